Context: an optimization exercise on an open-source flow, tuned for small area, a short achievable clock period and few clock cycles per item. The choices shown serve that exercise and are no tape-out recipe.
The RTL was checked by simulation tests, not by an equivalence proof against the original design.
The runs stand in the order in which they began. Some may have run side by side, so a run need not build on the results above it, and the first need not be the original design.
Some runs may be left out. An edit can pass the tests and still lose a function that they never use.
Power and IR drop assume default switching activity.

==> design.v <==
module frb64_encoder (
    input  wire        clk,
    input  wire        rst,           
    input  wire        in_valid,
    output wire        in_ready,
    input  wire [23:0] in_value,
    input  wire [7:0]  in_flags,
    input  wire [2:0]  cfg_ratio,     
    input  wire        cfg_raw,       
    output reg         out_valid,
    input  wire        out_ready,
    output reg  [31:0] out_data,
    output reg         out_last
);
    localparam [1:0] S_IN = 2'd0, S_DEC = 2'd1, S_OUT = 2'd2;
    localparam [1:0] KIND_PACK = 2'd0, KIND_RAW = 2'd2, KIND_CONST = 2'd3;
    localparam [1:0] FM_UNIFORM = 2'd0, FM_SIDEBAR = 2'd1, FM_MERGED = 2'd2;
    function [15:0] crc16_value;
        input [15:0] crc_in;
        input [23:0] v;
        reg   [15:0] c;
        integer      b, j;
        begin
            c = crc_in;
            for (b = 0; b < 3; b = b + 1) begin
                c = c ^ {v[8*b +: 8], 8'h00};
                for (j = 0; j < 8; j = j + 1)
                    c = c[15] ? ((c << 1) ^ 16'h1021) : (c << 1);
            end
            crc16_value = c;
        end
    endfunction
    function [22:0] mag;
        input [23:0] r;
        begin
            mag = r[23] ? ~r[22:0] : r[22:0];
        end
    endfunction
    function [4:0] bitlen23;
        input [22:0] v;
        integer      j;
        begin
            bitlen23 = 5'd0;
            for (j = 0; j < 23; j = j + 1)
                if (v[j]) bitlen23 = j + 1;
        end
    endfunction
    function [5:0] words_of_ratio;
        input [2:0] ratio;
        begin
            case (ratio)
                3'd0:    words_of_ratio = 6'd51;
                3'd1:    words_of_ratio = 6'd27;
                3'd2:    words_of_ratio = 6'd19;
                3'd3:    words_of_ratio = 6'd15;
                3'd4:    words_of_ratio = 6'd11;
                default: words_of_ratio = 6'd9;
            endcase
        end
    endfunction
    function [4:0] wmax_of;
        input [2:0] ratio;
        input       sidebar;
        begin
            case (ratio)
                3'd0:    wmax_of = sidebar ? 5'd16 : 5'd24;
                3'd1:    wmax_of = sidebar ? 5'd4  : 5'd12;
                3'd2:    wmax_of = 5'd8;
                3'd3:    wmax_of = 5'd6;
                3'd4:    wmax_of = 5'd4;
                default: wmax_of = 5'd3;
            endcase
        end
    endfunction
    reg [1:0]  state;
    reg [5:0]  in_cnt;            
    reg [23:0] val_buf  [0:63];
    reg [7:0]  flag_buf [0:63];
    reg [2:0]  ratio_r;
    reg        raw_r;
    reg [23:0] x0_r;              
    reg [7:0]  f0_r;              
    reg [23:0] xp1, xp2;          
    reg        all_const;         
    reg        all_uniform;       
    reg [4:0]  flag_or;           
    reg [2:0]  flag_min_hi;       
    reg [1:0]  flag_min_lo;       
    reg        flag_live;         
    reg [15:0] crc;
    reg [22:0] trk0 [0:23];
    reg [22:0] trk1 [0:23];
    reg [22:0] trk2 [0:23];
    reg [1:0]  kind_r;
    reg [4:0]  k_r;
    reg [4:0]  w_r;
    reg [1:0]  p_r;
    reg [1:0]  fm_r;
    reg [7:0]  hflags_r;
    reg [5:0]  nwords_r;
    reg [5:0]  widx;              
    reg [6:0]  res_idx;           
    reg [55:0] acc;               
    reg [5:0]  acc_cnt;           
    reg [23:0] qp1, qp2;          
    reg [23:0] seed_r;
    assign in_ready = (state == S_IN);
    wire in_fire = in_valid && in_ready;
    wire [23:0] r0 [0:23];
    wire [23:0] r1 [0:23];
    wire [23:0] r2 [0:23];
    genvar gk;
    generate
        for (gk = 0; gk < 24; gk = gk + 1) begin : g_res
            wire signed [23:0] qi  = $signed(in_value) >>> gk;
            wire signed [23:0] qm1 = $signed(xp1) >>> gk;
            wire signed [23:0] qm2 = $signed(xp2) >>> gk;
            assign r0[gk] = qi;
            assign r1[gk] = qi - qm1;
            assign r2[gk] = (in_cnt == 6'd1) ? (qi - qm1) : (qi - (qm1 <<< 1) + qm2);
        end
    endgenerate
    reg        d_sidebar;
    reg [1:0]  d_fm;
    reg [4:0]  d_wmax;
    reg [4:0]  d_k, d_w;
    reg [1:0]  d_p;
    reg        d_found;
    reg [4:0]  wk0, wk1, wk2, wk;
    reg [1:0]  pk;
    reg [7:0]  d_merged;
    integer    kk;
    always @* begin
        d_sidebar = !all_uniform && (ratio_r <= 3'd1);
        d_fm      = all_uniform ? FM_UNIFORM : (d_sidebar ? FM_SIDEBAR : FM_MERGED);
        d_wmax    = wmax_of(ratio_r, d_sidebar);
        d_k       = 5'd23;
        d_w       = 5'd1;
        d_p       = 2'd0;
        d_found   = 1'b0;
        for (kk = 0; kk < 24; kk = kk + 1) begin
            wk0 = bitlen23(trk0[kk]) + 5'd1;
            wk1 = bitlen23(trk1[kk]) + 5'd1;
            wk2 = bitlen23(trk2[kk]) + 5'd1;
            wk  = wk0;
            pk  = 2'd0;
            if (wk1 < wk) begin wk = wk1; pk = 2'd1; end
            if (wk2 < wk) begin wk = wk2; pk = 2'd2; end
            if (!d_found && wk <= d_wmax) begin
                d_found = 1'b1;
                d_k     = kk[4:0];
                d_w     = wk;
                d_p     = pk;
            end
        end
        if (raw_r)
            d_merged = {3'b000, flag_or[4:2], flag_live ? flag_min_lo : 2'b00};
        else
            d_merged = {flag_min_hi, flag_or};
    end
    wire [23:0] cur_x  = val_buf[res_idx[5:0]];
    wire signed [23:0] cur_q = $signed(cur_x) >>> k_r;
    wire [23:0] pred_q = (p_r == 2'd0) ? 24'd0 :
                         (p_r == 2'd1 || res_idx == 7'd1) ? qp1 :
                         ((qp1 << 1) - qp2);
    wire [23:0] cur_r  = cur_q - pred_q;
    wire [23:0] w_mask = ~(24'hFFFFFF << w_r);
    wire [55:0] r_bits = {32'd0, cur_r & w_mask};
    wire        has_sidebar = (fm_r == FM_SIDEBAR);
    wire [5:0]  body_start  = has_sidebar ? 6'd19 : 6'd3;
    wire        in_body     = (widx >= body_start);
    wire        res_done    = (res_idx == 7'd64);
    wire        body_word_ok = (acc_cnt >= 6'd32) || res_done;
    wire [3:0]  sb_idx      = widx[3:0] - 4'd3;
    wire [31:0] header0 = {4'd0, hflags_r, fm_r, 4'd0, p_r, w_r, k_r, kind_r};
    reg  [31:0] next_word;
    reg         next_ok;
    always @* begin
        next_ok   = 1'b1;
        next_word = 32'd0;
        if (widx == 6'd0)
            next_word = header0;
        else if (widx == 6'd1)
            next_word = {16'd0, crc};
        else if (widx == 6'd2)
            next_word = {8'd0, seed_r};
        else if (!in_body)
            next_word = {flag_buf[{sb_idx, 2'd3}], flag_buf[{sb_idx, 2'd2}],
                         flag_buf[{sb_idx, 2'd1}], flag_buf[{sb_idx, 2'd0}]};
        else begin
            next_word = acc[31:0];
            next_ok   = body_word_ok;
        end
    end
    wire out_free  = !out_valid || out_ready;
    wire load_word = (state == S_OUT) && out_free && next_ok && (widx != nwords_r);
    wire take_body = load_word && in_body;
    wire append    = (state == S_OUT) && !take_body && !res_done && (acc_cnt < 6'd32);
    integer t;
    always @(posedge clk) begin
        if (rst) begin
            state     <= S_IN;
            in_cnt    <= 6'd0;
            out_valid <= 1'b0;
            out_last  <= 1'b0;
            out_data  <= 32'd0;
        end else begin
            case (state)
            S_IN: begin
                if (in_fire) begin
                    val_buf[in_cnt]  <= in_value;
                    flag_buf[in_cnt] <= in_flags;
                    xp1 <= in_value;
                    xp2 <= xp1;
                    if (in_cnt == 6'd0) begin
                        ratio_r     <= cfg_ratio;
                        raw_r       <= cfg_raw;
                        x0_r        <= in_value;
                        f0_r        <= in_flags;
                        all_const   <= 1'b1;
                        all_uniform <= 1'b1;
                        flag_or     <= in_flags[4:0];
                        flag_min_hi <= in_flags[7:5];
                        flag_min_lo <= in_flags[1:0];
                        flag_live   <= !in_flags[4];
                        crc         <= crc16_value(16'hFFFF, in_value);
                        for (t = 0; t < 24; t = t + 1) begin
                            trk0[t] <= 23'd0;
                            trk1[t] <= 23'd0;
                            trk2[t] <= 23'd0;
                        end
                    end else begin
                        if (in_value != x0_r) all_const   <= 1'b0;
                        if (in_flags != f0_r) all_uniform <= 1'b0;
                        flag_or <= flag_or | in_flags[4:0];
                        if (in_flags[7:5] < flag_min_hi) flag_min_hi <= in_flags[7:5];
                        if (!in_flags[4]) begin
                            if (!flag_live || in_flags[1:0] < flag_min_lo)
                                flag_min_lo <= in_flags[1:0];
                            flag_live <= 1'b1;
                        end
                        crc <= crc16_value(crc, in_value);
                        for (t = 0; t < 24; t = t + 1) begin
                            trk0[t] <= trk0[t] | mag(r0[t]);
                            trk1[t] <= trk1[t] | mag(r1[t]);
                            trk2[t] <= trk2[t] | mag(r2[t]);
                        end
                    end
                    in_cnt <= in_cnt + 6'd1;
                    if (in_cnt == 6'd63)
                        state <= S_DEC;
                end
            end
            S_DEC: begin
                nwords_r <= words_of_ratio(ratio_r);
                if (all_const && all_uniform) begin
                    kind_r   <= KIND_CONST;
                    k_r      <= 5'd0;
                    w_r      <= 5'd0;
                    p_r      <= 2'd0;
                    fm_r     <= FM_UNIFORM;
                    hflags_r <= f0_r;
                    res_idx  <= 7'd64;          
                    seed_r   <= x0_r;
                end else begin
                    kind_r   <= (d_k == 5'd0 && d_w == 5'd24) ? KIND_RAW : KIND_PACK;
                    k_r      <= d_k;
                    w_r      <= d_w;
                    p_r      <= d_p;
                    fm_r     <= d_fm;
                    hflags_r <= (d_fm == FM_UNIFORM) ? f0_r :
                                (d_fm == FM_MERGED)  ? d_merged : 8'd0;
                    res_idx  <= 7'd0;
                end
                widx    <= 6'd0;
                acc     <= 56'd0;
                acc_cnt <= 6'd0;
                state   <= S_OUT;
            end
            S_OUT: begin
                if (out_valid && out_ready)
                    out_valid <= 1'b0;
                if (load_word) begin
                    out_valid <= 1'b1;
                    out_data  <= next_word;
                    out_last  <= (widx == nwords_r - 6'd1);
                    widx      <= widx + 6'd1;
                    if (in_body) begin
                        acc     <= acc >> 32;
                        acc_cnt <= (acc_cnt >= 6'd32) ? acc_cnt - 6'd32 : 6'd0;
                    end
                end
                if (append) begin
                    if (res_idx == 7'd0) begin
                        seed_r <= cur_q;
                    end else begin
                        acc     <= acc | (r_bits << acc_cnt);
                        acc_cnt <= acc_cnt + {1'b0, w_r};
                    end
                    qp1     <= cur_q;
                    qp2     <= qp1;
                    res_idx <= res_idx + 7'd1;
                end
                if (widx == nwords_r && (!out_valid || out_ready)) begin
                    state  <= S_IN;
                    in_cnt <= 6'd0;
                end
            end
            default: state <= S_IN;
            endcase
        end
    end
endmodule
==> constraint.sdc <==
create_clock -name core_clock -period 14.0 [get_ports {clk}]
set_input_delay 2.8000 -clock core_clock [delete_from_list [all_inputs] [get_ports {clk}]]
set_output_delay 2.8000 -clock core_clock [all_outputs]
set_load 0.01 [all_outputs]
==> config.mk <==
export PLATFORM = sky130hd
export DESIGN_NAME = frb64_encoder
export DESIGN_NICKNAME = frb64_encoder
export VERILOG_FILES = /design/flow/design.v
export SDC_FILE = /design/flow/constraint.sdc
export NUM_CORES = 4
export LEC_CHECK = 0
export CAP_MARGIN = 40
export CORE_MARGIN = 2
export CORE_UTILIZATION = 25
export PLACE_DENSITY = 0.45
export SLEW_MARGIN = 20
==> run.sh <==
#!/bin/bash
# synth_recipe.tcl (not shown) runs the flow's synth.tcl, then flattens the netlist and writes it again
# the make line also repeats each setting of config.mk as NAME=value (left out here)
make -C /OpenROAD-flow-scripts/flow DESIGN_CONFIG=/design/flow/config.mk WORK_HOME=/design/flow/orfs CLKGATE_MAP_FILE= SYNTH_SCRIPT=/design/flow/synth_recipe.tcl finish
==> impl_metrics.tcl, run 1 <==
set metrics [dict create \
    ys_async_sr_fraction_pct 0 \
    max_freq_ghz 0.0875 \
    finalWorstSetupSlack_ns 2.57 \
    cap_viol_max_count 0 \
    intPower_w 0.0198 \
    yosysWarningCount 4 \
    power.switching_w 0.0103 \
    clk_pin_slew_ns 0.06 \
    path_class "reg -> reg" \
    rows 310 \
    ys_ff_latch 3302 \
    area_growth_pct 16.1 \
    grt_max_degree 175 \
    syn_area_um2 179000 \
    final_cell_area_um2 208000 \
    drc 0 \
    path_common_cell "a21oi_1" \
    power_frac_seq_pct 38.5 \
    synth-xor-area-share_pct 7.26 \
    critPathLaunch "trk0[1][20]" \
    min_period_over_period_pct 81.6 \
    synth_edf_count 3254 \
    numClockSinks 3302 \
    die_area_um2 723000 \
    ys_seq_area_share_pct 55.1 \
    dp_hpwl_um 533000 \
    drt_iter0_markers 16200 \
    totalWireLength_um 746000 \
    final_cell_mix "edfxtp_1, nor2_1, a21oi_1" \
    period_needed_ns 11.43 \
    hp-start "qp1[19]" \
    final_max_slew_viol_count 0 \
    syn_inst 14900 \
    holdWs_ns 0.461 \
    start_kind "register" \
    synth_adder_area_share_pct 4.60 \
    via_per_inst 5.07 \
    r2r_start "trk0[1][20]" \
    first_global_vias 123000 \
    wl_per_cell_um 29.5 \
    relSlewSlack_pct 27.3 \
    dieWidth_um 850 \
    yosysUniqueCellTypes 116 \
    ant_nets 0 \
    clk_latency_ns 1.03 \
    clock_power_share_pct 32.6 \
    crit_slowest_cell "o21ai_1" \
    holdBufCountCts 0 \
    cp_num_buf_inv 4 \
    max_slew.worst_pin.slew_ns 1.06 \
    finalSetupViolCount 0 \
    die_h_um 850 \
    cts_tree "done" \
    cts_setup_buffers 0 \
    layout-drive-gt1-share_pct 13.8 \
    fin_nets 16100 \
    synth_comb_area_leader "simple AND/OR/NAND/NOR gates" \
    syn_area_per_cell_um2 12.0 \
    yosys.area_share.simple_pct 10.6 \
    clock_path_buffers 4 \
    max_stage_delay_ns 0.65 \
    dp_worst_setup_slack_ns 2.74 \
    crit_required_ns 14.75 \
    r2r_slack_ns 2.57 \
    gp_congestion 1.02 \
    switching_share_pct 34.2 \
    synthMuxAreaShare_pct 9.80 \
    vdd_drop_max_v 0.000190 \
    cts.repair.resized 0 \
    rsz0062_at_grt "false" \
    fin_skew_ns 0.105 \
    hold_viol_final 0 \
    grt_use_total_pct 19.8 \
    tns_ns 0 \
    leakagePower_nw 70.5 \
    placed_cell_area_um2 195000 \
    pin_count 75 \
    critPathTopFamily "compound AO/OA/AOI/OAI gates" \
    vias 128000 \
    synth_flop_cell "edfxtp_1" \
    layout_commonest_cell "edfxtp_1" \
    first_pass_iters 8 \
    worstSetupEndpointType "register" \
    utilization_pct 29.2 \
    grt_pass1_wl_um 1020000 \
    cp_data_arrival_time_ns 12.18 \
    clockRootBuffer "clkbuf_16" \
    antenna_found_initial 92 \
    p_comb_share_pct 28.9 \
    powerDensity_nw_per_um2 145 \
    hold_class "reg -> reg" \
    outcome "no timing/DRC/antenna violations" \
    htreeDepth 5 \
    cts_made_buffers 365 \
    core_um2 713000 \
    port_buffers 74 \
    start_util_pct 25.1 \
    overflow 0 \
    synth-compound-area-share_pct 9.81 \
    worstPathMaxFanout 16 \
]
==> registers in the layout, indices dropped and copies added, names as in the netlist, 6 cells and up, named ones only <==
signal and count:
trk2 342, qp2 24, widx 6, xp1 24
acc_cnt 6, flag_buf 512, val_buf 1536, crc 16
acc 56, res_idx 7, trk0 276, seed_r 24
in_cnt 6, out_data 32, hflags_r 8, trk1 299
x0_r 24, xp2 24, f0_r 8, qp1 24
==> through the flow <==
stage | cells | power, W
5_1_grt | 25300 | 0.0313
3_5_place_dp | 24500 | 0.0203
3_3_place_gp | 24400 | 0.0202
2_1_floorplan | 15000 | 0.0171
6_report | 25300 | 0.0302
4_1_cts | 25200 | 0.0302
==> cells by family (layout without fill, tap and decap cells) <==
| kind of cell | count (synthesis) | in the layout |
|---|---|---|
| other | 2 | 181 |
| flip-flops | 3302 | 3302 |
| adder cells (fa/ha/maj) | 629 | 629 |
| AO/OA/AOI/OAI | 2897 | 2897 |
| multiplexers | 907 | 907 |
| AND/OR/NAND/NOR | 4404 | 4404 |
| buffers and inverters | 1307 | 1986 |
| XOR/XNOR | 1485 | 1485 |
==> area by class of cell <==
class / count / area (um^2)
well taps: 9516 / 11900
flip-flops and latches: 3302 / 98700
diodes: 103 / 258
multi-input cells: 10400 / 76700
inverters: 645 / 2430
fillers: 73100 / 505000
repair buffers: 669 / 6030
clock buffers: 437 / 9480
clock inverters: 235 / 2390
==> power by group through the flow <==
stage	logic, W	clock network, W	registers, W
floorplan	0.00530	0	0.0118
global placement	0.00844	0	0.0118
detailed placement	0.00851	0	0.0118
CTS	0.00856	0.0100	0.0116
global route	0.00929	0.0104	0.0116
finish	0.00873	0.00982	0.0116
==> Yosys cell counts, types with 33 or more instances <==
| library cell | instances | area (um^2) |
|---|---|---|
| a211oi_1 | 112 | 841 |
| a21boi_0 | 38 | 285 |
| a21o_1 | 164 | 1230 |
| a21oi_1 | 1081 | 5410 |
| a221oi_1 | 35 | 307 |
| a31oi_1 | 73 | 457 |
| and2_1 | 53 | 332 |
| and3_1 | 33 | 206 |
| buf_1 | 98 | 368 |
| buf_2 | 47 | 235 |
| clkbuf_1 | 507 | 1900 |
| dfxtp_1 | 48 | 961 |
| edfxtp_1 | 3254 | 97700 |
| fa_1 | 50 | 1000 |
| ha_1 | 578 | 7230 |
| inv_1 | 634 | 2380 |
| mux2_2 | 67 | 754 |
| mux2i_1 | 170 | 1700 |
| mux4_2 | 669 | 15100 |
| nand2_1 | 738 | 2770 |
| nand2b_1 | 111 | 694 |
| nand3_1 | 115 | 576 |
| nand4_1 | 77 | 482 |
| nor2_1 | 2615 | 9820 |
| nor2b_1 | 116 | 726 |
| nor3_1 | 216 | 1080 |
| nor4_1 | 118 | 738 |
| o211ai_1 | 38 | 285 |
| o21a_1 | 103 | 773 |
| o21ai_0 | 725 | 3630 |
| o21bai_1 | 83 | 623 |
| o31ai_1 | 102 | 766 |
| or2_2 | 50 | 313 |
| or3_1 | 43 | 269 |
| or4_1 | 41 | 308 |
| xnor2_1 | 1024 | 8970 |
| xor2_1 | 461 | 4040 |
==> layer usage <==
layer  global-route usage, %  vias to the layer above  share of wire [%]
li1                        -                    56000                  -
met3                    3.77                     1241                7.8
met1                    27.7                    65600                 44
met4                    9.47                       34                5.9
met2                    29.5                     5356                 43
met5                       0                        -              0.046
==> worst paths after layout <==
path / cells after the start / end
setup / recovery: 39 / kind_r[1]
hold / removal: 0 / qp2[19]
setup reg to reg: 39 / kind_r[1]
hold reg to reg: 0 / qp2[19]
Testbench counts, summed over its fixed seeds: cycles 55,839, blocks 384.
==> run 2: changes to the inputs <==
==> design.v (replaced) <==
module frb64_encoder (
    input  wire        clk,
    input  wire        rst,           
    input  wire        in_valid,
    output reg         in_ready,
    input  wire [23:0] in_value,
    input  wire [7:0]  in_flags,
    input  wire [2:0]  cfg_ratio,     
    input  wire        cfg_raw,       
    output reg         out_valid,
    input  wire        out_ready,
    output reg  [31:0] out_data,
    output reg         out_last
);
    localparam integer F   = 4;       
    localparam integer THR = 68;      
    localparam [1:0] KIND_PACK = 2'd0, KIND_RAW = 2'd2, KIND_CONST = 2'd3;
    localparam [1:0] FM_UNIFORM = 2'd0, FM_SIDEBAR = 2'd1, FM_MERGED = 2'd2;
    function [15:0] crc16_value;
        input [15:0] crc_in;
        input [23:0] v;
        reg   [15:0] c;
        integer      b, j;
        begin
            c = crc_in;
            for (b = 0; b < 3; b = b + 1) begin
                c = c ^ {v[8*b +: 8], 8'h00};
                for (j = 0; j < 8; j = j + 1)
                    c = c[15] ? ((c << 1) ^ 16'h1021) : (c << 1);
            end
            crc16_value = c;
        end
    endfunction
    function [22:0] mag;
        input [23:0] r;
        begin
            mag = r[23] ? ~r[22:0] : r[22:0];
        end
    endfunction
    function [4:0] bitlen23;
        input [22:0] v;
        integer      j;
        begin
            bitlen23 = 5'd0;
            for (j = 0; j < 23; j = j + 1)
                if (v[j]) bitlen23 = j + 1;
        end
    endfunction
    function [5:0] words_of_ratio;
        input [2:0] ratio;
        begin
            case (ratio)
                3'd0:    words_of_ratio = 6'd51;
                3'd1:    words_of_ratio = 6'd27;
                3'd2:    words_of_ratio = 6'd19;
                3'd3:    words_of_ratio = 6'd15;
                3'd4:    words_of_ratio = 6'd11;
                default: words_of_ratio = 6'd9;
            endcase
        end
    endfunction
    function [4:0] wmax_of;
        input [2:0] ratio;
        input       sidebar;
        begin
            case (ratio)
                3'd0:    wmax_of = sidebar ? 5'd16 : 5'd24;
                3'd1:    wmax_of = sidebar ? 5'd4  : 5'd12;
                3'd2:    wmax_of = 5'd8;
                3'd3:    wmax_of = 5'd6;
                3'd4:    wmax_of = 5'd4;
                default: wmax_of = 5'd3;
            endcase
        end
    endfunction
    function [5:0] body_words;
        input [4:0] w;
        reg   [10:0] bits;
        begin
            bits = 11'd63 * w + 11'd31;
            body_words = bits[10:5];
        end
    endfunction
    reg [24*64-1:0] xring;
    reg [8*64-1:0]  fring;
    wire [23:0] x63 = xring[24*63 +: 24];
    wire [7:0]  f63 = fring[8*63 +: 8];
    wire [23:0] x0  = xring[0 +: 24];
    wire [23:0] x1  = xring[24 +: 24];
    wire [23:0] x2  = xring[48 +: 24];
    wire [7:0]  f0s = fring[0 +: 8];
    wire in_fire = in_valid && in_ready;
    always @(posedge clk) begin
        xring <= {xring[24*63-1:0], in_fire ? in_value : x63};
        fring <= {fring[8*63-1:0],  in_fire ? in_flags : f63};
    end
    reg  [5:0] ph;           
    reg        wact;         
    reg  [5:0] wi;           
    reg  [5:0] wbase;
    reg        ract;         
    reg        rpass1;       
    reg  [5:0] ri;
    reg  [5:0] rbase;
    reg        go;           
    reg        undecided;    
    reg        dec_trig;     
    reg        dec_pend;     
    reg        hdr_pend;     
    reg  [7:0] busy;
    reg  [2:0] wr_ratio;
    reg        wr_raw;
    reg  [1:0] d_kind;
    reg  [4:0] d_K, d_W;
    reg  [1:0] d_P, d_fm;
    reg  [7:0] d_hflags;
    reg [15:0] d_crc;
    reg  [5:0] d_B, d_nf;
    reg        d_sb;
    reg        pv;           
    reg  [5:0] pidx;         
    reg        all_const, all_uniform;
    reg  [7:0] f0_r;
    reg  [4:0] flag_or;
    reg  [2:0] flag_min_hi;
    reg  [1:0] flag_min_lo;
    reg        flag_live;
    reg [15:0] crc;
    reg [22:0] trk0;
    reg [22:0] trk1 [0:23];
    reg [22:0] trk2 [0:23];
    wire [23:0] r1v [0:23];
    wire [23:0] r2v [0:23];
    genvar gk;
    generate
        for (gk = 0; gk < 24; gk = gk + 1) begin : g_res
            wire signed [23:0] qi  = $signed(x0) >>> gk;
            wire signed [23:0] qm1 = $signed(x1) >>> gk;
            wire signed [23:0] qm2 = $signed(x2) >>> gk;
            assign r1v[gk] = qi - qm1;
            assign r2v[gk] = (pidx == 6'd1) ? (qi - qm1) : (qi - (qm1 <<< 1) + qm2);
        end
    endgenerate
    integer t;
    always @(posedge clk) begin
        if (pv) begin
            if (pidx == 6'd0) begin
                all_const   <= 1'b1;
                all_uniform <= 1'b1;
                f0_r        <= f0s;
                flag_or     <= f0s[4:0];
                flag_min_hi <= f0s[7:5];
                flag_min_lo <= f0s[1:0];
                flag_live   <= !f0s[4];
                crc         <= crc16_value(16'hFFFF, x0);
                trk0        <= 23'd0;
                for (t = 0; t < 24; t = t + 1) begin
                    trk1[t] <= 23'd0;
                    trk2[t] <= 23'd0;
                end
            end else begin
                if (x0 != x1)   all_const   <= 1'b0;
                if (f0s != f0_r) all_uniform <= 1'b0;
                flag_or <= flag_or | f0s[4:0];
                if (f0s[7:5] < flag_min_hi) flag_min_hi <= f0s[7:5];
                if (!f0s[4]) begin
                    if (!flag_live || f0s[1:0] < flag_min_lo)
                        flag_min_lo <= f0s[1:0];
                    flag_live <= 1'b1;
                end
                crc  <= crc16_value(crc, x0);
                trk0 <= trk0 | mag(x0);
                for (t = 0; t < 24; t = t + 1) begin
                    trk1[t] <= trk1[t] | mag(r1v[t]);
                    trk2[t] <= trk2[t] | mag(r2v[t]);
                end
            end
        end
    end
    reg        c_sidebar;
    reg [1:0]  c_fm;
    reg [4:0]  c_wmax;
    reg [4:0]  c_k, c_w;
    reg [1:0]  c_p;
    reg        c_found;
    reg [4:0]  wk0, wk1, wk2, wk;
    reg [1:0]  pk;
    reg [7:0]  c_merged;
    reg        c_const;
    reg [5:0]  c_B, c_nf, c_pads;
    reg [7:0]  c_dend, c_est;
    integer    kk;
    always @* begin
        c_sidebar = !all_uniform && (wr_ratio <= 3'd1);
        c_fm      = all_uniform ? FM_UNIFORM : (c_sidebar ? FM_SIDEBAR : FM_MERGED);
        c_wmax    = wmax_of(wr_ratio, c_sidebar);
        c_k       = 5'd23;
        c_w       = 5'd1;
        c_p       = 2'd0;
        c_found   = 1'b0;
        for (kk = 0; kk < 24; kk = kk + 1) begin
            wk0 = bitlen23(trk0 >> kk) + 5'd1;
            wk1 = bitlen23(trk1[kk]) + 5'd1;
            wk2 = bitlen23(trk2[kk]) + 5'd1;
            wk  = wk0;
            pk  = 2'd0;
            if (wk1 < wk) begin wk = wk1; pk = 2'd1; end
            if (wk2 < wk) begin wk = wk2; pk = 2'd2; end
            if (!c_found && wk <= c_wmax) begin
                c_found = 1'b1;
                c_k     = kk[4:0];
                c_w     = wk;
                c_p     = pk;
            end
        end
        if (wr_raw)
            c_merged = {3'b000, flag_or[4:2], flag_live ? flag_min_lo : 2'b00};
        else
            c_merged = {flag_min_hi, flag_or};
        c_const = all_const && all_uniform;
        c_B     = words_of_ratio(wr_ratio);
        c_nf    = (c_const ? 6'd0 : body_words(c_w)) + (c_sidebar ? 6'd16 : 6'd0);
        c_pads  = c_B - 6'd3 - c_nf;
        c_dend  = (c_sidebar ? 8'd132 : 8'd68) + {2'b00, c_pads};
        c_est   = ({2'b00, busy} + {2'b00, c_B} > {1'b0, c_dend}) ? busy + {2'b00, c_B} : c_dend;
    end
    reg         va, vb, vc, vr;
    reg  [23:0] xa, xb, qc;
    reg  [7:0]  fa, fb, fc;
    reg         fa_first, fb_first, fc_first;
    reg         fa_last,  fb_last,  fc_last;
    reg         fa_p1,    fb_p1,    fc_p1;
    reg  [4:0]  Ka, Wa;
    reg  [1:0]  Pa;
    reg  [23:0] pred, qprev;
    reg  [23:0] rr_bits;
    reg  [4:0]  rr_w;
    reg         rr_last;
    reg  [55:0] acc;
    reg  [5:0]  acnt;
    reg         flush_pend;
    reg  [23:0] seed_r;
    reg         seed_v;
    reg  [31:0] fifo [0:F-1];
    reg  [2:0]  fcount;
    reg  [1:0]  fwp, frp;
    wire [55:0] comb_acc  = acc | ({32'd0, rr_bits} << acnt);
    wire [5:0]  comb_cnt  = acnt + (vr ? {1'b0, rr_w} : 6'd0);
    wire        push_full = vr && (comb_cnt >= 6'd32);
    wire        push_need = flush_pend ? (acnt != 6'd0) : (push_full || (vr && rr_last && comb_cnt != 6'd0));
    wire [31:0] push_word = flush_pend ? acc[31:0] : comb_acc[31:0];
    wire        ffull     = (fcount == F);
    wire        stall     = push_need && ffull;
    wire        push      = push_need && !ffull;
    wire [4:0]  k_use = fb_first ? d_K : Ka;
    wire [23:0] q_new = $signed(xb) >>> k_use;
    wire [1:0]  p_use   = fc_first ? d_P : Pa;
    wire [4:0]  w_use   = fc_first ? d_W : Wa;
    wire        is_flag = fc_p1 && d_sb;
    wire [23:0] r_new   = qc - pred;
    wire [23:0] w_mask  = ~(24'hFFFFFF << w_use);
    reg         s_act;
    reg  [5:0]  widx, s_B, s_nf;
    wire        out_free = !out_valid || out_ready;
    wire        seq_fifo = s_act && (widx >= 6'd3) && (widx - 6'd3 < s_nf);
    wire        pop      = out_free && seq_fifo && (fcount != 0);
    reg  [5:0] n_ph, n_wi, n_wbase, n_ri, n_rbase;
    reg        n_wact, n_ract, n_rpass1, n_go, n_undecided, n_inr;
    reg  [7:0] n_busy;
    reg  [2:0] n_fcount;
    reg        n_hdr_pend;
    reg  [5:0] rel;
    reg        freeing, slot_free;
    always @* begin
        n_ph        = ph + 6'd1;
        n_wact      = wact;
        n_wi        = wi;
        n_wbase     = wbase;
        n_ract      = ract;
        n_rpass1    = rpass1;
        n_ri        = ri;
        n_rbase     = rbase;
        n_undecided = undecided;
        n_hdr_pend  = hdr_pend;
        n_busy      = (busy != 8'd0) ? busy - 8'd1 : 8'd0;
        if (dec_trig) begin
            n_undecided = 1'b0;
            n_busy      = c_est;
            n_hdr_pend  = 1'b1;
        end
        if (s_act && widx == 6'd2 && out_free && seed_v)
            n_hdr_pend  = 1'b0;
        if (go) begin
            n_ri = ri + 6'd1;
            if (ri == 6'd63) begin
                if (rpass1 && d_sb)
                    n_rpass1 = 1'b0;
                else
                    n_ract = 1'b0;
            end
        end
        if (in_fire) begin
            if (!wact) begin
                n_wact  = 1'b1;
                n_wbase = ph;
                n_wi    = 6'd1;
            end else begin
                n_wi = wi + 6'd1;
                if (wi == 6'd63) begin
                    n_wact      = 1'b0;
                    n_wi        = 6'd0;
                    n_ract      = 1'b1;
                    n_rpass1    = 1'b1;
                    n_ri        = 6'd0;
                    n_rbase     = wbase;
                    n_undecided = 1'b1;
                end
            end
        end
        n_fcount = fcount + (push ? 3'd1 : 3'd0) - (pop ? 3'd1 : 3'd0);
        n_go     = n_ract && (n_ph == n_rbase + n_ri) &&
                   ((fcount + (push ? 3'd1 : 3'd0)) < F);
        rel       = n_ph - n_rbase;
        freeing   = !n_rpass1 || !d_sb;
        slot_free = !n_ract || (freeing && !n_undecided &&
                                ((rel < n_ri) || (rel == n_ri && n_go)));
        if (!n_wact)
            n_inr = slot_free && !n_undecided && !dec_trig && (n_busy <= THR);
        else
            n_inr = slot_free && (n_ph == n_wbase + n_wi) &&
                    !(n_wi == 6'd63 && (n_hdr_pend || n_undecided || dec_trig));
    end
    always @(posedge clk) begin
        if (rst) begin
            ph        <= 6'd0;
            wact      <= 1'b0;
            wi        <= 6'd0;
            wbase     <= 6'd0;
            ract      <= 1'b0;
            rpass1    <= 1'b0;
            ri        <= 6'd0;
            rbase     <= 6'd0;
            go        <= 1'b0;
            in_ready  <= 1'b0;
            undecided <= 1'b0;
            dec_trig  <= 1'b0;
            dec_pend  <= 1'b0;
            hdr_pend  <= 1'b0;
            busy      <= 8'd0;
            pv        <= 1'b0;
        end else begin
            ph        <= n_ph;
            wact      <= n_wact;
            wi        <= n_wi;
            wbase     <= n_wbase;
            ract      <= n_ract;
            rpass1    <= n_rpass1;
            ri        <= n_ri;
            rbase     <= n_rbase;
            go        <= n_go;
            in_ready  <= n_inr;
            undecided <= n_undecided;
            hdr_pend  <= n_hdr_pend;
            busy      <= n_busy;
            pv        <= in_fire;
            dec_trig  <= pv && (pidx == 6'd63);
            if (dec_trig)
                dec_pend <= 1'b1;
            else if (!s_act && out_free && dec_pend)
                dec_pend <= 1'b0;
        end
        if (in_fire) begin
            pidx <= wact ? wi : 6'd0;
            if (!wact) begin
                wr_ratio <= cfg_ratio;
                wr_raw   <= cfg_raw;
            end
        end
        if (dec_trig) begin
            d_sb   <= c_sidebar;
            d_B    <= c_B;
            d_nf   <= c_nf;
            d_crc  <= crc;
            if (c_const) begin
                d_kind   <= KIND_CONST;
                d_K      <= 5'd0;
                d_W      <= 5'd0;
                d_P      <= 2'd0;
                d_fm     <= FM_UNIFORM;
                d_hflags <= f0_r;
            end else begin
                d_kind   <= (c_k == 5'd0 && c_w == 5'd24) ? KIND_RAW : KIND_PACK;
                d_K      <= c_k;
                d_W      <= c_w;
                d_P      <= c_p;
                d_fm     <= c_fm;
                d_hflags <= (c_fm == FM_UNIFORM) ? f0_r :
                            (c_fm == FM_MERGED)  ? c_merged : 8'd0;
            end
        end
    end
    always @(posedge clk) begin
        if (rst) begin
            va <= 1'b0; vb <= 1'b0; vc <= 1'b0; vr <= 1'b0;
            acnt <= 6'd0;
            acc  <= 56'd0;
            flush_pend <= 1'b0;
            seed_v <= 1'b0;
            fcount <= 3'd0;
            fwp <= 2'd0;
            frp <= 2'd0;
        end else begin
            if (!stall) begin
                va       <= go;
                xa       <= x63;
                fa       <= f63;
                fa_first <= (ri == 6'd0);
                fa_last  <= (ri == 6'd63);
                fa_p1    <= rpass1;
                vb <= va; xb <= xa; fb <= fa;
                fb_first <= fa_first; fb_last <= fa_last; fb_p1 <= fa_p1;
                vc <= vb; qc <= q_new; fc <= fb;
                fc_first <= fb_first; fc_last <= fb_last; fc_p1 <= fb_p1;
                if (vb && fb_first) Ka <= d_K;
                vr      <= 1'b0;
                rr_last <= 1'b0;
                if (vc) begin
                    if (fc_first) begin
                        Pa <= d_P;
                        Wa <= d_W;
                    end
                    if (fc_first && fc_p1) begin
                        seed_r <= qc;
                        seed_v <= 1'b1;
                    end
                    if (is_flag) begin
                        vr      <= 1'b1;
                        rr_bits <= {16'd0, fc};
                        rr_w    <= 5'd8;
                        rr_last <= fc_last;
                    end else if (fc_first) begin
                        pred  <= (p_use == 2'd0) ? 24'd0 : qc;
                        qprev <= qc;
                    end else begin
                        vr      <= (w_use != 5'd0);
                        rr_bits <= r_new & w_mask;
                        rr_w    <= w_use;
                        rr_last <= fc_last;
                        pred    <= (p_use == 2'd0) ? 24'd0 :
                                   (p_use == 2'd1) ? qc : ((qc << 1) - qprev);
                        qprev   <= qc;
                    end
                end
                if (flush_pend) begin
                    acc        <= vr ? {32'd0, rr_bits} : 56'd0;
                    acnt       <= vr ? {1'b0, rr_w} : 6'd0;
                    flush_pend <= 1'b0;
                end else if (vr) begin
                    if (comb_cnt >= 6'd32) begin
                        acc        <= comb_acc >> 32;
                        acnt       <= comb_cnt - 6'd32;
                        flush_pend <= rr_last && (comb_cnt != 6'd32);
                    end else if (rr_last) begin
                        acc  <= 56'd0;
                        acnt <= 6'd0;
                    end else begin
                        acc  <= comb_acc;
                        acnt <= comb_cnt;
                    end
                end
            end
            if (push) begin
                fifo[fwp] <= push_word;
                fwp <= fwp + 2'd1;
            end
            if (pop)
                frp <= frp + 2'd1;
            fcount <= n_fcount;
            if (s_act && widx == 6'd2 && out_free && seed_v)
                seed_v <= 1'b0;
        end
    end
    wire [31:0] header0 = {4'd0, d_hflags, d_fm, 4'd0, d_P, d_W, d_K, d_kind};
    always @(posedge clk) begin
        if (rst) begin
            out_valid <= 1'b0;
            out_last  <= 1'b0;
            out_data  <= 32'd0;
            s_act     <= 1'b0;
            widx      <= 6'd0;
        end else if (out_free) begin
            out_valid <= 1'b0;
            if (!s_act) begin
                if (dec_pend) begin
                    out_valid <= 1'b1;
                    out_data  <= header0;
                    out_last  <= 1'b0;
                    s_act     <= 1'b1;
                    widx      <= 6'd1;
                    s_B       <= d_B;
                    s_nf      <= d_nf;
                end
            end else if (widx == 6'd1) begin
                out_valid <= 1'b1;
                out_data  <= {16'd0, d_crc};
                widx      <= 6'd2;
            end else if (widx == 6'd2) begin
                if (seed_v) begin
                    out_valid <= 1'b1;
                    out_data  <= {8'd0, seed_r};
                    widx      <= 6'd3;
                end
            end else if (!seq_fifo || fcount != 0) begin
                out_valid <= 1'b1;
                out_data  <= seq_fifo ? fifo[frp] : 32'd0;
                out_last  <= (widx == s_B - 6'd1);
                widx      <= widx + 6'd1;
                if (widx == s_B - 6'd1)
                    s_act <= 1'b0;
            end
        end
    end
endmodule
==> run 2 against run 1 <==
Worst setup slack got worse by 3.0 ns. Die area decreased by 20%. Now fails the layout checks on negative setup slack. Cell count decreased by 8.1%.
==> impl_metrics.tcl, run 2 <==
set metrics [dict create \
    r2r_slack_ns -0.40 \
    min_period_over_period_pct 103 \
    synth_top_area_share_pct 30.9 \
    crit_required_ns 14.92 \
    cp_num_buf_inv 23 \
    max_stage_delay_ns 0.56 \
    ys_ff_latch 3335 \
    first_pass_iters 7 \
    final_cell_mix "dfxtp_1, nor2_1, buf_4" \
    grt_max_degree 178 \
    fin_skew_ns 0.141 \
    gp_congestion 1.02 \
    relSlewSlack_pct 25.2 \
    finalWorstSetupSlack_ns -0.396 \
    clk_latency_ns 1.05 \
    clockRootBuffer "clkbuf_16" \
    largest-register "xring" \
    pin_count 75 \
    cts_tree "done" \
    final_cells 23300 \
    start_util_pct 25.1 \
    synth_flop_cell "dfxtp_1" \
    cap_viol_max_count 0 \
    overflow 0 \
    top_regs "xring: 1536 flops, fring: 512 flops, trk2: 342 flops" \
    critPathTopFamily "simple AND/OR/NAND/NOR gates" \
    wl_per_cell_um 23.4 \
    layout-drive-gt1-share_pct 16.5 \
    dp_hpwl_um 415000 \
    holdBufCountCts 0 \
    ant_nets 0 \
    synthTopCellsByArea "dfxtp_1, edfxtp_1, xnor2_1, ha_1, nor2_1" \
    synth_common_cells "dfxtp_1, nor2_1, edfxtp_1" \
    start_kind "register" \
    yosys.cell_count.top_type "dfxtp_1" \
    hold_viol_final 0 \
    yosysTopAreaCell "dfxtp_1" \
    area_growth_pct 24.0 \
    worstPathMaxFanout 5 \
    synth_edf_count 1121 \
    vias 109000 \
    hold_class "reg -> reg" \
    fin_nets 16100 \
    worstSetupEndpointType "register" \
    grt_use_total_pct 18.0 \
    cp_data_arrival_time_ns 15.31 \
    syn_area_per_cell_um2 10.3 \
    outcome "failed layout checks" \
    ys_async_sr_fraction_pct 0 \
    path_common_cell "buf_4" \
    finalSetupViolCount 3 \
    period_needed_ns 14.40 \
    max_freq_ghz 0.0695 \
    final_max_slew_viol_count 0 \
    grt_pass1_wl_um 767000 \
    syn_area_um2 144000 \
    numClockSinks 3335 \
    rows 278 \
    first_global_vias 105000 \
    port_buffers 74 \
    max_slew.worst_pin.slew_ns 1.12 \
    nFillCells 59300 \
    yosysUniqueCellTypes 109 \
    antenna_found_initial 42 \
    largest_reg_flops 1536 \
    clk_pin_slew_ns 0.06 \
    via_per_inst 4.69 \
    die_area_um2 581000 \
    core_um2 573000 \
    totalWireLength_um 544000 \
    yosysWarningCount 3 \
    layout_commonest_cell "dfxtp_1" \
    cts_made_buffers 350 \
    dp_cells 22500 \
    placed_cell_area_um2 164000 \
    clock_path_buffers 4 \
    tns_ns -0.660 \
    die_h_um 762 \
    so_faults "negative setup slack" \
    drc 0 \
    drt_iter0_markers 9854 \
    htreeDepth 5 \
    crit_slowest_cell "or4_4" \
    syn_inst 13900 \
    rsz0062_at_grt "true" \
    dieWidth_um 762 \
    final_cell_area_um2 178000 \
    path_class "reg -> reg" \
    ys_seq_area_share_pct 54.3 \
]
-- run 2: cell count changes after synthesis, sizes merged, moves of 55 or more --
cell,previous run,this run
dfxtp,48,2214
edfxtp,3254,1121
mux4,669,46
nor2,2615,2040
nand2,738,840
clkbuf,510,440
xnor2,1024,1094
buf,152,88
o21ai,757,702
-- run 2: kinds of logic after synthesis --
logic type	count (synthesis)	share of synthesized area [%]
other	2	0.00523
buffers and inverters	1209	3.18
AO/OA/AOI/OAI	2895	12.3
XOR/XNOR	1516	9.26
adder cells (fa/ha/maj)	699	6.43
multiplexers	291	2.49
AND/OR/NAND/NOR	3952	12.1
flip-flops	3335	54.3
-- run 2: area by class of cell --
| type | count | area (um^2) | share of cell area, % |
|---|---|---|---|
| Clock buffer | 492 | 10100 | 5.70 |
| Timing Repair Buffer | 1599 | 13000 | 7.32 |
| Inverter | 681 | 2570 | 1.44 |
| Sequential cell | 3335 | 78000 | 43.8 |
| Multi-Input combinational cell | 9416 | 63200 | 35.5 |
| Tap cell | 7560 | 9460 | 5.31 |
| Clock inverter | 151 | 1680 | 0.941 |
| Antenna cell | 25 | 62.6 | 0.0351 |
-- run 2: worst register-to-register path, delay by kind of cell, from the launching register on --
family	cells	cell delay, ns
flip-flops	1	0.38
adder cells (fa/ha/maj)	10	2.85
buffers and inverters	23	2.89
AO/OA/AOI/OAI	18	3.19
AND/OR/NAND/NOR	23	4.02
multiplexers	1	0.25
XOR/XNOR	4	0.76
-- run 2: what timing repair did --
item                                    in CTS  in global routing
endpoints found under the setup margin       9                  9
endpoints found under the hold margin        0                  0
resized for setup                          127                123
pin swaps                                   56                 42
setup buffers                               51                 25
-- run 2: final timing paths --
kind / from / to / depth (start not counted)
max: trk1[3][11] / in_ready / 79
min: xring[982] / xring[1006] / 0
max reg2reg: trk1[3][11] / in_ready / 79
min reg2reg: xring[982] / xring[1006] / 0
-- run 2: layer usage --
layer  vias up  global-route usage [%]  wire length [um]  part of all wire (%)
met5         -                       0               121                 0.022
met1     52700                    24.2            239000                    44
met3      1184                    3.79             41800                   7.7
met2      4033                    27.6            234000                    43
met4        12                    8.51             29900                   5.5
li1      51100                       -                 -                     -
-- run 2: metrics by stage --
stage | utilization, % | worst slack (ns) | hold slack [ns]
after floorplan | - | -0.172 | 0.310
after global placement | 28.5 | -1.02 | 0.310
after detailed placement | 28.7 | -1.11 | 0.312
after CTS | 30.9 | -0.307 | 0.249
after global routing | 31.1 | -0.979 | 0.257
final | 31.1 | -0.396 | 0.251
Testbench counts for the RTL of run 2, summed over its fixed seeds: cycles 29,053, blocks 384.
Power of run 2 is left out: the tool's default activity adds up to more than one toggle a clock period on the data nets, which glitch-free logic cannot reach.
==> run 3: changes to the inputs <==
--- a/design.v
+++ b/design.v
@@ -12,8 +12,7 @@
     output reg  [31:0] out_data,
     output reg         out_last
 );
-    localparam integer F   = 4;       
-    localparam integer THR = 68;      
+    localparam integer F   = 8;       
     localparam [1:0] KIND_PACK = 2'd0, KIND_RAW = 2'd2, KIND_CONST = 2'd3;
     localparam [1:0] FM_UNIFORM = 2'd0, FM_SIDEBAR = 2'd1, FM_MERGED = 2'd2;
     function [15:0] crc16_value;
@@ -73,14 +72,6 @@
             endcase
         end
     endfunction
-    function [5:0] body_words;
-        input [4:0] w;
-        reg   [10:0] bits;
-        begin
-            bits = 11'd63 * w + 11'd31;
-            body_words = bits[10:5];
-        end
-    endfunction
     reg [24*64-1:0] xring;
     reg [8*64-1:0]  fring;
     wire [23:0] x63 = xring[24*63 +: 24];
@@ -103,15 +94,15 @@
     reg  [5:0] ri;
     reg  [5:0] rbase;
     reg        go;           
-    reg        undecided;    
+    reg        rdec;         
+    reg        busy;         
     reg        dec_trig;     
     reg        dec_pend;     
     reg        hdr_pend;     
-    reg  [7:0] busy;
     reg  [2:0] wr_ratio;
     reg        wr_raw;
     reg  [1:0] d_kind;
-    reg  [4:0] d_K, d_W;
+    reg  [4:0] d_W;
     reg  [1:0] d_P, d_fm;
     reg  [7:0] d_hflags;
     reg [15:0] d_crc;
@@ -126,22 +117,16 @@
     reg  [1:0] flag_min_lo;
     reg        flag_live;
     reg [15:0] crc;
-    reg [22:0] trk0;
-    reg [22:0] trk1 [0:23];
-    reg [22:0] trk2 [0:23];
-    wire [23:0] r1v [0:23];
-    wire [23:0] r2v [0:23];
-    genvar gk;
-    generate
-        for (gk = 0; gk < 24; gk = gk + 1) begin : g_res
-            wire signed [23:0] qi  = $signed(x0) >>> gk;
-            wire signed [23:0] qm1 = $signed(x1) >>> gk;
-            wire signed [23:0] qm2 = $signed(x2) >>> gk;
-            assign r1v[gk] = qi - qm1;
-            assign r2v[gk] = (pidx == 6'd1) ? (qi - qm1) : (qi - (qm1 <<< 1) + qm2);
-        end
-    endgenerate
-    integer t;
+    wire [22:0] bm0, bm10, bm20, bm21;
+    wire [25:0] tl1, tl2;
+    wire [71:0] tc1, tc2;
+    wire [23:0] x2m = (pidx == 6'd1) ? x1 : x2;
+    frb64_trk u_trk (
+        .clk(clk), .clr(pv && pidx == 6'd0), .upd(pv && pidx != 6'd0),
+        .xi(x0), .xm1(x1), .xm2(x2m),
+        .bm0(bm0), .bm10(bm10), .bm20(bm20), .bm21(bm21),
+        .tl1(tl1), .tl2(tl2), .tc1(tc1), .tc2(tc2)
+    );
     always @(posedge clk) begin
         if (pv) begin
             if (pidx == 6'd0) begin
@@ -153,11 +138,6 @@
                 flag_min_lo <= f0s[1:0];
                 flag_live   <= !f0s[4];
                 crc         <= crc16_value(16'hFFFF, x0);
-                trk0        <= 23'd0;
-                for (t = 0; t < 24; t = t + 1) begin
-                    trk1[t] <= 23'd0;
-                    trk2[t] <= 23'd0;
-                end
             end else begin
                 if (x0 != x1)   all_const   <= 1'b0;
                 if (f0s != f0_r) all_uniform <= 1'b0;
@@ -169,61 +149,27 @@
                     flag_live <= 1'b1;
                 end
                 crc  <= crc16_value(crc, x0);
-                trk0 <= trk0 | mag(x0);
-                for (t = 0; t < 24; t = t + 1) begin
-                    trk1[t] <= trk1[t] | mag(r1v[t]);
-                    trk2[t] <= trk2[t] | mag(r2v[t]);
-                end
-            end
-        end
-    end
-    reg        c_sidebar;
-    reg [1:0]  c_fm;
-    reg [4:0]  c_wmax;
-    reg [4:0]  c_k, c_w;
-    reg [1:0]  c_p;
-    reg        c_found;
-    reg [4:0]  wk0, wk1, wk2, wk;
-    reg [1:0]  pk;
-    reg [7:0]  c_merged;
-    reg        c_const;
-    reg [5:0]  c_B, c_nf, c_pads;
-    reg [7:0]  c_dend, c_est;
-    integer    kk;
-    always @* begin
-        c_sidebar = !all_uniform && (wr_ratio <= 3'd1);
-        c_fm      = all_uniform ? FM_UNIFORM : (c_sidebar ? FM_SIDEBAR : FM_MERGED);
-        c_wmax    = wmax_of(wr_ratio, c_sidebar);
-        c_k       = 5'd23;
-        c_w       = 5'd1;
-        c_p       = 2'd0;
-        c_found   = 1'b0;
-        for (kk = 0; kk < 24; kk = kk + 1) begin
-            wk0 = bitlen23(trk0 >> kk) + 5'd1;
-            wk1 = bitlen23(trk1[kk]) + 5'd1;
-            wk2 = bitlen23(trk2[kk]) + 5'd1;
-            wk  = wk0;
-            pk  = 2'd0;
-            if (wk1 < wk) begin wk = wk1; pk = 2'd1; end
-            if (wk2 < wk) begin wk = wk2; pk = 2'd2; end
-            if (!c_found && wk <= c_wmax) begin
-                c_found = 1'b1;
-                c_k     = kk[4:0];
-                c_w     = wk;
-                c_p     = pk;
             end
         end
-        if (wr_raw)
-            c_merged = {3'b000, flag_or[4:2], flag_live ? flag_min_lo : 2'b00};
-        else
-            c_merged = {flag_min_hi, flag_or};
-        c_const = all_const && all_uniform;
-        c_B     = words_of_ratio(wr_ratio);
-        c_nf    = (c_const ? 6'd0 : body_words(c_w)) + (c_sidebar ? 6'd16 : 6'd0);
-        c_pads  = c_B - 6'd3 - c_nf;
-        c_dend  = (c_sidebar ? 8'd132 : 8'd68) + {2'b00, c_pads};
-        c_est   = ({2'b00, busy} + {2'b00, c_B} > {1'b0, c_dend}) ? busy + {2'b00, c_B} : c_dend;
     end
+    reg  [2:0] rd_ratio;
+    reg        rd_raw;
+    wire       c_sidebar = !all_uniform && (rd_ratio <= 3'd1);
+    wire [1:0] c_fm      = all_uniform ? FM_UNIFORM : (c_sidebar ? FM_SIDEBAR : FM_MERGED);
+    wire [4:0] c_wmax    = wmax_of(rd_ratio, c_sidebar);
+    wire [7:0] c_merged  = rd_raw ? {3'b000, flag_or[4:2], flag_live ? flag_min_lo : 2'b00}
+                                  : {flag_min_hi, flag_or};
+    wire [4:0] k_r, w_r;
+    wire [1:0] p_r;
+    frb64_dec u_dec (
+        .clk(clk), .go1(dec_trig), .wmax(c_wmax),
+        .bm0(bm0), .bm10(bm10), .bm20(bm20), .bm21(bm21),
+        .tl1(tl1), .tl2(tl2), .tc1(tc1), .tc2(tc2),
+        .k_r(k_r), .w_r(w_r), .p_r(p_r)
+    );
+    reg        d_const;
+    reg        dec2;
+    wire [4:0] d_Kw = d_const ? 5'd0 : k_r;
     reg         va, vb, vc, vr;
     reg  [23:0] xa, xb, qc;
     reg  [7:0]  fa, fb, fc;
@@ -232,6 +178,7 @@
     reg         fa_p1,    fb_p1,    fc_p1;
     reg  [4:0]  Ka, Wa;
     reg  [1:0]  Pa;
+    reg         Sa;
     reg  [23:0] pred, qprev;
     reg  [23:0] rr_bits;
     reg  [4:0]  rr_w;
@@ -242,8 +189,8 @@
     reg  [23:0] seed_r;
     reg         seed_v;
     reg  [31:0] fifo [0:F-1];
-    reg  [2:0]  fcount;
-    reg  [1:0]  fwp, frp;
+    reg  [3:0]  fcount;
+    reg  [2:0]  fwp, frp;
     wire [55:0] comb_acc  = acc | ({32'd0, rr_bits} << acnt);
     wire [5:0]  comb_cnt  = acnt + (vr ? {1'b0, rr_w} : 6'd0);
     wire        push_full = vr && (comb_cnt >= 6'd32);
@@ -252,11 +199,11 @@
     wire        ffull     = (fcount == F);
     wire        stall     = push_need && ffull;
     wire        push      = push_need && !ffull;
-    wire [4:0]  k_use = fb_first ? d_K : Ka;
+    wire [4:0]  k_use = fb_first ? d_Kw : Ka;
     wire [23:0] q_new = $signed(xb) >>> k_use;
     wire [1:0]  p_use   = fc_first ? d_P : Pa;
     wire [4:0]  w_use   = fc_first ? d_W : Wa;
-    wire        is_flag = fc_p1 && d_sb;
+    wire        is_flag = fc_p1 && (fc_first ? d_sb : Sa);
     wire [23:0] r_new   = qc - pred;
     wire [23:0] w_mask  = ~(24'hFFFFFF << w_use);
     reg         s_act;
@@ -265,9 +212,9 @@
     wire        seq_fifo = s_act && (widx >= 6'd3) && (widx - 6'd3 < s_nf);
     wire        pop      = out_free && seq_fifo && (fcount != 0);
     reg  [5:0] n_ph, n_wi, n_wbase, n_ri, n_rbase;
-    reg        n_wact, n_ract, n_rpass1, n_go, n_undecided, n_inr;
-    reg  [7:0] n_busy;
-    reg  [2:0] n_fcount;
+    reg        n_wact, n_ract, n_rpass1, n_go, n_inr, n_rdec, n_busy;
+    reg  [2:0] n_rd_ratio;
+    reg  [3:0] n_fcount;
     reg        n_hdr_pend;
     reg  [5:0] rel;
     reg        freeing, slot_free;
@@ -280,14 +227,10 @@
         n_rpass1    = rpass1;
         n_ri        = ri;
         n_rbase     = rbase;
-        n_undecided = undecided;
-        n_hdr_pend  = hdr_pend;
-        n_busy      = (busy != 8'd0) ? busy - 8'd1 : 8'd0;
-        if (dec_trig) begin
-            n_undecided = 1'b0;
-            n_busy      = c_est;
-            n_hdr_pend  = 1'b1;
-        end
+        n_rd_ratio  = rd_ratio;
+        n_rdec      = rdec || dec_trig;
+        n_busy      = (busy && !dec2) || dec_trig;
+        n_hdr_pend  = hdr_pend || dec_trig;
         if (s_act && widx == 6'd2 && out_free && seed_v)
             n_hdr_pend  = 1'b0;
         if (go) begin
@@ -307,28 +250,30 @@
             end else begin
                 n_wi = wi + 6'd1;
                 if (wi == 6'd63) begin
-                    n_wact      = 1'b0;
-                    n_wi        = 6'd0;
-                    n_ract      = 1'b1;
-                    n_rpass1    = 1'b1;
-                    n_ri        = 6'd0;
-                    n_rbase     = wbase;
-                    n_undecided = 1'b1;
+                    n_wact     = 1'b0;
+                    n_wi       = 6'd0;
+                    n_ract     = 1'b1;
+                    n_rpass1   = 1'b1;
+                    n_ri       = 6'd0;
+                    n_rbase    = wbase;
+                    n_rd_ratio = wr_ratio;
+                    n_rdec     = 1'b0;
                 end
             end
         end
-        n_fcount = fcount + (push ? 3'd1 : 3'd0) - (pop ? 3'd1 : 3'd0);
+        n_fcount = fcount + (push ? 4'd1 : 4'd0) - (pop ? 4'd1 : 4'd0);
         n_go     = n_ract && (n_ph == n_rbase + n_ri) &&
-                   ((fcount + (push ? 3'd1 : 3'd0)) < F);
+                   ((fcount + (push ? 4'd1 : 4'd0)) < F);
         rel       = n_ph - n_rbase;
-        freeing   = !n_rpass1 || !d_sb;
-        slot_free = !n_ract || (freeing && !n_undecided &&
+        freeing   = !n_rpass1 || (n_rd_ratio >= 3'd2) ||
+                    (n_rdec && !(dec_trig ? c_sidebar : d_sb));
+        slot_free = !n_ract || (freeing &&
                                 ((rel < n_ri) || (rel == n_ri && n_go)));
         if (!n_wact)
-            n_inr = slot_free && !n_undecided && !dec_trig && (n_busy <= THR);
+            n_inr = slot_free;
         else
             n_inr = slot_free && (n_ph == n_wbase + n_wi) &&
-                    !(n_wi == 6'd63 && (n_hdr_pend || n_undecided || dec_trig));
+                    !(n_wi == 6'd63 && (n_hdr_pend || n_busy));
     end
     always @(posedge clk) begin
         if (rst) begin
@@ -342,11 +287,12 @@
             rbase     <= 6'd0;
             go        <= 1'b0;
             in_ready  <= 1'b0;
-            undecided <= 1'b0;
+            rdec      <= 1'b0;
+            busy      <= 1'b0;
             dec_trig  <= 1'b0;
+            dec2      <= 1'b0;
             dec_pend  <= 1'b0;
             hdr_pend  <= 1'b0;
-            busy      <= 8'd0;
             pv        <= 1'b0;
         end else begin
             ph        <= n_ph;
@@ -359,43 +305,47 @@
             rbase     <= n_rbase;
             go        <= n_go;
             in_ready  <= n_inr;
-            undecided <= n_undecided;
-            hdr_pend  <= n_hdr_pend;
+            rdec      <= n_rdec;
             busy      <= n_busy;
+            hdr_pend  <= n_hdr_pend;
             pv        <= in_fire;
             dec_trig  <= pv && (pidx == 6'd63);
-            if (dec_trig)
+            dec2      <= dec_trig;
+            if (dec2)
                 dec_pend <= 1'b1;
             else if (!s_act && out_free && dec_pend)
                 dec_pend <= 1'b0;
         end
+        rd_ratio <= n_rd_ratio;
         if (in_fire) begin
             pidx <= wact ? wi : 6'd0;
             if (!wact) begin
                 wr_ratio <= cfg_ratio;
                 wr_raw   <= cfg_raw;
             end
+            if (wact && wi == 6'd63)
+                rd_raw <= wr_raw;
         end
         if (dec_trig) begin
-            d_sb   <= c_sidebar;
-            d_B    <= c_B;
-            d_nf   <= c_nf;
-            d_crc  <= crc;
-            if (c_const) begin
-                d_kind   <= KIND_CONST;
-                d_K      <= 5'd0;
-                d_W      <= 5'd0;
-                d_P      <= 2'd0;
-                d_fm     <= FM_UNIFORM;
-                d_hflags <= f0_r;
+            d_const <= all_const && all_uniform;
+            d_sb    <= c_sidebar;
+            d_B     <= words_of_ratio(rd_ratio);
+            d_crc   <= crc;
+            d_fm    <= c_fm;
+            d_hflags <= (c_fm == FM_UNIFORM) ? f0_r :
+                        (c_fm == FM_MERGED)  ? c_merged : 8'd0;
+        end
+        if (dec2) begin
+            if (d_const) begin
+                d_kind <= KIND_CONST;
+                d_W    <= 5'd0;
+                d_P    <= 2'd0;
+                d_nf   <= 6'd0;
             end else begin
-                d_kind   <= (c_k == 5'd0 && c_w == 5'd24) ? KIND_RAW : KIND_PACK;
-                d_K      <= c_k;
-                d_W      <= c_w;
-                d_P      <= c_p;
-                d_fm     <= c_fm;
-                d_hflags <= (c_fm == FM_UNIFORM) ? f0_r :
-                            (c_fm == FM_MERGED)  ? c_merged : 8'd0;
+                d_kind <= (k_r == 5'd0 && w_r == 5'd24) ? KIND_RAW : KIND_PACK;
+                d_W    <= w_r;
+                d_P    <= p_r;
+                d_nf   <= {w_r, 1'b0} + (d_sb ? 6'd16 : 6'd0);    
             end
         end
     end
@@ -406,9 +356,9 @@
             acc  <= 56'd0;
             flush_pend <= 1'b0;
             seed_v <= 1'b0;
-            fcount <= 3'd0;
-            fwp <= 2'd0;
-            frp <= 2'd0;
+            fcount <= 4'd0;
+            fwp <= 3'd0;
+            frp <= 3'd0;
         end else begin
             if (!stall) begin
                 va       <= go;
@@ -421,13 +371,14 @@
                 fb_first <= fa_first; fb_last <= fa_last; fb_p1 <= fa_p1;
                 vc <= vb; qc <= q_new; fc <= fb;
                 fc_first <= fb_first; fc_last <= fb_last; fc_p1 <= fb_p1;
-                if (vb && fb_first) Ka <= d_K;
+                if (vb && fb_first) Ka <= d_Kw;
                 vr      <= 1'b0;
                 rr_last <= 1'b0;
                 if (vc) begin
                     if (fc_first) begin
                         Pa <= d_P;
                         Wa <= d_W;
+                        Sa <= d_sb;
                     end
                     if (fc_first && fc_p1) begin
                         seed_r <= qc;
@@ -471,16 +422,16 @@
             end
             if (push) begin
                 fifo[fwp] <= push_word;
-                fwp <= fwp + 2'd1;
+                fwp <= fwp + 3'd1;
             end
             if (pop)
-                frp <= frp + 2'd1;
+                frp <= frp + 3'd1;
             fcount <= n_fcount;
             if (s_act && widx == 6'd2 && out_free && seed_v)
                 seed_v <= 1'b0;
         end
     end
-    wire [31:0] header0 = {4'd0, d_hflags, d_fm, 4'd0, d_P, d_W, d_K, d_kind};
+    wire [31:0] header0 = {4'd0, d_hflags, d_fm, 4'd0, d_P, d_W, d_Kw, d_kind};
     always @(posedge clk) begin
         if (rst) begin
             out_valid <= 1'b0;
@@ -521,3 +472,407 @@
         end
     end
 endmodule
+module frb64_trk (
+    input  wire         clk,
+    input  wire         clr,         
+    input  wire         upd,         
+    input  wire [23:0]  xi,
+    input  wire [23:0]  xm1,
+    input  wire [23:0]  xm2,         
+    output reg  [22:0]  bm0,         
+    output reg  [22:0]  bm10,        
+    output reg  [22:0]  bm20,        
+    output reg  [22:0]  bm21,        
+    output reg  [25:0]  tl1,         
+    output reg  [25:0]  tl2,
+    output wire [71:0]  tc1,         
+    output wire [71:0]  tc2
+);
+    function [1:0] cs1_tab;
+        input [3:0] a;    
+        begin
+            case (a)
+            4'd0: cs1_tab = 2'd0;
+            4'd1: cs1_tab = 2'd1;
+            4'd2: cs1_tab = 2'd1;
+            4'd3: cs1_tab = 2'd2;
+            4'd4: cs1_tab = 2'd2;
+            4'd5: cs1_tab = 2'd2;
+            4'd6: cs1_tab = 2'd2;
+            4'd7: cs1_tab = 2'd3;
+            4'd8: cs1_tab = 2'd0;
+            4'd9: cs1_tab = 2'd0;
+            4'd10: cs1_tab = 2'd1;
+            4'd11: cs1_tab = 2'd0;
+            4'd12: cs1_tab = 2'd2;
+            4'd13: cs1_tab = 2'd1;
+            4'd14: cs1_tab = 2'd2;
+            4'd15: cs1_tab = 2'd2;
+            endcase
+        end
+    endfunction
+    function [1:0] cs2_tab;
+        input [5:0] a;    
+        begin
+            case (a)
+            6'd0: cs2_tab = 2'd0;
+            6'd1: cs2_tab = 2'd0;
+            6'd2: cs2_tab = 2'd1;
+            6'd3: cs2_tab = 2'd0;
+            6'd4: cs2_tab = 2'd1;
+            6'd5: cs2_tab = 2'd0;
+            6'd6: cs2_tab = 2'd2;
+            6'd7: cs2_tab = 2'd1;
+            6'd8: cs2_tab = 2'd1;
+            6'd9: cs2_tab = 2'd0;
+            6'd10: cs2_tab = 2'd2;
+            6'd11: cs2_tab = 2'd1;
+            6'd12: cs2_tab = 2'd2;
+            6'd13: cs2_tab = 2'd1;
+            6'd14: cs2_tab = 2'd2;
+            6'd15: cs2_tab = 2'd2;
+            6'd16: cs2_tab = 2'd2;
+            6'd17: cs2_tab = 2'd1;
+            6'd18: cs2_tab = 2'd2;
+            6'd19: cs2_tab = 2'd2;
+            6'd20: cs2_tab = 2'd2;
+            6'd21: cs2_tab = 2'd2;
+            6'd22: cs2_tab = 2'd3;
+            6'd23: cs2_tab = 2'd2;
+            6'd24: cs2_tab = 2'd2;
+            6'd25: cs2_tab = 2'd2;
+            6'd26: cs2_tab = 2'd3;
+            6'd27: cs2_tab = 2'd2;
+            6'd28: cs2_tab = 2'd3;
+            6'd29: cs2_tab = 2'd2;
+            6'd30: cs2_tab = 2'd3;
+            6'd31: cs2_tab = 2'd3;
+            6'd32: cs2_tab = 2'd0;
+            6'd33: cs2_tab = 2'd1;
+            6'd34: cs2_tab = 2'd0;
+            6'd35: cs2_tab = 2'd0;
+            6'd36: cs2_tab = 2'd0;
+            6'd37: cs2_tab = 2'd0;
+            6'd38: cs2_tab = 2'd1;
+            6'd39: cs2_tab = 2'd0;
+            6'd40: cs2_tab = 2'd1;
+            6'd41: cs2_tab = 2'd2;
+            6'd42: cs2_tab = 2'd0;
+            6'd43: cs2_tab = 2'd1;
+            6'd44: cs2_tab = 2'd0;
+            6'd45: cs2_tab = 2'd1;
+            6'd46: cs2_tab = 2'd0;
+            6'd47: cs2_tab = 2'd0;
+            6'd48: cs2_tab = 2'd2;
+            6'd49: cs2_tab = 2'd2;
+            6'd50: cs2_tab = 2'd1;
+            6'd51: cs2_tab = 2'd2;
+            6'd52: cs2_tab = 2'd1;
+            6'd53: cs2_tab = 2'd2;
+            6'd54: cs2_tab = 2'd0;
+            6'd55: cs2_tab = 2'd1;
+            6'd56: cs2_tab = 2'd2;
+            6'd57: cs2_tab = 2'd3;
+            6'd58: cs2_tab = 2'd2;
+            6'd59: cs2_tab = 2'd2;
+            6'd60: cs2_tab = 2'd2;
+            6'd61: cs2_tab = 2'd2;
+            6'd62: cs2_tab = 2'd1;
+            6'd63: cs2_tab = 2'd2;
+            endcase
+        end
+    endfunction
+    function [22:0] mag24;
+        input [23:0] r;
+        begin
+            mag24 = r[23] ? ~r[22:0] : r[22:0];
+        end
+    endfunction
+    function [25:0] sufor;
+        input [25:0] v;
+        reg   [25:0] s;
+        begin
+            s = v;
+            s = s | (s >> 1);
+            s = s | (s >> 2);
+            s = s | (s >> 4);
+            s = s | (s >> 8);
+            s = s | (s >> 16);
+            sufor = s;
+        end
+    endfunction
+    wire [25:0] xi_e  = {{2{xi[23]}},  xi};
+    wire [25:0] xm1_e = {{2{xm1[23]}}, xm1};
+    wire [25:0] xm2_e = {{2{xm2[23]}}, xm2};
+    wire [25:0] d1  = xi_e - xm1_e;
+    wire [25:0] bw1 = d1 ^ xi_e ^ xm1_e;             
+    wire [25:0] o3  = ~{xm1_e[24:0], 1'b0};
+    wire [25:0] cs  = xi_e ^ xm2_e ^ o3;
+    wire [25:0] cv  = {(xi_e[24:0] & xm2_e[24:0]) | (xi_e[24:0] & o3[24:0]) |
+                       (xm2_e[24:0] & o3[24:0]), 1'b0};
+    wire [25:0] d2  = cs + cv + 26'd1;
+    wire [25:0] cc  = d2 ^ cs ^ cv;                  
+    wire        s1 = d1[25];
+    wire        s2 = d2[25];
+    wire [25:0] m1 = s1 ? ~d1 : d1;
+    wire [25:0] m2 = s2 ? ~d2 : d2;
+    wire [25:0] so1  = sufor(m1);
+    wire [25:0] so2  = sufor(m2);
+    wire [25:0] so1u = {1'b0, so1[25:1]};
+    wire [25:0] so2u = {1'b0, so2[25:1]};
+    wire [25:0] nao1 = sufor({1'b0, m1[25:1] & ~m1[24:0]});
+    wire [25:0] nao2 = sufor({1'b0, m2[25:1] & ~m2[24:0]});
+    wire [25:0] dd1  = sufor(m1 & so1u);
+    wire [25:0] dd2  = sufor(m2 & so2u);
+    wire [25:0] tl1n = tl1 | so1;
+    wire [25:0] tl2n = tl2 | so2;
+    wire [2:0]  g1  = {|(tl1n & ~{so1[23:0], 2'b11}), |(tl1n & ~{so1[24:0], 1'b1}), |(tl1n & ~so1)};
+    wire [2:0]  g2  = {|(tl2n & ~{so2[23:0], 2'b11}), |(tl2n & ~{so2[24:0], 1'b1}), |(tl2n & ~so2)};
+    wire [2:0]  dl1 = {|(tl1n & ~{tl1[23:0], 2'b11}), |(tl1n & ~{tl1[24:0], 1'b1}), |(tl1n & ~tl1)};
+    wire [2:0]  dl2 = {|(tl2n & ~{tl2[23:0], 2'b11}), |(tl2n & ~{tl2[24:0], 1'b1}), |(tl2n & ~tl2)};
+    wire [28:0] tl1x = {3'b000, tl1n};
+    wire [28:0] tl2x = {3'b000, tl2n};
+    wire [23:0] r21 = ($signed(xi) >>> 1) - (($signed(xm1) >>> 1) <<< 1) + ($signed(xm2) >>> 1);
+    always @(posedge clk) begin
+        if (clr) begin
+            bm0  <= 23'd0;
+            bm10 <= 23'd0;
+            bm20 <= 23'd0;
+            bm21 <= 23'd0;
+            tl1  <= 26'd0;
+            tl2  <= 26'd0;
+        end else if (upd) begin
+            bm0  <= bm0  | mag24(xi);
+            bm10 <= bm10 | mag24(d1[23:0]);
+            bm20 <= bm20 | mag24(d2[23:0]);
+            bm21 <= bm21 | mag24(r21);
+            tl1  <= tl1n;
+            tl2  <= tl2n;
+        end
+    end
+    function [2:0] merge;
+        input [2:0] c, d, n;      
+        reg d0, d1, d2;
+        begin
+            d0 = !d[0];
+            d1 = d[0] && !d[1];
+            d2 = d[1] && !d[2];
+            merge[0] = n[0] | (d0 & c[0]) | (d1 & c[1]) | (d2 & c[2]);
+            merge[1] = n[1] | (d0 & c[1]) | (d1 & c[2]);
+            merge[2] = n[2] | (d0 & c[2]);
+        end
+    endfunction
+    function [2:0] cn_main;
+        input [2:0] g;
+        input       dp, dm;       
+        begin
+            if (dp)      cn_main = {!g[0], !g[1], !g[2]};
+            else if (dm) cn_main = {1'b0, 1'b0, !g[0]};
+            else         cn_main = {1'b0, !g[0], !g[1]};
+        end
+    endfunction
+    function [2:0] cn_small;
+        input [1:0] c;
+        input [2:0] r;
+        reg   [2:0] t;
+        reg r0, r1, r2;
+        begin
+            t  = {c == 2'd3, c >= 2'd2, c != 2'd0};
+            r0 = !r[0];
+            r1 = r[0] && !r[1];
+            r2 = r[1] && !r[2];
+            cn_small[0] = (r0 & t[0]) | (r1 & t[1]) | (r2 & t[2]);
+            cn_small[1] = (r0 & t[1]) | (r1 & t[2]);
+            cn_small[2] = (r0 & t[2]);
+        end
+    endfunction
+    genvar k;
+    generate
+        for (k = 0; k < 24; k = k + 1) begin : gp1
+            if (k == 0) begin : lo
+                assign tc1[2:0] = 3'b000;
+            end else begin : hi
+                wire       e   = bw1[k];
+                wire       ao  = !nao1[k];
+                wire       pw  = so1[k] && !dd1[k];
+                wire       sml = !so1[k+2];
+                wire [2:0] rr  = {tl1x[k+4], tl1x[k+3], tl1x[k+2]};
+                wire [2:0] dk  = tl1[k+1] ? dl1 : rr;
+                wire       dp  = e && !s1 && ao;
+                wire       dm  = e &&  s1 && pw;
+                wire [1:0] csm = cs1_tab({s1, m1[k+1], m1[k], e});
+                wire [2:0] cn  = sml ? cn_small(csm, rr) : cn_main(g1, dp, dm);
+                reg  [2:0] c;
+                always @(posedge clk) begin
+                    if (clr)
+                        c <= 3'b000;
+                    else if (upd)
+                        c <= merge(c, dk, cn);
+                end
+                assign tc1[3*k +: 3] = c;
+            end
+        end
+        for (k = 0; k < 24; k = k + 1) begin : gp2
+            if (k < 2) begin : lo
+                assign tc2[3*k +: 3] = 3'b000;
+            end else begin : hi
+                wire       xk  = xm1[k-1];
+                wire       a   = cv[k];
+                wire       b   = cc[k];
+                wire       em1 = !xk && a && b;
+                wire       ep1 = (xk && (a ^ b)) || (!xk && !a && !b);
+                wire       ep2 = xk && !a && !b;
+                wire       ao  = !nao2[k];
+                wire       pw  = so2[k] && !dd2[k];
+                wire       ao1 = !nao2[k+1];
+                wire       pw1 = so2[k+1] && !dd2[k+1];
+                wire       sml = !so2[k+2];
+                wire [2:0] rr  = {tl2x[k+4], tl2x[k+3], tl2x[k+2]};
+                wire [2:0] dk  = tl2[k+1] ? dl2 : rr;
+                wire       dp  = (!s2 && ((ep1 && ao) || (ep2 && ao1))) || (s2 && em1 && ao);
+                wire       dm  = (!s2 && em1 && pw) || (s2 && ((ep1 && pw) || (ep2 && pw1)));
+                wire       tb  = ep1 || ep2;
+                wire       tx  = ep2;
+                wire       tcy = em1;
+                wire [1:0] csm = cs2_tab({s2, m2[k+1], m2[k], tb, tx, tcy});
+                wire [2:0] cn  = sml ? cn_small(csm, rr) : cn_main(g2, dp, dm);
+                reg  [2:0] c;
+                always @(posedge clk) begin
+                    if (clr)
+                        c <= 3'b000;
+                    else if (upd)
+                        c <= merge(c, dk, cn);
+                end
+                assign tc2[3*k +: 3] = c;
+            end
+        end
+    endgenerate
+endmodule
+module frb64_dec (
+    input  wire        clk,
+    input  wire        go1,          
+    input  wire [4:0]  wmax,         
+    input  wire [22:0] bm0, bm10, bm20, bm21,
+    input  wire [25:0] tl1, tl2,
+    input  wire [71:0] tc1, tc2,
+    output reg  [4:0]  k_r,          
+    output reg  [4:0]  w_r,          
+    output reg  [1:0]  p_r
+);
+    function [25:0] sufor;
+        input [25:0] v;
+        reg   [25:0] s;
+        begin
+            s = v;
+            s = s | (s >> 1);
+            s = s | (s >> 2);
+            s = s | (s >> 4);
+            s = s | (s >> 8);
+            s = s | (s >> 16);
+            sufor = s;
+        end
+    endfunction
+    function [4:0] tcount;
+        input [25:0] t;
+        integer j;
+        begin
+            tcount = 5'd0;
+            for (j = 0; j < 26; j = j + 1)
+                if (t[j] && (j == 25 || !t[j+1])) tcount = tcount | (j + 1);
+        end
+    endfunction
+    function [25:0] shw;
+        input [25:0] v;
+        input [4:0]  w;
+        input        m2;         
+        begin
+            case (w)
+                5'd3:    shw = m2 ? v >> 1  : v >> 2;
+                5'd4:    shw = m2 ? v >> 2  : v >> 3;
+                5'd6:    shw = m2 ? v >> 4  : v >> 5;
+                5'd8:    shw = m2 ? v >> 6  : v >> 7;
+                5'd12:   shw = m2 ? v >> 10 : v >> 11;
+                5'd16:   shw = m2 ? v >> 14 : v >> 15;
+                default: shw = m2 ? v >> 22 : v >> 23;
+            endcase
+        end
+    endfunction
+    wire [25:0] t0   = sufor({3'b000, bm0});
+    wire [25:0] t10  = sufor({3'b000, bm10});
+    wire [25:0] t20  = sufor({3'b000, bm20});
+    wire [25:0] t21  = sufor({3'b000, bm21});
+    wire [25:0] z0   = shw(t0,  wmax, 1'b0);
+    wire [25:0] z10  = shw(t10, wmax, 1'b0);
+    wire [25:0] z20  = shw(t20, wmax, 1'b0);
+    wire [25:0] z21  = shw(t21, wmax, 1'b0);
+    wire [28:0] zz1  = {3'b000, shw(tl1, wmax, 1'b1)};
+    wire [28:0] zz2  = {3'b000, shw(tl2, wmax, 1'b1)};
+    wire        w3   = (wmax == 5'd3);
+    reg  [23:0] fits;
+    integer k;
+    reg  [2:0]  c;
+    reg         f1, f2;
+    always @* begin
+        for (k = 0; k < 24; k = k + 1) begin
+            c  = tc1[3*k +: 3];
+            f1 = !c[0] ? !zz1[k+3] : !c[1] ? !zz1[k+2] : !c[2] ? !zz1[k+1] : (!zz1[k] && !w3);
+            if (k == 0) f1 = !z10[0];
+            c  = tc2[3*k +: 3];
+            f2 = !c[0] ? !zz2[k+3] : !c[1] ? !zz2[k+2] : !c[2] ? !zz2[k+1] : (!zz2[k] && !w3);
+            if (k == 0) f2 = !z20[0];
+            if (k == 1) f2 = !z21[0];
+            fits[k] = !z0[k] || f1 || f2;
+        end
+    end
+    wire [25:0] prior = sufor({2'b00, fits[0], fits[1], fits[2], fits[3], fits[4], fits[5],
+                                fits[6], fits[7], fits[8], fits[9], fits[10], fits[11],
+                                fits[12], fits[13], fits[14], fits[15], fits[16], fits[17],
+                                fits[18], fits[19], fits[20], fits[21], fits[22], fits[23]});
+    reg  [23:0] first;
+    reg  [4:0]  kf;
+    reg  [2:0]  c1k, c2k;
+    always @* begin
+        kf  = 5'd0;
+        c1k = 3'd0;
+        c2k = 3'd0;
+        for (k = 0; k < 24; k = k + 1) begin
+            first[k] = fits[k] && (k == 0 || !prior[24-k]);
+            if (first[k]) begin
+                kf  = kf | k;
+                c1k = c1k | tc1[3*k +: 3];
+                c2k = c2k | tc2[3*k +: 3];
+            end
+        end
+    end
+    reg  [4:0] s_l0, s_l1, s_l2, s_b10, s_b20, s_b21;
+    reg  [1:0] s_c1, s_c2;
+    always @(posedge clk) begin
+        if (go1) begin
+            k_r   <= kf;
+            s_c1  <= {c1k[1] & !c1k[2], c1k[0] & !c1k[1]} | {2{c1k[2]}};
+            s_c2  <= {c2k[1] & !c2k[2], c2k[0] & !c2k[1]} | {2{c2k[2]}};
+            s_l0  <= tcount(t0);
+            s_l1  <= tcount(tl1);
+            s_l2  <= tcount(tl2);
+            s_b10 <= tcount(t10);
+            s_b20 <= tcount(t20);
+            s_b21 <= tcount(t21);
+        end
+    end
+    wire [4:0] r1  = (s_l1 > k_r + 5'd2) ? s_l1 - k_r : 5'd2;
+    wire [4:0] r2  = (s_l2 > k_r + 5'd2) ? s_l2 - k_r : 5'd2;
+    wire [4:0] ww0 = ((s_l0 > k_r) ? s_l0 - k_r : 5'd0) + 5'd1;
+    wire [4:0] ww1 = (k_r == 5'd0) ? s_b10 + 5'd1 : r1 + {3'b000, s_c1} - 5'd1;
+    wire [4:0] ww2 = (k_r == 5'd0) ? s_b20 + 5'd1 :
+                     (k_r == 5'd1) ? s_b21 + 5'd1 : r2 + {3'b000, s_c2} - 5'd1;
+    reg  [4:0] wb;
+    reg  [1:0] pb;
+    always @* begin
+        wb = ww0;
+        pb = 2'd0;
+        if (ww1 < wb) begin wb = ww1; pb = 2'd1; end
+        if (ww2 < wb) begin wb = ww2; pb = 2'd2; end
+        w_r = wb;
+        p_r = pb;
+    end
+endmodule
==> run 3 against run 2 <==
The run now finishes clean. Utilization decreased by 1.6 points. Area after synthesis decreased by 15%. Flip-flop and latch count decreased by 239. Non-clock buffer count decreased by 1120. Cell count decreased by 20%. Critical path depth decreased by 52. Worst setup slack improved by 3.8 ns. Worst hold slack improved by 0.015 ns. Register-to-register slack improved by 3.8 ns. Critical path type unchanged. Critical endpoint is now u_trk.gp2[2].hi.c[0]. Largest cell class unchanged.
==> impl_metrics.tcl, run 3 <==
set metrics [dict create \
    outcome "no timing/DRC/antenna violations" \
    relSlewSlack_pct 24.9 \
    cts_made_buffers 330 \
    layout_commonest_cell "dfxtp_1" \
    cts.repair.resized 0 \
    max_slew.worst_pin.slew_ns 1.13 \
    grt_pass1_wl_um 661000 \
    yosysWarningCount 9 \
    top_regs "xring: 1536 flops, fring: 512 flops, fifo: 256 flops" \
    die_area_um2 494000 \
    drc 0 \
    hold_viol_final 0 \
    r2r_start "pidx[2]" \
    clock_path_buffers 4 \
    rows 256 \
    cp_data_arrival_time_ns 11.40 \
    clockRootBuffer "clkbuf_16" \
    hp-start "fring[277]" \
    syn_area_um2 122000 \
    vdd_drop_max_v 0.000262 \
    holdPathStages 0 \
    gp_congestion 0.962 \
    fin_skew_ns 0.0964 \
    cap_viol_max_count 0 \
    worstSetupEndpointType "register" \
    grt_max_degree 110 \
    overflow 0 \
    totalWireLength_um 467000 \
    final_cell_area_um2 143000 \
    first_global_vias 88500 \
    grt_use_total_pct 18.2 \
    synth_top_area_share_pct 40.6 \
    clock_power_share_pct 29.7 \
    cts_tree "done" \
    synthTopCellsByArea "dfxtp_1, edfxtp_1, a21oi_1, ha_1, nor2_1" \
    rsz0062_at_grt "false" \
    yosys.cell_count.top_type "dfxtp_1" \
    period_needed_ns 10.60 \
    ant_nets 0 \
    max_freq_ghz 0.0943 \
    port_buffers 74 \
    holdBufCountCts 0 \
    reg2reg_depth 27 \
    leakagePower_nw 53.7 \
    r2r_slack_ns 3.40 \
    die_h_um 703 \
    hold_class "reg -> reg" \
    path_class "reg -> reg" \
    crit_required_ns 14.80 \
    first_pass_iters 9 \
    total_power_w 0.0301 \
    rr_endpoint "u_trk.gp2[2].hi.c[0]" \
    finalSetupViolCount 0 \
    dieWidth_um 703 \
    syn_inst 11800 \
    start_kind "register" \
    intPower_w 0.0186 \
    yosysUniqueCellTypes 123 \
    layout-drive-gt1-share_pct 10.7 \
    synth_edf_count 617 \
    ys_ff_latch 3096 \
    wl_per_cell_um 25.1 \
    final_cell_mix "dfxtp_1, nor2_1, nand2_1" \
    htreeDepth 5 \
    cts_setup_buffers 0 \
    p_comb_share_pct 35.8 \
    final_max_slew_viol_count 0 \
    numClockSinks 3096 \
    powerDensity_nw_per_um2 210 \
    largest-register "xring" \
    antenna_found_initial 36 \
    drt_iter0_markers 10800 \
    min_period_over_period_pct 75.7 \
    fin_nets 12300 \
    switching_share_pct 38.4 \
    synth_flop_cell "dfxtp_1" \
    ys_async_sr_fraction_pct 0 \
    yosysTopAreaCell "dfxtp_1" \
    pin_count 75 \
    via_per_inst 5.07 \
    placed_cell_area_um2 132000 \
    worstPathMaxFanout 61 \
    power.switching_w 0.0116 \
    ys_seq_area_share_pct 55.8 \
    vias 94400 \
    tns_ns 0 \
    hold_end "fring[285]" \
    start_util_pct 25.1 \
    area_growth_pct 17.3 \
    clk_pin_slew_ns 0.06 \
    power_frac_seq_pct 34.5 \
    core_um2 486000 \
    dp_hpwl_um 343000 \
    syn_area_per_cell_um2 10.4 \
    clk_latency_ns 0.96 \
    largest_reg_flops 1536 \
    synth_common_cells "dfxtp_1, nor2_1, nand2_1" \
]
run 3: cell types whose count changed in the layout (fill, tap and decap cells not counted), sizes merged, moves of 83 or more:
cell    delta
buf     -1124
nor2    -1073
xnor2    -706
edfxtp   -504
ha       -335
xor2     -286
a21oi    -280
dfxtp    +265
inv      -237
nand3    +133
a31oi    +102
nor3      +86
o22ai     +83
run 3: worst max path at each step:
stage / startpoint / depth (start not counted) / slack, ns / end
floorplan: vr / 18 / 3.54 / pred[0]
global placement: pidx[2] / 28 / 3.29 / u_trk.gp2[9].hi.c[1]
detailed placement: pidx[2] / 27 / 3.61 / u_trk.gp2[2].hi.c[0]
CTS: pidx[2] / 27 / 3.57 / u_trk.gp2[2].hi.c[0]
global route: pidx[2] / 29 / 3.00 / u_trk.gp2[4].hi.c[0]
finish: pidx[2] / 27 / 3.40 / u_trk.gp2[2].hi.c[0]
run 3: cells by family (layout without fill, tap and decap cells):
logic type	Yosys count	after routing	synth area share, %
muxes	348	348	3.74
AOI/OAI and AO/OA	3166	3166	17.1
xor gates and xnor gates	523	523	3.77
and+or+nand+nor	3146	3146	12.2
adders and majority gates	343	343	3.73
other	0	8	0
DFF	3096	3096	55.8
buffers and inverters	1165	1547	3.69
run 3: final cells by class:
cell class	count	area, um^2
Sequential cell	3096	68200
Timing Repair Buffer	479	4020
Antenna cell	8	20.0
Clock inverter	135	1690
Fill cell	50500	343000
Inverter	463	1740
Tap cell	6450	8070
Multi-Input combinational cell	7526	50000
Clock buffer	470	9620
run 3: metrics by stage:
stage | hold WS (ns) | utilization, % | std cells | worst slack (ns)
final | 0.266 | 29.5 | 18600 | 3.40
after global routing | 0.282 | 29.5 | 18600 | 3.00
after CTS | 0.255 | 29.4 | 18600 | 3.57
after detailed placement | 0.312 | 27.1 | 18000 | 3.61
after global placement | 0.310 | 27.0 | 17900 | 3.29
after floorplan | 0.310 | - | 11800 | 3.54
run 3: critical path, stage by stage (launching register included):
cell and delay [ns]:
edfxtp_1 0.39, or4_1 0.57, nor2_1 0.13, nand2_2 0.18, buf_4 0.40, nor2_1 0.20
a21oi_1 0.08, fa_1 0.85, clkinv_1 0.38, ha_1 0.55, a21oi_2 0.38, o211ai_1 0.20
a21boi_1 0.30, a21oi_2 0.15, o21ai_4 0.29, mux2i_4 0.76, buf_4 0.40, nor2_4 0.22
buf_4 0.43, o21ai_0 0.80, nand3_1 0.19, nor2_1 0.48, o22ai_1 0.24, or4_4 0.58
o211ai_2 0.61, o221ai_1 0.21, a311oi_1 0.32, a31oi_1 0.11
run 3: layer usage:
metal  share of wire (%)  global-route usage [%]  up-vias
met3                 8.3                    4.07      934
met4                 5.7                    9.04       16
li1                    -                       -    43000
met1                  44                    24.8    46200
met5               0.067                       0        -
met2                  42                    27.1     4213
run 3: power by group through the flow:
| stage | Combinational (W) | Clock (W) | Sequential, W |
|---|---|---|---|
| after floorplan | 0.00671 | 0 | 0.0103 |
| after global placement | 0.0104 | 0 | 0.0106 |
| after detailed placement | 0.0104 | 0 | 0.0106 |
| after CTS | 0.0104 | 0.00922 | 0.0104 |
| after global routing | 0.0114 | 0.00958 | 0.0105 |
| final | 0.0108 | 0.00893 | 0.0104 |
Testbench counts for the RTL of run 3, summed over its fixed seeds: cycles 26,848, blocks 384.
==> run 4: changes to the inputs <==
--- a/design.v
+++ b/design.v
@@ -96,6 +96,7 @@
     reg        go;           
     reg        rdec;         
     reg        busy;         
+    reg        st_trig;      
     reg        dec_trig;     
     reg        dec_pend;     
     reg        hdr_pend;     
@@ -110,6 +111,7 @@
     reg        d_sb;
     reg        pv;           
     reg  [5:0] pidx;         
+    reg        psec;         
     reg        all_const, all_uniform;
     reg  [7:0] f0_r;
     reg  [4:0] flag_or;
@@ -120,7 +122,7 @@
     wire [22:0] bm0, bm10, bm20, bm21;
     wire [25:0] tl1, tl2;
     wire [71:0] tc1, tc2;
-    wire [23:0] x2m = (pidx == 6'd1) ? x1 : x2;
+    wire [23:0] x2m = psec ? x1 : x2;
     frb64_trk u_trk (
         .clk(clk), .clr(pv && pidx == 6'd0), .upd(pv && pidx != 6'd0),
         .xi(x0), .xm1(x1), .xm2(x2m),
@@ -156,26 +158,25 @@
     reg        rd_raw;
     wire       c_sidebar = !all_uniform && (rd_ratio <= 3'd1);
     wire [1:0] c_fm      = all_uniform ? FM_UNIFORM : (c_sidebar ? FM_SIDEBAR : FM_MERGED);
-    wire [4:0] c_wmax    = wmax_of(rd_ratio, c_sidebar);
     wire [7:0] c_merged  = rd_raw ? {3'b000, flag_or[4:2], flag_live ? flag_min_lo : 2'b00}
                                   : {flag_min_hi, flag_or};
     wire [4:0] k_r, w_r;
     wire [1:0] p_r;
     frb64_dec u_dec (
-        .clk(clk), .go1(dec_trig), .wmax(c_wmax),
+        .clk(clk), .go1(dec_trig), .wmax(wmax_of(rd_ratio, d_sb)),
         .bm0(bm0), .bm10(bm10), .bm20(bm20), .bm21(bm21),
         .tl1(tl1), .tl2(tl2), .tc1(tc1), .tc2(tc2),
         .k_r(k_r), .w_r(w_r), .p_r(p_r)
     );
     reg        d_const;
-    reg        dec2;
+    reg        dec2, dec3;
     wire [4:0] d_Kw = d_const ? 5'd0 : k_r;
-    reg         va, vb, vc, vr;
-    reg  [23:0] xa, xb, qc;
-    reg  [7:0]  fa, fb, fc;
-    reg         fa_first, fb_first, fc_first;
-    reg         fa_last,  fb_last,  fc_last;
-    reg         fa_p1,    fb_p1,    fc_p1;
+    reg         va, vd, vb, vc, vr;
+    reg  [23:0] xa, xd, xb, qc;
+    reg  [7:0]  fa, fd, fb, fc;
+    reg         fa_first, fd_first, fb_first, fc_first;
+    reg         fa_last,  fd_last,  fb_last,  fc_last;
+    reg         fa_p1,    fd_p1,    fb_p1,    fc_p1;
     reg  [4:0]  Ka, Wa;
     reg  [1:0]  Pa;
     reg         Sa;
@@ -212,12 +213,10 @@
     wire        seq_fifo = s_act && (widx >= 6'd3) && (widx - 6'd3 < s_nf);
     wire        pop      = out_free && seq_fifo && (fcount != 0);
     reg  [5:0] n_ph, n_wi, n_wbase, n_ri, n_rbase;
-    reg        n_wact, n_ract, n_rpass1, n_go, n_inr, n_rdec, n_busy;
+    reg        n_wact, n_ract, n_rpass1, n_rdec, n_busy;
     reg  [2:0] n_rd_ratio;
     reg  [3:0] n_fcount;
     reg        n_hdr_pend;
-    reg  [5:0] rel;
-    reg        freeing, slot_free;
     always @* begin
         n_ph        = ph + 6'd1;
         n_wact      = wact;
@@ -228,9 +227,9 @@
         n_ri        = ri;
         n_rbase     = rbase;
         n_rd_ratio  = rd_ratio;
-        n_rdec      = rdec || dec_trig;
-        n_busy      = (busy && !dec2) || dec_trig;
-        n_hdr_pend  = hdr_pend || dec_trig;
+        n_rdec      = rdec || st_trig;
+        n_busy      = (busy && !dec3) || st_trig;
+        n_hdr_pend  = hdr_pend || st_trig;
         if (s_act && widx == 6'd2 && out_free && seed_v)
             n_hdr_pend  = 1'b0;
         if (go) begin
@@ -262,19 +261,73 @@
             end
         end
         n_fcount = fcount + (push ? 4'd1 : 4'd0) - (pop ? 4'd1 : 4'd0);
-        n_go     = n_ract && (n_ph == n_rbase + n_ri) &&
-                   ((fcount + (push ? 4'd1 : 4'd0)) < F);
-        rel       = n_ph - n_rbase;
-        freeing   = !n_rpass1 || (n_rd_ratio >= 3'd2) ||
-                    (n_rdec && !(dec_trig ? c_sidebar : d_sb));
-        slot_free = !n_ract || (freeing &&
-                                ((rel < n_ri) || (rel == n_ri && n_go)));
-        if (!n_wact)
-            n_inr = slot_free;
-        else
-            n_inr = slot_free && (n_ph == n_wbase + n_wi) &&
-                    !(n_wi == 6'd63 && (n_hdr_pend || n_busy));
     end
+    wire       room  = (fcount + (push ? 4'd1 : 4'd0)) < F;
+    wire       sb_ok = st_trig ? !c_sidebar : !d_sb;
+    wire [1:0] h_go, h_inr;
+    genvar gh;
+    generate
+        for (gh = 0; gh < 2; gh = gh + 1) begin : g_hyp
+            reg  [5:0] wi_h, wbase_h, ri_h, rbase_h;
+            reg        wact_h, ract_h, rpass1_h, rdec_h, go_h, inr_h;
+            reg  [2:0] ratio_h;
+            reg  [5:0] rel;
+            reg        freeing, slot_free;
+            always @* begin
+                wact_h   = wact;
+                wi_h     = wi;
+                wbase_h  = wbase;
+                ract_h   = ract;
+                rpass1_h = rpass1;
+                ri_h     = ri;
+                rbase_h  = rbase;
+                ratio_h  = rd_ratio;
+                rdec_h   = rdec || st_trig;
+                if (go) begin
+                    ri_h = ri + 6'd1;
+                    if (ri == 6'd63) begin
+                        if (rpass1 && d_sb)
+                            rpass1_h = 1'b0;
+                        else
+                            ract_h = 1'b0;
+                    end
+                end
+                if (gh == 1) begin
+                    if (!wact) begin
+                        wact_h  = 1'b1;
+                        wbase_h = ph;
+                        wi_h    = 6'd1;
+                    end else begin
+                        wi_h = wi + 6'd1;
+                        if (wi == 6'd63) begin
+                            wact_h   = 1'b0;
+                            wi_h     = 6'd0;
+                            ract_h   = 1'b1;
+                            rpass1_h = 1'b1;
+                            ri_h     = 6'd0;
+                            rbase_h  = wbase;
+                            ratio_h  = wr_ratio;
+                            rdec_h   = 1'b0;
+                        end
+                    end
+                end
+                go_h = ract_h && (n_ph == rbase_h + ri_h) && room;
+                rel       = n_ph - rbase_h;
+                freeing   = !rpass1_h || (ratio_h >= 3'd2) || (rdec_h && sb_ok);
+                slot_free = !ract_h || (freeing &&
+                                        ((rel < ri_h) || (rel == ri_h && go_h)));
+                if (!wact_h)
+                    inr_h = slot_free;
+                else
+                    inr_h = slot_free && (n_ph == wbase_h + wi_h) &&
+                            !(wi_h == 6'd63 && (n_hdr_pend || n_busy));
+            end
+            assign h_go[gh]  = go_h;
+            assign h_inr[gh] = inr_h;
+        end
+    endgenerate
+    wire n_go  = in_fire ? h_go[1]  : h_go[0];
+    wire n_inr = in_fire ? h_inr[1] : h_inr[0];
     always @(posedge clk) begin
         if (rst) begin
             ph        <= 6'd0;
@@ -289,8 +342,10 @@
             in_ready  <= 1'b0;
             rdec      <= 1'b0;
             busy      <= 1'b0;
+            st_trig   <= 1'b0;
             dec_trig  <= 1'b0;
             dec2      <= 1'b0;
+            dec3      <= 1'b0;
             dec_pend  <= 1'b0;
             hdr_pend  <= 1'b0;
             pv        <= 1'b0;
@@ -309,9 +364,11 @@
             busy      <= n_busy;
             hdr_pend  <= n_hdr_pend;
             pv        <= in_fire;
-            dec_trig  <= pv && (pidx == 6'd63);
+            st_trig   <= pv && (pidx == 6'd63);
+            dec_trig  <= st_trig;
             dec2      <= dec_trig;
-            if (dec2)
+            dec3      <= dec2;
+            if (dec3)
                 dec_pend <= 1'b1;
             else if (!s_act && out_free && dec_pend)
                 dec_pend <= 1'b0;
@@ -319,6 +376,7 @@
         rd_ratio <= n_rd_ratio;
         if (in_fire) begin
             pidx <= wact ? wi : 6'd0;
+            psec <= wact && (wi == 6'd1);
             if (!wact) begin
                 wr_ratio <= cfg_ratio;
                 wr_raw   <= cfg_raw;
@@ -326,7 +384,7 @@
             if (wact && wi == 6'd63)
                 rd_raw <= wr_raw;
         end
-        if (dec_trig) begin
+        if (st_trig) begin
             d_const <= all_const && all_uniform;
             d_sb    <= c_sidebar;
             d_B     <= words_of_ratio(rd_ratio);
@@ -336,22 +394,18 @@
                         (c_fm == FM_MERGED)  ? c_merged : 8'd0;
         end
         if (dec2) begin
-            if (d_const) begin
-                d_kind <= KIND_CONST;
-                d_W    <= 5'd0;
-                d_P    <= 2'd0;
-                d_nf   <= 6'd0;
-            end else begin
-                d_kind <= (k_r == 5'd0 && w_r == 5'd24) ? KIND_RAW : KIND_PACK;
-                d_W    <= w_r;
-                d_P    <= p_r;
-                d_nf   <= {w_r, 1'b0} + (d_sb ? 6'd16 : 6'd0);    
-            end
+            d_W <= d_const ? 5'd0 : w_r;
+            d_P <= d_const ? 2'd0 : p_r;
+        end
+        if (dec3) begin
+            d_kind <= d_const ? KIND_CONST :
+                      (d_Kw == 5'd0 && d_W == 5'd24) ? KIND_RAW : KIND_PACK;
+            d_nf   <= {d_W, 1'b0} + (d_sb ? 6'd16 : 6'd0);    
         end
     end
     always @(posedge clk) begin
         if (rst) begin
-            va <= 1'b0; vb <= 1'b0; vc <= 1'b0; vr <= 1'b0;
+            va <= 1'b0; vd <= 1'b0; vb <= 1'b0; vc <= 1'b0; vr <= 1'b0;
             acnt <= 6'd0;
             acc  <= 56'd0;
             flush_pend <= 1'b0;
@@ -367,8 +421,10 @@
                 fa_first <= (ri == 6'd0);
                 fa_last  <= (ri == 6'd63);
                 fa_p1    <= rpass1;
-                vb <= va; xb <= xa; fb <= fa;
-                fb_first <= fa_first; fb_last <= fa_last; fb_p1 <= fa_p1;
+                vd <= va; xd <= xa; fd <= fa;
+                fd_first <= fa_first; fd_last <= fa_last; fd_p1 <= fa_p1;
+                vb <= vd; xb <= xd; fb <= fd;
+                fb_first <= fd_first; fb_last <= fd_last; fb_p1 <= fd_p1;
                 vc <= vb; qc <= q_new; fc <= fb;
                 fc_first <= fb_first; fc_last <= fb_last; fc_p1 <= fb_p1;
                 if (vb && fb_first) Ka <= d_Kw;
@@ -488,97 +544,97 @@
     output wire [71:0]  tc1,         
     output wire [71:0]  tc2
 );
-    function [1:0] cs1_tab;
+    function [2:0] cs1_tab;      
         input [3:0] a;    
         begin
             case (a)
-            4'd0: cs1_tab = 2'd0;
-            4'd1: cs1_tab = 2'd1;
-            4'd2: cs1_tab = 2'd1;
-            4'd3: cs1_tab = 2'd2;
-            4'd4: cs1_tab = 2'd2;
-            4'd5: cs1_tab = 2'd2;
-            4'd6: cs1_tab = 2'd2;
-            4'd7: cs1_tab = 2'd3;
-            4'd8: cs1_tab = 2'd0;
-            4'd9: cs1_tab = 2'd0;
-            4'd10: cs1_tab = 2'd1;
-            4'd11: cs1_tab = 2'd0;
-            4'd12: cs1_tab = 2'd2;
-            4'd13: cs1_tab = 2'd1;
-            4'd14: cs1_tab = 2'd2;
-            4'd15: cs1_tab = 2'd2;
+            4'd0: cs1_tab = 3'b000;
+            4'd1: cs1_tab = 3'b001;
+            4'd2: cs1_tab = 3'b001;
+            4'd3: cs1_tab = 3'b011;
+            4'd4: cs1_tab = 3'b011;
+            4'd5: cs1_tab = 3'b011;
+            4'd6: cs1_tab = 3'b011;
+            4'd7: cs1_tab = 3'b111;
+            4'd8: cs1_tab = 3'b000;
+            4'd9: cs1_tab = 3'b000;
+            4'd10: cs1_tab = 3'b001;
+            4'd11: cs1_tab = 3'b000;
+            4'd12: cs1_tab = 3'b011;
+            4'd13: cs1_tab = 3'b001;
+            4'd14: cs1_tab = 3'b011;
+            4'd15: cs1_tab = 3'b011;
             endcase
         end
     endfunction
-    function [1:0] cs2_tab;
+    function [2:0] cs2_tab;      
         input [5:0] a;    
         begin
             case (a)
-            6'd0: cs2_tab = 2'd0;
-            6'd1: cs2_tab = 2'd0;
-            6'd2: cs2_tab = 2'd1;
-            6'd3: cs2_tab = 2'd0;
-            6'd4: cs2_tab = 2'd1;
-            6'd5: cs2_tab = 2'd0;
-            6'd6: cs2_tab = 2'd2;
-            6'd7: cs2_tab = 2'd1;
-            6'd8: cs2_tab = 2'd1;
-            6'd9: cs2_tab = 2'd0;
-            6'd10: cs2_tab = 2'd2;
-            6'd11: cs2_tab = 2'd1;
-            6'd12: cs2_tab = 2'd2;
-            6'd13: cs2_tab = 2'd1;
-            6'd14: cs2_tab = 2'd2;
-            6'd15: cs2_tab = 2'd2;
-            6'd16: cs2_tab = 2'd2;
-            6'd17: cs2_tab = 2'd1;
-            6'd18: cs2_tab = 2'd2;
-            6'd19: cs2_tab = 2'd2;
-            6'd20: cs2_tab = 2'd2;
-            6'd21: cs2_tab = 2'd2;
-            6'd22: cs2_tab = 2'd3;
-            6'd23: cs2_tab = 2'd2;
-            6'd24: cs2_tab = 2'd2;
-            6'd25: cs2_tab = 2'd2;
-            6'd26: cs2_tab = 2'd3;
-            6'd27: cs2_tab = 2'd2;
-            6'd28: cs2_tab = 2'd3;
-            6'd29: cs2_tab = 2'd2;
-            6'd30: cs2_tab = 2'd3;
-            6'd31: cs2_tab = 2'd3;
-            6'd32: cs2_tab = 2'd0;
-            6'd33: cs2_tab = 2'd1;
-            6'd34: cs2_tab = 2'd0;
-            6'd35: cs2_tab = 2'd0;
-            6'd36: cs2_tab = 2'd0;
-            6'd37: cs2_tab = 2'd0;
-            6'd38: cs2_tab = 2'd1;
-            6'd39: cs2_tab = 2'd0;
-            6'd40: cs2_tab = 2'd1;
-            6'd41: cs2_tab = 2'd2;
-            6'd42: cs2_tab = 2'd0;
-            6'd43: cs2_tab = 2'd1;
-            6'd44: cs2_tab = 2'd0;
-            6'd45: cs2_tab = 2'd1;
-            6'd46: cs2_tab = 2'd0;
-            6'd47: cs2_tab = 2'd0;
-            6'd48: cs2_tab = 2'd2;
-            6'd49: cs2_tab = 2'd2;
-            6'd50: cs2_tab = 2'd1;
-            6'd51: cs2_tab = 2'd2;
-            6'd52: cs2_tab = 2'd1;
-            6'd53: cs2_tab = 2'd2;
-            6'd54: cs2_tab = 2'd0;
-            6'd55: cs2_tab = 2'd1;
-            6'd56: cs2_tab = 2'd2;
-            6'd57: cs2_tab = 2'd3;
-            6'd58: cs2_tab = 2'd2;
-            6'd59: cs2_tab = 2'd2;
-            6'd60: cs2_tab = 2'd2;
-            6'd61: cs2_tab = 2'd2;
-            6'd62: cs2_tab = 2'd1;
-            6'd63: cs2_tab = 2'd2;
+            6'd0: cs2_tab = 3'b000;
+            6'd1: cs2_tab = 3'b000;
+            6'd2: cs2_tab = 3'b001;
+            6'd3: cs2_tab = 3'b000;
+            6'd4: cs2_tab = 3'b001;
+            6'd5: cs2_tab = 3'b000;
+            6'd6: cs2_tab = 3'b011;
+            6'd7: cs2_tab = 3'b001;
+            6'd8: cs2_tab = 3'b001;
+            6'd9: cs2_tab = 3'b000;
+            6'd10: cs2_tab = 3'b011;
+            6'd11: cs2_tab = 3'b001;
+            6'd12: cs2_tab = 3'b011;
+            6'd13: cs2_tab = 3'b001;
+            6'd14: cs2_tab = 3'b011;
+            6'd15: cs2_tab = 3'b011;
+            6'd16: cs2_tab = 3'b011;
+            6'd17: cs2_tab = 3'b001;
+            6'd18: cs2_tab = 3'b011;
+            6'd19: cs2_tab = 3'b011;
+            6'd20: cs2_tab = 3'b011;
+            6'd21: cs2_tab = 3'b011;
+            6'd22: cs2_tab = 3'b111;
+            6'd23: cs2_tab = 3'b011;
+            6'd24: cs2_tab = 3'b011;
+            6'd25: cs2_tab = 3'b011;
+            6'd26: cs2_tab = 3'b111;
+            6'd27: cs2_tab = 3'b011;
+            6'd28: cs2_tab = 3'b111;
+            6'd29: cs2_tab = 3'b011;
+            6'd30: cs2_tab = 3'b111;
+            6'd31: cs2_tab = 3'b111;
+            6'd32: cs2_tab = 3'b000;
+            6'd33: cs2_tab = 3'b001;
+            6'd34: cs2_tab = 3'b000;
+            6'd35: cs2_tab = 3'b000;
+            6'd36: cs2_tab = 3'b000;
+            6'd37: cs2_tab = 3'b000;
+            6'd38: cs2_tab = 3'b001;
+            6'd39: cs2_tab = 3'b000;
+            6'd40: cs2_tab = 3'b001;
+            6'd41: cs2_tab = 3'b011;
+            6'd42: cs2_tab = 3'b000;
+            6'd43: cs2_tab = 3'b001;
+            6'd44: cs2_tab = 3'b000;
+            6'd45: cs2_tab = 3'b001;
+            6'd46: cs2_tab = 3'b000;
+            6'd47: cs2_tab = 3'b000;
+            6'd48: cs2_tab = 3'b011;
+            6'd49: cs2_tab = 3'b011;
+            6'd50: cs2_tab = 3'b001;
+            6'd51: cs2_tab = 3'b011;
+            6'd52: cs2_tab = 3'b001;
+            6'd53: cs2_tab = 3'b011;
+            6'd54: cs2_tab = 3'b000;
+            6'd55: cs2_tab = 3'b001;
+            6'd56: cs2_tab = 3'b011;
+            6'd57: cs2_tab = 3'b111;
+            6'd58: cs2_tab = 3'b011;
+            6'd59: cs2_tab = 3'b011;
+            6'd60: cs2_tab = 3'b011;
+            6'd61: cs2_tab = 3'b011;
+            6'd62: cs2_tab = 3'b001;
+            6'd63: cs2_tab = 3'b011;
             endcase
         end
     endfunction
@@ -612,10 +668,25 @@
                        (xm2_e[24:0] & o3[24:0]), 1'b0};
     wire [25:0] d2  = cs + cv + 26'd1;
     wire [25:0] cc  = d2 ^ cs ^ cv;                  
-    wire        s1 = d1[25];
-    wire        s2 = d2[25];
-    wire [25:0] m1 = s1 ? ~d1 : d1;
-    wire [25:0] m2 = s2 ? ~d2 : d2;
+    reg         q_clr, q_upd;
+    reg         s1, s2;
+    reg  [25:0] m1, m2;
+    reg  [23:0] e1;           
+    reg  [47:0] e2;           
+    integer     kq;
+    always @(posedge clk) begin
+        q_clr <= clr;
+        q_upd <= upd;
+        s1    <= d1[25];
+        s2    <= d2[25];
+        m1    <= d1[25] ? ~d1 : d1;
+        m2    <= d2[25] ? ~d2 : d2;
+        e1    <= bw1[23:0];
+        for (kq = 0; kq < 24; kq = kq + 1)
+            e2[2*kq +: 2] <= (kq < 2) ? 2'd0 :
+                {(!xm1_e[kq-1] & !cv[kq] & !cc[kq]) | (xm1_e[kq-1] & !(cv[kq] & cc[kq])),
+                 xm1_e[kq-1] ^ cv[kq] ^ cc[kq]};
+    end
     wire [25:0] so1  = sufor(m1);
     wire [25:0] so2  = sufor(m2);
     wire [25:0] so1u = {1'b0, so1[25:1]};
@@ -634,18 +705,21 @@
     wire [28:0] tl2x = {3'b000, tl2n};
     wire [23:0] r21 = ($signed(xi) >>> 1) - (($signed(xm1) >>> 1) <<< 1) + ($signed(xm2) >>> 1);
     always @(posedge clk) begin
-        if (clr) begin
-            bm0  <= 23'd0;
-            bm10 <= 23'd0;
-            bm20 <= 23'd0;
-            bm21 <= 23'd0;
-            tl1  <= 26'd0;
-            tl2  <= 26'd0;
+        if (q_clr) begin
+            bm0  <= upd ? mag24(xi)        : 23'd0;
+            bm10 <= upd ? mag24(d1[23:0])  : 23'd0;
+            bm20 <= upd ? mag24(d2[23:0])  : 23'd0;
+            bm21 <= upd ? mag24(r21)       : 23'd0;
         end else if (upd) begin
             bm0  <= bm0  | mag24(xi);
             bm10 <= bm10 | mag24(d1[23:0]);
             bm20 <= bm20 | mag24(d2[23:0]);
             bm21 <= bm21 | mag24(r21);
+        end
+        if (q_clr) begin
+            tl1  <= 26'd0;
+            tl2  <= 26'd0;
+        end else if (q_upd) begin
             tl1  <= tl1n;
             tl2  <= tl2n;
         end
@@ -672,12 +746,10 @@
         end
     endfunction
     function [2:0] cn_small;
-        input [1:0] c;
+        input [2:0] t;
         input [2:0] r;
-        reg   [2:0] t;
         reg r0, r1, r2;
         begin
-            t  = {c == 2'd3, c >= 2'd2, c != 2'd0};
             r0 = !r[0];
             r1 = r[0] && !r[1];
             r2 = r[1] && !r[2];
@@ -692,7 +764,7 @@
             if (k == 0) begin : lo
                 assign tc1[2:0] = 3'b000;
             end else begin : hi
-                wire       e   = bw1[k];
+                wire       e   = e1[k];
                 wire       ao  = !nao1[k];
                 wire       pw  = so1[k] && !dd1[k];
                 wire       sml = !so1[k+2];
@@ -700,13 +772,13 @@
                 wire [2:0] dk  = tl1[k+1] ? dl1 : rr;
                 wire       dp  = e && !s1 && ao;
                 wire       dm  = e &&  s1 && pw;
-                wire [1:0] csm = cs1_tab({s1, m1[k+1], m1[k], e});
+                wire [2:0] csm = cs1_tab({s1, m1[k+1], m1[k], e});
                 wire [2:0] cn  = sml ? cn_small(csm, rr) : cn_main(g1, dp, dm);
                 reg  [2:0] c;
                 always @(posedge clk) begin
-                    if (clr)
+                    if (q_clr)
                         c <= 3'b000;
-                    else if (upd)
+                    else if (q_upd)
                         c <= merge(c, dk, cn);
                 end
                 assign tc1[3*k +: 3] = c;
@@ -716,12 +788,10 @@
             if (k < 2) begin : lo
                 assign tc2[3*k +: 3] = 3'b000;
             end else begin : hi
-                wire       xk  = xm1[k-1];
-                wire       a   = cv[k];
-                wire       b   = cc[k];
-                wire       em1 = !xk && a && b;
-                wire       ep1 = (xk && (a ^ b)) || (!xk && !a && !b);
-                wire       ep2 = xk && !a && !b;
+                wire [1:0] ec  = e2[2*k +: 2];
+                wire       em1 = (ec == 2'd0);
+                wire       ep1 = (ec == 2'd2);
+                wire       ep2 = (ec == 2'd3);
                 wire       ao  = !nao2[k];
                 wire       pw  = so2[k] && !dd2[k];
                 wire       ao1 = !nao2[k+1];
@@ -734,13 +804,13 @@
                 wire       tb  = ep1 || ep2;
                 wire       tx  = ep2;
                 wire       tcy = em1;
-                wire [1:0] csm = cs2_tab({s2, m2[k+1], m2[k], tb, tx, tcy});
+                wire [2:0] csm = cs2_tab({s2, m2[k+1], m2[k], tb, tx, tcy});
                 wire [2:0] cn  = sml ? cn_small(csm, rr) : cn_main(g2, dp, dm);
                 reg  [2:0] c;
                 always @(posedge clk) begin
-                    if (clr)
+                    if (q_clr)
                         c <= 3'b000;
-                    else if (upd)
+                    else if (q_upd)
                         c <= merge(c, dk, cn);
                 end
                 assign tc2[3*k +: 3] = c;
--- a/config.mk
+++ b/config.mk
@@ -5,8 +5,10 @@
 export SDC_FILE = /design/flow/constraint.sdc
 export NUM_CORES = 4
 export LEC_CHECK = 0
-export CAP_MARGIN = 40
+export CAP_MARGIN = 25
 export CORE_MARGIN = 2
-export CORE_UTILIZATION = 25
-export PLACE_DENSITY = 0.45
+export CORE_UTILIZATION = 55
+export CTS_CLUSTER_DIAMETER = 100
+export CTS_CLUSTER_SIZE = 20
+export PLACE_DENSITY = 0.65
 export SLEW_MARGIN = 20
==> run 4 against run 3 <==
Non-clock buffer count down 186. Critical path depth down 13. Highest routed layer unchanged. Via count down 3.5%. Sequential share of layout area up 6.7 points. Sequential power up 14%. Synthesized cell count down 0.37%. Wire length down 14%. Cell count down 21%. Area after synthesis up 3.4%. Power down 14%. Still clean on timing, DRC and antenna. Combinational power down 24%. Count of clock-buffer cells in the layout down 212.
==> impl_metrics.tcl, run 4 <==
set metrics [dict create \
    grt_use_total_pct 33.6 \
    relSlewSlack_pct 15.3 \
    dp_worst_setup_slack_ns 7.87 \
    yosys.cell_count.top_type "dfxtp_1" \
    final_max_slew_viol_count 0 \
    drt_iter0_markers 11500 \
    port_buffers 74 \
    powerDensity_nw_per_um2 190 \
    cts.repair.resized 0 \
    largest-register "xring" \
    pin_count 75 \
    area_growth_pct 7.87 \
    gp_congestion 1.05 \
    totalWireLength_um 402000 \
    htreeDepth 4 \
    hold_viol_final 0 \
    synthTopCellsByArea "dfxtp_1, edfxtp_1, ha_1, a21oi_1, nand2_1" \
    layout-drive-gt1-share_pct 6.62 \
    top_regs "xring: 1536 flops, fring: 512 flops, fifo: 256 flops" \
    start_util_pct 55.4 \
    ant_nets 0 \
    synth_common_cells "dfxtp_1, nand2_1, nor2_1" \
    path_class "reg -> reg" \
    grt_max_degree 145 \
    vdd_drop_max_v 0.000199 \
    ys_async_sr_fraction_pct 0 \
    overflow 0 \
    fin_nets 12100 \
    cts_setup_buffers 0 \
    gr-usage-met1_pct 44.2 \
    drc 0 \
    fin_skew_ns 0.0446 \
    max_stage_delay_ns 0.86 \
    wl_per_cell_um 27.2 \
    cts_made_buffers 191 \
    crit_required_ns 14.61 \
    tns_ns 0 \
    synth_edf_count 750 \
    placed_cell_area_um2 130000 \
    syn_area_per_cell_um2 10.8 \
    yosysWarningCount 9 \
    r2r_slack_ns 7.78 \
    dp_hpwl_um 295000 \
    start_kind "register" \
    worstPathMaxFanout 48 \
    dieWidth_um 483 \
    ys_seq_area_share_pct 58.5 \
    leakagePower_nw 52.3 \
    cp_data_arrival_time_ns 6.83 \
    synth_flop_cell "dfxtp_1" \
    finalSetupViolCount 0 \
    grt_pass1_wl_um 585000 \
    path_cells "buf_4, nand3b_1, a21oi_2, buf_4, a211o_1, a2bb2oi_1, a21oi_1, a221o_1, or4b_1, nor4_1, and2_1, a222oi_1, and3b_1, a21o_1" \
    first_pass_iters 12 \
    grtUsageMet3_pct 7.92 \
    vias 91000 \
    final_cell_area_um2 136000 \
    max_slew.worst_pin.slew_ns 1.26 \
    outcome "no timing/DRC/antenna violations" \
    clock_path_buffers 3 \
    first_global_vias 86800 \
    clk_pin_slew_ns 0.08 \
    rsz0062_at_grt "false" \
    worstSetupEndpointType "register" \
    die_h_um 483 \
    numClockSinks 3319 \
    max_freq_ghz 0.161 \
    syn_inst 11700 \
    rows 175 \
    holdBufCountCts 0 \
    clockRootBuffer "clkbuf_16" \
    core_um2 228000 \
    busiest_layer "met2" \
    final_cell_mix "dfxtp_1, nand2_1, nor2_1" \
    hold_class "reg -> reg" \
    nFillCells 18600 \
    period_needed_ns 6.22 \
    ys_ff_latch 3319 \
    yosysUniqueCellTypes 116 \
    largest_reg_flops 1536 \
    finalWorstSetupSlack_ns 7.78 \
    cap_viol_max_count 0 \
    via_per_inst 6.16 \
    synth_top_area_share_pct 40.7 \
    cts_tree "done" \
    clk_latency_ns 0.89 \
    die_area_um2 234000 \
    min_period_over_period_pct 44.4 \
    use_met2_pct 50.5 \
    syn_area_um2 126000 \
    yosysTopAreaCell "dfxtp_1" \
    crit_slowest_cell "nor4_1" \
    path_common_cell "buf_4" \
    antenna_found_initial 31 \
    layout_commonest_cell "dfxtp_1" \
]
-- run 4: final timing paths --
path | from | to | cells past startpoint
setup / recovery | d_fm[0] | u_dec.s_c1[0] | 14
hold / removal | xring[789] | xring[813] | 0
setup reg to reg | d_fm[0] | u_dec.s_c1[0] | 14
hold reg to reg | xring[789] | xring[813] | 0
-- run 4: final cells by class --
| cell class | instances | area (um^2) | area share, % |
|---|---|---|---|
| diodes | 20 | 50.0 | 0.0367 |
| clock buffers | 258 | 5120 | 3.76 |
| clock inverters | 32 | 504 | 0.370 |
| inverters | 542 | 2030 | 1.49 |
| multi-input cells | 7297 | 48300 | 35.5 |
| flip-flops and latches | 3319 | 74000 | 54.3 |
| well taps | 3009 | 3760 | 2.76 |
| repair buffers | 293 | 2500 | 1.84 |
-- run 4: layer usage --
| metal | up-vias | part of all wire (%) | wire length, um |
|---|---|---|---|
| li1 | 41500 | - | - |
| met1 | 43900 | 40 | 163000 |
| met2 | 4616 | 43 | 173000 |
| met3 | 1018 | 9.6 | 38500 |
| met4 | 12 | 6.9 | 27600 |
| met5 | - | 0.018 | 74 |
-- run 4: critical path: cells and delay by family, from the launching register on --
family | cells | cell delay (ns)
simple gates | 5 | 2.98
buf+inv | 2 | 0.86
flops | 1 | 0.33
compound gates | 7 | 1.71
-- run 4: where the power goes --
part | total, W | internal [W] | switching (W)
combinational | 0.00817 | 0.00301 | 0.00516
clock | 0.00573 | 0.00260 | 0.00313
sequential | 0.0119 | 0.0108 | 0.00110
-- run 4: metrics by stage --
| stage | utilization (%) | instances | hold WS [ns] | power, W |
|---|---|---|---|---|
| finish | 59.8 | 14800 | 0.315 | 0.0258 |
| global route | 59.8 | 14800 | 0.315 | 0.0270 |
| CTS | 59.7 | 14700 | 0.312 | 0.0257 |
| detailed placement | 57.2 | 14500 | 0.312 | 0.0200 |
| global placement | 57.2 | 14400 | 0.309 | 0.0198 |
| floorplan | - | 11700 | 0.310 | 0.0173 |
-- run 4: cell families (layout without fill, tap and decap cells) --
group / after synthesis / count (layout) / share of synthesized area (%)
adder cells (fa/ha/maj): 405 / 405 / 4.24
buffers and inverters: 1128 / 1125 / 3.48
XOR/XNOR: 565 / 565 / 3.92
other: 1 / 22 / 0.00297
AND/OR/NAND/NOR: 3211 / 3211 / 12.0
multiplexers: 343 / 343 / 3.55
flip-flops: 3319 / 3319 / 58.5
AO/OA/AOI/OAI: 2771 / 2771 / 14.3
Testbench counts for the RTL of run 4, summed over its fixed seeds: cycles 26,856, blocks 384.
==> run 5: changes to the inputs <==
--- a/design.v
+++ b/design.v
@@ -169,14 +169,14 @@
         .k_r(k_r), .w_r(w_r), .p_r(p_r)
     );
     reg        d_const;
-    reg        dec2, dec3;
+    reg        dec1b, dec2a, dec2, dec3;
     wire [4:0] d_Kw = d_const ? 5'd0 : k_r;
-    reg         va, vd, vb, vc, vr;
-    reg  [23:0] xa, xd, xb, qc;
-    reg  [7:0]  fa, fd, fb, fc;
-    reg         fa_first, fd_first, fb_first, fc_first;
-    reg         fa_last,  fd_last,  fb_last,  fc_last;
-    reg         fa_p1,    fd_p1,    fb_p1,    fc_p1;
+    reg         va, vd, ve, vf, vb, vc, vr;
+    reg  [23:0] xa, xd, xe, xf, xb, qc;
+    reg  [7:0]  fa, fd, fe, ff, fb, fc;
+    reg         fa_first, fd_first, fe_first, ff_first, fb_first, fc_first;
+    reg         fa_last,  fd_last,  fe_last,  ff_last,  fb_last,  fc_last;
+    reg         fa_p1,    fd_p1,    fe_p1,    ff_p1,    fb_p1,    fc_p1;
     reg  [4:0]  Ka, Wa;
     reg  [1:0]  Pa;
     reg         Sa;
@@ -344,6 +344,8 @@
             busy      <= 1'b0;
             st_trig   <= 1'b0;
             dec_trig  <= 1'b0;
+            dec1b     <= 1'b0;
+            dec2a     <= 1'b0;
             dec2      <= 1'b0;
             dec3      <= 1'b0;
             dec_pend  <= 1'b0;
@@ -366,7 +368,9 @@
             pv        <= in_fire;
             st_trig   <= pv && (pidx == 6'd63);
             dec_trig  <= st_trig;
-            dec2      <= dec_trig;
+            dec1b     <= dec_trig;
+            dec2a     <= dec1b;
+            dec2      <= dec2a;
             dec3      <= dec2;
             if (dec3)
                 dec_pend <= 1'b1;
@@ -405,7 +409,7 @@
     end
     always @(posedge clk) begin
         if (rst) begin
-            va <= 1'b0; vd <= 1'b0; vb <= 1'b0; vc <= 1'b0; vr <= 1'b0;
+            va <= 1'b0; vd <= 1'b0; ve <= 1'b0; vf <= 1'b0; vb <= 1'b0; vc <= 1'b0; vr <= 1'b0;
             acnt <= 6'd0;
             acc  <= 56'd0;
             flush_pend <= 1'b0;
@@ -423,8 +427,12 @@
                 fa_p1    <= rpass1;
                 vd <= va; xd <= xa; fd <= fa;
                 fd_first <= fa_first; fd_last <= fa_last; fd_p1 <= fa_p1;
-                vb <= vd; xb <= xd; fb <= fd;
-                fb_first <= fd_first; fb_last <= fd_last; fb_p1 <= fd_p1;
+                ve <= vd; xe <= xd; fe <= fd;
+                fe_first <= fd_first; fe_last <= fd_last; fe_p1 <= fd_p1;
+                vf <= ve; xf <= xe; ff <= fe;
+                ff_first <= fe_first; ff_last <= fe_last; ff_p1 <= fe_p1;
+                vb <= vf; xb <= xf; fb <= ff;
+                fb_first <= ff_first; fb_last <= ff_last; fb_p1 <= ff_p1;
                 vc <= vb; qc <= q_new; fc <= fb;
                 fc_first <= fb_first; fc_last <= fb_last; fc_p1 <= fb_p1;
                 if (vb && fb_first) Ka <= d_Kw;
@@ -669,24 +677,27 @@
     wire [25:0] d2  = cs + cv + 26'd1;
     wire [25:0] cc  = d2 ^ cs ^ cv;                  
     reg         q_clr, q_upd;
-    reg         s1, s2;
-    reg  [25:0] m1, m2;
+    reg  [25:0] q_d1, q_d2;
     reg  [23:0] e1;           
     reg  [47:0] e2;           
     integer     kq;
     always @(posedge clk) begin
         q_clr <= clr;
         q_upd <= upd;
-        s1    <= d1[25];
-        s2    <= d2[25];
-        m1    <= d1[25] ? ~d1 : d1;
-        m2    <= d2[25] ? ~d2 : d2;
+        q_d1  <= d1;
+        q_d2  <= d2;
         e1    <= bw1[23:0];
         for (kq = 0; kq < 24; kq = kq + 1)
-            e2[2*kq +: 2] <= (kq < 2) ? 2'd0 :
+            e2[2*kq +: 2] <= (kq < 1) ? 2'd0 :
                 {(!xm1_e[kq-1] & !cv[kq] & !cc[kq]) | (xm1_e[kq-1] & !(cv[kq] & cc[kq])),
                  xm1_e[kq-1] ^ cv[kq] ^ cc[kq]};
     end
+    wire        s1 = q_d1[25];
+    wire        s2 = q_d2[25];
+    wire [25:0] m1 = s1 ? ~q_d1 : q_d1;
+    wire [25:0] m2 = s2 ? ~q_d2 : q_d2;
+    wire [1:0]  e21 = e2[3:2];
+    wire [23:0] r21 = q_d2[24:1] + {{22{e21 == 2'd0}}, e21 - 2'd1};
     wire [25:0] so1  = sufor(m1);
     wire [25:0] so2  = sufor(m2);
     wire [25:0] so1u = {1'b0, so1[25:1]};
@@ -695,33 +706,33 @@
     wire [25:0] nao2 = sufor({1'b0, m2[25:1] & ~m2[24:0]});
     wire [25:0] dd1  = sufor(m1 & so1u);
     wire [25:0] dd2  = sufor(m2 & so2u);
-    wire [25:0] tl1n = tl1 | so1;
-    wire [25:0] tl2n = tl2 | so2;
+    wire [25:0] tl1o = fresh ? 26'd0 : tl1;
+    wire [25:0] tl2o = fresh ? 26'd0 : tl2;
+    wire [25:0] tl1n = tl1o | so1;
+    wire [25:0] tl2n = tl2o | so2;
     wire [2:0]  g1  = {|(tl1n & ~{so1[23:0], 2'b11}), |(tl1n & ~{so1[24:0], 1'b1}), |(tl1n & ~so1)};
     wire [2:0]  g2  = {|(tl2n & ~{so2[23:0], 2'b11}), |(tl2n & ~{so2[24:0], 1'b1}), |(tl2n & ~so2)};
-    wire [2:0]  dl1 = {|(tl1n & ~{tl1[23:0], 2'b11}), |(tl1n & ~{tl1[24:0], 1'b1}), |(tl1n & ~tl1)};
-    wire [2:0]  dl2 = {|(tl2n & ~{tl2[23:0], 2'b11}), |(tl2n & ~{tl2[24:0], 1'b1}), |(tl2n & ~tl2)};
+    wire [2:0]  dl1 = {|(tl1n & ~{tl1o[23:0], 2'b11}), |(tl1n & ~{tl1o[24:0], 1'b1}), |(tl1n & ~tl1o)};
+    wire [2:0]  dl2 = {|(tl2n & ~{tl2o[23:0], 2'b11}), |(tl2n & ~{tl2o[24:0], 1'b1}), |(tl2n & ~tl2o)};
     wire [28:0] tl1x = {3'b000, tl1n};
     wire [28:0] tl2x = {3'b000, tl2n};
-    wire [23:0] r21 = ($signed(xi) >>> 1) - (($signed(xm1) >>> 1) <<< 1) + ($signed(xm2) >>> 1);
+    reg         fresh0, fresh;
     always @(posedge clk) begin
-        if (q_clr) begin
-            bm0  <= upd ? mag24(xi)        : 23'd0;
-            bm10 <= upd ? mag24(d1[23:0])  : 23'd0;
-            bm20 <= upd ? mag24(d2[23:0])  : 23'd0;
-            bm21 <= upd ? mag24(r21)       : 23'd0;
-        end else if (upd) begin
-            bm0  <= bm0  | mag24(xi);
-            bm10 <= bm10 | mag24(d1[23:0]);
-            bm20 <= bm20 | mag24(d2[23:0]);
-            bm21 <= bm21 | mag24(r21);
-        end
-        if (q_clr) begin
-            tl1  <= 26'd0;
-            tl2  <= 26'd0;
-        end else if (q_upd) begin
-            tl1  <= tl1n;
-            tl2  <= tl2n;
+        if (clr)
+            fresh0 <= 1'b1;
+        else if (upd) begin
+            fresh0 <= 1'b0;
+            bm0    <= (fresh0 ? 23'd0 : bm0) | mag24(xi);
+        end
+        if (q_clr)
+            fresh <= 1'b1;
+        else if (q_upd) begin
+            fresh <= 1'b0;
+            bm10  <= (fresh ? 23'd0 : bm10) | mag24(q_d1[23:0]);
+            bm20  <= (fresh ? 23'd0 : bm20) | mag24(q_d2[23:0]);
+            bm21  <= (fresh ? 23'd0 : bm21) | mag24(r21);
+            tl1   <= tl1n;
+            tl2   <= tl2n;
         end
     end
     function [2:0] merge;
@@ -769,17 +780,15 @@
                 wire       pw  = so1[k] && !dd1[k];
                 wire       sml = !so1[k+2];
                 wire [2:0] rr  = {tl1x[k+4], tl1x[k+3], tl1x[k+2]};
-                wire [2:0] dk  = tl1[k+1] ? dl1 : rr;
+                wire [2:0] dk  = tl1o[k+1] ? dl1 : rr;
                 wire       dp  = e && !s1 && ao;
                 wire       dm  = e &&  s1 && pw;
                 wire [2:0] csm = cs1_tab({s1, m1[k+1], m1[k], e});
                 wire [2:0] cn  = sml ? cn_small(csm, rr) : cn_main(g1, dp, dm);
                 reg  [2:0] c;
                 always @(posedge clk) begin
-                    if (q_clr)
-                        c <= 3'b000;
-                    else if (q_upd)
-                        c <= merge(c, dk, cn);
+                    if (q_upd)
+                        c <= merge(fresh ? 3'b000 : c, dk, cn);
                 end
                 assign tc1[3*k +: 3] = c;
             end
@@ -798,7 +807,7 @@
                 wire       pw1 = so2[k+1] && !dd2[k+1];
                 wire       sml = !so2[k+2];
                 wire [2:0] rr  = {tl2x[k+4], tl2x[k+3], tl2x[k+2]};
-                wire [2:0] dk  = tl2[k+1] ? dl2 : rr;
+                wire [2:0] dk  = tl2o[k+1] ? dl2 : rr;
                 wire       dp  = (!s2 && ((ep1 && ao) || (ep2 && ao1))) || (s2 && em1 && ao);
                 wire       dm  = (!s2 && em1 && pw) || (s2 && ((ep1 && pw) || (ep2 && pw1)));
                 wire       tb  = ep1 || ep2;
@@ -808,10 +817,8 @@
                 wire [2:0] cn  = sml ? cn_small(csm, rr) : cn_main(g2, dp, dm);
                 reg  [2:0] c;
                 always @(posedge clk) begin
-                    if (q_clr)
-                        c <= 3'b000;
-                    else if (q_upd)
-                        c <= merge(c, dk, cn);
+                    if (q_upd)
+                        c <= merge(fresh ? 3'b000 : c, dk, cn);
                 end
                 assign tc2[3*k +: 3] = c;
             end
@@ -894,10 +901,17 @@
             fits[k] = !z0[k] || f1 || f2;
         end
     end
-    wire [25:0] prior = sufor({2'b00, fits[0], fits[1], fits[2], fits[3], fits[4], fits[5],
-                                fits[6], fits[7], fits[8], fits[9], fits[10], fits[11],
-                                fits[12], fits[13], fits[14], fits[15], fits[16], fits[17],
-                                fits[18], fits[19], fits[20], fits[21], fits[22], fits[23]});
+    reg  [23:0] fits_r;
+    reg         go1b;
+    always @(posedge clk) begin
+        go1b <= go1;
+        if (go1)
+            fits_r <= fits;
+    end
+    wire [25:0] prior = sufor({2'b00, fits_r[0], fits_r[1], fits_r[2], fits_r[3], fits_r[4], fits_r[5],
+                                fits_r[6], fits_r[7], fits_r[8], fits_r[9], fits_r[10], fits_r[11],
+                                fits_r[12], fits_r[13], fits_r[14], fits_r[15], fits_r[16], fits_r[17],
+                                fits_r[18], fits_r[19], fits_r[20], fits_r[21], fits_r[22], fits_r[23]});
     reg  [23:0] first;
     reg  [4:0]  kf;
     reg  [2:0]  c1k, c2k;
@@ -906,7 +920,7 @@
         c1k = 3'd0;
         c2k = 3'd0;
         for (k = 0; k < 24; k = k + 1) begin
-            first[k] = fits[k] && (k == 0 || !prior[24-k]);
+            first[k] = fits_r[k] && (k == 0 || !prior[24-k]);
             if (first[k]) begin
                 kf  = kf | k;
                 c1k = c1k | tc1[3*k +: 3];
@@ -917,10 +931,12 @@
     reg  [4:0] s_l0, s_l1, s_l2, s_b10, s_b20, s_b21;
     reg  [1:0] s_c1, s_c2;
     always @(posedge clk) begin
-        if (go1) begin
+        if (go1b) begin
             k_r   <= kf;
             s_c1  <= {c1k[1] & !c1k[2], c1k[0] & !c1k[1]} | {2{c1k[2]}};
             s_c2  <= {c2k[1] & !c2k[2], c2k[0] & !c2k[1]} | {2{c2k[2]}};
+        end
+        if (go1) begin
             s_l0  <= tcount(t0);
             s_l1  <= tcount(tl1);
             s_l2  <= tcount(tl2);
@@ -929,12 +945,23 @@
             s_b21 <= tcount(t21);
         end
     end
-    wire [4:0] r1  = (s_l1 > k_r + 5'd2) ? s_l1 - k_r : 5'd2;
-    wire [4:0] r2  = (s_l2 > k_r + 5'd2) ? s_l2 - k_r : 5'd2;
-    wire [4:0] ww0 = ((s_l0 > k_r) ? s_l0 - k_r : 5'd0) + 5'd1;
-    wire [4:0] ww1 = (k_r == 5'd0) ? s_b10 + 5'd1 : r1 + {3'b000, s_c1} - 5'd1;
-    wire [4:0] ww2 = (k_r == 5'd0) ? s_b20 + 5'd1 :
-                     (k_r == 5'd1) ? s_b21 + 5'd1 : r2 + {3'b000, s_c2} - 5'd1;
+    reg  [4:0] t_d0, t_d1, t_d2, t_b10, t_b20, t_b21, t_k;
+    reg  [1:0] t_c1, t_c2;
+    always @(posedge clk) begin
+        t_d0  <= (s_l0 > k_r) ? s_l0 - k_r : 5'd0;
+        t_d1  <= (s_l1 > k_r + 5'd2) ? s_l1 - k_r : 5'd2;
+        t_d2  <= (s_l2 > k_r + 5'd2) ? s_l2 - k_r : 5'd2;
+        t_b10 <= s_b10;
+        t_b20 <= s_b20;
+        t_b21 <= s_b21;
+        t_k   <= k_r;
+        t_c1  <= s_c1;
+        t_c2  <= s_c2;
+    end
+    wire [4:0] ww0 = t_d0 + 5'd1;
+    wire [4:0] ww1 = (t_k == 5'd0) ? t_b10 + 5'd1 : t_d1 + {3'b000, t_c1} - 5'd1;
+    wire [4:0] ww2 = (t_k == 5'd0) ? t_b20 + 5'd1 :
+                     (t_k == 5'd1) ? t_b21 + 5'd1 : t_d2 + {3'b000, t_c2} - 5'd1;
     reg  [4:0] wb;
     reg  [1:0] pb;
     always @* begin
==> run 5 against run 4 <==
Utilization is 0.17 points higher. Clock power is 7.2% higher. Wire length is 9.0% higher. Synthesized cell count is 0.36% higher. Worst hold slack worse by 0.083 ns. Still clean on timing, DRC and antenna. Global-route usage is 1.9 points higher.
==> impl_metrics.tcl, run 5 <==
set metrics [dict create \
    cap_viol_max_count 0 \
    nFillCells 18800 \
    start_kind "register" \
    numClockSinks 3393 \
    placed_cell_area_um2 135000 \
    top_regs "xring: 1536 flops, fring: 512 flops, fifo: 256 flops" \
    start_util_pct 55.4 \
    grt_pass1_wl_um 632000 \
    outcome "no timing/DRC/antenna violations" \
    path_common_cell "buf_4" \
    leakagePower_nw 53.5 \
    syn_area_um2 131000 \
    fin_skew_ns 0.115 \
    wl_per_cell_um 29.3 \
    worstPathMaxFanout 76 \
    p_comb_share_pct 32.4 \
    overflow 0 \
    dieWidth_um 491 \
    grt_max_degree 175 \
    final_max_slew_viol_count 0 \
    cp_num_buf_inv 4 \
    crit_slowest_cell "or4_1" \
    synth_edf_count 1016 \
    port_buffers 74 \
    rsz0062_at_grt "false" \
    ys_ff_latch 3393 \
    htreeDepth 4 \
    layout-drive-gt1-share_pct 6.86 \
    via_per_inst 6.32 \
    total_power_w 0.0266 \
    relSlewSlack_pct 23.5 \
    powerDensity_nw_per_um2 188 \
    largest_reg_flops 1536 \
    die_h_um 491 \
    gr-usage-met1_pct 45.8 \
    intPower_w 0.0169 \
    yosys.cell_count.top_type "dfxtp_1" \
    ant_nets 0 \
    syn_area_per_cell_um2 11.1 \
    max_stage_delay_ns 0.85 \
    synth_common_cells "dfxtp_1, nand2_1, edfxtp_1" \
    largest-register "xring" \
    ys_async_sr_fraction_pct 0 \
    min_period_over_period_pct 46.6 \
    use_met2_pct 55.3 \
    first_global_vias 91000 \
    tns_ns 0 \
    gp_congestion 1.05 \
    cts_tree "done" \
    cts.repair.resized 0 \
    area_growth_pct 8.16 \
    die_area_um2 241000 \
    period_needed_ns 6.52 \
    clockRootBuffer "clkbuf_16" \
    core_um2 236000 \
    power.switching_w 0.00970 \
    rows 178 \
    drt_iter0_markers 11800 \
    cts_made_buffers 200 \
    hold_class "reg -> reg" \
    yosysTopAreaCell "dfxtp_1" \
    finalSetupViolCount 0 \
    cp_data_arrival_time_ns 7.21 \
    final_cell_area_um2 141000 \
    path_cells "buf_4, buf_4, nand3_1, o22a_2, or4_1, nor3_4, inv_2, a221o_1, nor4_2, and2_1, buf_4, mux2i_1, o311a_1, o211ai_1" \
    synth_top_area_share_pct 36.4 \
    holdBufCountCts 0 \
    syn_inst 11800 \
    yosysWarningCount 9 \
    totalWireLength_um 438000 \
    switching_share_pct 36.5 \
    drc 0 \
    worstSetupEndpointType "register" \
    hold_viol_final 0 \
    vias 94600 \
    grt_use_total_pct 35.4 \
    synth_flop_cell "dfxtp_1" \
    fin_nets 12100 \
    pin_count 75 \
    clock_power_share_pct 23.1 \
    max_slew.worst_pin.slew_ns 1.15 \
    clk_latency_ns 0.95 \
    final_cell_mix "dfxtp_1, nand2_1, edfxtp_1" \
    antenna_found_initial 41 \
    clock_path_buffers 3 \
    critPathTopFamily "simple AND/OR/NAND/NOR gates" \
    cts_setup_buffers 0 \
    clk_pin_slew_ns 0.08 \
    path_class "reg -> reg" \
    ys_seq_area_share_pct 59.8 \
    vdd_drop_max_v 0.000297 \
    dp_hpwl_um 312000 \
    yosysUniqueCellTypes 115 \
    first_pass_iters 13 \
    power_frac_seq_pct 44.5 \
    busiest_layer "met2" \
    synthTopCellsByArea "dfxtp_1, edfxtp_1, ha_1, nand2_1, xnor2_1" \
    max_freq_ghz 0.153 \
    grtUsageMet3_pct 7.80 \
    crit_required_ns 14.68 \
    layout_commonest_cell "dfxtp_1" \
]
-- run 5: power groups by stage --
| stage | combinational, W | sequential [W] | clock [W] |
|---|---|---|---|
| after floorplan | 0.00591 | 0.0115 | 0 |
| after global placement | 0.00810 | 0.0120 | 0 |
| after detailed placement | 0.00824 | 0.0120 | 0 |
| after CTS | 0.00830 | 0.0118 | 0.00623 |
| after global routing | 0.00920 | 0.0119 | 0.00655 |
| final | 0.00860 | 0.0118 | 0.00614 |
-- run 5: logic make-up (layout without fill, tap and decap cells) --
family	Yosys count	after routing	share of synthesized area, %
DFF	3393	3393	59.8
and+or+nand+nor	3091	3091	11.2
xor gates and xnor gates	552	552	3.71
muxes	383	383	3.75
other	0	18	0
adders and majority gates	393	393	3.98
buffers and inverters	1157	1179	3.42
AOI/OAI and AO/OA	2816	2816	14.1
-- run 5: final timing paths --
kind | startpoint | to | slack [ns] | cells past startpoint
max | u_trk.q_d2[25] | u_trk.gp2[18].hi.c[0] | 7.48 | 14
min | fring[76] | fring[84] | 0.23 | 0
max reg2reg | u_trk.q_d2[25] | u_trk.gp2[18].hi.c[0] | 7.48 | 14
min reg2reg | fring[76] | fring[84] | 0.23 | 0
-- run 5: stage by stage --
step | hold slack [ns] | worst slack [ns] | util, % | std cells
floorplan | 0.310 | 2.61 | - | 11800
global placement | 0.309 | 7.80 | 57.3 | 14600
detailed placement | 0.312 | 7.74 | 57.3 | 14600
CTS | 0.218 | 7.70 | 59.9 | 14900
global route | 0.233 | 7.28 | 59.9 | 15000
finish | 0.233 | 7.48 | 59.9 | 15000
-- run 5: per-layer routing --
metal  part of all wire, %  vias to the layer above
met5                 0.073                        -
met4                   6.6                       18
met3                   9.3                     1090
met2                    45                     5038
met1                    39                    46300
li1                      -                    42200
-- run 5: area by class of cell --
cell class              instances  area, um^2  area share [%]
multi-input cells            7235       48300            34.2
inverters                     545        2050            1.45
flip-flops and latches       3393       78100            55.3
well taps                    3150        3940            2.79
clock buffers                 263        5270            3.73
clock inverters                39         781           0.553
repair buffers                332        2770            1.96
diodes                         18        45.0          0.0319
-- run 5: worst register-to-register path, cell delays in order, from the launching register on --
cell and delay, ns:
dfxtp_4 0.68, buf_4 0.57, buf_4 0.78, nand3_1 0.21
o22a_2 0.36, or4_1 0.86, nor3_4 0.59, inv_2 0.16
a221o_1 0.33, nor4_2 0.33, and2_1 0.50, buf_4 0.42
mux2i_1 0.15, o311a_1 0.30, o211ai_1 0.10
Testbench counts for the RTL of run 5, summed over its fixed seeds: cycles 26,872, blocks 384.
==> run 6: changes to the inputs <==
--- a/design.v
+++ b/design.v
@@ -111,7 +111,6 @@
     reg        d_sb;
     reg        pv;           
     reg  [5:0] pidx;         
-    reg        psec;         
     reg        all_const, all_uniform;
     reg  [7:0] f0_r;
     reg  [4:0] flag_or;
@@ -122,7 +121,9 @@
     wire [22:0] bm0, bm10, bm20, bm21;
     wire [25:0] tl1, tl2;
     wire [71:0] tc1, tc2;
-    wire [23:0] x2m = psec ? x1 : x2;
+    reg  [23:0] x2m;
+    always @(posedge clk)
+        x2m <= (wact && wi == 6'd1) ? x0 : x1;
     frb64_trk u_trk (
         .clk(clk), .clr(pv && pidx == 6'd0), .upd(pv && pidx != 6'd0),
         .xi(x0), .xm1(x1), .xm2(x2m),
@@ -380,7 +381,6 @@
         rd_ratio <= n_rd_ratio;
         if (in_fire) begin
             pidx <= wact ? wi : 6'd0;
-            psec <= wact && (wi == 6'd1);
             if (!wact) begin
                 wr_ratio <= cfg_ratio;
                 wr_raw   <= cfg_raw;
@@ -665,16 +665,40 @@
             sufor = s;
         end
     endfunction
+    function [25:0] kadd;
+        input [25:0] a, b;
+        input        cin;
+        reg   [25:0] g, p, gg, pp, gn, pn;
+        integer      i, d;
+        begin
+            g  = a & b;
+            p  = a ^ b;
+            gg = g;
+            pp = p;
+            gg[0] = g[0] | (p[0] & cin);
+            for (d = 1; d < 26; d = d * 2) begin
+                gn = gg;
+                pn = pp;
+                for (i = d; i < 26; i = i + 1) begin
+                    gn[i] = gg[i] | (pp[i] & gg[i-d]);
+                    pn[i] = pp[i] & pp[i-d];
+                end
+                gg = gn;
+                pp = pn;
+            end
+            kadd = p ^ {gg[24:0], cin};
+        end
+    endfunction
     wire [25:0] xi_e  = {{2{xi[23]}},  xi};
     wire [25:0] xm1_e = {{2{xm1[23]}}, xm1};
     wire [25:0] xm2_e = {{2{xm2[23]}}, xm2};
-    wire [25:0] d1  = xi_e - xm1_e;
+    wire [25:0] d1  = kadd(xi_e, ~xm1_e, 1'b1);
     wire [25:0] bw1 = d1 ^ xi_e ^ xm1_e;             
     wire [25:0] o3  = ~{xm1_e[24:0], 1'b0};
     wire [25:0] cs  = xi_e ^ xm2_e ^ o3;
     wire [25:0] cv  = {(xi_e[24:0] & xm2_e[24:0]) | (xi_e[24:0] & o3[24:0]) |
                        (xm2_e[24:0] & o3[24:0]), 1'b0};
-    wire [25:0] d2  = cs + cv + 26'd1;
+    wire [25:0] d2  = kadd(cs, cv, 1'b1);
     wire [25:0] cc  = d2 ^ cs ^ cv;                  
     reg         q_clr, q_upd;
     reg  [25:0] q_d1, q_d2;
@@ -945,23 +969,16 @@
             s_b21 <= tcount(t21);
         end
     end
-    reg  [4:0] t_d0, t_d1, t_d2, t_b10, t_b20, t_b21, t_k;
-    reg  [1:0] t_c1, t_c2;
+    wire [4:0] dd0 = (s_l0 > k_r) ? s_l0 - k_r : 5'd0;
+    wire [4:0] dd1 = (s_l1 > k_r + 5'd2) ? s_l1 - k_r : 5'd2;
+    wire [4:0] dd2 = (s_l2 > k_r + 5'd2) ? s_l2 - k_r : 5'd2;
+    reg  [4:0] ww0, ww1, ww2;
     always @(posedge clk) begin
-        t_d0  <= (s_l0 > k_r) ? s_l0 - k_r : 5'd0;
-        t_d1  <= (s_l1 > k_r + 5'd2) ? s_l1 - k_r : 5'd2;
-        t_d2  <= (s_l2 > k_r + 5'd2) ? s_l2 - k_r : 5'd2;
-        t_b10 <= s_b10;
-        t_b20 <= s_b20;
-        t_b21 <= s_b21;
-        t_k   <= k_r;
-        t_c1  <= s_c1;
-        t_c2  <= s_c2;
-    end
-    wire [4:0] ww0 = t_d0 + 5'd1;
-    wire [4:0] ww1 = (t_k == 5'd0) ? t_b10 + 5'd1 : t_d1 + {3'b000, t_c1} - 5'd1;
-    wire [4:0] ww2 = (t_k == 5'd0) ? t_b20 + 5'd1 :
-                     (t_k == 5'd1) ? t_b21 + 5'd1 : t_d2 + {3'b000, t_c2} - 5'd1;
+        ww0 <= dd0 + 5'd1;
+        ww1 <= (k_r == 5'd0) ? s_b10 + 5'd1 : dd1 + {3'b000, s_c1} - 5'd1;
+        ww2 <= (k_r == 5'd0) ? s_b20 + 5'd1 :
+               (k_r == 5'd1) ? s_b21 + 5'd1 : dd2 + {3'b000, s_c2} - 5'd1;
+    end
     reg  [4:0] wb;
     reg  [1:0] pb;
     always @* begin
==> run 6 against run 5 <==
Critical endpoint is now u_trk.gp2[11].hi.c[0]. Die area decreased by 0.52%. Count of clock-buffer cells in the layout decreased by 6. Largest cell class unchanged. Global-route usage decreased by 0.79 points.
==> impl_metrics.tcl, run 6 <==
set metrics [dict create \
    outcome "no timing/DRC/antenna violations" \
    grt_pass1_wl_um 614000 \
    synth_top_area_share_pct 36.6 \
    die_h_um 490 \
    syn_area_um2 130000 \
    leakagePower_nw 53.0 \
    rows 178 \
    relSlewSlack_pct 15.5 \
    ant_nets 0 \
    clockRootBuffer "clkbuf_16" \
    placed_cell_area_um2 135000 \
    clk_latency_ns 0.96 \
    start_kind "register" \
    numClockSinks 3393 \
    layout_commonest_cell "dfxtp_1" \
    fin_skew_ns 0.133 \
    gp_congestion 1.09 \
    r2r_slack_ns 7.36 \
    critPathLaunch "u_trk.q_d2[25]" \
    hold_class "reg -> reg" \
    rsz0062_at_grt "false" \
    vias 93400 \
    first_pass_iters 26 \
    dp_hpwl_um 310000 \
    grt_use_total_pct 34.6 \
    overflow 0 \
    tns_ns 0 \
    nFillCells 18600 \
    syn_inst 11700 \
    vdd_drop_max_v 0.000185 \
    max_stage_delay_ns 0.84 \
    cp_num_buf_inv 0 \
    synthTopCellsByArea "dfxtp_1, edfxtp_1, ha_1, nand2_1, xnor2_1" \
    max_freq_ghz 0.151 \
    critPathTopFamily "simple AND/OR/NAND/NOR gates" \
    crit_slowest_cell "a211oi_2" \
    dp_cells 14600 \
    worstSetupEndpoint "u_trk.gp2[11].hi.c[0]" \
    syn_area_per_cell_um2 11.1 \
    largest-register "xring" \
    worstPathMaxFanout 88 \
    yosysTopAreaCell "dfxtp_1" \
    layout-drive-gt1-share_pct 6.86 \
    ys_seq_area_share_pct 60.1 \
    synth_flop_cell "dfxtp_1" \
    min_period_over_period_pct 47.4 \
    area_growth_pct 8.28 \
    antenna_found_initial 29 \
    die_area_um2 240000 \
    yosysUniqueCellTypes 107 \
    port_buffers 74 \
    worstSetupEndpointType "register" \
    cp_data_arrival_time_ns 7.39 \
    top_regs "xring: 1536 flops, fring: 512 flops, fifo: 256 flops" \
    path_common_cell "nand4_1" \
    final_cells 14900 \
    dp_worst_setup_slack_ns 7.69 \
    totalWireLength_um 428000 \
    dieWidth_um 490 \
    ys_async_sr_fraction_pct 0 \
    start_util_pct 55.3 \
    cp.depth 11 \
    final_cell_mix "dfxtp_1, edfxtp_1, nand2_1" \
    final_cell_area_um2 141000 \
    drc 0 \
    drt_iter0_markers 12700 \
    powerDensity_nw_per_um2 184 \
    cts_made_buffers 198 \
    yosys.cell_count.top_type "dfxtp_1" \
    max_slew.worst_pin.slew_ns 1.26 \
    clock_path_buffers 3 \
    largest_reg_flops 1536 \
    holdBufCountCts 0 \
    path_cells "or4_1, o22ai_1, nand4_1, a211oi_2, nand2_1, a2111oi_2, and2_1, nor2b_2, a21oi_1, or3_1, nand4_1" \
    yosysWarningCount 9 \
    rr_endpoint "u_trk.gp2[11].hi.c[0]" \
    cts_tree "done" \
    path_class "reg -> reg" \
    synth_common_cells "dfxtp_1, edfxtp_1, nand2_1" \
    grt_max_degree 181 \
    pin_count 75 \
    period_needed_ns 6.64 \
    reg2reg_depth 11 \
    core_um2 235000 \
    htreeDepth 4 \
    ys_ff_latch 3393 \
    finalWorstSetupSlack_ns 7.36 \
    first_global_vias 87800 \
    cts.repair.resized 0 \
    fin_nets 12100 \
    final_max_slew_viol_count 0 \
    hold_viol_final 0 \
    wl_per_cell_um 28.7 \
    cts_setup_buffers 0 \
    clk_pin_slew_ns 0.09 \
    cap_viol_max_count 0 \
    r2r_start "u_trk.q_d2[25]" \
    crit_required_ns 14.75 \
    finalSetupViolCount 0 \
    synth_edf_count 1015 \
    via_per_inst 6.26 \
]
run 6: area by class of cell:
type / instances / area, um^2 / area share [%]
Clock buffer: 257 / 5210 / 3.70
Tap cell: 3150 / 3940 / 2.80
Antenna cell: 18 / 45.0 / 0.0320
Clock inverter: 40 / 793 / 0.564
Multi-Input combinational cell: 7159 / 47600 / 33.8
Sequential cell: 3393 / 78100 / 55.5
Timing Repair Buffer: 333 / 2790 / 1.98
Inverter: 577 / 2170 / 1.54
run 6: routing by layer:
metal  global-route usage, %  part of all wire (%)  up-vias
li1                        -                     -    41800
met1                    46.3                    40    45300
met2                    49.3                    41     5224
met3                    11.8                    12     1023
met4                    19.1                   6.4       30
met5                       0                 0.078        -
run 6: through the flow:
stage          utilization [%]  power [W]  hold WS (ns)
3_3_place_gp              57.2     0.0195         0.309
4_1_cts                   59.8     0.0256         0.197
6_report                  59.9     0.0258         0.212
2_1_floorplan                -     0.0170         0.310
3_5_place_dp              57.2     0.0196         0.312
5_1_grt                   59.9     0.0269         0.214
run 6: worst register-to-register path: cells and delay by family, from the launching register on:
family,cells,cell delay (ns)
simple gates,7,3.69
compound gates,4,2.24
flops,1,0.60
run 6: power by group:
group          switching, W  internal [W]
clock               0.00330       0.00274
combinational       0.00511       0.00289
sequential         0.000803        0.0110
total               0.00922        0.0166
run 6: cell families after synthesis:
logic type	after synthesis	synth area share [%]
buf+inv	1189	3.48
compound gates	2866	14.3
fa+ha+maj	394	4.01
flops	3393	60.1
mux	379	3.77
simple gates	2973	10.6
xor+xnor	547	3.70
run 6: how the worst min path moves through the flow:
stage,slack (ns),cells after the start,endpoint,from
global route,0.21,0,xring[150],xring[126]
floorplan,0.31,0,fring[100],fring[92]
finish,0.21,0,xring[150],xring[126]
CTS,0.20,0,xring[1324],xring[1300]
global placement,0.31,0,xring[1388],xring[1364]
detailed placement,0.31,0,fring[102],fring[94]
Testbench counts for the RTL of run 6, summed over its fixed seeds: cycles 26,872, blocks 384.
==> run 7: changes to the inputs <==
--- a/design.v
+++ b/design.v
@@ -199,7 +199,7 @@
     wire        push_need = flush_pend ? (acnt != 6'd0) : (push_full || (vr && rr_last && comb_cnt != 6'd0));
     wire [31:0] push_word = flush_pend ? acc[31:0] : comb_acc[31:0];
     wire        ffull     = (fcount == F);
-    wire        stall     = push_need && ffull;
+    wire        stall     = ffull && (vr || flush_pend);
     wire        push      = push_need && !ffull;
     wire [4:0]  k_use = fb_first ? d_Kw : Ka;
     wire [23:0] q_new = $signed(xb) >>> k_use;
@@ -261,9 +261,13 @@
                 end
             end
         end
-        n_fcount = fcount + (push ? 4'd1 : 4'd0) - (pop ? 4'd1 : 4'd0);
+        case ({push, pop})
+            2'b10:   n_fcount = fcount + 4'd1;
+            2'b01:   n_fcount = fcount - 4'd1;
+            default: n_fcount = fcount;
+        endcase
     end
-    wire       room  = (fcount + (push ? 4'd1 : 4'd0)) < F;
+    wire       room  = push ? (fcount < F - 1) : (fcount < F);
     wire       sb_ok = st_trig ? !c_sidebar : !d_sb;
     wire [1:0] h_go, h_inr;
     genvar gh;
@@ -689,41 +693,77 @@
             kadd = p ^ {gg[24:0], cin};
         end
     endfunction
+    function [25:0] kcarry;
+        input [25:0] a, b;
+        input        cin;
+        reg   [25:0] g, p, gg, pp, gn, pn;
+        integer      i, d;
+        begin
+            g  = a & b;
+            p  = a ^ b;
+            gg = g;
+            pp = p;
+            gg[0] = g[0] | (p[0] & cin);
+            for (d = 1; d < 26; d = d * 2) begin
+                gn = gg;
+                pn = pp;
+                for (i = d; i < 26; i = i + 1) begin
+                    gn[i] = gg[i] | (pp[i] & gg[i-d]);
+                    pn[i] = pp[i] & pp[i-d];
+                end
+                gg = gn;
+                pp = pn;
+            end
+            kcarry = {gg[24:0], cin};
+        end
+    endfunction
     wire [25:0] xi_e  = {{2{xi[23]}},  xi};
     wire [25:0] xm1_e = {{2{xm1[23]}}, xm1};
     wire [25:0] xm2_e = {{2{xm2[23]}}, xm2};
     wire [25:0] d1  = kadd(xi_e, ~xm1_e, 1'b1);
-    wire [25:0] bw1 = d1 ^ xi_e ^ xm1_e;             
+    wire [25:0] bw1 = ~kcarry(xi_e, ~xm1_e, 1'b1);    
     wire [25:0] o3  = ~{xm1_e[24:0], 1'b0};
     wire [25:0] cs  = xi_e ^ xm2_e ^ o3;
     wire [25:0] cv  = {(xi_e[24:0] & xm2_e[24:0]) | (xi_e[24:0] & o3[24:0]) |
                        (xm2_e[24:0] & o3[24:0]), 1'b0};
     wire [25:0] d2  = kadd(cs, cv, 1'b1);
-    wire [25:0] cc  = d2 ^ cs ^ cv;                  
+    wire [25:0] cc  = kcarry(cs, cv, 1'b1);          
     reg         q_clr, q_upd;
-    reg  [25:0] q_d1, q_d2;
+    reg         q_s1, q_s2;
+    reg  [25:0] q_m1, q_m2;
+    reg  [25:0] q_so1, q_so2;    
     reg  [23:0] e1;           
     reg  [47:0] e2;           
     integer     kq;
     always @(posedge clk) begin
         q_clr <= clr;
         q_upd <= upd;
-        q_d1  <= d1;
-        q_d2  <= d2;
+        q_s1  <= d1[25];
+        q_s2  <= d2[25];
+        q_m1  <= d1[25] ? ~d1 : d1;
+        q_m2  <= d2[25] ? ~d2 : d2;
+        q_so1 <= sufor(d1[25] ? ~d1 : d1);
+        q_so2 <= sufor(d2[25] ? ~d2 : d2);
         e1    <= bw1[23:0];
         for (kq = 0; kq < 24; kq = kq + 1)
             e2[2*kq +: 2] <= (kq < 1) ? 2'd0 :
                 {(!xm1_e[kq-1] & !cv[kq] & !cc[kq]) | (xm1_e[kq-1] & !(cv[kq] & cc[kq])),
                  xm1_e[kq-1] ^ cv[kq] ^ cc[kq]};
     end
-    wire        s1 = q_d1[25];
-    wire        s2 = q_d2[25];
-    wire [25:0] m1 = s1 ? ~q_d1 : q_d1;
-    wire [25:0] m2 = s2 ? ~q_d2 : q_d2;
-    wire [1:0]  e21 = e2[3:2];
-    wire [23:0] r21 = q_d2[24:1] + {{22{e21 == 2'd0}}, e21 - 2'd1};
-    wire [25:0] so1  = sufor(m1);
-    wire [25:0] so2  = sufor(m2);
+    wire        s1 = q_s1;
+    wire        s2 = q_s2;
+    wire [25:0] m1 = q_m1;
+    wire [25:0] m2 = q_m2;
+    wire [23:0] h0  = $signed(xi)  >>> 1;
+    wire [23:0] h1  = $signed(xm1) >>> 1;
+    wire [23:0] h2  = $signed(xm2) >>> 1;
+    wire [23:0] ho3 = ~{h1[22:0], 1'b0};
+    wire [23:0] hcs = h0 ^ h2 ^ ho3;
+    wire [23:0] hcv = {(h0[22:0] & h2[22:0]) | (h0[22:0] & ho3[22:0]) | (h2[22:0] & ho3[22:0]), 1'b0};
+    wire [25:0] r21w = kadd({2'b00, hcs}, {2'b00, hcv}, 1'b1);
+    wire [23:0] r21 = r21w[23:0];
+    wire [25:0] so1  = q_so1;
+    wire [25:0] so2  = q_so2;
     wire [25:0] so1u = {1'b0, so1[25:1]};
     wire [25:0] so2u = {1'b0, so2[25:1]};
     wire [25:0] nao1 = sufor({1'b0, m1[25:1] & ~m1[24:0]});
@@ -746,15 +786,15 @@
             fresh0 <= 1'b1;
         else if (upd) begin
             fresh0 <= 1'b0;
-            bm0    <= (fresh0 ? 23'd0 : bm0) | mag24(xi);
+            bm0    <= (fresh0 ? 23'd0 : bm0)  | mag24(xi);
+            bm10   <= (fresh0 ? 23'd0 : bm10) | mag24(d1[23:0]);
+            bm20   <= (fresh0 ? 23'd0 : bm20) | mag24(d2[23:0]);
+            bm21   <= (fresh0 ? 23'd0 : bm21) | mag24(r21);
         end
         if (q_clr)
             fresh <= 1'b1;
         else if (q_upd) begin
             fresh <= 1'b0;
-            bm10  <= (fresh ? 23'd0 : bm10) | mag24(q_d1[23:0]);
-            bm20  <= (fresh ? 23'd0 : bm20) | mag24(q_d2[23:0]);
-            bm21  <= (fresh ? 23'd0 : bm21) | mag24(r21);
             tl1   <= tl1n;
             tl2   <= tl2n;
         end
--- a/config.mk
+++ b/config.mk
@@ -7,8 +7,8 @@
 export LEC_CHECK = 0
 export CAP_MARGIN = 25
 export CORE_MARGIN = 2
-export CORE_UTILIZATION = 55
+export CORE_UTILIZATION = 50
 export CTS_CLUSTER_DIAMETER = 100
 export CTS_CLUSTER_SIZE = 20
-export PLACE_DENSITY = 0.65
+export PLACE_DENSITY = 0.6
 export SLEW_MARGIN = 20
==> run 7 against run 6 <==
Worst hold slack improved by 0.061 ns. First-iteration DRC count decreased by 19%. Clock power up 3%. Largest power group unchanged. Combinational power decreased by 11%. Utilization decreased by 5.3 points. Critical path type unchanged. Sequential power rose by 3%.
==> impl_metrics.tcl, run 7 <==
set metrics [dict create \
    grt_pass1_wl_um 583000 \
    clk_latency_ns 0.95 \
    layout-drive-gt1-share_pct 6.37 \
    die_h_um 513 \
    clock_path_buffers 4 \
    r2r_slack_ns 7.92 \
    port_buffers 74 \
    hold_class "reg -> reg" \
    holdWs_ns 0.273 \
    syn_area_per_cell_um2 11.5 \
    numClockSinks 3499 \
    dp_hpwl_um 297000 \
    path_class "reg -> reg" \
    synth_flop_cell "dfxtp_1" \
    max_freq_ghz 0.164 \
    vdd_drop_max_v 0.000194 \
    rsz0062_at_grt "false" \
    syn_area_um2 130000 \
    cts.repair.resized 0 \
    wl_per_cell_um 27.2 \
    fin_nets 11700 \
    clockRootBuffer "clkbuf_16" \
    cts_tree "done" \
    cap_viol_max_count 0 \
    ys_async_sr_fraction_pct 0 \
    yosysUniqueCellTypes 111 \
    largest_reg_flops 1536 \
    holdBufCountCts 0 \
    crit_required_ns 14.72 \
    max_slew.worst_pin.slew_ns 1.16 \
    intPower_w 0.0170 \
    final_max_slew_viol_count 0 \
    overflow 0 \
    synth_common_cells "dfxtp_1, edfxtp_1, nand2_1" \
    grt_use_total_pct 29.8 \
    dieWidth_um 513 \
    grt_max_degree 86 \
    top_regs "xring: 1536 flops, fring: 512 flops, fifo: 256 flops" \
    htreeDepth 4 \
    min_period_over_period_pct 43.4 \
    antenna_found_initial 25 \
    finalSetupViolCount 0 \
    clk_pin_slew_ns 0.09 \
    start_util_pct 50.4 \
    yosysWarningCount 9 \
    pin_count 75 \
    period_needed_ns 6.08 \
    core_um2 257000 \
    switching_share_pct 33.4 \
    vias 88300 \
    hold_viol_final 0 \
    outcome "no timing/DRC/antenna violations" \
    first_global_vias 84200 \
    cts_setup_buffers 0 \
    tns_ns 0 \
    ys_ff_latch 3499 \
    gp_congestion 1.03 \
    nFillCells 21800 \
    clock_power_share_pct 24.3 \
    area_growth_pct 8.39 \
    power_frac_seq_pct 47.7 \
    leakagePower_nw 53.3 \
    synth_top_area_share_pct 38.4 \
    powerDensity_nw_per_um2 181 \
    rows 186 \
    start_kind "register" \
    via_per_inst 5.98 \
    first_pass_iters 10 \
    ant_nets 0 \
    relSlewSlack_pct 20.4 \
    layout_commonest_cell "dfxtp_1" \
    p_comb_share_pct 28.0 \
    cts_made_buffers 210 \
    power.switching_w 0.00851 \
    worstSetupEndpointType "register" \
    cp_data_arrival_time_ns 6.80 \
    ys_seq_area_share_pct 61.9 \
    die_area_um2 263000 \
    yosysTopAreaCell "dfxtp_1" \
    synth_edf_count 1015 \
    drc 0 \
    drt_iter0_markers 10300 \
    largest-register "xring" \
    fin_skew_ns 0.124 \
    worstPathMaxFanout 45 \
    yosys.cell_count.top_type "dfxtp_1" \
    totalWireLength_um 402000 \
    syn_inst 11300 \
    final_cell_mix "dfxtp_1, edfxtp_1, nand2_1" \
    synthTopCellsByArea "dfxtp_1, edfxtp_1, ha_1, o21ai_0, a21oi_1" \
]
[run 7: changes by cell type after synthesis, moves of 51 or more]
cell     delta
xnor2_1    -96
a21oi_1    -79
nand2_1   -128
mux2i_1    +87
nor3_1     -54
o21ai_0    -74
nor2_1     -94
buf_1      -51
dfxtp_1   +106
[run 7: kinds of logic (layout without fill, tap and decap cells)]
kind of cell	count (synthesis)	in the layout	share of synthesized area [%]
AO/OA/AOI/OAI	2595	2595	13.0
XOR/XNOR	446	446	3.15
adder cells (fa/ha/maj)	391	391	4.13
buffers and inverters	1153	1205	3.42
flip-flops	3499	3499	61.9
multiplexers	440	440	4.26
other	0	21	0
AND/OR/NAND/NOR	2778	2778	10.1
[run 7: through the flow]
step | area [um^2] | worst slack (ns) | instances | power [W] | util (%)
after global routing | 140000 | 7.52 | 14700 | 0.0266 | 54.6
after floorplan | 130000 | 2.57 | 11300 | 0.0168 | -
after detailed placement | 134000 | 8.00 | 14400 | 0.0193 | 52.1
after global placement | 134000 | 8.04 | 14400 | 0.0192 | 52.1
after CTS | 140000 | 8.01 | 14700 | 0.0255 | 54.5
final | 140000 | 7.92 | 14800 | 0.0255 | 54.6
[run 7: critical path: stages, from the launching register on]
cell       delay, ns
dfxtp_1         0.54
inv_1           0.10
ha_1            0.36
a21oi_1         0.21
o21bai_1        0.15
a211oi_1        0.23
o21ai_0         0.20
a221oi_1        0.27
o31a_1          0.46
a21o_1          0.61
inv_1           0.33
buf_4           0.37
ha_1            0.43
inv_1           0.10
nor2_1          0.27
and3_1          0.27
nand4_1         0.17
a2111oi_4       0.56
o2111ai_1       0.22
[run 7: metal layers]
layer,vias up,global-route usage (%),share of wire (%)
li1,40200,-,-
met1,43100,40.5,42
met2,4066,45.3,44
met3,865,5.57,7.9
met4,16,15.9,6.1
met5,-,0,0.024
[run 7: power by group through the flow]
stage	Combinational [W]	Sequential (W)	Clock (W)
2_1_floorplan	0.00500	0.0118	0
5_1_grt	0.00769	0.0122	0.00670
3_5_place_dp	0.00694	0.0124	0
6_report	0.00714	0.0122	0.00620
3_3_place_gp	0.00688	0.0123	0
4_1_cts	0.00699	0.0121	0.00637
[run 7: worst paths after layout]
path	start	end	cells after the start
worst min register to register	xring[455]	xring[479]	0
worst max-delay path	xring[41]	u_trk.q_so1[0]	18
worst max register to register	xring[41]	u_trk.q_so1[0]	18
worst min-delay path	xring[455]	xring[479]	0
[run 7: cell type report]
cell class | count | area, um^2 | area share [%]
multi-input cells | 6650 | 45200 | 32.2
repair buffers | 277 | 2330 | 1.66
flip-flops and latches | 3499 | 80200 | 57.1
clock buffers | 282 | 5670 | 4.04
well taps | 3384 | 4230 | 3.01
clock inverters | 31 | 439 | 0.313
diodes | 21 | 52.6 | 0.0374
inverters | 615 | 2310 | 1.64
Testbench counts for the RTL of run 7, summed over its fixed seeds: cycles 26,872, blocks 384.
==> run 8: changes to the inputs <==
--- a/design.v
+++ b/design.v
@@ -261,13 +261,9 @@
                 end
             end
         end
-        case ({push, pop})
-            2'b10:   n_fcount = fcount + 4'd1;
-            2'b01:   n_fcount = fcount - 4'd1;
-            default: n_fcount = fcount;
-        endcase
+        n_fcount = fcount + (push ? 4'd1 : 4'd0) - (pop ? 4'd1 : 4'd0);
     end
-    wire       room  = push ? (fcount < F - 1) : (fcount < F);
+    wire       room  = (fcount + (push ? 4'd1 : 4'd0)) < F;
     wire       sb_ok = st_trig ? !c_sidebar : !d_sb;
     wire [1:0] h_go, h_inr;
     genvar gh;
@@ -693,45 +689,20 @@
             kadd = p ^ {gg[24:0], cin};
         end
     endfunction
-    function [25:0] kcarry;
-        input [25:0] a, b;
-        input        cin;
-        reg   [25:0] g, p, gg, pp, gn, pn;
-        integer      i, d;
-        begin
-            g  = a & b;
-            p  = a ^ b;
-            gg = g;
-            pp = p;
-            gg[0] = g[0] | (p[0] & cin);
-            for (d = 1; d < 26; d = d * 2) begin
-                gn = gg;
-                pn = pp;
-                for (i = d; i < 26; i = i + 1) begin
-                    gn[i] = gg[i] | (pp[i] & gg[i-d]);
-                    pn[i] = pp[i] & pp[i-d];
-                end
-                gg = gn;
-                pp = pn;
-            end
-            kcarry = {gg[24:0], cin};
-        end
-    endfunction
     wire [25:0] xi_e  = {{2{xi[23]}},  xi};
     wire [25:0] xm1_e = {{2{xm1[23]}}, xm1};
     wire [25:0] xm2_e = {{2{xm2[23]}}, xm2};
     wire [25:0] d1  = kadd(xi_e, ~xm1_e, 1'b1);
-    wire [25:0] bw1 = ~kcarry(xi_e, ~xm1_e, 1'b1);    
+    wire [25:0] bw1 = d1 ^ xi_e ^ xm1_e;             
     wire [25:0] o3  = ~{xm1_e[24:0], 1'b0};
     wire [25:0] cs  = xi_e ^ xm2_e ^ o3;
     wire [25:0] cv  = {(xi_e[24:0] & xm2_e[24:0]) | (xi_e[24:0] & o3[24:0]) |
                        (xm2_e[24:0] & o3[24:0]), 1'b0};
     wire [25:0] d2  = kadd(cs, cv, 1'b1);
-    wire [25:0] cc  = kcarry(cs, cv, 1'b1);          
+    wire [25:0] cc  = d2 ^ cs ^ cv;                  
     reg         q_clr, q_upd;
     reg         q_s1, q_s2;
     reg  [25:0] q_m1, q_m2;
-    reg  [25:0] q_so1, q_so2;    
     reg  [23:0] e1;           
     reg  [47:0] e2;           
     integer     kq;
@@ -742,8 +713,6 @@
         q_s2  <= d2[25];
         q_m1  <= d1[25] ? ~d1 : d1;
         q_m2  <= d2[25] ? ~d2 : d2;
-        q_so1 <= sufor(d1[25] ? ~d1 : d1);
-        q_so2 <= sufor(d2[25] ? ~d2 : d2);
         e1    <= bw1[23:0];
         for (kq = 0; kq < 24; kq = kq + 1)
             e2[2*kq +: 2] <= (kq < 1) ? 2'd0 :
@@ -754,16 +723,12 @@
     wire        s2 = q_s2;
     wire [25:0] m1 = q_m1;
     wire [25:0] m2 = q_m2;
-    wire [23:0] h0  = $signed(xi)  >>> 1;
-    wire [23:0] h1  = $signed(xm1) >>> 1;
-    wire [23:0] h2  = $signed(xm2) >>> 1;
-    wire [23:0] ho3 = ~{h1[22:0], 1'b0};
-    wire [23:0] hcs = h0 ^ h2 ^ ho3;
-    wire [23:0] hcv = {(h0[22:0] & h2[22:0]) | (h0[22:0] & ho3[22:0]) | (h2[22:0] & ho3[22:0]), 1'b0};
-    wire [25:0] r21w = kadd({2'b00, hcs}, {2'b00, hcv}, 1'b1);
-    wire [23:0] r21 = r21w[23:0];
-    wire [25:0] so1  = q_so1;
-    wire [25:0] so2  = q_so2;
+    wire [25:0] q_d1 = s1 ? ~m1 : m1;
+    wire [25:0] q_d2 = s2 ? ~m2 : m2;
+    wire [1:0]  e21 = e2[3:2];
+    wire [23:0] r21 = q_d2[24:1] + {{22{e21 == 2'd0}}, e21 - 2'd1};
+    wire [25:0] so1  = sufor(m1);
+    wire [25:0] so2  = sufor(m2);
     wire [25:0] so1u = {1'b0, so1[25:1]};
     wire [25:0] so2u = {1'b0, so2[25:1]};
     wire [25:0] nao1 = sufor({1'b0, m1[25:1] & ~m1[24:0]});
@@ -786,15 +751,15 @@
             fresh0 <= 1'b1;
         else if (upd) begin
             fresh0 <= 1'b0;
-            bm0    <= (fresh0 ? 23'd0 : bm0)  | mag24(xi);
-            bm10   <= (fresh0 ? 23'd0 : bm10) | mag24(d1[23:0]);
-            bm20   <= (fresh0 ? 23'd0 : bm20) | mag24(d2[23:0]);
-            bm21   <= (fresh0 ? 23'd0 : bm21) | mag24(r21);
+            bm0    <= (fresh0 ? 23'd0 : bm0) | mag24(xi);
         end
         if (q_clr)
             fresh <= 1'b1;
         else if (q_upd) begin
             fresh <= 1'b0;
+            bm10  <= (fresh ? 23'd0 : bm10) | mag24(q_d1[23:0]);
+            bm20  <= (fresh ? 23'd0 : bm20) | mag24(q_d2[23:0]);
+            bm21  <= (fresh ? 23'd0 : bm21) | mag24(r21);
             tl1   <= tl1n;
             tl2   <= tl2n;
         end
--- a/config.mk
+++ b/config.mk
@@ -7,8 +7,8 @@
 export LEC_CHECK = 0
 export CAP_MARGIN = 25
 export CORE_MARGIN = 2
-export CORE_UTILIZATION = 50
+export CORE_UTILIZATION = 55
 export CTS_CLUSTER_DIAMETER = 100
 export CTS_CLUSTER_SIZE = 20
-export PLACE_DENSITY = 0.6
+export PLACE_DENSITY = 0.65
 export SLEW_MARGIN = 20
==> run 8 against run 7 <==
Cell count increased by 0.19%. Sequential share of layout area decreased by 0.72 points. Via count increased by 3.6%. Worst setup slack lost 0.20 ns. Global-route usage rose by 3.0 points. Critical path type unchanged.
==> impl_metrics.tcl, run 8 <==
set metrics [dict create \
    utilization_pct 59.8 \
    p_comb_share_pct 34.4 \
    largest-register "xring" \
    cp_num_buf_inv 4 \
    powerDensity_nw_per_um2 201 \
    finalSetupViolCount 0 \
    first_global_vias 86400 \
    dp_worst_setup_slack_ns 8.06 \
    grt_use_total_pct 32.8 \
    layout-drive-gt1-share_pct 6.52 \
    via_per_inst 6.18 \
    start_util_pct 55.3 \
    synth_top_area_share_pct 37.6 \
    syn_area_um2 130000 \
    cap_viol_max_count 0 \
    fin_skew_ns 0.108 \
    crit_required_ns 14.75 \
    cts_setup_buffers 0 \
    power.switching_w 0.0103 \
    relSlewSlack_pct 17.6 \
    cp_data_arrival_time_ns 7.03 \
    syn_inst 11600 \
    path_cells "buf_4, buf_4, nand2b_1, nand2b_1, nor3_2, clkinv_1, a222oi_1, o2111ai_1, or3_1, nor2_1, buf_4, nand2_1, a311o_1, nand4_1" \
    placed_cell_area_um2 135000 \
    core_um2 235000 \
    final_cells 14800 \
    max_slew.worst_pin.slew_ns 1.23 \
    area_growth_pct 8.15 \
    critPathTopFamily "simple AND/OR/NAND/NOR gates" \
    synth_edf_count 1015 \
    ys_ff_latch 3458 \
    synthTopCellsByArea "dfxtp_1, edfxtp_1, ha_1, nand2_1, xnor2_1" \
    path_class "reg -> reg" \
    hold_viol_final 0 \
    power_frac_seq_pct 44.3 \
    switching_share_pct 36.5 \
    clk_latency_ns 0.95 \
    dp_hpwl_um 295000 \
    die_area_um2 241000 \
    drc 0 \
    period_needed_ns 6.28 \
    max_freq_ghz 0.159 \
    rows 178 \
    clockRootBuffer "clkbuf_16" \
    htreeDepth 4 \
    worstPathMaxFanout 56 \
    tns_ns 0 \
    dieWidth_um 491 \
    ys_seq_area_share_pct 61.0 \
    start_kind "register" \
    ant_nets 0 \
    r2r_start "u_trk.fresh" \
    holdPathStages 0 \
    drt_iter0_markers 11900 \
    cts_made_buffers 201 \
    port_buffers 74 \
    numClockSinks 3458 \
    grt_pass1_wl_um 590000 \
    gp_congestion 1.08 \
    reg2reg_depth 14 \
    clk_pin_slew_ns 0.09 \
    holdBufCountCts 0 \
    rsz0062_at_grt "false" \
    first_pass_iters 10 \
    critPathLaunch "u_trk.fresh" \
    hold_class "reg -> reg" \
    yosysTopAreaCell "dfxtp_1" \
    synth_common_cells "dfxtp_1, edfxtp_1, nand2_1" \
    overflow 0 \
    syn_area_per_cell_um2 11.3 \
    antenna_found_initial 9 \
    vias 91400 \
    totalWireLength_um 405000 \
    cts_tree "done" \
    path_common_cell "buf_4" \
    final_max_slew_viol_count 0 \
    finalWorstSetupSlack_ns 7.72 \
    yosysUniqueCellTypes 105 \
    ys_async_sr_fraction_pct 0 \
    dp_cells 14500 \
    die_h_um 491 \
    outcome "no timing/DRC/antenna violations" \
    leakagePower_nw 53.1 \
    min_period_over_period_pct 44.9 \
    cts.repair.resized 0 \
    clock_path_buffers 3 \
    yosysWarningCount 9 \
    fin_nets 12000 \
    final_cell_area_um2 141000 \
    pin_count 75 \
    clock_power_share_pct 21.3 \
    synth_flop_cell "dfxtp_1" \
    layout_commonest_cell "dfxtp_1" \
    largest_reg_flops 1536 \
    grt_max_degree 96 \
    cp.depth 14 \
    intPower_w 0.0180 \
    crit_slowest_cell "nor2_1" \
    worstSetupEndpointType "register" \
    yosys.cell_count.top_type "dfxtp_1" \
    hp-start "xring[873]" \
    wl_per_cell_um 27.4 \
    max_stage_delay_ns 0.77 \
    top_regs "xring: 1536 flops, fring: 512 flops, fifo: 256 flops" \
    vdd_drop_max_v 0.000309 \
    final_cell_mix "dfxtp_1, edfxtp_1, nand2_1" \
]
==> run 8: changes by cell type in the layout (fill, tap and decap cells not counted), sizes merged, moves of 28 or more <==
cell / previous run / this run
a21oi: 642 / 685
buf: 202 / 231
dfxtp: 2484 / 2443
ha: 329 / 357
mux2i: 306 / 219
nand2: 851 / 961
nand2b: 115 / 81
nor3: 191 / 263
o211ai: 71 / 113
o21ai: 674 / 632
o221ai: 89 / 54
xnor2: 328 / 400
xor2: 113 / 157
==> run 8: power groups by stage <==
stage	registers [W]	clock network (W)	logic (W)
final	0.0125	0.00603	0.00974
after global routing	0.0126	0.00649	0.0105
after CTS	0.0125	0.00615	0.00945
after detailed placement	0.0127	0	0.00940
after global placement	0.0127	0	0.00923
after floorplan	0.0122	0	0.00677
==> run 8: cell type report <==
cell class / count / area [um^2]
clock inverter: 37 / 687
clock buffer: 262 / 5290
tap: 3150 / 3940
timing repair buffer: 304 / 2500
inverter: 601 / 2260
antenna: 14 / 35.0
fill: 18900 / 94600
multi-input combinational: 6961 / 46700
sequential: 3458 / 79400
==> run 8: through the flow <==
step,total power (W),hold WS (ns)
after detailed placement,0.0221,0.312
after floorplan,0.0190,0.310
after CTS,0.0281,0.232
after global placement,0.0219,0.310
final,0.0283,0.233
after global routing,0.0296,0.238
==> run 8: final timing paths <==
kind	end	slack, ns
min reg2reg	xring[897]	0.23
max reg2reg	u_trk.gp2[4].hi.c[0]	7.72
min	xring[897]	0.23
max	u_trk.gp2[4].hi.c[0]	7.72
==> run 8: routing by layer <==
layer / vias to the layer above / GRT usage [%] / routed length, um
li1: 41200 / - / -
met5: - / 0.516 / 236
met3: 994 / 9.64 / 44600
met2: 4963 / 47.5 / 170000
met1: 44200 / 45.6 / 169000
met4: 12 / 14.5 / 21000
==> run 8: cell families after synthesis <==
| kind of cell | Yosys count | share of synthesized area (%) |
|---|---|---|
| AOI/OAI and AO/OA | 2673 | 13.3 |
| and+or+nand+nor | 2953 | 10.7 |
| adders and majority gates | 407 | 4.14 |
| DFF | 3458 | 61.0 |
| buffers and inverters | 1155 | 3.37 |
| xor gates and xnor gates | 566 | 3.90 |
| muxes | 360 | 3.62 |
| other | 1 | 0.00288 |
==> run 8: worst reg2reg max path, cell delays in order, from the launching register on <==
cell,delay (ns)
dfxtp_4,0.64
buf_4,0.63
buf_4,0.65
nand2b_1,0.41
nand2b_1,0.16
nor3_2,0.47
clkinv_1,0.43
a222oi_1,0.63
o2111ai_1,0.20
or3_1,0.37
nor2_1,0.77
buf_4,0.32
nand2_1,0.07
a311o_1,0.33
nand4_1,0.09
Testbench counts for the RTL of run 8, summed over its fixed seeds: cycles 26,872, blocks 384.
==> run 9: changes to the inputs <==
==> design.v: back to that of run 7 <==
--- a/config.mk
+++ b/config.mk
@@ -5,10 +5,11 @@
 export SDC_FILE = /design/flow/constraint.sdc
 export NUM_CORES = 4
 export LEC_CHECK = 0
+export ABC_AREA = 1
 export CAP_MARGIN = 25
 export CORE_MARGIN = 2
-export CORE_UTILIZATION = 55
+export CORE_UTILIZATION = 50
 export CTS_CLUSTER_DIAMETER = 100
 export CTS_CLUSTER_SIZE = 20
-export PLACE_DENSITY = 0.65
+export PLACE_DENSITY = 0.6
 export SLEW_MARGIN = 20
==> run 9 against run 8 <==
Still clean. First-iteration DRC count decreased by 1.5%. Fmax grew 18%. Critical path depth up 2. Register-to-register slack gained 0.98 ns.
==> impl_metrics.tcl, run 9 <==
set metrics [dict create \
    power_frac_seq_pct 48.2 \
    clock_path_buffers 4 \
    top_layer_used "met5" \
    finalSetupViolCount 0 \
    synth_common_cells "nand2_1, dfxtp_1, inv_1" \
    path_class "reg -> reg" \
    rsz0062_at_grt "false" \
    wl_met2_um 182000 \
    grt_use_total_pct 31.5 \
    htreeDepth 4 \
    yosysUniqueCellTypes 84 \
    final_max_slew_viol_count 0 \
    ys_async_sr_fraction_pct 0 \
    placed_cell_area_um2 136000 \
    first_pass_iters 8 \
    nFillCells 23300 \
    max_stage_delay_ns 0.77 \
    largest_reg_flops 1536 \
    holdBufCountCts 0 \
    min_period_over_period_pct 37.9 \
    yosysTopAreaCell "dfxtp_1" \
    hp-start "xring[829]" \
    final_cells 17300 \
    path_common_cell "nand2_1" \
    area_growth_pct 7.99 \
    dp_hpwl_um 327000 \
    synth_edf_count 1015 \
    dp_worst_setup_slack_ns 8.11 \
    layout_commonest_cell "nand2_1" \
    drt_iter0_markers 11700 \
    switching_share_pct 34.9 \
    fin_nets 14100 \
    period_needed_ns 5.31 \
    crit_slowest_cell "dfxtp_1" \
    powerDensity_nw_per_um2 173 \
    ys_seq_area_share_pct 60.9 \
    clk_pin_slew_ns 0.09 \
    p_comb_share_pct 26.9 \
    first_global_vias 92200 \
    power.switching_w 0.00860 \
    clk_latency_ns 0.95 \
    wl_per_cell_um 25.0 \
    register_area_um2 80200 \
    tns_ns 0 \
    numClockSinks 3499 \
    multi_input_area_um2 44300 \
    synth_flop_cell "dfxtp_1" \
    finalWorstSetupSlack_ns 8.69 \
    cp_data_arrival_time_ns 5.96 \
    relSlewSlack_pct 21.3 \
    syn_inst 13600 \
    r2r_start "xring[21]" \
    final_cell_area_um2 142000 \
    dp_cells 16900 \
    die_h_um 517 \
    worstPathMaxFanout 27 \
    yosys.cell_count.top_type "nand2_1" \
    synthTopCellsByArea "dfxtp_1, edfxtp_1, nand2_1, inv_1, o21ai_0" \
    ys_ff_latch 3499 \
    syn_area_per_cell_um2 9.66 \
    vias 98400 \
    max_freq_ghz 0.188 \
    syn_area_um2 132000 \
    cts_made_buffers 206 \
    grt_max_degree 146 \
    dieWidth_um 517 \
    cp_num_buf_inv 3 \
    critPathLaunch "xring[21]" \
    vdd_drop_max_v 0.000145 \
    grt_pass1_wl_um 621000 \
    die_area_um2 268000 \
    ant_nets 0 \
    yosysWarningCount 9 \
    outcome "no timing/DRC/antenna violations" \
    start_kind "register" \
    intPower_w 0.0160 \
    path_cells "inv_1, fa_1, inv_1, ha_1, nand2_1, nor3_1, nand2_1, nor2_1, nand2_1, nand3_1, nand2_1, nand2_1, clkinv_1, nand2_1, o21ai_0, o21bai_1" \
    wl_met1_um 182000 \
    clock_power_share_pct 25.0 \
    fin_skew_ns 0.0796 \
    core_um2 262000 \
    leakagePower_nw 59.5 \
    cts.repair.resized 0 \
    worstSetupEndpointType "register" \
    cap_viol_max_count 0 \
    synth_top_area_share_pct 37.7 \
    hold_class "reg -> reg" \
    start_util_pct 50.2 \
    crit_required_ns 14.65 \
    via_per_inst 5.70 \
    cts_setup_buffers 0 \
    clockRootBuffer "clkbuf_16" \
    max_slew.worst_pin.slew_ns 1.17 \
    gp_congestion 1.12 \
    hold_viol_final 0 \
    critPathTopFamily "simple AND/OR/NAND/NOR gates" \
    drc 0 \
    top_regs "xring: 1536 flops, fring: 512 flops, fifo: 256 flops" \
    pin_count 75 \
    antenna_found_initial 47 \
    largest-register "xring" \
    overflow 0 \
    total_power_w 0.0246 \
    layout-drive-gt1-share_pct 4.85 \
    totalWireLength_um 431000 \
    rows 188 \
    cts_tree "done" \
    port_buffers 74 \
    final_cell_mix "nand2_1, dfxtp_1, inv_1" \
    wl_met3_um 41400 \
]
## run 9: cell types whose count changed after synthesis, moves of 315 or more
cell,change
nor2_1,+315
o21ai_0,+335
xnor2_1,-315
nand3_1,+408
nand2_1,+1749
inv_1,+860
## run 9: area by class of cell
class | count | share of cell area [%]
diodes | 9 | 0.0158
clock buffers | 273 | 3.91
clock inverters | 33 | 0.334
inverters | 1517 | 4.01
multi-input cells | 8232 | 31.1
flip-flops and latches | 3499 | 56.4
well taps | 3515 | 3.09
repair buffers | 185 | 1.12
## run 9: logic make-up (layout without fill, tap and decap cells)
logic type	Yosys count	count (layout)	share of synthesized area [%]
and+or+nand+nor	5028	5028	16.2
adders and majority gates	391	391	4.07
xor gates and xnor gates	270	270	1.91
muxes	10	10	0.0760
buffers and inverters	1905	2008	5.57
other	0	9	0
DFF	3499	3499	60.9
AOI/OAI and AO/OA	2533	2533	11.3
## run 9: metal layers
| metal | vias up | track usage [%] |
|---|---|---|
| met5 | - | 0 |
| met1 | 46800 | 43.0 |
| met3 | 1058 | 7.33 |
| met4 | 36 | 15.2 |
| li1 | 45600 | - |
| met2 | 4887 | 47.2 |
## run 9: final timing paths
check	end	slack (ns)	depth (start not counted)
setup reg to reg	u_trk.bm21[14]	8.69	16
hold / removal	xring[853]	0.28	0
setup / recovery	u_trk.bm21[14]	8.69	16
hold reg to reg	xring[853]	0.28	0
## run 9: power by group through the flow
stage	Clock [W]	Combinational (W)	Sequential [W]
2_1_floorplan	0	0.00444	0.0117
3_3_place_gp	0	0.00629	0.0120
3_5_place_dp	0	0.00639	0.0121
4_1_cts	0.00629	0.00642	0.0118
5_1_grt	0.00661	0.00725	0.0119
6_report	0.00614	0.00661	0.0119
## run 9: stage by stage
stage,hold slack [ns],util (%)
detailed placement,0.312,51.9
CTS,0.283,54.2
global route,0.292,54.2
finish,0.285,54.3
global placement,0.309,51.9
floorplan,0.310,-
Testbench counts for the RTL of run 9, summed over its fixed seeds: cycles 26,872, blocks 384.
==> run 10: changes to the inputs <==
==> design.v: back to that of run 4 <==
--- a/config.mk
+++ b/config.mk
@@ -8,8 +8,8 @@
 export ABC_AREA = 1
 export CAP_MARGIN = 25
 export CORE_MARGIN = 2
-export CORE_UTILIZATION = 50
+export CORE_UTILIZATION = 55
 export CTS_CLUSTER_DIAMETER = 100
 export CTS_CLUSTER_SIZE = 20
-export PLACE_DENSITY = 0.6
+export PLACE_DENSITY = 0.65
 export SLEW_MARGIN = 20
==> run 10 against run 9 <==
Sequential share of layout area fell by 2.3 points. Highest routed layer unchanged. Die area fell by 12%. Sequential power barely moved. Power fell by 1.8%. Non-clock buffer count rose by 45. Worst setup slack got worse by 1.0 ns. First-iteration DRC count fell by 1.5%. Still clean on timing, DRC and antenna. Largest cell class unchanged. Synthesized cell count fell by 0.17%. Cell count fell by 3.1%. Global-route usage rose by 3.9 points. Critical endpoint is now u_dec.s_c1[0]. Via count barely moved. Flip-flop and latch count fell by 180.
==> impl_metrics.tcl, run 10 <==
set metrics [dict create \
    outcome "no timing/DRC/antenna violations" \
    overflow 0 \
    max_slew.worst_pin.slew_ns 1.21 \
    numClockSinks 3319 \
    worstPathMaxFanout 34 \
    via_per_inst 5.87 \
    cts_made_buffers 192 \
    syn_inst 13600 \
    synth_common_cells "dfxtp_1, nand2_1, inv_1" \
    yosys.cell_count.top_type "dfxtp_1" \
    final_cell_mix "dfxtp_1, nand2_1, inv_1" \
    drc 0 \
    syn_area_um2 127000 \
    vdd_drop_max_v 0.000178 \
    wl_per_cell_um 25.4 \
    fin_skew_ns 0.104 \
    top_regs "xring: 1536 flops, fring: 512 flops, fifo: 256 flops" \
    leakagePower_nw 57.2 \
    multi_input_area_um2 46000 \
    hold_viol_final 0 \
    synth_flop_cell "dfxtp_1" \
    synth_edf_count 750 \
    die_h_um 484 \
    largest-register "xring" \
    final_max_slew_viol_count 0 \
    power_frac_seq_pct 48.5 \
    ys_async_sr_fraction_pct 0 \
    yosysWarningCount 9 \
    rsz0062_at_grt "false" \
    total_power_w 0.0242 \
    die_area_um2 234000 \
    ys_seq_area_share_pct 58.3 \
    crit_required_ns 14.61 \
    rows 176 \
    finalSetupViolCount 0 \
    layout_commonest_cell "dfxtp_1" \
    yosysTopAreaCell "dfxtp_1" \
    first_global_vias 93300 \
    grt_pass1_wl_um 617000 \
    htreeDepth 4 \
    ys_ff_latch 3319 \
    start_kind "register" \
    vias 98300 \
    ant_nets 0 \
    register_area_um2 74000 \
    syn_area_per_cell_um2 9.32 \
    largest_reg_flops 1536 \
    period_needed_ns 6.34 \
    path_class "reg -> reg" \
    holdWs_ns 0.256 \
    fin_nets 14000 \
    dp_cells 16400 \
    antenna_found_initial 39 \
    layout-drive-gt1-share_pct 4.63 \
    relSlewSlack_pct 19.0 \
    p_comb_share_pct 27.3 \
    gp_congestion 1.05 \
    yosysUniqueCellTypes 83 \
    worstSetupEndpointType "register" \
    cts.repair.resized 0 \
    final_cells 16700 \
    first_pass_iters 11 \
    min_period_over_period_pct 45.3 \
    clk_latency_ns 0.95 \
    core_um2 230000 \
    holdBufCountCts 0 \
    hold_class "reg -> reg" \
    pin_count 75 \
    clk_pin_slew_ns 0.08 \
    switching_share_pct 36.3 \
    power.switching_w 0.00877 \
    clockRootBuffer "clkbuf_16" \
    clock_power_share_pct 24.2 \
    clock_path_buffers 3 \
    dp_hpwl_um 319000 \
    totalWireLength_um 425000 \
    cts_tree "done" \
    powerDensity_nw_per_um2 177 \
    tns_ns 0 \
    max_freq_ghz 0.158 \
    cp_data_arrival_time_ns 6.95 \
    drt_iter0_markers 11600 \
    cts_setup_buffers 0 \
    synthTopCellsByArea "dfxtp_1, edfxtp_1, nand2_1, inv_1, nor2_1" \
    synth_top_area_share_pct 40.6 \
    start_util_pct 55.2 \
    grt_use_total_pct 35.4 \
    dieWidth_um 484 \
    cap_viol_max_count 0 \
    nFillCells 19300 \
    grt_max_degree 95 \
    port_buffers 74 \
    intPower_w 0.0154 \
    area_growth_pct 7.78 \
]
[run 10: cell types whose count changed after synthesis, sizes merged, moves of 26 or more]
cell    before   now
o211ai     145    86
a21oi      686   760
a22oi       53    18
edfxtp    1015   750
nand2     2756  2544
nand3      698   669
nor2      1111  1342
xnor2       89   182
xor2       181   275
dfxtp     2484  2569
ha         329   355
clkbuf     293   341
inv       1492  1336
[run 10: final timing paths]
check,startpoint,endpoint,slack (ns),depth (start not counted)
worst min register to register,xring[1334],xring[1358],0.26,0
worst min-delay path,xring[1334],xring[1358],0.26,0
worst max register to register,rd_ratio[2],u_dec.s_c1[0],7.66,22
worst max-delay path,rd_ratio[2],u_dec.s_c1[0],7.66,22
[run 10: critical path: stages, from the launching register on]
cell and delay [ns]:
edfxtp_1 0.77, inv_2 0.12, buf_4 0.30, nand3_2 0.13, nand2_1 0.07, inv_2 0.38
nand2_2 0.57, clkinv_2 0.56, nand2_1 0.21, nand3_1 0.16, nand3_1 0.08, nor2_1 0.10
nand2_1 0.08, nor2_1 0.44, nand3_1 0.36, nor2_2 0.66, nand4_1 0.47, o21ai_0 0.28
nor2_1 0.08, nand2_1 0.09, nor2_1 0.06, nand2_1 0.06, nand2_1 0.04
[run 10: cell type report]
cell class	count	share of cell area, %
Clock inverter	34	0.506
Antenna cell	22	0.0403
Inverter	1372	3.79
Timing Repair Buffer	230	1.40
Multi-Input combinational cell	8472	33.6
Sequential cell	3319	54.1
Clock buffer	257	3.74
Tap cell	3026	2.77
[run 10: per-layer routing]
layer | wire length, um | GRT usage, %
met2 | 183000 | 53.8
met3 | 39500 | 7.63
met1 | 167000 | 45.3
met5 | 149 | 0
met4 | 35200 | 24.3
[run 10: cells by family after synthesis]
kind of cell,after synthesis,synth area share (%)
and+or+nand+nor,5013,16.9
DFF,3319,58.3
AOI/OAI and AO/OA,2577,11.8
buffers and inverters,1823,5.52
xor gates and xnor gates,457,3.16
adders and majority gates,396,4.15
muxes,27,0.213
other,1,0.00296
[run 10: per-stage QoR]
step / setup WS (ns) / utilization (%) / instance area (um^2)
2_1_floorplan: 7.12 / - / 127000
3_3_place_gp: 7.89 / 56.9 / 131000
3_5_place_dp: 7.87 / 56.9 / 131000
4_1_cts: 7.88 / 59.5 / 137000
5_1_grt: 7.35 / 59.5 / 137000
6_report: 7.66 / 59.5 / 137000
[run 10: power groups by stage]
| stage | Combinational [W] | Sequential (W) | Clock, W |
|---|---|---|---|
| after CTS | 0.00640 | 0.0117 | 0.00594 |
| after detailed placement | 0.00636 | 0.0119 | 0 |
| final | 0.00660 | 0.0117 | 0.00584 |
| after floorplan | 0.00460 | 0.0112 | 0 |
| after global placement | 0.00622 | 0.0118 | 0 |
| after global routing | 0.00721 | 0.0117 | 0.00627 |
Testbench counts for the RTL of run 10, summed over its fixed seeds: cycles 26,856, blocks 384.

what the ideal ports hide:
The flow's constraints put no driver on any port. The routed layouts listed below were extracted and timed again, unchanged, in two steps.
Step 1, drivers: a clkbuf_16 drives clk and a buf_2 each remaining input, both assumed.
Step 2 adds t to the input delays and takes it off the output delays; t is the mean of the earliest and latest rising clock arrival at the registers after step 1. Input paths then give back, and output paths get back, about the clock's delay inside the block.
Three values: ideal, step 1, step 2; two values: the first two.
run	t, ns	slack for setup (ns)	worst setup path at the end	worst register clock-pin slew, ns	cell pins on the clock port's net
run 1	1.111	2.570 / 2.570 / 2.570	register to register	0.07 / 0.07	1
run 2	1.098	-0.396 / -0.396 / -0.396	register to register	0.07 / 0.07	1
run 3	1.024	3.397 / 3.397 / 3.397	register to register	0.08 / 0.08	1
run 4	0.972	7.784 / 7.784 / 7.784	register to register	0.10 / 0.10	1
run 5	0.992	7.475 / 7.475 / 7.475	register to register	0.10 / 0.10	1
run 6	0.990	7.357 / 7.357 / 7.357	register to register	0.10 / 0.10	1
run 7	0.996	7.917 / 7.917 / 7.917	register to register	0.10 / 0.10	1
run 8	0.988	7.718 / 7.718 / 7.718	register to register	0.10 / 0.10	1
run 9	1.006	8.695 / 8.695 / 8.001	input to register	0.10 / 0.10	1
run 10	0.994	7.659 / 7.659 / 7.659	register to register	0.10 / 0.10	1
For run 9, which loses most, drivers alone change the setup slack by 0.000 ns; drivers and shift together by -0.694 ns.
